Context: an optimization exercise on an open-source flow, tuned for small area and a short achievable clock period. The choices shown serve that exercise and are no tape-out recipe. The RTL was checked by simulation tests, not by an equivalence proof against the original design. Order is by start time. A run may have started before the one above it ended, and the first run may already hold edits. The series may have gaps, and a smaller design here may also do less where the tests do not look. No activity file was given, so power comes from the tool's default toggle rates.

$ cat config.mk
export PLATFORM = sky130hd
export DESIGN_NAME = tally_fmul
export DESIGN_NICKNAME = tally_fmul
export VERILOG_FILES = /design/flow/design.v
export SDC_FILE = /design/flow/constraint.sdc
export NUM_CORES = 4
export LEC_CHECK = 0
export CAP_MARGIN = 20
export CORE_MARGIN = 2
export CORE_UTILIZATION = 40
export SLEW_MARGIN = 20
$ cat constraint.sdc
create_clock -name core_clock -period 18.0 [get_ports {clk}]
set_input_delay 3.6000 -clock core_clock [delete_from_list [all_inputs] [get_ports {clk}]]
set_output_delay 3.6000 -clock core_clock [all_outputs]
set_load 0.01 [all_outputs]
$ cat design.v
module tally_fmul (
    input  wire        clk,
    input  wire        rst,         
    input  wire        in_valid,
    input  wire [31:0] in_a,
    input  wire [31:0] in_b,
    input  wire [2:0]  in_rm,       
    output reg         out_valid,
    output reg  [31:0] out_res,
    output reg  [4:0]  out_flags    
);
    reg        v1;
    reg [31:0] a1, b1;
    reg [2:0]  rm1;
    always @(posedge clk) begin
        if (rst) begin
            v1  <= 1'b0;
            a1  <= 32'd0;
            b1  <= 32'd0;
            rm1 <= 3'd0;
        end else begin
            v1  <= in_valid;
            a1  <= in_a;
            b1  <= in_b;
            rm1 <= (in_rm > 3'd4) ? 3'd0 : in_rm;
        end
    end
    wire        sa = a1[31], sb = b1[31];
    wire [7:0]  ea = a1[30:23], eb = b1[30:23];
    wire [22:0] fa = a1[22:0],  fb = b1[22:0];
    wire        sign = sa ^ sb;
    wire a_nan  = (ea == 8'hff) && (fa != 23'd0);
    wire b_nan  = (eb == 8'hff) && (fb != 23'd0);
    wire a_snan = a_nan && !fa[22];
    wire b_snan = b_nan && !fb[22];
    wire a_inf  = (ea == 8'hff) && (fa == 23'd0);
    wire b_inf  = (eb == 8'hff) && (fb == 23'd0);
    wire a_zero = (ea == 8'h00) && (fa == 23'd0);
    wire b_zero = (eb == 8'h00) && (fb == 23'd0);
    wire [23:0] ma = {ea != 8'h00, fa};
    wire [23:0] mb = {eb != 8'h00, fb};
    wire [47:0] prod = ma * mb;
    reg [5:0] lz;
    integer i;
    always @(*) begin
        lz = 6'd48;
        for (i = 0; i < 48; i = i + 1)
            if (prod[i]) lz = 6'd47 - i[5:0];
    end
    wire [47:0] pn = prod << lz;
    wire signed [10:0] be = $signed({3'b0, (ea == 8'h00) ? 8'd1 : ea})
                          + $signed({3'b0, (eb == 8'h00) ? 8'd1 : eb})
                          - 11'sd126 - $signed({5'b0, lz});
    wire        denorm = (be < 11'sd1);
    wire [10:0] sh_raw = 11'sd1 - be;
    wire [5:0]  sh     = (sh_raw > 11'd50) ? 6'd50 : sh_raw[5:0];
    wire [97:0] wide   = {pn, 50'd0} >> (denorm ? sh : 6'd0);
    wire [23:0] mant   = wide[97:74];
    wire        guard  = wide[73];
    wire        sticky = |wide[72:0];
    wire        inexact = guard | sticky;
    function round_up;
        input [2:0] rm;
        input       s, lsb, g, st;
        case (rm)
            3'd0:    round_up = g && (st || lsb);
            3'd1:    round_up = 1'b0;
            3'd2:    round_up = s && (g || st);
            3'd3:    round_up = !s && (g || st);
            default: round_up = g;
        endcase
    endfunction
    wire        up   = round_up(rm1, sign, mant[0], guard, sticky);
    wire [10:0] efield = denorm ? 11'd0 : be[10:0] - 11'd1;
    wire [33:0] sum    = {efield, 23'd0} + {10'd0, mant} + {33'd0, up};
    wire        ovf    = !denorm && (sum[33:23] >= 11'd255);
    wire up_norm = round_up(rm1, sign, pn[24], pn[23], |pn[22:0]);
    wire tiny    = denorm && !((be == 11'sd0) && (pn[47:24] == 24'hffffff) && up_norm);
    wire big = (rm1 == 3'd0) || (rm1 == 3'd4) || (rm1 == 3'd2 && sign) || (rm1 == 3'd3 && !sign);
    reg [31:0] res;
    reg [4:0]  flags;
    always @(*) begin
        if (a_nan || b_nan) begin
            res   = 32'h7fc00000;
            flags = {a_snan || b_snan, 4'b0000};
        end else if ((a_inf && b_zero) || (b_inf && a_zero)) begin
            res   = 32'h7fc00000;
            flags = 5'b10000;
        end else if (a_inf || b_inf) begin
            res   = {sign, 31'h7f800000};
            flags = 5'b00000;
        end else if (a_zero || b_zero) begin
            res   = {sign, 31'd0};
            flags = 5'b00000;
        end else if (ovf) begin
            res   = big ? {sign, 31'h7f800000} : {sign, 31'h7f7fffff};
            flags = 5'b00101;
        end else begin
            res   = {sign, sum[30:0]};
            flags = {2'b00, 1'b0, tiny && inexact, inexact};
        end
    end
    always @(posedge clk) begin
        if (rst) begin
            out_valid <= 1'b0;
            out_res   <= 32'd0;
            out_flags <= 5'd0;
        end else begin
            out_valid <= v1;
            out_res   <= res;
            out_flags <= flags;
        end
    end
endmodule
$ cat run.sh
#!/bin/bash
# synth_recipe.tcl (not shown) runs the flow's synth.tcl, then flattens the netlist and writes it again
# the make line also repeats each setting of config.mk as NAME=value (left out here)
make -C /OpenROAD-flow-scripts/flow DESIGN_CONFIG=/design/flow/config.mk WORK_HOME=/design/flow/orfs CLKGATE_MAP_FILE= SYNTH_SCRIPT=/design/flow/synth_recipe.tcl finish
==> flow_summary.json, run 1 <==
{
  "syn-num-nets": 5018,
  "mostFrequentLayoutCells": "582 x inv_1, 530 x and2_1, 483 x fa_1",
  "fp.coreArea_mm2": 0.08528,
  "grt_max_degree": 77,
  "synthMuxAreaShare_pct": 2.093,
  "async_flop_share_pct": 0,
  "fin_nets": 5046,
  "path_class": "flop to flop",
  "fmax_mhz": 58.79,
  "final_core_util_pct": 44.14,
  "yosysTopAreaCellShare_pct": 28.14,
  "antenna_found_initial": 0,
  "start_util_pct": 40.37,
  "seq_area_frac_synth_pct": 6.106,
  "synth-edff-count": 0,
  "dieArea_mm2": 0.08843,
  "startpoint_type": "flop",
  "row_count": 107,
  "synth_top_cell_by_area": "fa_1",
  "tightestPinTransition_ps": 1211,
  "path_clk_slew_ps": 90,
  "yosys_register_bits": 105,
  "finalClockSkew_ps": 17.49,
  "synthToLayoutAreaGrowth_pct": 9.325,
  "hpwl_mm": 104.8,
  "maxSlewHeadroom_pct": 18.94,
  "synth_compound_gate_area_share_pct": 19.90,
  "clkLatencyLatePin_ps": 410,
  "synth_comb_area_leader": "adder cells",
  "worst_setup_path_end_kind": "flop",
  "synth_cells": 4261,
  "crit_fanout": 27,
  "htree_levels": 3,
  "avgRoutedWirePerCell_um": 23.97,
  "required_ps": 18300,
  "ys.flop_type": "dfxtp_1",
  "firstDrtPassIters": 9,
  "gp_congestion": 1.035,
  "finalMaxSlewViolations": 0,
  "maxCapViolations": 0,
  "cts_tree": "built",
  "arrival_ps": 17310,
  "synthAdderAreaFrac_pct": 35.52,
  "post-route-drc-count": 0,
  "io_buffers": 106,
  "vias": 32783,
  "layout_commonest_cell": "inv_1",
  "syn_area_per_cell_um2": 8.080,
  "synth-xor-area-share_pct": 2.159,
  "clock_sinks": 105,
  "die_w_um": 297.4,
  "synthTopCellsByArea": "fa_1 28%, and2_1 9.6%, ha_1 7.4%, inv_1 6.3%, dfxtp_1 6.1%",
  "finalSetupTns_ps": 0,
  "status": "timing/DRC/antenna clean",
  "synth_cell_type_count": 119,
  "fin_crit_ps": 17010,
  "yosysWarnings": 1,
  "drtIter0Drc": 3351,
  "die_h_um": 297.4,
  "routed_wl_mm": 130.4,
  "cpPeakStageDelay_ps": 770,
  "yosys.area_share.simple_pct": 24.61,
  "nFillCells": 8660,
  "finalSetupViolations": 0,
  "numCtsBuffers": 9,
  "overflow": 0,
  "cts_root_buffer": "clkbuf_16",
  "cts_buffer_depth": 2,
  "post-route-period-util_pct": 94.49,
  "ant_nets": 0,
  "worst_path_most_repeated_cell": "buf_4",
  "grt_use_total_pct": 29.36,
  "diodes": 0,
  "ios": 108,
  "layout-drive-gt1-share_pct": 8.593,
  "synth.cell_area_mm2": 0.03443,
  "grt_pass1_wl_mm": 204.2,
  "hold_path_class": "flop to flop",
  "hold_violations": 0,
  "via_per_inst": 6.029,
  "cp_slowest_cell": "a222oi_1",
  "grt_pass1_vias": 33499
}
[routing by layer]
layer  routed length, um  vias to the layer above  share of wire, %  GRT usage [%]
met3               10610                      346               8.1          4.462
met4                5782                        0               4.4          11.77
li1                    -                    14618                 -              -
met1               54760                    16182                42          39.52
met2               59210                     1637                45          47.23
met5                   0                        -                 0              0
[synth_stat cells (97+ instances only)]
cell	n
inv_1	582
and2_1	530
fa_1	484
nand2_1	289
nor2_1	204
ha_1	203
clkbuf_1	183
a21oi_1	140
o21ai_0	113
dfxtp_1	105
nand3_1	101
nor3_1	97
[path summary, 6_finish.rpt]
kind                from          end  slack (ps)  cells past startpoint
setup / recovery  a1[27]  out_res[17]         990                     62
hold / removal        v1    out_valid         440                      1
setup reg to reg  a1[27]  out_res[17]         990                     62
hold reg to reg       v1    out_valid         440                      1
[kinds of logic after synthesis]
| family | after synthesis |
|---|---|
| other cells | 1 |
| flops | 105 |
| fa+ha+maj | 687 |
| buf+inv | 848 |
| compound gates | 914 |
| mux | 69 |
| simple gates | 1553 |
| xor+xnor | 84 |
[layout make-up]
cell class	instances	area, um2	area share, %
inverters	586	2200	5.844
multi-input cells	3311	29240	77.68
well taps	1144	1431	3.803
clock inverters	6	58.81	0.1562
flip-flops and latches	105	2136	5.674
clock buffers	10	229.0	0.6083
repair buffers	276	2345	6.230
[through the flow]
step / area [um2] / worst slack [ps] / hold slack (ps) / cells
global placement: 37100 / 514.4 / 418.5 / 5415
global route: 37640 / -2.723 / 468.8 / 5438
detailed placement: 37100 / 371.2 / 427.4 / 5415
finish: 37640 / 991.5 / 442.8 / 5438
CTS: 37390 / 206.5 / 449.0 / 5431
floorplan: 34430 / 981.5 / 413.8 / 4261
[critical path: cells and delay by family, from the launching register on]
family                     cells  cell delay (ps)
AOI/OAI and AO/OA             24             5670
adders and majority gates     11             5290
buffers and inverters         12             2000
DFF                            1              350
muxes                          2              440
and+or+nand+nor               13             3100
[sequential cells by signal, indices dropped and copies added (netlist names)]
name / cells
out_flags: 4
rm1: 3
b1: 32
v1: 1
a1: 32
out_valid: 1
out_res: 32
[what timing repair did]
item / in CTS / in global routing
setup buffers: 0 / 4
hold buffers: 0 / 0
endpoints found under the setup margin: 0 / 33
resized for setup: 0 / 60
Power of run 1 is not shown: default switching activity piles up to over one toggle a cycle in this logic, so the estimate is an artifact.
==> run 2: too many edits to list; what changed since run 1 <==
design.v: 114 -> 4142 lines; modules unchanged: 0
  tally_fmul: edited, 114 -> 186 lines
  tally_fmul_tree: new, 3185 lines, shown in part
  tally_fmul_add: new, 771 lines
==> module tally_fmul as of run 2 <==
module tally_fmul (
    input  wire        clk,
    input  wire        rst,         
    input  wire        in_valid,
    input  wire [31:0] in_a,
    input  wire [31:0] in_b,
    input  wire [2:0]  in_rm,       
    output reg         out_valid,
    output reg  [31:0] out_res,
    output reg  [4:0]  out_flags    
);
    integer i;
    reg        v0;
    reg [31:0] a0, b0;
    reg        ha0, hb0;            
    reg [2:0]  rm0;
    always @(posedge clk) begin
        v0  <= !rst && in_valid;
        a0  <= in_a;
        b0  <= in_b;
        ha0 <= |in_a[30:23];
        hb0 <= |in_b[30:23];
        rm0 <= in_rm;
    end
    wire        sa = a0[31], sb = b0[31];
    wire [7:0]  ea = a0[30:23], eb = b0[30:23];
    wire [22:0] fa = a0[22:0],  fb = b0[22:0];
    wire a_ez = !ha0, b_ez = !hb0;
    wire a_em = (ea == 8'hff), b_em = (eb == 8'hff);
    wire a_fz = (fa == 23'd0), b_fz = (fb == 23'd0);
    wire a_nan  = a_em & ~a_fz, b_nan  = b_em & ~b_fz;
    wire a_inf  = a_em &  a_fz, b_inf  = b_em &  b_fz;
    wire a_zero = a_ez &  a_fz, b_zero = b_ez &  b_fz;
    wire inv_op = (a_inf & b_zero) | (b_inf & a_zero);
    wire s1_nan = a_nan | b_nan | inv_op;
    wire s1_nv  = (a_nan & ~fa[22]) | (b_nan & ~fb[22]) | inv_op;
    wire [1:0] s1_cls = s1_nan ? 2'd3 : (a_inf | b_inf) ? 2'd2 : (a_zero | b_zero) ? 2'd1 : 2'd0;
    wire [23:0] ma = {ha0, fa};
    wire [23:0] mb = {hb0, fb};
    wire [47:0] rs, rc;
    tally_fmul_tree u_tree (.x(ma), .y(mb), .s(rs), .c(rc));
    reg [4:0] lza, lzb, tza, tzb;
    always @(*) begin
        lza = 5'd0;
        lzb = 5'd0;
        for (i = 0; i < 23; i = i + 1) begin
            if (fa[i]) lza = 5'd23 - i[4:0];
            if (fb[i]) lzb = 5'd23 - i[4:0];
        end
        if (ha0) lza = 5'd0;
        if (hb0) lzb = 5'd0;
        tza = 5'd23;
        tzb = 5'd23;
        for (i = 22; i >= 0; i = i - 1) begin
            if (fa[i]) tza = i[4:0];
            if (fb[i]) tzb = i[4:0];
        end
    end
    wire [4:0] lz = lza | lzb;
    wire [9:0] s1_e = {2'b00, ea} + {2'b00, eb} + {9'd0, a_ez} + {9'd0, b_ez} - 10'd127;
    wire [5:0] s1_t = {1'b0, tza} + {1'b0, tzb};
    wire [2:0] s1_rm = (rm0 > 3'd4) ? 3'd0 : rm0;
    reg        v1;
    reg [47:0] s1r, c1r;
    reg [4:0]  lz1;
    reg [9:0]  e1;
    reg [5:0]  t1;
    reg        sg1, nv1;
    reg [1:0]  cls1;
    reg [2:0]  rm1;
    always @(posedge clk) begin
        v1   <= !rst && v0;
        s1r  <= rs;
        c1r  <= rc;
        lz1  <= lz;
        e1   <= s1_e;
        t1   <= s1_t;
        sg1  <= sa ^ sb;
        nv1  <= s1_nv;
        cls1 <= s1_cls;
        rm1  <= s1_rm;
    end
    wire [47:0] prod;
    tally_fmul_add u_add (.s(s1r), .c(c1r), .p(prod));
    wire [47:0] pl  = prod << lz1;
    wire [25:0] win = pl[47:22];
    wire [9:0]  e   = e1 - {5'd0, lz1};
    wire [6:0]  t   = {1'b0, t1} + {2'b00, lz1};    
    wire        dn0 = e[9] | (e == 10'd0);          
    wire        dn1 = e[9];                         
    wire [9:0]  k0  = 10'd1 - e;                    
    wire [4:0]  k0c = (k0[9:5] != 5'd0) ? 5'd31 : k0[4:0];
    wire [9:0]  te  = {4'd0, t1} + e1;
    wire        st_dn = te[9] || (te < 10'd23);
    wire        st_n0 = t < 7'd22;
    wire        st_n1 = t < 7'd23;
    wire        ez0 = (e == 10'd0);
    wire        ez1 = (e == 10'h3ff);
    wire        ov0 = !e[9] && (e >= 10'd255);
    wire        ov1 = !e[9] && (e >= 10'd254);
    wire        e254 = (e == 10'd254);
    wire        e253 = (e == 10'd253);
    reg        v2;
    reg [25:0] p2;
    reg [7:0]  e2;
    reg [4:0]  k2;
    reg        dn0_2, dn1_2, std_2, stn0_2, stn1_2, ez0_2, ez1_2, ov0_2, ov1_2, m0_2, m1_2;
    reg        sg2, nv2;
    reg [1:0]  cls2;
    reg [2:0]  rm2;
    always @(posedge clk) begin
        v2     <= !rst && v1;
        p2     <= win;
        e2     <= e[7:0];
        k2     <= k0c;
        dn0_2  <= dn0;
        dn1_2  <= dn1;
        std_2  <= st_dn;
        stn0_2 <= st_n0;
        stn1_2 <= st_n1;
        ez0_2  <= ez0;
        ez1_2  <= ez1;
        ov0_2  <= ov0;
        ov1_2  <= ov1;
        m0_2   <= e254;
        m1_2   <= e253;
        sg2    <= sg1;
        nv2    <= nv1;
        cls2   <= cls1;
        rm2    <= rm1;
    end
    function round_up;
        input [2:0] rm;
        input       s, lsb, g, st;
        case (rm)
            3'd0:    round_up = g && (st || lsb);
            3'd1:    round_up = 1'b0;
            3'd2:    round_up = s && (g || st);
            3'd3:    round_up = !s && (g || st);
            default: round_up = g;
        endcase
    endfunction
    wire        p47 = p2[25];
    wire        dn  = p47 ? dn1_2 : dn0_2;
    wire [25:0] pn  = p47 ? {1'b0, p2[25:1]} : p2;
    wire [25:0] ps  = dn0_2 ? (p2 >> k2) : pn;
    wire [23:0] mant   = ps[24:1];
    wire        guard  = ps[0];
    wire        sticky = dn0_2 ? std_2 : (p47 ? stn1_2 : stn0_2);
    wire        inexact = guard | sticky;
    wire        up  = round_up(rm2, sg2, mant[0], guard, sticky);
    wire [7:0]  ebf  = dn ? 8'd0 : e2 + {7'd0, p47};
    wire [7:0]  ebf1 = dn ? 8'd1 : e2 + {7'd0, p47} + 8'd1;
    wire        all1 = &mant[22:0];
    wire [22:0] finc = mant[22:0] + 23'd1;
    wire [22:0] rf   = up ? finc : mant[22:0];
    wire [7:0]  re   = (up && all1) ? ebf1 : ebf;
    wire        ovf  = !dn && (p47 ? (ov1_2 || (m1_2 && up && all1))
                                   : (ov0_2 || (m0_2 && up && all1)));
    wire        sn0  = p47 ? stn1_2 : stn0_2;
    wire        up_n = round_up(rm2, sg2, 1'b1, pn[0], sn0);
    wire        tiny = dn && !((p47 ? ez1_2 : ez0_2) && (pn[24:1] == 24'hffffff) && up_n);
    wire big = (rm2 == 3'd0) || (rm2 == 3'd4) || (rm2 == 3'd2 && sg2) || (rm2 == 3'd3 && !sg2);
    reg [31:0] res;
    reg [4:0]  flags;
    always @(*) begin
        case (cls2)
            2'd3: begin res = 32'h7fc00000;        flags = {nv2, 4'b0000}; end
            2'd2: begin res = {sg2, 31'h7f800000}; flags = 5'b00000; end
            2'd1: begin res = {sg2, 31'd0};        flags = 5'b00000; end
            default:
                if (ovf) begin
                    res   = big ? {sg2, 31'h7f800000} : {sg2, 31'h7f7fffff};
                    flags = 5'b00101;
                end else begin
                    res   = {sg2, re, rf};
                    flags = {3'b000, tiny && inexact, inexact};
                end
        endcase
    end
    always @(posedge clk) begin
        out_valid <= !rst && v2;
        out_res   <= res;
        out_flags <= flags;
    end
endmodule
==> module tally_fmul_tree as of run 2, first 110 of 3185 lines <==
module tally_fmul_tree (
    input  wire [23:0] x,
    input  wire [23:0] y,
    output wire [47:0] s,
    output wire [47:0] c
);
    wire t_p0;
    wire t_p1;
    wire t_p2;
    wire t_p3;
    wire t_p4;
    wire t_p5;
    wire t_p6;
    wire t_p7;
    wire t_p8;
    wire t_p9;
    wire t_p10;
    wire t_p11;
    wire t_p12;
    wire t_p13;
    wire t_p14;
    wire t_p15;
    wire t_p16;
    wire t_p17;
    wire t_p18;
    wire t_p19;
    wire t_p20;
    wire t_p21;
    wire t_p22;
    wire t_p23;
    wire t_p24;
    wire t_p25;
    wire t_p26;
    wire t_p27;
    wire t_p28;
    wire t_p29;
    wire t_p30;
    wire t_p31;
    wire t_p32;
    wire t_p33;
    wire t_p34;
    wire t_p35;
    wire t_p36;
    wire t_p37;
    wire t_p38;
    wire t_p39;
    wire t_p40;
    wire t_p41;
    wire t_p42;
    wire t_p43;
    wire t_p44;
    wire t_p45;
    wire t_p46;
    wire t_p47;
    wire t_p48;
    wire t_p49;
    wire t_p50;
    wire t_p51;
    wire t_p52;
    wire t_p53;
    wire t_p54;
    wire t_p55;
    wire t_p56;
    wire t_p57;
    wire t_p58;
    wire t_p59;
    wire t_p60;
    wire t_p61;
    wire t_p62;
    wire t_p63;
    wire t_p64;
    wire t_p65;
    wire t_p66;
    wire t_p67;
    wire t_p68;
    wire t_p69;
    wire t_p70;
    wire t_p71;
    wire t_p72;
    wire t_p73;
    wire t_p74;
    wire t_p75;
    wire t_p76;
    wire t_p77;
    wire t_p78;
    wire t_p79;
    wire t_p80;
    wire t_p81;
    wire t_p82;
    wire t_p83;
    wire t_p84;
    wire t_p85;
    wire t_p86;
    wire t_p87;
    wire t_p88;
    wire t_p89;
    wire t_p90;
    wire t_p91;
    wire t_p92;
    wire t_p93;
    wire t_p94;
    wire t_p95;
    wire t_p96;
    wire t_p97;
    wire t_p98;
    wire t_p99;
    wire t_p100;
    wire t_p101;
    wire t_p102;
    wire t_p103;
==> module tally_fmul_add as of run 2 <==
module tally_fmul_add (
    input  wire [47:0] s,
    input  wire [47:0] c,
    output wire [47:0] p
);
    wire a_g0;
    wire a_x1;
    wire a_g2;
    wire a_x3;
    wire a_g4;
    wire a_x5;
    wire a_g6;
    wire a_x7;
    wire a_g8;
    wire a_x9;
    wire a_g10;
    wire a_x11;
    wire a_g12;
    wire a_x13;
    wire a_g14;
    wire a_x15;
    wire a_g16;
    wire a_x17;
    wire a_g18;
    wire a_x19;
    wire a_g20;
    wire a_x21;
    wire a_g22;
    wire a_x23;
    wire a_g24;
    wire a_x25;
    wire a_g26;
    wire a_x27;
    wire a_g28;
    wire a_x29;
    wire a_g30;
    wire a_x31;
    wire a_g32;
    wire a_x33;
    wire a_g34;
    wire a_x35;
    wire a_g36;
    wire a_x37;
    wire a_g38;
    wire a_x39;
    wire a_g40;
    wire a_x41;
    wire a_g42;
    wire a_x43;
    wire a_g44;
    wire a_x45;
    wire a_g46;
    wire a_x47;
    wire a_g48;
    wire a_x49;
    wire a_g50;
    wire a_x51;
    wire a_g52;
    wire a_x53;
    wire a_g54;
    wire a_x55;
    wire a_g56;
    wire a_x57;
    wire a_g58;
    wire a_x59;
    wire a_g60;
    wire a_x61;
    wire a_g62;
    wire a_x63;
    wire a_g64;
    wire a_x65;
    wire a_g66;
    wire a_x67;
    wire a_g68;
    wire a_x69;
    wire a_g70;
    wire a_x71;
    wire a_g72;
    wire a_x73;
    wire a_g74;
    wire a_x75;
    wire a_g76;
    wire a_x77;
    wire a_g78;
    wire a_x79;
    wire a_g80;
    wire a_x81;
    wire a_g82;
    wire a_x83;
    wire a_g84;
    wire a_x85;
    wire a_g86;
    wire a_x87;
    wire a_g88;
    wire a_x89;
    wire a_g90;
    wire a_x91;
    wire a_P92;
    wire a_G93;
    wire a_P94;
    wire a_G95;
    wire a_P96;
    wire a_G97;
    wire a_P98;
    wire a_G99;
    wire a_P100;
    wire a_G101;
    wire a_P102;
    wire a_G103;
    wire a_P104;
    wire a_G105;
    wire a_P106;
    wire a_G107;
    wire a_P108;
    wire a_G109;
    wire a_P110;
    wire a_G111;
    wire a_P112;
    wire a_G113;
    wire a_P114;
    wire a_G115;
    wire a_P116;
    wire a_G117;
    wire a_P118;
    wire a_G119;
    wire a_P120;
    wire a_G121;
    wire a_P122;
    wire a_G123;
    wire a_P124;
    wire a_G125;
    wire a_P126;
    wire a_G127;
    wire a_P128;
    wire a_G129;
    wire a_P130;
    wire a_G131;
    wire a_P132;
    wire a_G133;
    wire a_P134;
    wire a_G135;
    wire a_P136;
    wire a_G137;
    wire a_P138;
    wire a_G139;
    wire a_P140;
    wire a_G141;
    wire a_P142;
    wire a_G143;
    wire a_P144;
    wire a_G145;
    wire a_P146;
    wire a_G147;
    wire a_P148;
    wire a_G149;
    wire a_P150;
    wire a_G151;
    wire a_P152;
    wire a_G153;
    wire a_P154;
    wire a_G155;
    wire a_P156;
    wire a_G157;
    wire a_P158;
    wire a_G159;
    wire a_P160;
    wire a_G161;
    wire a_P162;
    wire a_G163;
    wire a_P164;
    wire a_G165;
    wire a_P166;
    wire a_G167;
    wire a_P168;
    wire a_G169;
    wire a_P170;
    wire a_G171;
    wire a_P172;
    wire a_G173;
    wire a_P174;
    wire a_G175;
    wire a_P176;
    wire a_G177;
    wire a_P178;
    wire a_G179;
    wire a_P180;
    wire a_G181;
    wire a_P182;
    wire a_G183;
    wire a_P184;
    wire a_G185;
    wire a_P186;
    wire a_G187;
    wire a_P188;
    wire a_G189;
    wire a_P190;
    wire a_G191;
    wire a_P192;
    wire a_G193;
    wire a_P194;
    wire a_G195;
    wire a_P196;
    wire a_G197;
    wire a_P198;
    wire a_G199;
    wire a_P200;
    wire a_G201;
    wire a_P202;
    wire a_G203;
    wire a_P204;
    wire a_G205;
    wire a_P206;
    wire a_G207;
    wire a_P208;
    wire a_G209;
    wire a_P210;
    wire a_G211;
    wire a_P212;
    wire a_G213;
    wire a_P214;
    wire a_G215;
    wire a_P216;
    wire a_G217;
    wire a_P218;
    wire a_G219;
    wire a_P220;
    wire a_G221;
    wire a_P222;
    wire a_G223;
    wire a_P224;
    wire a_G225;
    wire a_P226;
    wire a_G227;
    wire a_P228;
    wire a_G229;
    wire a_P230;
    wire a_G231;
    wire a_P232;
    wire a_G233;
    wire a_P234;
    wire a_G235;
    wire a_P236;
    wire a_G237;
    wire a_P238;
    wire a_G239;
    wire a_P240;
    wire a_G241;
    wire a_P242;
    wire a_G243;
    wire a_P244;
    wire a_G245;
    wire a_P246;
    wire a_G247;
    wire a_P248;
    wire a_G249;
    wire a_P250;
    wire a_G251;
    wire a_P252;
    wire a_G253;
    wire a_P254;
    wire a_G255;
    wire a_P256;
    wire a_G257;
    wire a_P258;
    wire a_G259;
    wire a_P260;
    wire a_G261;
    wire a_P262;
    wire a_G263;
    wire a_P264;
    wire a_G265;
    wire a_P266;
    wire a_G267;
    wire a_P268;
    wire a_G269;
    wire a_P270;
    wire a_G271;
    wire a_P272;
    wire a_G273;
    wire a_P274;
    wire a_G275;
    wire a_P276;
    wire a_G277;
    wire a_P278;
    wire a_G279;
    wire a_P280;
    wire a_G281;
    wire a_P282;
    wire a_G283;
    wire a_P284;
    wire a_G285;
    wire a_P286;
    wire a_G287;
    wire a_P288;
    wire a_G289;
    wire a_P290;
    wire a_G291;
    wire a_P292;
    wire a_G293;
    wire a_P294;
    wire a_G295;
    wire a_P296;
    wire a_G297;
    wire a_P298;
    wire a_G299;
    wire a_P300;
    wire a_G301;
    wire a_P302;
    wire a_G303;
    wire a_P304;
    wire a_G305;
    wire a_P306;
    wire a_G307;
    wire a_P308;
    wire a_G309;
    wire a_P310;
    wire a_G311;
    wire a_P312;
    wire a_G313;
    wire a_P314;
    wire a_G315;
    wire a_P316;
    wire a_G317;
    wire a_P318;
    wire a_G319;
    wire a_P320;
    wire a_G321;
    wire a_P322;
    wire a_G323;
    wire a_P324;
    wire a_G325;
    wire a_P326;
    wire a_G327;
    wire a_P328;
    wire a_G329;
    wire a_P330;
    wire a_G331;
    wire a_P332;
    wire a_G333;
    wire a_P334;
    wire a_G335;
    wire a_P336;
    wire a_sum337;
    wire a_sum338;
    wire a_sum339;
    wire a_sum340;
    wire a_sum341;
    wire a_sum342;
    wire a_sum343;
    wire a_sum344;
    wire a_sum345;
    wire a_sum346;
    wire a_sum347;
    wire a_sum348;
    wire a_sum349;
    wire a_sum350;
    wire a_sum351;
    wire a_sum352;
    wire a_sum353;
    wire a_sum354;
    wire a_sum355;
    wire a_sum356;
    wire a_sum357;
    wire a_sum358;
    wire a_sum359;
    wire a_sum360;
    wire a_sum361;
    wire a_sum362;
    wire a_sum363;
    wire a_sum364;
    wire a_sum365;
    wire a_sum366;
    wire a_sum367;
    wire a_sum368;
    wire a_sum369;
    wire a_sum370;
    wire a_sum371;
    wire a_sum372;
    wire a_sum373;
    wire a_sum374;
    wire a_sum375;
    wire a_sum376;
    wire a_sum377;
    wire a_sum378;
    wire a_sum379;
    wire a_sum380;
    wire a_sum381;
    assign a_g0 = s[1] & c[1];
    assign a_x1 = s[1] ^ c[1];
    assign a_g2 = s[2] & c[2];
    assign a_x3 = s[2] ^ c[2];
    assign a_g4 = s[3] & c[3];
    assign a_x5 = s[3] ^ c[3];
    assign a_g6 = s[4] & c[4];
    assign a_x7 = s[4] ^ c[4];
    assign a_g8 = s[5] & c[5];
    assign a_x9 = s[5] ^ c[5];
    assign a_g10 = s[6] & c[6];
    assign a_x11 = s[6] ^ c[6];
    assign a_g12 = s[7] & c[7];
    assign a_x13 = s[7] ^ c[7];
    assign a_g14 = s[8] & c[8];
    assign a_x15 = s[8] ^ c[8];
    assign a_g16 = s[9] & c[9];
    assign a_x17 = s[9] ^ c[9];
    assign a_g18 = s[10] & c[10];
    assign a_x19 = s[10] ^ c[10];
    assign a_g20 = s[11] & c[11];
    assign a_x21 = s[11] ^ c[11];
    assign a_g22 = s[12] & c[12];
    assign a_x23 = s[12] ^ c[12];
    assign a_g24 = s[13] & c[13];
    assign a_x25 = s[13] ^ c[13];
    assign a_g26 = s[14] & c[14];
    assign a_x27 = s[14] ^ c[14];
    assign a_g28 = s[15] & c[15];
    assign a_x29 = s[15] ^ c[15];
    assign a_g30 = s[16] & c[16];
    assign a_x31 = s[16] ^ c[16];
    assign a_g32 = s[17] & c[17];
    assign a_x33 = s[17] ^ c[17];
    assign a_g34 = s[18] & c[18];
    assign a_x35 = s[18] ^ c[18];
    assign a_g36 = s[19] & c[19];
    assign a_x37 = s[19] ^ c[19];
    assign a_g38 = s[20] & c[20];
    assign a_x39 = s[20] ^ c[20];
    assign a_g40 = s[21] & c[21];
    assign a_x41 = s[21] ^ c[21];
    assign a_g42 = s[22] & c[22];
    assign a_x43 = s[22] ^ c[22];
    assign a_g44 = s[23] & c[23];
    assign a_x45 = s[23] ^ c[23];
    assign a_g46 = s[24] & c[24];
    assign a_x47 = s[24] ^ c[24];
    assign a_g48 = s[25] & c[25];
    assign a_x49 = s[25] ^ c[25];
    assign a_g50 = s[26] & c[26];
    assign a_x51 = s[26] ^ c[26];
    assign a_g52 = s[27] & c[27];
    assign a_x53 = s[27] ^ c[27];
    assign a_g54 = s[28] & c[28];
    assign a_x55 = s[28] ^ c[28];
    assign a_g56 = s[29] & c[29];
    assign a_x57 = s[29] ^ c[29];
    assign a_g58 = s[30] & c[30];
    assign a_x59 = s[30] ^ c[30];
    assign a_g60 = s[31] & c[31];
    assign a_x61 = s[31] ^ c[31];
    assign a_g62 = s[32] & c[32];
    assign a_x63 = s[32] ^ c[32];
    assign a_g64 = s[33] & c[33];
    assign a_x65 = s[33] ^ c[33];
    assign a_g66 = s[34] & c[34];
    assign a_x67 = s[34] ^ c[34];
    assign a_g68 = s[35] & c[35];
    assign a_x69 = s[35] ^ c[35];
    assign a_g70 = s[36] & c[36];
    assign a_x71 = s[36] ^ c[36];
    assign a_g72 = s[37] & c[37];
    assign a_x73 = s[37] ^ c[37];
    assign a_g74 = s[38] & c[38];
    assign a_x75 = s[38] ^ c[38];
    assign a_g76 = s[39] & c[39];
    assign a_x77 = s[39] ^ c[39];
    assign a_g78 = s[40] & c[40];
    assign a_x79 = s[40] ^ c[40];
    assign a_g80 = s[41] & c[41];
    assign a_x81 = s[41] ^ c[41];
    assign a_g82 = s[42] & c[42];
    assign a_x83 = s[42] ^ c[42];
    assign a_g84 = s[43] & c[43];
    assign a_x85 = s[43] ^ c[43];
    assign a_g86 = s[44] & c[44];
    assign a_x87 = s[44] ^ c[44];
    assign a_g88 = s[45] & c[45];
    assign a_x89 = s[45] ^ c[45];
    assign a_g90 = s[46] & c[46];
    assign a_x91 = s[46] ^ c[46];
    assign a_P92 = a_x1 & s[0];
    assign a_G93 = a_g4 | (a_x5 & a_g2);
    assign a_P94 = a_x5 & a_x3;
    assign a_G95 = a_g8 | (a_x9 & a_g6);
    assign a_P96 = a_x9 & a_x7;
    assign a_G97 = a_g12 | (a_x13 & a_g10);
    assign a_P98 = a_x13 & a_x11;
    assign a_G99 = a_g16 | (a_x17 & a_g14);
    assign a_P100 = a_x17 & a_x15;
    assign a_G101 = a_g20 | (a_x21 & a_g18);
    assign a_P102 = a_x21 & a_x19;
    assign a_G103 = a_g24 | (a_x25 & a_g22);
    assign a_P104 = a_x25 & a_x23;
    assign a_G105 = a_g28 | (a_x29 & a_g26);
    assign a_P106 = a_x29 & a_x27;
    assign a_G107 = a_g32 | (a_x33 & a_g30);
    assign a_P108 = a_x33 & a_x31;
    assign a_G109 = a_g36 | (a_x37 & a_g34);
    assign a_P110 = a_x37 & a_x35;
    assign a_G111 = a_g40 | (a_x41 & a_g38);
    assign a_P112 = a_x41 & a_x39;
    assign a_G113 = a_g44 | (a_x45 & a_g42);
    assign a_P114 = a_x45 & a_x43;
    assign a_G115 = a_g48 | (a_x49 & a_g46);
    assign a_P116 = a_x49 & a_x47;
    assign a_G117 = a_g52 | (a_x53 & a_g50);
    assign a_P118 = a_x53 & a_x51;
    assign a_G119 = a_g56 | (a_x57 & a_g54);
    assign a_P120 = a_x57 & a_x55;
    assign a_G121 = a_g60 | (a_x61 & a_g58);
    assign a_P122 = a_x61 & a_x59;
    assign a_G123 = a_g64 | (a_x65 & a_g62);
    assign a_P124 = a_x65 & a_x63;
    assign a_G125 = a_g68 | (a_x69 & a_g66);
    assign a_P126 = a_x69 & a_x67;
    assign a_G127 = a_g72 | (a_x73 & a_g70);
    assign a_P128 = a_x73 & a_x71;
    assign a_G129 = a_g76 | (a_x77 & a_g74);
    assign a_P130 = a_x77 & a_x75;
    assign a_G131 = a_g80 | (a_x81 & a_g78);
    assign a_P132 = a_x81 & a_x79;
    assign a_G133 = a_g84 | (a_x85 & a_g82);
    assign a_P134 = a_x85 & a_x83;
    assign a_G135 = a_g88 | (a_x89 & a_g86);
    assign a_P136 = a_x89 & a_x87;
    assign a_G137 = a_g2 | (a_x3 & a_g0);
    assign a_P138 = a_x3 & a_P92;
    assign a_G139 = a_G93 | (a_P94 & a_g0);
    assign a_P140 = a_P94 & a_P92;
    assign a_G141 = a_g10 | (a_x11 & a_G95);
    assign a_P142 = a_x11 & a_P96;
    assign a_G143 = a_G97 | (a_P98 & a_G95);
    assign a_P144 = a_P98 & a_P96;
    assign a_G145 = a_g18 | (a_x19 & a_G99);
    assign a_P146 = a_x19 & a_P100;
    assign a_G147 = a_G101 | (a_P102 & a_G99);
    assign a_P148 = a_P102 & a_P100;
    assign a_G149 = a_g26 | (a_x27 & a_G103);
    assign a_P150 = a_x27 & a_P104;
    assign a_G151 = a_G105 | (a_P106 & a_G103);
    assign a_P152 = a_P106 & a_P104;
    assign a_G153 = a_g34 | (a_x35 & a_G107);
    assign a_P154 = a_x35 & a_P108;
    assign a_G155 = a_G109 | (a_P110 & a_G107);
    assign a_P156 = a_P110 & a_P108;
    assign a_G157 = a_g42 | (a_x43 & a_G111);
    assign a_P158 = a_x43 & a_P112;
    assign a_G159 = a_G113 | (a_P114 & a_G111);
    assign a_P160 = a_P114 & a_P112;
    assign a_G161 = a_g50 | (a_x51 & a_G115);
    assign a_P162 = a_x51 & a_P116;
    assign a_G163 = a_G117 | (a_P118 & a_G115);
    assign a_P164 = a_P118 & a_P116;
    assign a_G165 = a_g58 | (a_x59 & a_G119);
    assign a_P166 = a_x59 & a_P120;
    assign a_G167 = a_G121 | (a_P122 & a_G119);
    assign a_P168 = a_P122 & a_P120;
    assign a_G169 = a_g66 | (a_x67 & a_G123);
    assign a_P170 = a_x67 & a_P124;
    assign a_G171 = a_G125 | (a_P126 & a_G123);
    assign a_P172 = a_P126 & a_P124;
    assign a_G173 = a_g74 | (a_x75 & a_G127);
    assign a_P174 = a_x75 & a_P128;
    assign a_G175 = a_G129 | (a_P130 & a_G127);
    assign a_P176 = a_P130 & a_P128;
    assign a_G177 = a_g82 | (a_x83 & a_G131);
    assign a_P178 = a_x83 & a_P132;
    assign a_G179 = a_G133 | (a_P134 & a_G131);
    assign a_P180 = a_P134 & a_P132;
    assign a_G181 = a_g90 | (a_x91 & a_G135);
    assign a_P182 = a_x91 & a_P136;
    assign a_G183 = a_g6 | (a_x7 & a_G139);
    assign a_P184 = a_x7 & a_P140;
    assign a_G185 = a_G95 | (a_P96 & a_G139);
    assign a_P186 = a_P96 & a_P140;
    assign a_G187 = a_G141 | (a_P142 & a_G139);
    assign a_P188 = a_P142 & a_P140;
    assign a_G189 = a_G143 | (a_P144 & a_G139);
    assign a_P190 = a_P144 & a_P140;
    assign a_G191 = a_g22 | (a_x23 & a_G147);
    assign a_P192 = a_x23 & a_P148;
    assign a_G193 = a_G103 | (a_P104 & a_G147);
    assign a_P194 = a_P104 & a_P148;
    assign a_G195 = a_G149 | (a_P150 & a_G147);
    assign a_P196 = a_P150 & a_P148;
    assign a_G197 = a_G151 | (a_P152 & a_G147);
    assign a_P198 = a_P152 & a_P148;
    assign a_G199 = a_g38 | (a_x39 & a_G155);
    assign a_P200 = a_x39 & a_P156;
    assign a_G201 = a_G111 | (a_P112 & a_G155);
    assign a_P202 = a_P112 & a_P156;
    assign a_G203 = a_G157 | (a_P158 & a_G155);
    assign a_P204 = a_P158 & a_P156;
    assign a_G205 = a_G159 | (a_P160 & a_G155);
    assign a_P206 = a_P160 & a_P156;
    assign a_G207 = a_g54 | (a_x55 & a_G163);
    assign a_P208 = a_x55 & a_P164;
    assign a_G209 = a_G119 | (a_P120 & a_G163);
    assign a_P210 = a_P120 & a_P164;
    assign a_G211 = a_G165 | (a_P166 & a_G163);
    assign a_P212 = a_P166 & a_P164;
    assign a_G213 = a_G167 | (a_P168 & a_G163);
    assign a_P214 = a_P168 & a_P164;
    assign a_G215 = a_g70 | (a_x71 & a_G171);
    assign a_P216 = a_x71 & a_P172;
    assign a_G217 = a_G127 | (a_P128 & a_G171);
    assign a_P218 = a_P128 & a_P172;
    assign a_G219 = a_G173 | (a_P174 & a_G171);
    assign a_P220 = a_P174 & a_P172;
    assign a_G221 = a_G175 | (a_P176 & a_G171);
    assign a_P222 = a_P176 & a_P172;
    assign a_G223 = a_g86 | (a_x87 & a_G179);
    assign a_P224 = a_x87 & a_P180;
    assign a_G225 = a_G135 | (a_P136 & a_G179);
    assign a_P226 = a_P136 & a_P180;
    assign a_G227 = a_G181 | (a_P182 & a_G179);
    assign a_P228 = a_P182 & a_P180;
    assign a_G229 = a_g14 | (a_x15 & a_G189);
    assign a_P230 = a_x15 & a_P190;
    assign a_G231 = a_G99 | (a_P100 & a_G189);
    assign a_P232 = a_P100 & a_P190;
    assign a_G233 = a_G145 | (a_P146 & a_G189);
    assign a_P234 = a_P146 & a_P190;
    assign a_G235 = a_G147 | (a_P148 & a_G189);
    assign a_P236 = a_P148 & a_P190;
    assign a_G237 = a_G191 | (a_P192 & a_G189);
    assign a_P238 = a_P192 & a_P190;
    assign a_G239 = a_G193 | (a_P194 & a_G189);
    assign a_P240 = a_P194 & a_P190;
    assign a_G241 = a_G195 | (a_P196 & a_G189);
    assign a_P242 = a_P196 & a_P190;
    assign a_G243 = a_G197 | (a_P198 & a_G189);
    assign a_P244 = a_P198 & a_P190;
    assign a_G245 = a_g46 | (a_x47 & a_G205);
    assign a_P246 = a_x47 & a_P206;
    assign a_G247 = a_G115 | (a_P116 & a_G205);
    assign a_P248 = a_P116 & a_P206;
    assign a_G249 = a_G161 | (a_P162 & a_G205);
    assign a_P250 = a_P162 & a_P206;
    assign a_G251 = a_G163 | (a_P164 & a_G205);
    assign a_P252 = a_P164 & a_P206;
    assign a_G253 = a_G207 | (a_P208 & a_G205);
    assign a_P254 = a_P208 & a_P206;
    assign a_G255 = a_G209 | (a_P210 & a_G205);
    assign a_P256 = a_P210 & a_P206;
    assign a_G257 = a_G211 | (a_P212 & a_G205);
    assign a_P258 = a_P212 & a_P206;
    assign a_G259 = a_G213 | (a_P214 & a_G205);
    assign a_P260 = a_P214 & a_P206;
    assign a_G261 = a_g78 | (a_x79 & a_G221);
    assign a_P262 = a_x79 & a_P222;
    assign a_G263 = a_G131 | (a_P132 & a_G221);
    assign a_P264 = a_P132 & a_P222;
    assign a_G265 = a_G177 | (a_P178 & a_G221);
    assign a_P266 = a_P178 & a_P222;
    assign a_G267 = a_G179 | (a_P180 & a_G221);
    assign a_P268 = a_P180 & a_P222;
    assign a_G269 = a_G223 | (a_P224 & a_G221);
    assign a_P270 = a_P224 & a_P222;
    assign a_G271 = a_G225 | (a_P226 & a_G221);
    assign a_P272 = a_P226 & a_P222;
    assign a_G273 = a_G227 | (a_P228 & a_G221);
    assign a_P274 = a_P228 & a_P222;
    assign a_G275 = a_g30 | (a_x31 & a_G243);
    assign a_P276 = a_x31 & a_P244;
    assign a_G277 = a_G107 | (a_P108 & a_G243);
    assign a_P278 = a_P108 & a_P244;
    assign a_G279 = a_G153 | (a_P154 & a_G243);
    assign a_P280 = a_P154 & a_P244;
    assign a_G281 = a_G155 | (a_P156 & a_G243);
    assign a_P282 = a_P156 & a_P244;
    assign a_G283 = a_G199 | (a_P200 & a_G243);
    assign a_P284 = a_P200 & a_P244;
    assign a_G285 = a_G201 | (a_P202 & a_G243);
    assign a_P286 = a_P202 & a_P244;
    assign a_G287 = a_G203 | (a_P204 & a_G243);
    assign a_P288 = a_P204 & a_P244;
    assign a_G289 = a_G205 | (a_P206 & a_G243);
    assign a_P290 = a_P206 & a_P244;
    assign a_G291 = a_G245 | (a_P246 & a_G243);
    assign a_P292 = a_P246 & a_P244;
    assign a_G293 = a_G247 | (a_P248 & a_G243);
    assign a_P294 = a_P248 & a_P244;
    assign a_G295 = a_G249 | (a_P250 & a_G243);
    assign a_P296 = a_P250 & a_P244;
    assign a_G297 = a_G251 | (a_P252 & a_G243);
    assign a_P298 = a_P252 & a_P244;
    assign a_G299 = a_G253 | (a_P254 & a_G243);
    assign a_P300 = a_P254 & a_P244;
    assign a_G301 = a_G255 | (a_P256 & a_G243);
    assign a_P302 = a_P256 & a_P244;
    assign a_G303 = a_G257 | (a_P258 & a_G243);
    assign a_P304 = a_P258 & a_P244;
    assign a_G305 = a_G259 | (a_P260 & a_G243);
    assign a_P306 = a_P260 & a_P244;
    assign a_G307 = a_g62 | (a_x63 & a_G305);
    assign a_P308 = a_x63 & a_P306;
    assign a_G309 = a_G123 | (a_P124 & a_G305);
    assign a_P310 = a_P124 & a_P306;
    assign a_G311 = a_G169 | (a_P170 & a_G305);
    assign a_P312 = a_P170 & a_P306;
    assign a_G313 = a_G171 | (a_P172 & a_G305);
    assign a_P314 = a_P172 & a_P306;
    assign a_G315 = a_G215 | (a_P216 & a_G305);
    assign a_P316 = a_P216 & a_P306;
    assign a_G317 = a_G217 | (a_P218 & a_G305);
    assign a_P318 = a_P218 & a_P306;
    assign a_G319 = a_G219 | (a_P220 & a_G305);
    assign a_P320 = a_P220 & a_P306;
    assign a_G321 = a_G221 | (a_P222 & a_G305);
    assign a_P322 = a_P222 & a_P306;
    assign a_G323 = a_G261 | (a_P262 & a_G305);
    assign a_P324 = a_P262 & a_P306;
    assign a_G325 = a_G263 | (a_P264 & a_G305);
    assign a_P326 = a_P264 & a_P306;
    assign a_G327 = a_G265 | (a_P266 & a_G305);
    assign a_P328 = a_P266 & a_P306;
    assign a_G329 = a_G267 | (a_P268 & a_G305);
    assign a_P330 = a_P268 & a_P306;
    assign a_G331 = a_G269 | (a_P270 & a_G305);
    assign a_P332 = a_P270 & a_P306;
    assign a_G333 = a_G271 | (a_P272 & a_G305);
    assign a_P334 = a_P272 & a_P306;
    assign a_G335 = a_G273 | (a_P274 & a_G305);
    assign a_P336 = a_P274 & a_P306;
    assign a_sum337 = a_x3 ^ a_g0;
    assign a_sum338 = a_x5 ^ a_G137;
    assign a_sum339 = a_x7 ^ a_G139;
    assign a_sum340 = a_x9 ^ a_G183;
    assign a_sum341 = a_x11 ^ a_G185;
    assign a_sum342 = a_x13 ^ a_G187;
    assign a_sum343 = a_x15 ^ a_G189;
    assign a_sum344 = a_x17 ^ a_G229;
    assign a_sum345 = a_x19 ^ a_G231;
    assign a_sum346 = a_x21 ^ a_G233;
    assign a_sum347 = a_x23 ^ a_G235;
    assign a_sum348 = a_x25 ^ a_G237;
    assign a_sum349 = a_x27 ^ a_G239;
    assign a_sum350 = a_x29 ^ a_G241;
    assign a_sum351 = a_x31 ^ a_G243;
    assign a_sum352 = a_x33 ^ a_G275;
    assign a_sum353 = a_x35 ^ a_G277;
    assign a_sum354 = a_x37 ^ a_G279;
    assign a_sum355 = a_x39 ^ a_G281;
    assign a_sum356 = a_x41 ^ a_G283;
    assign a_sum357 = a_x43 ^ a_G285;
    assign a_sum358 = a_x45 ^ a_G287;
    assign a_sum359 = a_x47 ^ a_G289;
    assign a_sum360 = a_x49 ^ a_G291;
    assign a_sum361 = a_x51 ^ a_G293;
    assign a_sum362 = a_x53 ^ a_G295;
    assign a_sum363 = a_x55 ^ a_G297;
    assign a_sum364 = a_x57 ^ a_G299;
    assign a_sum365 = a_x59 ^ a_G301;
    assign a_sum366 = a_x61 ^ a_G303;
    assign a_sum367 = a_x63 ^ a_G305;
    assign a_sum368 = a_x65 ^ a_G307;
    assign a_sum369 = a_x67 ^ a_G309;
    assign a_sum370 = a_x69 ^ a_G311;
    assign a_sum371 = a_x71 ^ a_G313;
    assign a_sum372 = a_x73 ^ a_G315;
    assign a_sum373 = a_x75 ^ a_G317;
    assign a_sum374 = a_x77 ^ a_G319;
    assign a_sum375 = a_x79 ^ a_G321;
    assign a_sum376 = a_x81 ^ a_G323;
    assign a_sum377 = a_x83 ^ a_G325;
    assign a_sum378 = a_x85 ^ a_G327;
    assign a_sum379 = a_x87 ^ a_G329;
    assign a_sum380 = a_x89 ^ a_G331;
    assign a_sum381 = a_x91 ^ a_G333;
    assign p = {a_G335, a_sum381, a_sum380, a_sum379, a_sum378, a_sum377, a_sum376, a_sum375, a_sum374, a_sum373, a_sum372, a_sum371, a_sum370, a_sum369, a_sum368, a_sum367, a_sum366, a_sum365, a_sum364, a_sum363, a_sum362, a_sum361, a_sum360, a_sum359, a_sum358, a_sum357, a_sum356, a_sum355, a_sum354, a_sum353, a_sum352, a_sum351, a_sum350, a_sum349, a_sum348, a_sum347, a_sum346, a_sum345, a_sum344, a_sum343, a_sum342, a_sum341, a_sum340, a_sum339, a_sum338, a_sum337, a_x1, s[0]};
endmodule
==> flow_summary.json, run 2 <==
{
  "fin_crit_ps": 5396,
  "maxCapViolations": 0,
  "layout-drive-gt1-share_pct": 6.107,
  "synth.cell_area_mm2": 0.03192,
  "post-route-period-util_pct": 29.98,
  "row_count": 103,
  "synth.most_common_cell": "inv_1",
  "dieArea_mm2": 0.08208,
  "power_leakage_nw": 16.07,
  "crit_fanout": 19,
  "place_ws_ps": 12650,
  "routed.top_layer": "met4",
  "tightestPinTransition_ps": 994.1,
  "yosys_register_bits": 287,
  "cts_root_buffer": "clkbuf_16",
  "rsz0062_at_grt": "false",
  "via_per_inst": 5.333,
  "path_clk_slew_ps": 60,
  "reg.largest.list": "s1r x47, c1r x46",
  "layout_commonest_cell": "inv_1",
  "synth_cell_type_count": 89,
  "fp.coreArea_mm2": 0.07900,
  "min_from": "cls1[1]",
  "post_cts_resize_count": 0,
  "finalSetupViolations": 0,
  "ios": 108,
  "largest_reg_flops": 47,
  "finalClockSkew_ps": 29.31,
  "drtIter0Drc": 1746,
  "ant_nets": 0,
  "status": "timing/DRC/antenna clean",
  "die_h_um": 286.5,
  "start_util_pct": 40.41,
  "cts_buffer_depth": 3,
  "grt_pass1_vias": 25659,
  "hold_buffers": 0,
  "postCtsSetupBuffers": 0,
  "startpoint_type": "flop",
  "grt_pass1_wl_mm": 150.2,
  "antenna_found_initial": 3,
  "regMostFlops": "s1r",
  "finalSetupTns_ps": 0,
  "synthTopCellsByCount": "518 x inv_1, 494 x fa_1, 453 x and2_1",
  "post-route-drc-count": 0,
  "io_buffers": 106,
  "routed_wl_mm": 95.29,
  "firstDrtPassIters": 6,
  "overflow": 0,
  "cts_tree": "built",
  "finalWorstSetupSlack_ps": 12600,
  "hpwl_mm": 69.28,
  "worstReg2RegStart": "b0[9]",
  "fin_nets": 4183,
  "die_w_um": 286.5,
  "path_class": "flop to flop",
  "synthTopCellsByArea": "fa_1 31%, dfxtp_1 18%, and2_1 8.9%, inv_1 6.1%, ha_1 4.4%",
  "hold_path_class": "flop to flop",
  "ys.flop_type": "dfxtp_1",
  "cp-startpoint": "b0[9]",
  "finalMaxSlewViolations": 0,
  "maxSlewHeadroom_pct": 33.73,
  "arrival_ps": 5860,
  "grt_max_degree": 50,
  "htree_levels": 2,
  "vias": 24470,
  "yosysWarnings": 1,
  "powerDensity_mw_per_mm2": 159.7,
  "syn_area_per_cell_um2": 9.094,
  "avgRoutedWirePerCell_um": 20.77,
  "clkLatencyLatePin_ps": 600,
  "final_core_util_pct": 44.51,
  "synth-edff-count": 0,
  "yosysTopAreaCellShare_pct": 30.98,
  "clock_sinks": 287,
  "gp_congestion": 0.9119,
  "synthToLayoutAreaGrowth_pct": 10.15,
  "mostFrequentLayoutCells": "518 x inv_1, 494 x fa_1, 453 x and2_1",
  "nFillCells": 7746,
  "required_ps": 18470,
  "met1_length_mm": 39.30,
  "peakVddDrop_mv": 0.09395,
  "synth_cells": 3510,
  "seq_area_frac_synth_pct": 18.00,
  "grt_use_total_pct": 23.71,
  "hold_violations": 0,
  "syn-num-nets": 4186,
  "worst_setup_path_end_kind": "flop",
  "synth_top_cell_by_area": "fa_1",
  "fmax_mhz": 185.3,
  "route.met2.wl_mm": 44.60,
  "met3_length_mm": 7.647,
  "async_flop_share_pct": 0,
  "numCtsBuffers": 38
}
-- run 2: cell types whose count changed after synthesis, moves of 36 or more --
| cell | before | now |
|---|---|---|
| o211ai_1 | 59 | 23 |
| inv_1 | 582 | 518 |
| dfxtp_1 | 105 | 287 |
| nand2_1 | 289 | 204 |
| ha_1 | 203 | 112 |
| and2_1 | 530 | 453 |
| mux2i_1 | 54 | 104 |
| nor2b_1 | 80 | 19 |
| buf_2 | 52 | 11 |
| nor3_1 | 97 | 54 |
| nand3_1 | 101 | 36 |
-- run 2: cell families after synthesis --
| family | Yosys count | share of synthesized area [%] |
|---|---|---|
| AO/OA/AOI/OAI | 521 | 10.92 |
| flip-flops | 287 | 18.00 |
| multiplexers | 153 | 6.025 |
| other | 1 | 0.01175 |
| adder cells (fa/ha/maj) | 606 | 35.37 |
| buffers and inverters | 739 | 8.929 |
| AND/OR/NAND/NOR | 1119 | 18.44 |
| XOR/XNOR | 84 | 2.305 |
-- run 2: power by group --
part	internal, mW	switching, mW	leakage (nW)
logic	1.60	2.18	13.1
registers	0.878	0.168	2.40
clock network	0.438	0.346	0.610
-- run 2: path summary, 6_finish.rpt --
path | depth (start not counted) | slack, ps | endpoint
hold / removal | 0 | 330 | cls2[1]
hold reg to reg | 0 | 330 | cls2[1]
setup / recovery | 13 | 12600 | s1r[27]
setup reg to reg | 13 | 12600 | s1r[27]
-- run 2: critical path: stages (launching register included) --
cell and delay (ps):
dfxtp_1 830, inv_1 440, nor2_1 240, fa_1 460, fa_1 520, inv_1 60
fa_1 530, inv_1 60, fa_1 520, inv_1 50, fa_1 520, inv_1 50
fa_1 500, fa_1 470
-- run 2: per-layer routing --
metal / up-vias / GRT usage, %
li1: 11268 / -
met1: 12035 / 30.18
met2: 937 / 39.41
met3: 230 / 5.231
met4: 0 / 8.901
met5: - / 0
-- run 2: final cells by class --
class | instances | area [um2] | share of cell area [%]
clock buffer | 49 | 1052 | 2.993
sequential | 287 | 5756 | 16.37
antenna | 1 | 2.502 | 0.007117
inverter | 532 | 1997 | 5.679
multi-input combinational | 2484 | 23330 | 66.35
timing repair buffer | 164 | 1496 | 4.256
clock inverter | 21 | 212.7 | 0.6049
tap | 1050 | 1314 | 3.736
-- run 2: metrics by stage --
step / total power [mW] / cell area (um2) / hold WS (ps) / instances
floorplan: 3.631 / 31920 / 309.6 / 3510
CTS: 5.637 / 35160 / 326.6 / 4587
global route: 6.183 / 35160 / 330.3 / 4587
global placement: 4.744 / 33890 / 314.2 / 4517
finish: 5.616 / 35160 / 326.4 / 4588
detailed placement: 4.823 / 33890 / 312.1 / 4517
==> run 3: changes to the inputs <==
--- a/design.v
+++ b/design.v
@@ -57,14 +57,20 @@
         end
     end
     wire [4:0] lz = lza | lzb;
-    wire [9:0] s1_e = {2'b00, ea} + {2'b00, eb} + {9'd0, a_ez} + {9'd0, b_ez} - 10'd127;
-    wire [5:0] s1_t = {1'b0, tza} + {1'b0, tzb};
+    wire [9:0] s1_b = {2'b00, ea} + {2'b00, eb} + {9'd0, a_ez} + {9'd0, b_ez} - 10'd127;
+    wire [9:0] s1_e = s1_b - {5'd0, lz};
+    wire [5:0] s1_t  = {1'b0, tza} + {1'b0, tzb};
+    wire [6:0] s1_tl = {1'b0, s1_t} + {2'b00, lz};
+    wire [9:0] s1_tb = {4'd0, s1_t} + s1_b;
+    wire       s1_sd = s1_tb[9] || (s1_tb < 10'd23);
+    wire       s1_s0 = s1_tl < 7'd22;
+    wire       s1_s1 = s1_tl < 7'd23;
     wire [2:0] s1_rm = (rm0 > 3'd4) ? 3'd0 : rm0;
     reg        v1;
     reg [47:0] s1r, c1r;
     reg [4:0]  lz1;
     reg [9:0]  e1;
-    reg [5:0]  t1;
+    reg        sd1, s01, s11;
     reg        sg1, nv1;
     reg [1:0]  cls1;
     reg [2:0]  rm1;
@@ -74,7 +80,9 @@
         c1r  <= rc;
         lz1  <= lz;
         e1   <= s1_e;
-        t1   <= s1_t;
+        sd1  <= s1_sd;
+        s01  <= s1_s0;
+        s11  <= s1_s1;
         sg1  <= sa ^ sb;
         nv1  <= s1_nv;
         cls1 <= s1_cls;
@@ -84,16 +92,14 @@
     tally_fmul_add u_add (.s(s1r), .c(c1r), .p(prod));
     wire [47:0] pl  = prod << lz1;
     wire [25:0] win = pl[47:22];
-    wire [9:0]  e   = e1 - {5'd0, lz1};
-    wire [6:0]  t   = {1'b0, t1} + {2'b00, lz1};    
+    wire [9:0]  e   = e1;
     wire        dn0 = e[9] | (e == 10'd0);          
     wire        dn1 = e[9];                         
     wire [9:0]  k0  = 10'd1 - e;                    
     wire [4:0]  k0c = (k0[9:5] != 5'd0) ? 5'd31 : k0[4:0];
-    wire [9:0]  te  = {4'd0, t1} + e1;
-    wire        st_dn = te[9] || (te < 10'd23);
-    wire        st_n0 = t < 7'd22;
-    wire        st_n1 = t < 7'd23;
+    wire        st_dn = sd1;
+    wire        st_n0 = s01;
+    wire        st_n1 = s11;
     wire        ez0 = (e == 10'd0);
     wire        ez1 = (e == 10'h3ff);
     wire        ov0 = !e[9] && (e >= 10'd255);
==> flow/run.sh (new file) <==
#!/bin/bash
# Own layout flow: the standard synthesis, a polarity clean-up of the
# synthesised netlist (fixpol.py: full adders are self-dual, so the inverters
# synthesis leaves between them can be removed), then the standard layout
# of that netlist, with faster port buffers. Each tool's output goes to a log
# file of its own in the work folder.
set -euo pipefail
WORK=$(cd "$(dirname "$0")/.." && pwd)
cd "$WORK"
R=$WORK/orfs/results/sky130hd/tally_fmul/base
LIB=$FLOW_HOME/platforms/sky130hd/lib/sky130_fd_sc_hd__tt_025C_1v80.lib

bash standard.sh synth > "$WORK/log_synth.txt" 2>&1
cp "$R/1_2_yosys.v" "$R/1_2_yosys_standard.v"
python3 "$WORK/flow/fixpol.py" "$LIB" "$R/1_2_yosys_standard.v" "$R/1_2_yosys.v" > "$WORK/log_fixpol.txt" 2>&1
rm -f "$R/1_synth.odb" "$R/1_synth.sdc"

export BUFFER_PORTS_ARGS="-buffer_cell sky130_fd_sc_hd__buf_4"
bash standard.sh > "$WORK/log_layout.txt" 2>&1
test -f "$WORK/out/final.def"
==> flow/fixpol.py (new file) <==
#!/usr/bin/env python3
"""Polarity clean-up of a flat sky130hd gate netlist written by Yosys.

Synthesis extracts full adders with arbitrary input and output polarities, which leaves
inverters between them. A full adder is self-dual: FA(~a, ~b, ~c) = (~sum, ~cout). This
pass chooses, for every full adder, whether it works on true or complemented signals,
and for every gate that has a complementary cell (and2/nand2, a21o/a21oi, ...) which of
the two to use, so that the netlist needs as few inverters (and as little area) as
possible. Registers, ports and every other cell stay as they are.

usage: fixpol.py LIBERTY IN.v OUT.v
"""
import re
import sys
import random

LIB, SRC, DST = sys.argv[1:4]
PFX = "sky130_fd_sc_hd__"

# ----------------------------------------------------------------- liberty
lib = open(LIB).read()
cells = {}
for m in re.finditer(r'\n\s*cell\s*\(\s*"?(\w+)"?\s*\)\s*\{', lib):
    name = m.group(1)
    start = m.end()
    depth = 1
    i = start
    while depth:
        c = lib[i]
        if c == "{":
            depth += 1
        elif c == "}":
            depth -= 1
        i += 1
    body = lib[start:i]
    am = re.search(r"\barea\s*:\s*([0-9.]+)", body)
    pins = {}
    for pm in re.finditer(r'\bpin\s*\(\s*"?(\w+)"?\s*\)\s*\{', body):
        pstart = pm.end()
        d = 1
        j = pstart
        while d:
            if body[j] == "{":
                d += 1
            elif body[j] == "}":
                d -= 1
            j += 1
        pb = body[pstart:j]
        dm = re.search(r"\bdirection\s*:\s*\"?(\w+)", pb)
        fm = re.search(r'\bfunction\s*:\s*"([^"]*)"', pb)
        pins[pm.group(1)] = (dm.group(1) if dm else None, fm.group(1) if fm else None)
    cells[name] = (float(am.group(1)) if am else None, pins)

dont_use = re.compile(r"lpflow|probe|bleeder|clkbufkapwr|clkinvkapwr")


def tt(cell):
    """Truth table of a single-output cell as (inputs, outputpin, tuple)."""
    area, pins = cells[cell]
    outs = [p for p, (d, f) in pins.items() if d == "output"]
    ins = sorted(p for p, (d, f) in pins.items() if d == "input")
    if len(outs) != 1:
        return None
    f = pins[outs[0]][1]
    if f is None:
        return None
    expr = f.replace("!", " 1^").replace("&", " & ").replace("|", " | ").replace("^", " ^ ")
    # liberty precedence: ! > & > ^ > | ; Python: & > ^ > |, unary handled by 1^(...)
    expr = re.sub(r"1\^\s*(\w+)", r"(1^\1)", expr)
    expr = re.sub(r"1\^\s*\(", "(1^", expr)
    res = []
    for v in range(1 << len(ins)):
        env = {p: (v >> k) & 1 for k, p in enumerate(ins)}
        try:
            res.append(eval(expr, {}, env) & 1)
        except Exception:
            return None
    return ins, outs[0], tuple(res)


def comp_name(base):
    pairs = [("and", "nand"), ("or", "nor"), ("xor", "xnor"), ("mux2", "mux2i"), ("buf", "inv")]
    m = re.match(r"(\w+?)_(\d+)$", base)
    if not m:
        return []
    stem, drive = m.group(1), m.group(2)
    cands = []
    for a, b in pairs:
        if stem.startswith(a) and not stem.startswith(b):
            cands.append(b + stem[len(a):])
        if stem.startswith(b):
            cands.append(a + stem[len(b):])
    if re.match(r"[ao]\d", stem) or stem.startswith(("a2bb", "o2bb")):
        if stem.endswith("oi") or stem.endswith("ai"):
            cands.append(stem[:-1])
        elif stem.endswith("o") or stem.endswith("a"):
            cands.append(stem + "i")
    out = []
    for c in cands:
        for d in (drive, "1", "0", "2"):
            full = f"{PFX}{c}_{d}"
            if full in cells and not dont_use.search(full):
                out.append(full)
                break
    return out


comp_cache = {}


def complement_of(cell):
    """A cell computing the complement of cell's output with the same input pins, or None."""
    if cell in comp_cache:
        return comp_cache[cell]
    r = None
    if cell.startswith(PFX) and cell in cells:
        t0 = tt(cell)
        if t0:
            for c in comp_name(cell[len(PFX):]):
                t1 = tt(c)
                if t1 and t1[0] == t0[0] and all(x != y for x, y in zip(t0[2], t1[2])):
                    r = (c, t0[1], t1[1])
                    break
    comp_cache[cell] = r
    return r


# ----------------------------------------------------------------- netlist
src = open(SRC).read()
mod = re.search(r"module\s+(\w+)\s*\((.*?)\);(.*)endmodule", src, re.S)
header_ports = mod.group(2)
body = mod.group(3)
inst_re = re.compile(r"^\s*(\w+)\s+(\\\S+ |\S+)\s*\((.*?)\);", re.S | re.M)
decl_lines = []
insts = []
pos = 0
for line_m in re.finditer(r"^\s*(input|output|wire|inout)\b[^;]*;", body, re.M):
    decl_lines.append(line_m.group(0).strip())
body_cells = re.sub(r"^\s*(input|output|wire|inout)\b[^;]*;", "", body, flags=re.M)
if re.search(r"^\s*assign\b", body_cells, re.M):
    sys.exit("fixpol: assign statements not supported")
for m in inst_re.finditer(body_cells):
    typ, name, pins = m.group(1), m.group(2), m.group(3)
    pp = []
    for pm in re.finditer(r"\.(\w+)\s*\(\s*(.*?)\s*\)\s*(?:,|$)", pins.strip(), re.S):
        pp.append((pm.group(1), pm.group(2).strip()))
    insts.append([typ, name, pp])

ports_in, ports_out = set(), set()
for d in decl_lines:
    m = re.match(r"(input|output|inout)\s*(\[\d+:\d+\])?\s*(.*);", d)
    if m:
        names = [x.strip() for x in m.group(3).split(",")]
        rng = m.group(2)
        for n in names:
            if rng:
                hi, lo = map(int, rng[1:-1].split(":"))
                bits = [f"{n}[{k}]" for k in range(min(hi, lo), max(hi, lo) + 1)]
            else:
                bits = [n]
            (ports_in if m.group(1) == "input" else ports_out).update(bits)


def norm(n):
    n = n.strip()
    if n.startswith("\\"):
        return n.split()[0] + " "
    return n


def is_out(cell, pin):
    return cells.get(cell, (None, {}))[1].get(pin, (None,))[0] == "output"


def is_inv(typ):
    return re.match(PFX + r"(clk)?inv_\d+$", typ) is not None


# driver of each net
driver = {}
for k, (typ, name, pp) in enumerate(insts):
    for p, n in pp:
        if is_out(typ, p):
            driver[norm(n)] = (k, p)
for n in ports_in:
    driver[n] = None

# base signal and polarity of each net, following inverter chains
memo = {}


def base(n):
    if n in memo:
        return memo[n]
    d = driver.get(n)
    if d is not None and is_inv(insts[d[0]][0]):
        a = norm(dict(insts[d[0]][2])["A"])
        b, p = base(a)
        r = (b, p ^ 1)
    else:
        r = (n, 0)
    memo[n] = r
    return r


FA = re.compile(PFX + r"fa_\d+$")
# variables: full adders (flip) and complementable gates (use complement)
var_of_cell = {}
for k, (typ, name, pp) in enumerate(insts):
    if is_inv(typ):
        continue
    if FA.match(typ):
        var_of_cell[k] = "fa"
    elif complement_of(typ):
        var_of_cell[k] = "gate"

# consumers: (cell k or None for a port, pin, base signal, polarity needed with var = 0)
needs = {}   # base signal -> list of (k or None, pin, pol)
for k, (typ, name, pp) in enumerate(insts):
    if is_inv(typ):
        continue
    for p, n in pp:
        if not is_out(typ, p):
            n = norm(n)
            if n in ("1'b0", "1'b1") or re.match(r"\d+'[bh]", n):
                continue
            b, pol = base(n)
            needs.setdefault(b, []).append((k, p, pol))
for n in ports_out:
    b, pol = base(n)
    needs.setdefault(b, []).append((None, n, pol))

# driving cell of each base signal
bdrv = {}
for b in needs:
    d = driver.get(b)
    bdrv[b] = d[0] if d is not None else None

state = {k: 0 for k in var_of_cell}
INV_AREA = cells[PFX + "inv_1"][0]


def cell_area(k):
    typ = insts[k][0]
    if var_of_cell.get(k) == "gate" and state[k]:
        return cells[complement_of(typ)[0]][0]
    return cells[typ][0]


def sig_cost(b):
    d = bdrv[b]
    dpol = state.get(d, 0) if d is not None else 0
    want = set()
    for k, p, pol in needs[b]:
        flip = state.get(k, 0) if (k is not None and var_of_cell.get(k) == "fa") else 0
        want.add(pol ^ flip)
    return INV_AREA if (dpol ^ 1) in want else 0.0


cell_sigs = {}
for b, lst in needs.items():
    for k, p, pol in lst:
        if k is not None and k in var_of_cell:
            cell_sigs.setdefault(k, set()).add(b)
out_sigs = {}
for b in needs:
    d = bdrv[b]
    if d is not None and d in var_of_cell:
        out_sigs.setdefault(d, set()).add(b)


def local(k):
    sigs = set(cell_sigs.get(k, ())) | set(out_sigs.get(k, ()))
    return sum(sig_cost(b) for b in sigs) + cell_area(k)


def total():
    return sum(sig_cost(b) for b in needs) + sum(cell_area(k) for k in var_of_cell)


before = total()
rng = random.Random(1)
order = list(var_of_cell)
for it in range(30):
    improved = 0
    rng.shuffle(order)
    for k in order:
        c0 = local(k)
        state[k] ^= 1
        c1 = local(k)
        if c1 < c0 - 1e-9:
            improved += 1
        else:
            state[k] ^= 1
    if not improved:
        break
after = total()

# ----------------------------------------------------------------- rebuild
names_used = set(driver) | set(memo)
cnt = [0]


def fresh():
    while True:
        cnt[0] += 1
        n = f"_pol{cnt[0]}_"
        if n not in names_used:
            names_used.add(n)
            return n


# net name for (base, polarity): polarity 0 keeps the base name
pname = {}
# existing inverter outputs can keep their names for polarity 1
for n, (b, p) in memo.items():
    if p == 1 and (b, 1) not in pname and n not in ports_out:
        pname[(b, 1)] = n


def net(b, p):
    if p == 0:
        return b
    if (b, 1) not in pname:
        pname[(b, 1)] = fresh()
    return pname[(b, 1)]


new_insts = []
extra_invs = []
for b in needs:
    d = bdrv[b]
    dpol = state.get(d, 0) if d is not None else 0
    want = set()
    for k, p, pol in needs[b]:
        flip = state.get(k, 0) if (k is not None and var_of_cell.get(k) == "fa") else 0
        want.add(pol ^ flip)
    if (dpol ^ 1) in want:
        extra_invs.append((net(b, dpol), net(b, dpol ^ 1)))

# port nets must carry their own signal: ports are driven directly by (b, pol)
port_alias = []
for n in ports_out:
    b, pol = base(n)
    if n != net(b, pol):
        port_alias.append((n, net(b, pol)))

for k, (typ, name, pp) in enumerate(insts):
    if is_inv(typ):
        continue
    v = var_of_cell.get(k)
    flip = state.get(k, 0)
    newtyp = typ
    outmap = {}
    if v == "gate" and flip:
        c, op0, op1 = complement_of(typ)
        newtyp = c
        outmap = {op0: op1}
    npp = []
    for p, n in pp:
        nn = norm(n)
        if is_out(typ, p):
            b = nn
            opol = flip if v in ("fa", "gate") else 0
            if b in needs or b in bdrv:
                npp.append((outmap.get(p, p), net(b, opol)))
            else:
                # output with no consumer: keep its net
                npp.append((outmap.get(p, p), nn if opol == 0 else fresh()))
        else:
            if nn in ("1'b0", "1'b1") or re.match(r"\d+'[bh]", nn):
                npp.append((p, n))
                continue
            b, pol = base(nn)
            f = flip if v == "fa" else 0
            npp.append((p, net(b, pol ^ f)))
    new_insts.append((newtyp, name, npp))

for i, (a, y) in enumerate(extra_invs):
    new_insts.append((PFX + "inv_1", f"_polinv{i}_", [("A", a), ("Y", y)]))

# output ports driven through another net: turn the driver's net into the port itself
if port_alias:
    ren = {}
    for n, src_net in port_alias:
        ren[src_net] = n
    new_insts = [(t, nm, [(p, ren.get(x, x)) for p, x in pp]) for t, nm, pp in new_insts]

wires = set()
for t, nm, pp in new_insts:
    for p, x in pp:
        if x not in ports_in and x not in ports_out and not re.match(r"\d+'[bh]", x):
            wires.add(x)

out = [f"module {mod.group(1)}({header_ports});"]
for d in decl_lines:
    if not d.startswith("wire"):
        out.append("  " + d)
for w in sorted(wires):
    out.append(f"  wire {w};")
for t, nm, pp in new_insts:
    out.append(f"  {t} {nm} (")
    out.append(",\n".join(f"    .{p}({x})" for p, x in pp))
    out.append("  );")
out.append("endmodule")
open(DST, "w").write("\n".join(out) + "\n")
nfa = sum(1 for k in var_of_cell if var_of_cell[k] == "fa" and state[k])
ng = sum(1 for k in var_of_cell if var_of_cell[k] == "gate" and state[k])
ninv0 = sum(1 for t, _, _ in insts if is_inv(t))
print(f"fixpol: cost {before:.1f} -> {after:.1f}; inverters {ninv0} -> {len(extra_invs)}; "
      f"flipped {nfa} adders, complemented {ng} gates; port aliases {len(port_alias)}")
==> standard.sh (new file) <==
#!/bin/bash
# synth_recipe.tcl (not shown) runs the flow's synth.tcl, then flattens the netlist and writes it again
# the make line also repeats each setting of config.mk as NAME=value (left out here)
make -C /OpenROAD-flow-scripts/flow DESIGN_CONFIG=/design/flow/config.mk WORK_HOME=/design/flow/orfs CLKGATE_MAP_FILE= SYNTH_SCRIPT=/design/flow/synth_recipe.tcl "${@:-finish}"
removed: run.sh
==> flow_summary.json, run 3 <==
{
  "swShare_pct": 46.42,
  "start_util_pct": 40.52,
  "finalClockSkew_ps": 35.05,
  "drtIter0Drc": 2145,
  "required_ps": 18510,
  "worst_setup_path_end_kind": "flop",
  "post-route-period-util_pct": 31.06,
  "io_buffers": 106,
  "startpoint_type": "flop",
  "cts_root_buffer": "clkbuf_16",
  "hold_path_class": "flop to flop",
  "fmax_mhz": 178.9,
  "row_count": 100,
  "peakVddDrop_mv": 0.1256,
  "cp_slowest_cell": "dfxtp_1",
  "arrival_ps": 6110,
  "hold_violations": 0,
  "place_area_mm2": 0.03183,
  "grt_pass1_vias": 24329,
  "internal_power_mw": 2.966,
  "die_w_um": 279.1,
  "fin_cells": 4032,
  "diodes": 0,
  "rsz0062_at_grt": "false",
  "powerDensity_mw_per_mm2": 167.1,
  "grt_pass1_wl_mm": 145.8,
  "reg.largest.list": "s1r x47, c1r x46",
  "path_cells": "inv_1 > a21oi_1 > o21ai_0 > a21oi_1 > o21ai_0 > a21oi_1 > o21ai_0 > a21oi_1 > o21ai_0 > a21oi_1 > o31a_1 > ha_1 > fa_1 > fa_1 > a21o_1 > a21o_1 > a21o_1 > a21oi_1 > xor2_1 > o221ai_1 > or3_1 > a21oi_1 > a311o_1",
  "final_cell_area_mm2": 0.03313,
  "sequentialPowerShare_pct": 18.8,
  "maxSlewHeadroom_pct": 34.10,
  "cpPeakStageDelay_ps": 810,
  "ios": 108,
  "tightestPinTransition_ps": 987.2,
  "power_switching_mw": 2.570,
  "postCtsSetupBuffers": 0,
  "finalWorstSetupSlack_ps": 12410,
  "finalSetupViolations": 0,
  "synth.cell_area_mm2": 0.03027,
  "clock_sinks": 284,
  "largest_reg_flops": 47,
  "regMostFlops": "s1r",
  "synthToLayoutAreaGrowth_pct": 9.475,
  "finalSetupTns_ps": 0,
  "dp.cells": 3964,
  "vias": 23151,
  "pwr-share-comb_pct": 67.1,
  "cts_tree": "built",
  "synth_cells": 3039,
  "avgRoutedWirePerCell_um": 23.25,
  "syn_area_per_cell_um2": 9.959,
  "layout-drive-gt1-share_pct": 11.33,
  "hold_buffers": 0,
  "htree_levels": 2,
  "clkLatencyLatePin_ps": 600,
  "fin_nets": 3711,
  "finalMaxSlewViolations": 0,
  "clkPwrFrac_pct": 14.1,
  "final_core_util_pct": 44.36,
  "path_delay_family": "compound AO/OA/AOI/OAI gates",
  "path_buf_inv": 1,
  "gp_congestion": 0.9412,
  "numCtsBuffers": 38,
  "routed_wl_mm": 93.73,
  "crit_fanout": 19,
  "syn-num-nets": 3715,
  "grt_max_degree": 80,
  "worst_path_most_repeated_cell": "a21oi_1",
  "path_clk_slew_ps": 60,
  "post-route-drc-count": 0,
  "status": "timing/DRC/antenna clean",
  "dieArea_mm2": 0.07788,
  "fin_crit_ps": 5590,
  "place_ws_ps": 12500,
  "mostFrequentLayoutCells": "494 x fa_1, 471 x and2_1, 281 x dfxtp_1",
  "post_cts_resize_count": 0,
  "ant_nets": 0,
  "grt_use_total_pct": 24.45,
  "fp.coreArea_mm2": 0.07470,
  "cts_buffer_depth": 3,
  "maxCapViolations": 0,
  "power_leakage_nw": 14.29,
  "layout_commonest_cell": "fa_1",
  "yosysWarnings": 1,
  "die_h_um": 279.1,
  "hold-worst-slack_ps": 327.1,
  "hpwl_mm": 66.55,
  "antenna_found_initial": 3,
  "path_class": "flop to flop",
  "overflow": 0,
  "finalPower_mw": 5.537,
  "via_per_inst": 5.742,
  "firstDrtPassIters": 5
}
[run 3: cell count changes in the layout (fill, tap and decap cells not counted), moves of 9 or more]
cell             before  now
mux2i_1             104   81
nor2_1              219  244
buf_4                58  161
and2_1              453  471
mux2_2               20   33
clkdlybuf4s50_1     106    0
o211ai_1             23   11
a31oi_1               9   18
o21ai_0             105   89
a221oi_1              7   16
clkinv_1              9    0
inv_1               518   81
nand2_1             204  138
[run 3: power by group through the flow]
stage / clock network [mW] / registers, mW / logic (mW)
global placement: 0 / 1.05 / 3.62
floorplan: 0 / 0.985 / 2.62
CTS: 0.804 / 1.04 / 3.71
detailed placement: 0 / 1.05 / 3.69
finish: 0.780 / 1.04 / 3.72
global route: 0.822 / 1.06 / 4.16
[run 3: final timing paths]
check        startpoint  endpoint  slack (ps)  cells after the start
max reg2reg      b0[21]       sd1       12410                     23
max              b0[21]       sd1       12410                     23
min reg2reg         nv1       nv2         330                      0
min                 nv1       nv2         330                      0
[run 3: area by class of cell]
cell class | count | area, um2
fill | 7121 | 41560
multi-input combinational | 2466 | 23410
sequential | 284 | 5689
tap | 969 | 1212
timing repair buffer | 161 | 1209
clock buffer | 45 | 1017
inverter | 84 | 315.3
clock inverter | 23 | 279.0
[run 3: per-layer routing]
| metal | vias up | GRT usage, % | wire, um |
|---|---|---|---|
| met5 | - | 0 | 12 |
| met4 | 2 | 9.443 | 3865 |
| met3 | 263 | 4.769 | 7755 |
| met2 | 1067 | 39.67 | 43500 |
| met1 | 11527 | 32.27 | 38600 |
| li1 | 10292 | - | - |
==> run 4: changes to the inputs <==
--- a/design.v
+++ b/design.v
@@ -58,7 +58,6 @@
     end
     wire [4:0] lz = lza | lzb;
     wire [9:0] s1_b = {2'b00, ea} + {2'b00, eb} + {9'd0, a_ez} + {9'd0, b_ez} - 10'd127;
-    wire [9:0] s1_e = s1_b - {5'd0, lz};
     wire [5:0] s1_t  = {1'b0, tza} + {1'b0, tzb};
     wire [6:0] s1_tl = {1'b0, s1_t} + {2'b00, lz};
     wire [9:0] s1_tb = {4'd0, s1_t} + s1_b;
@@ -69,7 +68,7 @@
     reg        v1;
     reg [47:0] s1r, c1r;
     reg [4:0]  lz1;
-    reg [9:0]  e1;
+    reg [9:0]  e1;                  
     reg        sd1, s01, s11;
     reg        sg1, nv1;
     reg [1:0]  cls1;
@@ -79,7 +78,7 @@
         s1r  <= rs;
         c1r  <= rc;
         lz1  <= lz;
-        e1   <= s1_e;
+        e1   <= s1_b;
         sd1  <= s1_sd;
         s01  <= s1_s0;
         s11  <= s1_s1;
@@ -90,13 +89,16 @@
     end
     wire [47:0] prod;
     tally_fmul_add u_add (.s(s1r), .c(c1r), .p(prod));
-    wire [47:0] pl  = prod << lz1;
-    wire [25:0] win = pl[47:22];
-    wire [9:0]  e   = e1;
+    wire [9:0]  e   = e1 - {5'd0, lz1};
     wire        dn0 = e[9] | (e == 10'd0);          
     wire        dn1 = e[9];                         
-    wire [9:0]  k0  = 10'd1 - e;                    
-    wire [4:0]  k0c = (k0[9:5] != 5'd0) ? 5'd31 : k0[4:0];
+    wire [10:0] u_dn = 11'd24 - {e1[9], e1};
+    wire [5:0]  u   = dn0 ? ((u_dn > 11'd50) ? 6'd50 : u_dn[5:0]) : (6'd23 - {1'b0, lz1});
+    wire [49:0] q   = {prod, 2'b00};
+    wire [49:0] qs  = q >> u;
+    wire [26:0] win = qs[26:0];
+    wire [47:0] pl  = prod << lz1;
+    wire        top = pl[47];
     wire        st_dn = sd1;
     wire        st_n0 = s01;
     wire        st_n1 = s11;
@@ -107,9 +109,9 @@
     wire        e254 = (e == 10'd254);
     wire        e253 = (e == 10'd253);
     reg        v2;
-    reg [25:0] p2;
+    reg [26:0] p2;
+    reg        t2;
     reg [7:0]  e2;
-    reg [4:0]  k2;
     reg        dn0_2, dn1_2, std_2, stn0_2, stn1_2, ez0_2, ez1_2, ov0_2, ov1_2, m0_2, m1_2;
     reg        sg2, nv2;
     reg [1:0]  cls2;
@@ -117,8 +119,8 @@
     always @(posedge clk) begin
         v2     <= !rst && v1;
         p2     <= win;
+        t2     <= top;
         e2     <= e[7:0];
-        k2     <= k0c;
         dn0_2  <= dn0;
         dn1_2  <= dn1;
         std_2  <= st_dn;
@@ -146,12 +148,12 @@
             default: round_up = g;
         endcase
     endfunction
-    wire        p47 = p2[25];
+    wire        p47 = t2;
     wire        dn  = p47 ? dn1_2 : dn0_2;
-    wire [25:0] pn  = p47 ? {1'b0, p2[25:1]} : p2;
-    wire [25:0] ps  = dn0_2 ? (p2 >> k2) : pn;
-    wire [23:0] mant   = ps[24:1];
-    wire        guard  = ps[0];
+    wire        nsh = p47 && !dn0_2;                 
+    wire [25:0] ps  = nsh ? p2[26:1] : p2[25:0];
+    wire [23:0] mant   = ps[25:2];
+    wire        guard  = ps[1];
     wire        sticky = dn0_2 ? std_2 : (p47 ? stn1_2 : stn0_2);
     wire        inexact = guard | sticky;
     wire        up  = round_up(rm2, sg2, mant[0], guard, sticky);
@@ -164,8 +166,8 @@
     wire        ovf  = !dn && (p47 ? (ov1_2 || (m1_2 && up && all1))
                                    : (ov0_2 || (m0_2 && up && all1)));
     wire        sn0  = p47 ? stn1_2 : stn0_2;
-    wire        up_n = round_up(rm2, sg2, 1'b1, pn[0], sn0);
-    wire        tiny = dn && !((p47 ? ez1_2 : ez0_2) && (pn[24:1] == 24'hffffff) && up_n);
+    wire        up_n = round_up(rm2, sg2, 1'b1, p2[0], sn0);
+    wire        tiny = dn && !((p47 ? ez1_2 : ez0_2) && (p2[24:1] == 24'hffffff) && up_n);
     wire big = (rm2 == 3'd0) || (rm2 == 3'd4) || (rm2 == 3'd2 && sg2) || (rm2 == 3'd3 && !sg2);
     reg [31:0] res;
     reg [4:0]  flags;
==> flow/run.sh (replaced) <==
#!/bin/bash
# Own layout flow: the standard synthesis, a polarity clean-up of the
# synthesised netlist (fixpol.py: full adders are self-dual and simple gates
# have complementary and De Morgan forms, so most inverters and buffers that
# synthesis leaves can go), then the standard layout of that netlist with
# faster port buffers and timing repair aimed well inside the clock period.
# Each tool's output goes to a log file of its own in the work folder.
set -euo pipefail
WORK=$(cd "$(dirname "$0")/.." && pwd)
cd "$WORK"
R=$WORK/orfs/results/sky130hd/tally_fmul/base
LIB=$FLOW_HOME/platforms/sky130hd/lib/sky130_fd_sc_hd__tt_025C_1v80.lib
MARGIN=${MARGIN:-13.4}

bash standard.sh synth > "$WORK/log_synth.txt" 2>&1
cp "$R/1_2_yosys.v" "$R/1_2_yosys_standard.v"
python3 "$WORK/flow/fixpol.py" "$LIB" "$R/1_2_yosys_standard.v" "$R/1_2_yosys.v" > "$WORK/log_fixpol.txt" 2>&1
rm -f "$R/1_synth.odb" "$R/1_synth.sdc"

bash standard.sh "BUFFER_PORTS_ARGS=-buffer_cell sky130_fd_sc_hd__buf_4" \
    "SETUP_SLACK_MARGIN=$MARGIN" finish > "$WORK/log_layout.txt" 2>&1
test -f "$WORK/out/final.def"
--- a/flow/fixpol.py
+++ b/flow/fixpol.py
@@ -12,6 +12,7 @@
 """
 import re
 import sys
+import os
 import random
 
 LIB, SRC, DST = sys.argv[1:4]
@@ -64,64 +65,90 @@
     f = pins[outs[0]][1]
     if f is None:
         return None
-    expr = f.replace("!", " 1^").replace("&", " & ").replace("|", " | ").replace("^", " ^ ")
-    # liberty precedence: ! > & > ^ > | ; Python: & > ^ > |, unary handled by 1^(...)
-    expr = re.sub(r"1\^\s*(\w+)", r"(1^\1)", expr)
-    expr = re.sub(r"1\^\s*\(", "(1^", expr)
+    if "^" in f or "'" in f:
+        return None
+    expr = f.replace("!", " not ").replace("&", " and ").replace("|", " or ").replace("+", " or ")
     res = []
     for v in range(1 << len(ins)):
         env = {p: (v >> k) & 1 for k, p in enumerate(ins)}
         try:
-            res.append(eval(expr, {}, env) & 1)
+            res.append(1 if eval(expr, {}, env) else 0)
         except Exception:
             return None
     return ins, outs[0], tuple(res)
 
 
-def comp_name(base):
-    pairs = [("and", "nand"), ("or", "nor"), ("xor", "xnor"), ("mux2", "mux2i"), ("buf", "inv")]
+def variants(base):
+    """Names of cells that may realise base with inverted output and/or inputs."""
     m = re.match(r"(\w+?)_(\d+)$", base)
     if not m:
         return []
     stem, drive = m.group(1), m.group(2)
-    cands = []
-    for a, b in pairs:
-        if stem.startswith(a) and not stem.startswith(b):
-            cands.append(b + stem[len(a):])
-        if stem.startswith(b):
-            cands.append(a + stem[len(b):])
-    if re.match(r"[ao]\d", stem) or stem.startswith(("a2bb", "o2bb")):
-        if stem.endswith("oi") or stem.endswith("ai"):
-            cands.append(stem[:-1])
-        elif stem.endswith("o") or stem.endswith("a"):
-            cands.append(stem + "i")
-    out = []
-    for c in cands:
+    outs = {stem}
+    # complement of the output
+    comp = set()
+    for x in outs:
+        for a, b in (("nand", "and"), ("nor", "or"), ("xnor", "xor"), ("mux2i", "mux2"), ("inv", "buf")):
+            if x.startswith(a):
+                comp.add(b + x[len(a):])
+            elif x.startswith(b) and not x.startswith(a):
+                comp.add(a + x[len(b):])
+        if re.match(r"[ao]\d", x) or x.startswith(("a2bb", "o2bb")):
+            if x.endswith(("oi", "ai")):
+                comp.add(x[:-1])
+            elif x.endswith(("o", "a")):
+                comp.add(x + "i")
+    outs |= comp
+    # dual (De Morgan): and <-> or, nand <-> nor, aNN <-> oNN
+    dual = set()
+    for x in outs:
+        for a, b in (("nand", "nor"), ("and", "or")):
+            if x.startswith(a):
+                dual.add(b + x[len(a):])
+            elif x.startswith(b) and not x.startswith(a):
+                dual.add(a + x[len(b):])
+        mm = re.match(r"([ao])(\d+)(oi|ai|o|a)$", x)
+        if mm:
+            f = {"a": "o", "o": "a"}[mm.group(1)]
+            tail = {"oi": "ai", "ai": "oi", "o": "a", "a": "o"}[mm.group(3)]
+            dual.add(f + mm.group(2) + tail)
+    outs |= dual
+    res = []
+    for c in sorted(outs):
         for d in (drive, "1", "0", "2"):
             full = f"{PFX}{c}_{d}"
             if full in cells and not dont_use.search(full):
-                out.append(full)
+                res.append(full)
                 break
-    return out
+    return res
 
 
-comp_cache = {}
+real_cache = {}
 
 
-def complement_of(cell):
-    """A cell computing the complement of cell's output with the same input pins, or None."""
-    if cell in comp_cache:
-        return comp_cache[cell]
-    r = None
-    if cell.startswith(PFX) and cell in cells:
-        t0 = tt(cell)
-        if t0:
-            for c in comp_name(cell[len(PFX):]):
-                t1 = tt(c)
-                if t1 and t1[0] == t0[0] and all(x != y for x, y in zip(t0[2], t1[2])):
-                    r = (c, t0[1], t1[1])
-                    break
-    comp_cache[cell] = r
+def realisations(cell):
+    """[(cell type, {old output pin: new}, output flip, input flip)] computing
+    f(x) ^ oflip from inputs x ^ iflip (all inputs flipped together)."""
+    if cell in real_cache:
+        return real_cache[cell]
+    r = [(cell, {}, 0, 0)]
+    t0 = tt(cell) if cell in cells else None
+    if t0:
+        ins, op0, f0 = t0
+        n = len(ins)
+        full = (1 << n) - 1
+        for c in variants(cell[len(PFX):]):
+            t1 = tt(c)
+            if not t1 or t1[0] != ins:
+                continue
+            for of in (0, 1):
+                for inf in (0, 1):
+                    if c == cell and of == 0 and inf == 0:
+                        continue
+                    ok = all(t1[2][v ^ (full if inf else 0)] == (f0[v] ^ of) for v in range(1 << n))
+                    if ok:
+                        r.append((c, {op0: t1[1]}, of, inf))
+    real_cache[cell] = r
     return r
 
 
@@ -176,6 +203,15 @@
     return re.match(PFX + r"(clk)?inv_\d+$", typ) is not None
 
 
+def is_buf(typ):
+    # buffers are dropped as well (the layout flow removes synthesis buffers anyway)
+    return re.match(PFX + r"(clk)?buf_\d+$", typ) is not None
+
+
+def is_pass(typ):
+    return is_inv(typ) or is_buf(typ)
+
+
 # driver of each net
 driver = {}
 for k, (typ, name, pp) in enumerate(insts):
@@ -193,10 +229,10 @@
     if n in memo:
         return memo[n]
     d = driver.get(n)
-    if d is not None and is_inv(insts[d[0]][0]):
+    if d is not None and is_pass(insts[d[0]][0]):
         a = norm(dict(insts[d[0]][2])["A"])
         b, p = base(a)
-        r = (b, p ^ 1)
+        r = (b, p ^ (1 if is_inv(insts[d[0]][0]) else 0))
     else:
         r = (n, 0)
     memo[n] = r
@@ -204,20 +240,27 @@
 
 
 FA = re.compile(PFX + r"fa_\d+$")
-# variables: full adders (flip) and complementable gates (use complement)
-var_of_cell = {}
+# variables: realisation index of every flexible cell
+reals = {}
 for k, (typ, name, pp) in enumerate(insts):
-    if is_inv(typ):
+    if is_pass(typ):
         continue
+    const_in = any(not is_out(typ, p) and (norm(n) in ("1'b0", "1'b1") or re.match(r"\d+'[bh]", norm(n)))
+                   for p, n in pp)
     if FA.match(typ):
-        var_of_cell[k] = "fa"
-    elif complement_of(typ):
-        var_of_cell[k] = "gate"
+        r = [(typ, {}, 0, 0), (typ, {}, 1, 1)]
+    else:
+        r = realisations(typ)
+    if const_in:
+        r = [x for x in r if x[3] == 0]
+    if len(r) > 1:
+        reals[k] = r
+var_of_cell = reals
 
 # consumers: (cell k or None for a port, pin, base signal, polarity needed with var = 0)
 needs = {}   # base signal -> list of (k or None, pin, pol)
 for k, (typ, name, pp) in enumerate(insts):
-    if is_inv(typ):
+    if is_pass(typ):
         continue
     for p, n in pp:
         if not is_out(typ, p):
@@ -236,64 +279,97 @@
     d = driver.get(b)
     bdrv[b] = d[0] if d is not None else None
 
-state = {k: 0 for k in var_of_cell}
+state = {k: 0 for k in reals}
 INV_AREA = cells[PFX + "inv_1"][0]
 
 
+def oflip(k):
+    return reals[k][state[k]][2] if k in reals else 0
+
+
+def iflip(k):
+    return reals[k][state[k]][3] if k in reals else 0
+
+
 def cell_area(k):
-    typ = insts[k][0]
-    if var_of_cell.get(k) == "gate" and state[k]:
-        return cells[complement_of(typ)[0]][0]
-    return cells[typ][0]
+    return cells[reals[k][state[k]][0]][0]
 
 
 def sig_cost(b):
     d = bdrv[b]
-    dpol = state.get(d, 0) if d is not None else 0
-    want = set()
+    dpol = oflip(d) if d is not None else 0
     for k, p, pol in needs[b]:
-        flip = state.get(k, 0) if (k is not None and var_of_cell.get(k) == "fa") else 0
-        want.add(pol ^ flip)
-    return INV_AREA if (dpol ^ 1) in want else 0.0
+        if (pol ^ (iflip(k) if k is not None else 0)) != dpol:
+            return INV_AREA
+    return 0.0
 
 
 cell_sigs = {}
 for b, lst in needs.items():
     for k, p, pol in lst:
-        if k is not None and k in var_of_cell:
+        if k is not None and k in reals:
             cell_sigs.setdefault(k, set()).add(b)
-out_sigs = {}
 for b in needs:
     d = bdrv[b]
-    if d is not None and d in var_of_cell:
-        out_sigs.setdefault(d, set()).add(b)
+    if d is not None and d in reals:
+        cell_sigs.setdefault(d, set()).add(b)
 
 
 def local(k):
-    sigs = set(cell_sigs.get(k, ())) | set(out_sigs.get(k, ()))
-    return sum(sig_cost(b) for b in sigs) + cell_area(k)
+    return sum(sig_cost(b) for b in cell_sigs.get(k, ())) + cell_area(k)
 
 
 def total():
-    return sum(sig_cost(b) for b in needs) + sum(cell_area(k) for k in var_of_cell)
+    return sum(sig_cost(b) for b in needs) + sum(cell_area(k) for k in reals)
 
 
 before = total()
 rng = random.Random(1)
-order = list(var_of_cell)
+keys = list(reals)
 for it in range(30):
     improved = 0
-    rng.shuffle(order)
-    for k in order:
+    rng.shuffle(keys)
+    for k in keys:
         c0 = local(k)
-        state[k] ^= 1
-        c1 = local(k)
-        if c1 < c0 - 1e-9:
+        s0 = state[k]
+        bestc, bests = c0, s0
+        for j in range(len(reals[k])):
+            if j == s0:
+                continue
+            state[k] = j
+            c = local(k)
+            if c < bestc - 1e-9:
+                bestc, bests = c, j
+        state[k] = bests
+        if bests != s0:
             improved += 1
-        else:
-            state[k] ^= 1
     if not improved:
         break
+
+import math
+cur = total()
+best = cur
+best_state = dict(state)
+NMOV = int(os.environ.get("FIXPOL_MOVES", "80")) * len(keys)
+T0, T1 = 4.0, 0.05
+for i in range(NMOV):
+    T = T0 * (T1 / T0) ** (i / NMOV)
+    k = keys[rng.randrange(len(keys))]
+    c0 = local(k)
+    s0 = state[k]
+    j = rng.randrange(len(reals[k]) - 1)
+    if j >= s0:
+        j += 1
+    state[k] = j
+    d = local(k) - c0
+    if d <= 0 or rng.random() < math.exp(-d / T):
+        cur += d
+        if cur < best - 1e-9:
+            best = cur
+            best_state = dict(state)
+    else:
+        state[k] = s0
+state = best_state
 after = total()
 
 # ----------------------------------------------------------------- rebuild
@@ -330,50 +406,55 @@
 extra_invs = []
 for b in needs:
     d = bdrv[b]
-    dpol = state.get(d, 0) if d is not None else 0
-    want = set()
-    for k, p, pol in needs[b]:
-        flip = state.get(k, 0) if (k is not None and var_of_cell.get(k) == "fa") else 0
-        want.add(pol ^ flip)
+    dpol = oflip(d) if d is not None else 0
+    want = set(pol ^ (iflip(k) if k is not None else 0) for k, p, pol in needs[b])
     if (dpol ^ 1) in want:
         extra_invs.append((net(b, dpol), net(b, dpol ^ 1)))
 
 # port nets must carry their own signal: ports are driven directly by (b, pol)
 port_alias = []
-for n in ports_out:
+port_bufs = []
+claimed = set()
+for n in sorted(ports_out):
+    b, pol = base(n)
+    src_net = net(b, pol)
+    if n == src_net:
+        claimed.add(src_net)
+for n in sorted(ports_out):
     b, pol = base(n)
-    if n != net(b, pol):
-        port_alias.append((n, net(b, pol)))
+    src_net = net(b, pol)
+    if n == src_net:
+        continue
+    if src_net in claimed or src_net in ports_in:
+        port_bufs.append((src_net, n))
+    else:
+        claimed.add(src_net)
+        port_alias.append((n, src_net))
 
 for k, (typ, name, pp) in enumerate(insts):
-    if is_inv(typ):
+    if is_pass(typ):
         continue
-    v = var_of_cell.get(k)
-    flip = state.get(k, 0)
-    newtyp = typ
-    outmap = {}
-    if v == "gate" and flip:
-        c, op0, op1 = complement_of(typ)
-        newtyp = c
-        outmap = {op0: op1}
+    if k in reals:
+        newtyp, outmap, of, inf = reals[k][state[k]]
+    else:
+        newtyp, outmap, of, inf = typ, {}, 0, 0
     npp = []
     for p, n in pp:
         nn = norm(n)
         if is_out(typ, p):
             b = nn
-            opol = flip if v in ("fa", "gate") else 0
             if b in needs or b in bdrv:
-                npp.append((outmap.get(p, p), net(b, opol)))
+                npp.append((outmap.get(p, p), net(b, of)))
             else:
-                # output with no consumer: keep its net
-                npp.append((outmap.get(p, p), nn if opol == 0 else fresh()))
+                npp.append((outmap.get(p, p), nn if of == 0 else fresh()))
         else:
             if nn in ("1'b0", "1'b1") or re.match(r"\d+'[bh]", nn):
+                if inf:
+                    sys.exit("fixpol: constant input on a flipped cell")
                 npp.append((p, n))
                 continue
             b, pol = base(nn)
-            f = flip if v == "fa" else 0
-            npp.append((p, net(b, pol ^ f)))
+            npp.append((p, net(b, pol ^ inf)))
     new_insts.append((newtyp, name, npp))
 
 for i, (a, y) in enumerate(extra_invs):
@@ -385,6 +466,9 @@
     for n, src_net in port_alias:
         ren[src_net] = n
     new_insts = [(t, nm, [(p, ren.get(x, x)) for p, x in pp]) for t, nm, pp in new_insts]
+    port_bufs = [(ren.get(a, a), y) for a, y in port_bufs]
+for i, (a, y) in enumerate(port_bufs):
+    new_insts.append((PFX + "buf_1", f"_polbuf{i}_", [("A", a), ("X", y)]))
 
 wires = set()
 for t, nm, pp in new_insts:
@@ -404,8 +488,8 @@
     out.append("  );")
 out.append("endmodule")
 open(DST, "w").write("\n".join(out) + "\n")
-nfa = sum(1 for k in var_of_cell if var_of_cell[k] == "fa" and state[k])
-ng = sum(1 for k in var_of_cell if var_of_cell[k] == "gate" and state[k])
-ninv0 = sum(1 for t, _, _ in insts if is_inv(t))
+nfa = sum(1 for k in reals if FA.match(insts[k][0]) and state[k])
+ng = sum(1 for k in reals if not FA.match(insts[k][0]) and state[k])
+ninv0 = sum(1 for t, _, _ in insts if is_pass(t))
 print(f"fixpol: cost {before:.1f} -> {after:.1f}; inverters {ninv0} -> {len(extra_invs)}; "
       f"flipped {nfa} adders, complemented {ng} gates; port aliases {len(port_alias)}")
==> flow_summary.json, run 4 <==
{
  "row_count": 97,
  "hpwl_mm": 71.37,
  "worstReg2RegStart": "a0[17]",
  "hold_path_class": "flop to flop",
  "syn-num-nets": 3649,
  "grt_pass1_wl_mm": 153.4,
  "required_ps": 14400,
  "fp.coreArea_mm2": 0.07003,
  "fin_cells": 4240,
  "start_util_pct": 40.35,
  "ios": 108,
  "synth_cells": 2972,
  "peakVddDrop_mv": 0.08692,
  "antenna_found_initial": 1,
  "dieArea_mm2": 0.07279,
  "grt_max_degree": 57,
  "die_h_um": 269.8,
  "internal_power_mw": 3.007,
  "arrival_ps": 1010,
  "status": "timing/DRC/antenna clean",
  "numCtsBuffers": 35,
  "finalMaxSlewViolations": 0,
  "nFillCells": 6647,
  "avgRoutedWirePerCell_um": 23.69,
  "clkLatencyLatePin_ps": 610,
  "power_switching_mw": 2.778,
  "io_buffers": 106,
  "layout_commonest_cell": "nor2_1",
  "cp-startpoint": "out_res[22]",
  "powerDensity_mw_per_mm2": 170.7,
  "cp_slowest_cell": "dfxtp_2",
  "vias": 24713,
  "yosysWarnings": 1,
  "finalSetupViolations": 0,
  "clock_sinks": 280,
  "diodes": 0,
  "die_w_um": 269.8,
  "largest_reg_flops": 47,
  "sequentialPowerShare_pct": 17.6,
  "min_from": "rm1[0]",
  "grt_use_total_pct": 27.42,
  "tightestPinTransition_ps": 981.9,
  "finalClockSkew_ps": 60.31,
  "startpoint_type": "flop",
  "worst_setup_path_end_kind": "output pin",
  "regMostFlops": "s1r",
  "path_buf_inv": 1,
  "routed_wl_mm": 100.4,
  "fin_nets": 3950,
  "clkPwrFrac_pct": 13.0,
  "dp.cells": 4070,
  "mostFrequentLayoutCells": "667 x nor2_1, 489 x fa_1, 219 x dfxtp_1",
  "via_per_inst": 5.829,
  "post-route-drc-count": 0,
  "rsz0062_at_grt": "true",
  "reg.largest.list": "s1r x47, c1r x46",
  "overflow": 0,
  "firstDrtPassIters": 5,
  "hold_buffers": 0,
  "maxCapViolations": 0,
  "crit_fanout": 1,
  "htree_levels": 2,
  "path_clk_slew_ps": 70,
  "fmax_mhz": 217.1,
  "ant_nets": 0,
  "synthToLayoutAreaGrowth_pct": 19.96,
  "finalSetupTns_ps": 0,
  "cts_buffer_depth": 3,
  "power_leakage_nw": 14.68,
  "syn_area_per_cell_um2": 9.509,
  "maxSlewHeadroom_pct": 34.04,
  "path_cells": "buf_6",
  "path_class": "flop to output pin",
  "cts_tree": "built",
  "hold_violations": 0,
  "synth.cell_area_mm2": 0.02826,
  "pwr-share-comb_pct": 69.4,
  "swShare_pct": 48.02,
  "fin_crit_ps": 4607,
  "gp_congestion": 0.9883,
  "reg2reg_depth": 10,
  "drtIter0Drc": 2208,
  "post-route-period-util_pct": 25.60,
  "path_delay_family": "flip-flops",
  "layout-drive-gt1-share_pct": 18.27,
  "grt_pass1_vias": 25326,
  "cts_root_buffer": "clkbuf_16",
  "path_depth": 1,
  "holdPathStages": 0,
  "cpPeakStageDelay_ps": 320
}
==> run 4: layer usage <==
metal | part of all wire (%) | routed length (um) | global-route usage [%]
met1 | 40 | 40180 | 35.50
met2 | 45 | 44890 | 42.89
met3 | 9.2 | 9255 | 6.001
met4 | 6.1 | 6128 | 14.87
met5 | 0 | 0 | 0
==> run 4: metrics by stage <==
stage                     util [%]  cell area, um2  hold slack [ps]  power, mW  worst slack (ps)
after floorplan                  -           28390            309.6      3.625             13280
after global placement       43.91           30750            311.3      4.745             12620
after detailed placement     43.91           30750            313.6      4.768             12620
after CTS                    47.02           32920            328.9      5.616             13290
after global routing         48.41           33900            330.9      6.274             13300
final                        48.41           33900            327.1      5.785             13390
==> run 4: worst paths after layout <==
path                      end  slack (ps)
setup / recovery  out_res[22]       13390
hold / removal         rm2[0]         330
setup reg to reg      s1r[26]       13430
hold reg to reg        rm2[0]         330
==> run 4: area by class of cell <==
| class | instances | area [um2] | share of cell area, % |
|---|---|---|---|
| Multi-Input combinational cell | 2525 | 22600 | 66.66 |
| Sequential cell | 280 | 5702 | 16.82 |
| Timing Repair Buffer | 252 | 2417 | 7.131 |
| Tap cell | 940 | 1176 | 3.469 |
| Clock buffer | 43 | 967.2 | 2.853 |
| Inverter | 170 | 763.2 | 2.251 |
| Clock inverter | 21 | 229.0 | 0.6754 |
| Timing Repair inverter | 9 | 47.55 | 0.1403 |
==> run 4: power by group through the flow <==
stage          combinational (mW)  sequential, mW  clock (mW)
2_1_floorplan                2.65           0.972           0
3_3_place_gp                 3.73            1.01           0
3_5_place_dp                 3.76            1.01           0
4_1_cts                      3.84            1.01       0.764
5_1_grt                      4.45            1.04       0.787
6_report                     4.01            1.02       0.752
==> run 4: what timing repair did <==
item / CTS / global route
setup endpoints to repair: 134 / 101
setup buffers: 41 / 46
gates cloned: 12 / 6
gates resized for setup: 159 / 153
pin swaps: 5 / 58
==> run 5: changes to the inputs <==
--- a/design.v
+++ b/design.v
@@ -64,7 +64,11 @@
     wire       s1_sd = s1_tb[9] || (s1_tb < 10'd23);
     wire       s1_s0 = s1_tl < 7'd22;
     wire       s1_s1 = s1_tl < 7'd23;
-    wire [2:0] s1_rm = (rm0 > 3'd4) ? 3'd0 : rm0;
+    wire       s1_sg = sa ^ sb;
+    wire [1:0] s1_rc = (rm0 == 3'd4) ? 2'd1 :
+                       (rm0 == 3'd1) ? 2'd2 :
+                       (rm0 == 3'd2) ? (s1_sg ? 2'd3 : 2'd2) :
+                       (rm0 == 3'd3) ? (s1_sg ? 2'd2 : 2'd3) : 2'd0;
     reg        v1;
     reg [47:0] s1r, c1r;
     reg [4:0]  lz1;
@@ -72,7 +76,7 @@
     reg        sd1, s01, s11;
     reg        sg1, nv1;
     reg [1:0]  cls1;
-    reg [2:0]  rm1;
+    reg [1:0]  rc1;
     always @(posedge clk) begin
         v1   <= !rst && v0;
         s1r  <= rs;
@@ -82,10 +86,10 @@
         sd1  <= s1_sd;
         s01  <= s1_s0;
         s11  <= s1_s1;
-        sg1  <= sa ^ sb;
+        sg1  <= s1_sg;
         nv1  <= s1_nv;
         cls1 <= s1_cls;
-        rm1  <= s1_rm;
+        rc1  <= s1_rc;
     end
     wire [47:0] prod;
     tally_fmul_add u_add (.s(s1r), .c(c1r), .p(prod));
@@ -102,52 +106,45 @@
     wire        st_dn = sd1;
     wire        st_n0 = s01;
     wire        st_n1 = s11;
-    wire        ez0 = (e == 10'd0);
-    wire        ez1 = (e == 10'h3ff);
-    wire        ov0 = !e[9] && (e >= 10'd255);
-    wire        ov1 = !e[9] && (e >= 10'd254);
-    wire        e254 = (e == 10'd254);
-    wire        e253 = (e == 10'd253);
     reg        v2;
     reg [26:0] p2;
     reg        t2;
-    reg [7:0]  e2;
-    reg        dn0_2, dn1_2, std_2, stn0_2, stn1_2, ez0_2, ez1_2, ov0_2, ov1_2, m0_2, m1_2;
+    reg [9:0]  e2;
+    reg        dn0_2, std_2, stn0_2, stn1_2;
     reg        sg2, nv2;
     reg [1:0]  cls2;
-    reg [2:0]  rm2;
+    reg [1:0]  rc2;
     always @(posedge clk) begin
         v2     <= !rst && v1;
         p2     <= win;
         t2     <= top;
-        e2     <= e[7:0];
+        e2     <= e;
         dn0_2  <= dn0;
-        dn1_2  <= dn1;
         std_2  <= st_dn;
         stn0_2 <= st_n0;
         stn1_2 <= st_n1;
-        ez0_2  <= ez0;
-        ez1_2  <= ez1;
-        ov0_2  <= ov0;
-        ov1_2  <= ov1;
-        m0_2   <= e254;
-        m1_2   <= e253;
         sg2    <= sg1;
         nv2    <= nv1;
         cls2   <= cls1;
-        rm2    <= rm1;
+        rc2    <= rc1;
     end
     function round_up;
-        input [2:0] rm;
-        input       s, lsb, g, st;
-        case (rm)
-            3'd0:    round_up = g && (st || lsb);
-            3'd1:    round_up = 1'b0;
-            3'd2:    round_up = s && (g || st);
-            3'd3:    round_up = !s && (g || st);
-            default: round_up = g;
+        input [1:0] rc;
+        input       lsb, g, st;
+        case (rc)
+            2'd0:    round_up = g && (st || lsb);
+            2'd1:    round_up = g;
+            2'd2:    round_up = 1'b0;
+            default: round_up = g || st;
         endcase
     endfunction
+    wire        dn1_2 = e2[9];
+    wire        ez0_2 = (e2 == 10'd0);
+    wire        ez1_2 = (e2 == 10'h3ff);
+    wire        ov0_2 = !e2[9] && (e2 >= 10'd255);
+    wire        ov1_2 = !e2[9] && (e2 >= 10'd254);
+    wire        m0_2  = (e2 == 10'd254);
+    wire        m1_2  = (e2 == 10'd253);
     wire        p47 = t2;
     wire        dn  = p47 ? dn1_2 : dn0_2;
     wire        nsh = p47 && !dn0_2;                 
@@ -156,9 +153,9 @@
     wire        guard  = ps[1];
     wire        sticky = dn0_2 ? std_2 : (p47 ? stn1_2 : stn0_2);
     wire        inexact = guard | sticky;
-    wire        up  = round_up(rm2, sg2, mant[0], guard, sticky);
-    wire [7:0]  ebf  = dn ? 8'd0 : e2 + {7'd0, p47};
-    wire [7:0]  ebf1 = dn ? 8'd1 : e2 + {7'd0, p47} + 8'd1;
+    wire        up  = round_up(rc2, mant[0], guard, sticky);
+    wire [7:0]  ebf  = dn ? 8'd0 : e2[7:0] + {7'd0, p47};
+    wire [7:0]  ebf1 = dn ? 8'd1 : e2[7:0] + {7'd0, p47} + 8'd1;
     wire        all1 = &mant[22:0];
     wire [22:0] finc = mant[22:0] + 23'd1;
     wire [22:0] rf   = up ? finc : mant[22:0];
@@ -166,9 +163,9 @@
     wire        ovf  = !dn && (p47 ? (ov1_2 || (m1_2 && up && all1))
                                    : (ov0_2 || (m0_2 && up && all1)));
     wire        sn0  = p47 ? stn1_2 : stn0_2;
-    wire        up_n = round_up(rm2, sg2, 1'b1, p2[0], sn0);
+    wire        up_n = round_up(rc2, 1'b1, p2[0], sn0);
     wire        tiny = dn && !((p47 ? ez1_2 : ez0_2) && (p2[24:1] == 24'hffffff) && up_n);
-    wire big = (rm2 == 3'd0) || (rm2 == 3'd4) || (rm2 == 3'd2 && sg2) || (rm2 == 3'd3 && !sg2);
+    wire big = (rc2 != 2'd2);
     reg [31:0] res;
     reg [4:0]  flags;
     always @(*) begin
@@ -3639,131 +3636,51 @@
     wire a_P254;
     wire a_G255;
     wire a_P256;
-    wire a_G257;
-    wire a_P258;
-    wire a_G259;
-    wire a_P260;
-    wire a_G261;
-    wire a_P262;
-    wire a_G263;
-    wire a_P264;
-    wire a_G265;
-    wire a_P266;
-    wire a_G267;
-    wire a_P268;
-    wire a_G269;
-    wire a_P270;
-    wire a_G271;
-    wire a_P272;
-    wire a_G273;
-    wire a_P274;
-    wire a_G275;
-    wire a_P276;
-    wire a_G277;
-    wire a_P278;
-    wire a_G279;
-    wire a_P280;
-    wire a_G281;
-    wire a_P282;
-    wire a_G283;
-    wire a_P284;
-    wire a_G285;
-    wire a_P286;
-    wire a_G287;
-    wire a_P288;
-    wire a_G289;
-    wire a_P290;
-    wire a_G291;
-    wire a_P292;
-    wire a_G293;
-    wire a_P294;
-    wire a_G295;
-    wire a_P296;
-    wire a_G297;
-    wire a_P298;
-    wire a_G299;
-    wire a_P300;
-    wire a_G301;
-    wire a_P302;
-    wire a_G303;
-    wire a_P304;
-    wire a_G305;
-    wire a_P306;
-    wire a_G307;
-    wire a_P308;
-    wire a_G309;
-    wire a_P310;
-    wire a_G311;
-    wire a_P312;
-    wire a_G313;
-    wire a_P314;
-    wire a_G315;
-    wire a_P316;
-    wire a_G317;
-    wire a_P318;
-    wire a_G319;
-    wire a_P320;
-    wire a_G321;
-    wire a_P322;
-    wire a_G323;
-    wire a_P324;
-    wire a_G325;
-    wire a_P326;
-    wire a_G327;
-    wire a_P328;
-    wire a_G329;
-    wire a_P330;
-    wire a_G331;
-    wire a_P332;
-    wire a_G333;
-    wire a_P334;
-    wire a_G335;
-    wire a_P336;
-    wire a_sum337;
-    wire a_sum338;
-    wire a_sum339;
-    wire a_sum340;
-    wire a_sum341;
-    wire a_sum342;
-    wire a_sum343;
-    wire a_sum344;
-    wire a_sum345;
-    wire a_sum346;
-    wire a_sum347;
-    wire a_sum348;
-    wire a_sum349;
-    wire a_sum350;
-    wire a_sum351;
-    wire a_sum352;
-    wire a_sum353;
-    wire a_sum354;
-    wire a_sum355;
-    wire a_sum356;
-    wire a_sum357;
-    wire a_sum358;
-    wire a_sum359;
-    wire a_sum360;
-    wire a_sum361;
-    wire a_sum362;
-    wire a_sum363;
-    wire a_sum364;
-    wire a_sum365;
-    wire a_sum366;
-    wire a_sum367;
-    wire a_sum368;
-    wire a_sum369;
-    wire a_sum370;
-    wire a_sum371;
-    wire a_sum372;
-    wire a_sum373;
-    wire a_sum374;
-    wire a_sum375;
-    wire a_sum376;
-    wire a_sum377;
-    wire a_sum378;
-    wire a_sum379;
-    wire a_sum380;
-    wire a_sum381;
+    wire a_sum257;
+    wire a_sum258;
+    wire a_sum259;
+    wire a_sum260;
+    wire a_sum261;
+    wire a_sum262;
+    wire a_sum263;
+    wire a_sum264;
+    wire a_sum265;
+    wire a_sum266;
+    wire a_sum267;
+    wire a_sum268;
+    wire a_sum269;
+    wire a_sum270;
+    wire a_sum271;
+    wire a_sum272;
+    wire a_sum273;
+    wire a_sum274;
+    wire a_sum275;
+    wire a_sum276;
+    wire a_sum277;
+    wire a_sum278;
+    wire a_sum279;
+    wire a_sum280;
+    wire a_sum281;
+    wire a_sum282;
+    wire a_sum283;
+    wire a_sum284;
+    wire a_sum285;
+    wire a_sum286;
+    wire a_sum287;
+    wire a_sum288;
+    wire a_sum289;
+    wire a_sum290;
+    wire a_sum291;
+    wire a_sum292;
+    wire a_sum293;
+    wire a_sum294;
+    wire a_sum295;
+    wire a_sum296;
+    wire a_sum297;
+    wire a_sum298;
+    wire a_sum299;
+    wire a_sum300;
+    wire a_sum301;
     assign a_g0 = s[1] & c[1];
     assign a_x1 = s[1] ^ c[1];
     assign a_g2 = s[2] & c[2];
@@ -3901,250 +3818,170 @@
     assign a_P134 = a_x85 & a_x83;
     assign a_G135 = a_g88 | (a_x89 & a_g86);
     assign a_P136 = a_x89 & a_x87;
-    assign a_G137 = a_g2 | (a_x3 & a_g0);
-    assign a_P138 = a_x3 & a_P92;
-    assign a_G139 = a_G93 | (a_P94 & a_g0);
-    assign a_P140 = a_P94 & a_P92;
-    assign a_G141 = a_g10 | (a_x11 & a_G95);
-    assign a_P142 = a_x11 & a_P96;
-    assign a_G143 = a_G97 | (a_P98 & a_G95);
-    assign a_P144 = a_P98 & a_P96;
-    assign a_G145 = a_g18 | (a_x19 & a_G99);
-    assign a_P146 = a_x19 & a_P100;
-    assign a_G147 = a_G101 | (a_P102 & a_G99);
-    assign a_P148 = a_P102 & a_P100;
-    assign a_G149 = a_g26 | (a_x27 & a_G103);
-    assign a_P150 = a_x27 & a_P104;
-    assign a_G151 = a_G105 | (a_P106 & a_G103);
-    assign a_P152 = a_P106 & a_P104;
-    assign a_G153 = a_g34 | (a_x35 & a_G107);
-    assign a_P154 = a_x35 & a_P108;
-    assign a_G155 = a_G109 | (a_P110 & a_G107);
-    assign a_P156 = a_P110 & a_P108;
-    assign a_G157 = a_g42 | (a_x43 & a_G111);
-    assign a_P158 = a_x43 & a_P112;
-    assign a_G159 = a_G113 | (a_P114 & a_G111);
-    assign a_P160 = a_P114 & a_P112;
-    assign a_G161 = a_g50 | (a_x51 & a_G115);
-    assign a_P162 = a_x51 & a_P116;
-    assign a_G163 = a_G117 | (a_P118 & a_G115);
-    assign a_P164 = a_P118 & a_P116;
-    assign a_G165 = a_g58 | (a_x59 & a_G119);
-    assign a_P166 = a_x59 & a_P120;
-    assign a_G167 = a_G121 | (a_P122 & a_G119);
-    assign a_P168 = a_P122 & a_P120;
-    assign a_G169 = a_g66 | (a_x67 & a_G123);
-    assign a_P170 = a_x67 & a_P124;
-    assign a_G171 = a_G125 | (a_P126 & a_G123);
-    assign a_P172 = a_P126 & a_P124;
-    assign a_G173 = a_g74 | (a_x75 & a_G127);
-    assign a_P174 = a_x75 & a_P128;
-    assign a_G175 = a_G129 | (a_P130 & a_G127);
-    assign a_P176 = a_P130 & a_P128;
-    assign a_G177 = a_g82 | (a_x83 & a_G131);
-    assign a_P178 = a_x83 & a_P132;
-    assign a_G179 = a_G133 | (a_P134 & a_G131);
-    assign a_P180 = a_P134 & a_P132;
-    assign a_G181 = a_g90 | (a_x91 & a_G135);
-    assign a_P182 = a_x91 & a_P136;
-    assign a_G183 = a_g6 | (a_x7 & a_G139);
-    assign a_P184 = a_x7 & a_P140;
-    assign a_G185 = a_G95 | (a_P96 & a_G139);
-    assign a_P186 = a_P96 & a_P140;
-    assign a_G187 = a_G141 | (a_P142 & a_G139);
-    assign a_P188 = a_P142 & a_P140;
-    assign a_G189 = a_G143 | (a_P144 & a_G139);
-    assign a_P190 = a_P144 & a_P140;
-    assign a_G191 = a_g22 | (a_x23 & a_G147);
-    assign a_P192 = a_x23 & a_P148;
-    assign a_G193 = a_G103 | (a_P104 & a_G147);
-    assign a_P194 = a_P104 & a_P148;
-    assign a_G195 = a_G149 | (a_P150 & a_G147);
-    assign a_P196 = a_P150 & a_P148;
-    assign a_G197 = a_G151 | (a_P152 & a_G147);
-    assign a_P198 = a_P152 & a_P148;
-    assign a_G199 = a_g38 | (a_x39 & a_G155);
-    assign a_P200 = a_x39 & a_P156;
-    assign a_G201 = a_G111 | (a_P112 & a_G155);
-    assign a_P202 = a_P112 & a_P156;
-    assign a_G203 = a_G157 | (a_P158 & a_G155);
-    assign a_P204 = a_P158 & a_P156;
-    assign a_G205 = a_G159 | (a_P160 & a_G155);
-    assign a_P206 = a_P160 & a_P156;
-    assign a_G207 = a_g54 | (a_x55 & a_G163);
-    assign a_P208 = a_x55 & a_P164;
-    assign a_G209 = a_G119 | (a_P120 & a_G163);
-    assign a_P210 = a_P120 & a_P164;
-    assign a_G211 = a_G165 | (a_P166 & a_G163);
-    assign a_P212 = a_P166 & a_P164;
-    assign a_G213 = a_G167 | (a_P168 & a_G163);
-    assign a_P214 = a_P168 & a_P164;
-    assign a_G215 = a_g70 | (a_x71 & a_G171);
-    assign a_P216 = a_x71 & a_P172;
-    assign a_G217 = a_G127 | (a_P128 & a_G171);
-    assign a_P218 = a_P128 & a_P172;
-    assign a_G219 = a_G173 | (a_P174 & a_G171);
-    assign a_P220 = a_P174 & a_P172;
-    assign a_G221 = a_G175 | (a_P176 & a_G171);
-    assign a_P222 = a_P176 & a_P172;
-    assign a_G223 = a_g86 | (a_x87 & a_G179);
-    assign a_P224 = a_x87 & a_P180;
-    assign a_G225 = a_G135 | (a_P136 & a_G179);
-    assign a_P226 = a_P136 & a_P180;
-    assign a_G227 = a_G181 | (a_P182 & a_G179);
-    assign a_P228 = a_P182 & a_P180;
-    assign a_G229 = a_g14 | (a_x15 & a_G189);
-    assign a_P230 = a_x15 & a_P190;
-    assign a_G231 = a_G99 | (a_P100 & a_G189);
-    assign a_P232 = a_P100 & a_P190;
-    assign a_G233 = a_G145 | (a_P146 & a_G189);
-    assign a_P234 = a_P146 & a_P190;
-    assign a_G235 = a_G147 | (a_P148 & a_G189);
-    assign a_P236 = a_P148 & a_P190;
-    assign a_G237 = a_G191 | (a_P192 & a_G189);
-    assign a_P238 = a_P192 & a_P190;
-    assign a_G239 = a_G193 | (a_P194 & a_G189);
-    assign a_P240 = a_P194 & a_P190;
-    assign a_G241 = a_G195 | (a_P196 & a_G189);
-    assign a_P242 = a_P196 & a_P190;
-    assign a_G243 = a_G197 | (a_P198 & a_G189);
-    assign a_P244 = a_P198 & a_P190;
-    assign a_G245 = a_g46 | (a_x47 & a_G205);
-    assign a_P246 = a_x47 & a_P206;
-    assign a_G247 = a_G115 | (a_P116 & a_G205);
-    assign a_P248 = a_P116 & a_P206;
-    assign a_G249 = a_G161 | (a_P162 & a_G205);
-    assign a_P250 = a_P162 & a_P206;
-    assign a_G251 = a_G163 | (a_P164 & a_G205);
-    assign a_P252 = a_P164 & a_P206;
-    assign a_G253 = a_G207 | (a_P208 & a_G205);
-    assign a_P254 = a_P208 & a_P206;
-    assign a_G255 = a_G209 | (a_P210 & a_G205);
-    assign a_P256 = a_P210 & a_P206;
-    assign a_G257 = a_G211 | (a_P212 & a_G205);
-    assign a_P258 = a_P212 & a_P206;
-    assign a_G259 = a_G213 | (a_P214 & a_G205);
-    assign a_P260 = a_P214 & a_P206;
-    assign a_G261 = a_g78 | (a_x79 & a_G221);
-    assign a_P262 = a_x79 & a_P222;
-    assign a_G263 = a_G131 | (a_P132 & a_G221);
-    assign a_P264 = a_P132 & a_P222;
-    assign a_G265 = a_G177 | (a_P178 & a_G221);
-    assign a_P266 = a_P178 & a_P222;
-    assign a_G267 = a_G179 | (a_P180 & a_G221);
-    assign a_P268 = a_P180 & a_P222;
-    assign a_G269 = a_G223 | (a_P224 & a_G221);
-    assign a_P270 = a_P224 & a_P222;
-    assign a_G271 = a_G225 | (a_P226 & a_G221);
-    assign a_P272 = a_P226 & a_P222;
-    assign a_G273 = a_G227 | (a_P228 & a_G221);
-    assign a_P274 = a_P228 & a_P222;
-    assign a_G275 = a_g30 | (a_x31 & a_G243);
-    assign a_P276 = a_x31 & a_P244;
-    assign a_G277 = a_G107 | (a_P108 & a_G243);
-    assign a_P278 = a_P108 & a_P244;
-    assign a_G279 = a_G153 | (a_P154 & a_G243);
-    assign a_P280 = a_P154 & a_P244;
-    assign a_G281 = a_G155 | (a_P156 & a_G243);
-    assign a_P282 = a_P156 & a_P244;
-    assign a_G283 = a_G199 | (a_P200 & a_G243);
-    assign a_P284 = a_P200 & a_P244;
-    assign a_G285 = a_G201 | (a_P202 & a_G243);
-    assign a_P286 = a_P202 & a_P244;
-    assign a_G287 = a_G203 | (a_P204 & a_G243);
-    assign a_P288 = a_P204 & a_P244;
-    assign a_G289 = a_G205 | (a_P206 & a_G243);
-    assign a_P290 = a_P206 & a_P244;
-    assign a_G291 = a_G245 | (a_P246 & a_G243);
-    assign a_P292 = a_P246 & a_P244;
-    assign a_G293 = a_G247 | (a_P248 & a_G243);
-    assign a_P294 = a_P248 & a_P244;
-    assign a_G295 = a_G249 | (a_P250 & a_G243);
-    assign a_P296 = a_P250 & a_P244;
-    assign a_G297 = a_G251 | (a_P252 & a_G243);
-    assign a_P298 = a_P252 & a_P244;
-    assign a_G299 = a_G253 | (a_P254 & a_G243);
-    assign a_P300 = a_P254 & a_P244;
-    assign a_G301 = a_G255 | (a_P256 & a_G243);
-    assign a_P302 = a_P256 & a_P244;
-    assign a_G303 = a_G257 | (a_P258 & a_G243);
-    assign a_P304 = a_P258 & a_P244;
-    assign a_G305 = a_G259 | (a_P260 & a_G243);
-    assign a_P306 = a_P260 & a_P244;
-    assign a_G307 = a_g62 | (a_x63 & a_G305);
-    assign a_P308 = a_x63 & a_P306;
-    assign a_G309 = a_G123 | (a_P124 & a_G305);
-    assign a_P310 = a_P124 & a_P306;
-    assign a_G311 = a_G169 | (a_P170 & a_G305);
-    assign a_P312 = a_P170 & a_P306;
-    assign a_G313 = a_G171 | (a_P172 & a_G305);
-    assign a_P314 = a_P172 & a_P306;
-    assign a_G315 = a_G215 | (a_P216 & a_G305);
-    assign a_P316 = a_P216 & a_P306;
-    assign a_G317 = a_G217 | (a_P218 & a_G305);
-    assign a_P318 = a_P218 & a_P306;
-    assign a_G319 = a_G219 | (a_P220 & a_G305);
-    assign a_P320 = a_P220 & a_P306;
-    assign a_G321 = a_G221 | (a_P222 & a_G305);
-    assign a_P322 = a_P222 & a_P306;
-    assign a_G323 = a_G261 | (a_P262 & a_G305);
-    assign a_P324 = a_P262 & a_P306;
-    assign a_G325 = a_G263 | (a_P264 & a_G305);
-    assign a_P326 = a_P264 & a_P306;
-    assign a_G327 = a_G265 | (a_P266 & a_G305);
-    assign a_P328 = a_P266 & a_P306;
-    assign a_G329 = a_G267 | (a_P268 & a_G305);
-    assign a_P330 = a_P268 & a_P306;
-    assign a_G331 = a_G269 | (a_P270 & a_G305);
-    assign a_P332 = a_P270 & a_P306;
-    assign a_G333 = a_G271 | (a_P272 & a_G305);
-    assign a_P334 = a_P272 & a_P306;
-    assign a_G335 = a_G273 | (a_P274 & a_G305);
-    assign a_P336 = a_P274 & a_P306;
-    assign a_sum337 = a_x3 ^ a_g0;
-    assign a_sum338 = a_x5 ^ a_G137;
-    assign a_sum339 = a_x7 ^ a_G139;
-    assign a_sum340 = a_x9 ^ a_G183;
-    assign a_sum341 = a_x11 ^ a_G185;
-    assign a_sum342 = a_x13 ^ a_G187;
-    assign a_sum343 = a_x15 ^ a_G189;
-    assign a_sum344 = a_x17 ^ a_G229;
-    assign a_sum345 = a_x19 ^ a_G231;
-    assign a_sum346 = a_x21 ^ a_G233;
-    assign a_sum347 = a_x23 ^ a_G235;
-    assign a_sum348 = a_x25 ^ a_G237;
-    assign a_sum349 = a_x27 ^ a_G239;
-    assign a_sum350 = a_x29 ^ a_G241;
-    assign a_sum351 = a_x31 ^ a_G243;
-    assign a_sum352 = a_x33 ^ a_G275;
-    assign a_sum353 = a_x35 ^ a_G277;
-    assign a_sum354 = a_x37 ^ a_G279;
-    assign a_sum355 = a_x39 ^ a_G281;
-    assign a_sum356 = a_x41 ^ a_G283;
-    assign a_sum357 = a_x43 ^ a_G285;
-    assign a_sum358 = a_x45 ^ a_G287;
-    assign a_sum359 = a_x47 ^ a_G289;
-    assign a_sum360 = a_x49 ^ a_G291;
-    assign a_sum361 = a_x51 ^ a_G293;
-    assign a_sum362 = a_x53 ^ a_G295;
-    assign a_sum363 = a_x55 ^ a_G297;
-    assign a_sum364 = a_x57 ^ a_G299;
-    assign a_sum365 = a_x59 ^ a_G301;
-    assign a_sum366 = a_x61 ^ a_G303;
-    assign a_sum367 = a_x63 ^ a_G305;
-    assign a_sum368 = a_x65 ^ a_G307;
-    assign a_sum369 = a_x67 ^ a_G309;
-    assign a_sum370 = a_x69 ^ a_G311;
-    assign a_sum371 = a_x71 ^ a_G313;
-    assign a_sum372 = a_x73 ^ a_G315;
-    assign a_sum373 = a_x75 ^ a_G317;
-    assign a_sum374 = a_x77 ^ a_G319;
-    assign a_sum375 = a_x79 ^ a_G321;
-    assign a_sum376 = a_x81 ^ a_G323;
-    assign a_sum377 = a_x83 ^ a_G325;
-    assign a_sum378 = a_x85 ^ a_G327;
-    assign a_sum379 = a_x87 ^ a_G329;
-    assign a_sum380 = a_x89 ^ a_G331;
-    assign a_sum381 = a_x91 ^ a_G333;
-    assign p = {a_G335, a_sum381, a_sum380, a_sum379, a_sum378, a_sum377, a_sum376, a_sum375, a_sum374, a_sum373, a_sum372, a_sum371, a_sum370, a_sum369, a_sum368, a_sum367, a_sum366, a_sum365, a_sum364, a_sum363, a_sum362, a_sum361, a_sum360, a_sum359, a_sum358, a_sum357, a_sum356, a_sum355, a_sum354, a_sum353, a_sum352, a_sum351, a_sum350, a_sum349, a_sum348, a_sum347, a_sum346, a_sum345, a_sum344, a_sum343, a_sum342, a_sum341, a_sum340, a_sum339, a_sum338, a_sum337, a_x1, s[0]};
+    assign a_G137 = a_G93 | (a_P94 & a_g0);
+    assign a_P138 = a_P94 & a_P92;
+    assign a_G139 = a_G97 | (a_P98 & a_G95);
+    assign a_P140 = a_P98 & a_P96;
+    assign a_G141 = a_G101 | (a_P102 & a_G99);
+    assign a_P142 = a_P102 & a_P100;
+    assign a_G143 = a_G105 | (a_P106 & a_G103);
+    assign a_P144 = a_P106 & a_P104;
+    assign a_G145 = a_G109 | (a_P110 & a_G107);
+    assign a_P146 = a_P110 & a_P108;
+    assign a_G147 = a_G113 | (a_P114 & a_G111);
+    assign a_P148 = a_P114 & a_P112;
+    assign a_G149 = a_G117 | (a_P118 & a_G115);
+    assign a_P150 = a_P118 & a_P116;
+    assign a_G151 = a_G121 | (a_P122 & a_G119);
+    assign a_P152 = a_P122 & a_P120;
+    assign a_G153 = a_G125 | (a_P126 & a_G123);
+    assign a_P154 = a_P126 & a_P124;
+    assign a_G155 = a_G129 | (a_P130 & a_G127);
+    assign a_P156 = a_P130 & a_P128;
+    assign a_G157 = a_G133 | (a_P134 & a_G131);
+    assign a_P158 = a_P134 & a_P132;
+    assign a_G159 = a_G139 | (a_P140 & a_G137);
+    assign a_P160 = a_P140 & a_P138;
+    assign a_G161 = a_G143 | (a_P144 & a_G141);
+    assign a_P162 = a_P144 & a_P142;
+    assign a_G163 = a_G147 | (a_P148 & a_G145);
+    assign a_P164 = a_P148 & a_P146;
+    assign a_G165 = a_G151 | (a_P152 & a_G149);
+    assign a_P166 = a_P152 & a_P150;
+    assign a_G167 = a_G155 | (a_P156 & a_G153);
+    assign a_P168 = a_P156 & a_P154;
+    assign a_G169 = a_G161 | (a_P162 & a_G159);
+    assign a_P170 = a_P162 & a_P160;
+    assign a_G171 = a_G165 | (a_P166 & a_G163);
+    assign a_P172 = a_P166 & a_P164;
+    assign a_G173 = a_G171 | (a_P172 & a_G169);
+    assign a_P174 = a_P172 & a_P170;
+    assign a_G175 = a_G163 | (a_P164 & a_G169);
+    assign a_P176 = a_P164 & a_P170;
+    assign a_G177 = a_G167 | (a_P168 & a_G173);
+    assign a_P178 = a_P168 & a_P174;
+    assign a_G179 = a_G141 | (a_P142 & a_G159);
+    assign a_P180 = a_P142 & a_P160;
+    assign a_G181 = a_G145 | (a_P146 & a_G169);
+    assign a_P182 = a_P146 & a_P170;
+    assign a_G183 = a_G149 | (a_P150 & a_G175);
+    assign a_P184 = a_P150 & a_P176;
+    assign a_G185 = a_G153 | (a_P154 & a_G173);
+    assign a_P186 = a_P154 & a_P174;
+    assign a_G187 = a_G157 | (a_P158 & a_G177);
+    assign a_P188 = a_P158 & a_P178;
+    assign a_G189 = a_G95 | (a_P96 & a_G137);
+    assign a_P190 = a_P96 & a_P138;
+    assign a_G191 = a_G99 | (a_P100 & a_G159);
+    assign a_P192 = a_P100 & a_P160;
+    assign a_G193 = a_G103 | (a_P104 & a_G179);
+    assign a_P194 = a_P104 & a_P180;
+    assign a_G195 = a_G107 | (a_P108 & a_G169);
+    assign a_P196 = a_P108 & a_P170;
+    assign a_G197 = a_G111 | (a_P112 & a_G181);
+    assign a_P198 = a_P112 & a_P182;
+    assign a_G199 = a_G115 | (a_P116 & a_G175);
+    assign a_P200 = a_P116 & a_P176;
+    assign a_G201 = a_G119 | (a_P120 & a_G183);
+    assign a_P202 = a_P120 & a_P184;
+    assign a_G203 = a_G123 | (a_P124 & a_G173);
+    assign a_P204 = a_P124 & a_P174;
+    assign a_G205 = a_G127 | (a_P128 & a_G185);
+    assign a_P206 = a_P128 & a_P186;
+    assign a_G207 = a_G131 | (a_P132 & a_G177);
+    assign a_P208 = a_P132 & a_P178;
+    assign a_G209 = a_G135 | (a_P136 & a_G187);
+    assign a_P210 = a_P136 & a_P188;
+    assign a_G211 = a_g2 | (a_x3 & a_g0);
+    assign a_P212 = a_x3 & a_P92;
+    assign a_G213 = a_g6 | (a_x7 & a_G137);
+    assign a_P214 = a_x7 & a_P138;
+    assign a_G215 = a_g10 | (a_x11 & a_G189);
+    assign a_P216 = a_x11 & a_P190;
+    assign a_G217 = a_g14 | (a_x15 & a_G159);
+    assign a_P218 = a_x15 & a_P160;
+    assign a_G219 = a_g18 | (a_x19 & a_G191);
+    assign a_P220 = a_x19 & a_P192;
+    assign a_G221 = a_g22 | (a_x23 & a_G179);
+    assign a_P222 = a_x23 & a_P180;
+    assign a_G223 = a_g26 | (a_x27 & a_G193);
+    assign a_P224 = a_x27 & a_P194;
+    assign a_G225 = a_g30 | (a_x31 & a_G169);
+    assign a_P226 = a_x31 & a_P170;
+    assign a_G227 = a_g34 | (a_x35 & a_G195);
+    assign a_P228 = a_x35 & a_P196;
+    assign a_G229 = a_g38 | (a_x39 & a_G181);
+    assign a_P230 = a_x39 & a_P182;
+    assign a_G231 = a_g42 | (a_x43 & a_G197);
+    assign a_P232 = a_x43 & a_P198;
+    assign a_G233 = a_g46 | (a_x47 & a_G175);
+    assign a_P234 = a_x47 & a_P176;
+    assign a_G235 = a_g50 | (a_x51 & a_G199);
+    assign a_P236 = a_x51 & a_P200;
+    assign a_G237 = a_g54 | (a_x55 & a_G183);
+    assign a_P238 = a_x55 & a_P184;
+    assign a_G239 = a_g58 | (a_x59 & a_G201);
+    assign a_P240 = a_x59 & a_P202;
+    assign a_G241 = a_g62 | (a_x63 & a_G173);
+    assign a_P242 = a_x63 & a_P174;
+    assign a_G243 = a_g66 | (a_x67 & a_G203);
+    assign a_P244 = a_x67 & a_P204;
+    assign a_G245 = a_g70 | (a_x71 & a_G185);
+    assign a_P246 = a_x71 & a_P186;
+    assign a_G247 = a_g74 | (a_x75 & a_G205);
+    assign a_P248 = a_x75 & a_P206;
+    assign a_G249 = a_g78 | (a_x79 & a_G177);
+    assign a_P250 = a_x79 & a_P178;
+    assign a_G251 = a_g82 | (a_x83 & a_G207);
+    assign a_P252 = a_x83 & a_P208;
+    assign a_G253 = a_g86 | (a_x87 & a_G187);
+    assign a_P254 = a_x87 & a_P188;
+    assign a_G255 = a_g90 | (a_x91 & a_G209);
+    assign a_P256 = a_x91 & a_P210;
+    assign a_sum257 = a_x3 ^ a_g0;
+    assign a_sum258 = a_x5 ^ a_G211;
+    assign a_sum259 = a_x7 ^ a_G137;
+    assign a_sum260 = a_x9 ^ a_G213;
+    assign a_sum261 = a_x11 ^ a_G189;
+    assign a_sum262 = a_x13 ^ a_G215;
+    assign a_sum263 = a_x15 ^ a_G159;
+    assign a_sum264 = a_x17 ^ a_G217;
+    assign a_sum265 = a_x19 ^ a_G191;
+    assign a_sum266 = a_x21 ^ a_G219;
+    assign a_sum267 = a_x23 ^ a_G179;
+    assign a_sum268 = a_x25 ^ a_G221;
+    assign a_sum269 = a_x27 ^ a_G193;
+    assign a_sum270 = a_x29 ^ a_G223;
+    assign a_sum271 = a_x31 ^ a_G169;
+    assign a_sum272 = a_x33 ^ a_G225;
+    assign a_sum273 = a_x35 ^ a_G195;
+    assign a_sum274 = a_x37 ^ a_G227;
+    assign a_sum275 = a_x39 ^ a_G181;
+    assign a_sum276 = a_x41 ^ a_G229;
+    assign a_sum277 = a_x43 ^ a_G197;
+    assign a_sum278 = a_x45 ^ a_G231;
+    assign a_sum279 = a_x47 ^ a_G175;
+    assign a_sum280 = a_x49 ^ a_G233;
+    assign a_sum281 = a_x51 ^ a_G199;
+    assign a_sum282 = a_x53 ^ a_G235;
+    assign a_sum283 = a_x55 ^ a_G183;
+    assign a_sum284 = a_x57 ^ a_G237;
+    assign a_sum285 = a_x59 ^ a_G201;
+    assign a_sum286 = a_x61 ^ a_G239;
+    assign a_sum287 = a_x63 ^ a_G173;
+    assign a_sum288 = a_x65 ^ a_G241;
+    assign a_sum289 = a_x67 ^ a_G203;
+    assign a_sum290 = a_x69 ^ a_G243;
+    assign a_sum291 = a_x71 ^ a_G185;
+    assign a_sum292 = a_x73 ^ a_G245;
+    assign a_sum293 = a_x75 ^ a_G205;
+    assign a_sum294 = a_x77 ^ a_G247;
+    assign a_sum295 = a_x79 ^ a_G177;
+    assign a_sum296 = a_x81 ^ a_G249;
+    assign a_sum297 = a_x83 ^ a_G207;
+    assign a_sum298 = a_x85 ^ a_G251;
+    assign a_sum299 = a_x87 ^ a_G187;
+    assign a_sum300 = a_x89 ^ a_G253;
+    assign a_sum301 = a_x91 ^ a_G209;
+    assign p = {a_G255, a_sum301, a_sum300, a_sum299, a_sum298, a_sum297, a_sum296, a_sum295, a_sum294, a_sum293, a_sum292, a_sum291, a_sum290, a_sum289, a_sum288, a_sum287, a_sum286, a_sum285, a_sum284, a_sum283, a_sum282, a_sum281, a_sum280, a_sum279, a_sum278, a_sum277, a_sum276, a_sum275, a_sum274, a_sum273, a_sum272, a_sum271, a_sum270, a_sum269, a_sum268, a_sum267, a_sum266, a_sum265, a_sum264, a_sum263, a_sum262, a_sum261, a_sum260, a_sum259, a_sum258, a_sum257, a_x1, s[0]};
 endmodule
==> flow_summary.json, run 5 <==
{
  "status": "timing/DRC/antenna clean",
  "fp.coreArea_mm2": 0.06740,
  "mostFrequentLayoutCells": "634 x nor2_1, 497 x fa_1, 209 x dfxtp_1",
  "path_buf_inv": 1,
  "fin_crit_ps": 4605,
  "clkLatencyLatePin_ps": 570,
  "finalWorstSetupSlack_ps": 13390,
  "ios": 108,
  "fin_nets": 3691,
  "largest_reg_flops": 47,
  "reg2reg_depth": 19,
  "startpoint_type": "flop",
  "layout_commonest_cell": "nor2_1",
  "finalSetupTns_ps": 0,
  "post-route-period-util_pct": 25.58,
  "sequentialPowerShare_pct": 16.6,
  "path_depth": 1,
  "layout-drive-gt1-share_pct": 19.46,
  "hold_violations": 0,
  "path_delay_family": "flip-flops",
  "syn-num-nets": 3418,
  "row_count": 95,
  "grt_pass1_vias": 24845,
  "cts_buffer_depth": 3,
  "path_clk_slew_ps": 70,
  "overflow": 0,
  "ant_nets": 0,
  "regMostFlops": "s1r",
  "grt_use_total_pct": 27.07,
  "fin_cells": 3895,
  "place_ws_ps": 12540,
  "clock_sinks": 273,
  "arrival_ps": 1010,
  "peakVddDrop_mv": 0.09340,
  "crit_fanout": 1,
  "synth_cells": 2725,
  "nFillCells": 6060,
  "fmax_mhz": 217.1,
  "hold-worst-slack_ps": 329.9,
  "cpPeakStageDelay_ps": 320,
  "firstDrtPassIters": 6,
  "synth.cell_area_mm2": 0.02737,
  "post-route-drc-count": 0,
  "numCtsBuffers": 34,
  "gp_congestion": 0.9890,
  "maxCapViolations": 0,
  "power_switching_mw": 2.934,
  "dieArea_mm2": 0.07053,
  "hpwl_mm": 66.30,
  "required_ps": 14400,
  "avgRoutedWirePerCell_um": 25.34,
  "dp.cells": 3765,
  "grt_pass1_wl_mm": 145.2,
  "maxSlewHeadroom_pct": 38.88,
  "hold_path_class": "flop to flop",
  "synthToLayoutAreaGrowth_pct": 21.65,
  "hold_buffers": 0,
  "htree_levels": 2,
  "die_w_um": 265.6,
  "worst_setup_path_end_kind": "output pin",
  "routed_wl_mm": 98.68,
  "die_h_um": 265.6,
  "swShare_pct": 47.88,
  "pwr-share-comb_pct": 71.7,
  "powerDensity_mw_per_mm2": 184.0,
  "finalPower_mw": 6.127,
  "start_util_pct": 40.61,
  "path_cells": "buf_6",
  "drtIter0Drc": 2151,
  "finalClockSkew_ps": 37.66,
  "grt_max_degree": 57,
  "vias": 23462,
  "via_per_inst": 6.024,
  "cts_root_buffer": "clkbuf_16",
  "finalSetupViolations": 0,
  "diodes": 0,
  "cp_slowest_cell": "dfxtp_2",
  "yosysWarnings": 1,
  "antenna_found_initial": 1,
  "syn_area_per_cell_um2": 10.04,
  "power_leakage_nw": 14.62,
  "io_buffers": 106,
  "cts_tree": "built",
  "rsz0062_at_grt": "true",
  "reg.largest.list": "s1r x47, c1r x46",
  "internal_power_mw": 3.193,
  "holdPathStages": 0,
  "path_class": "flop to output pin",
  "finalMaxSlewViolations": 0,
  "clkPwrFrac_pct": 11.7,
  "tightestPinTransition_ps": 911.4
}
[run 5: power groups by stage]
stage | sequential [mW] | combinational, mW | clock (mW)
6_report | 1.02 | 4.39 | 0.716
5_1_grt | 1.04 | 4.75 | 0.758
4_1_cts | 1.01 | 4.11 | 0.733
3_5_place_dp | 1.01 | 3.96 | 0
3_3_place_gp | 1.00 | 3.91 | 0
2_1_floorplan | 0.974 | 2.58 | 0
[run 5: area by class of cell]
| class | instances | area [um2] | area share [%] |
|---|---|---|---|
| clock buffers | 42 | 922.1 | 2.770 |
| clock inverters | 18 | 249.0 | 0.7478 |
| inverters | 132 | 548.0 | 1.646 |
| multi-input cells | 2322 | 22310 | 67.00 |
| flip-flops and latches | 273 | 5568 | 16.72 |
| well taps | 873 | 1092 | 3.281 |
| repair buffers | 235 | 2609 | 7.835 |
[run 5: stage by stage]
step	util (%)	area (um2)
floorplan	-	27470
global placement	44.26	29830
detailed placement	44.27	29830
CTS	47.52	32020
global route	49.40	33290
finish	49.40	33290
[run 5: per-layer routing]
metal / part of all wire, % / track usage, %
met1: 38 / 33.96
met2: 47 / 44.53
met3: 9.5 / 5.629
met4: 5.5 / 13.36
met5: 0 / 0
[run 5: worst paths after layout]
check / start / to / slack, ps
setup / recovery: out_flags[1] / out_flags[1] / 13390
hold / removal: cls1[1] / cls2[1] / 330
setup reg to reg: s1r[17] / p2[18] / 13440
hold reg to reg: cls1[1] / cls2[1] / 330
[run 5: what timing repair did]
action,in CTS,in global routing
gates resized for setup,201,193
pin swaps,36,61
setup buffers,20,31
endpoints found under the setup margin,106,108
gates cloned,4,15
endpoints found under the hold margin,0,0
==> run 6: changes to the inputs <==
--- a/design.v
+++ b/design.v
@@ -37,8 +37,10 @@
     wire [1:0] s1_cls = s1_nan ? 2'd3 : (a_inf | b_inf) ? 2'd2 : (a_zero | b_zero) ? 2'd1 : 2'd0;
     wire [23:0] ma = {ha0, fa};
     wire [23:0] mb = {hb0, fb};
-    wire [47:0] rs, rc;
-    tally_fmul_tree u_tree (.x(ma), .y(mb), .s(rs), .c(rc));
+    wire [47:0]  rs;
+    wire [47:12] rc;
+    wire         rk;
+    tally_fmul_tree u_tree (.x(ma), .y(mb), .s(rs), .c(rc), .k(rk));
     reg [4:0] lza, lzb, tza, tzb;
     always @(*) begin
         lza = 5'd0;
@@ -61,16 +63,21 @@
     wire [5:0] s1_t  = {1'b0, tza} + {1'b0, tzb};
     wire [6:0] s1_tl = {1'b0, s1_t} + {2'b00, lz};
     wire [9:0] s1_tb = {4'd0, s1_t} + s1_b;
-    wire       s1_sd = s1_tb[9] || (s1_tb < 10'd23);
-    wire       s1_s0 = s1_tl < 7'd22;
-    wire       s1_s1 = s1_tl < 7'd23;
+    wire       tb_ge23 = s1_tb[4] & (s1_tb[3] | (s1_tb[2] & s1_tb[1] & s1_tb[0]));
+    wire       tl_ge22 = s1_tl[4] & (s1_tl[3] | (s1_tl[2] & s1_tl[1]));
+    wire       tl_ge23 = s1_tl[4] & (s1_tl[3] | (s1_tl[2] & s1_tl[1] & s1_tl[0]));
+    wire       s1_sd = s1_tb[9] || ((s1_tb[8:5] == 4'd0) && !tb_ge23);
+    wire       s1_s0 = (s1_tl[6:5] == 2'd0) && !tl_ge22;
+    wire       s1_s1 = (s1_tl[6:5] == 2'd0) && !tl_ge23;
     wire       s1_sg = sa ^ sb;
     wire [1:0] s1_rc = (rm0 == 3'd4) ? 2'd1 :
                        (rm0 == 3'd1) ? 2'd2 :
                        (rm0 == 3'd2) ? (s1_sg ? 2'd3 : 2'd2) :
                        (rm0 == 3'd3) ? (s1_sg ? 2'd2 : 2'd3) : 2'd0;
     reg        v1;
-    reg [47:0] s1r, c1r;
+    reg [47:0] s1r;
+    reg [47:12] c1r;
+    reg        k1r;
     reg [4:0]  lz1;
     reg [9:0]  e1;                  
     reg        sd1, s01, s11;
@@ -81,6 +88,7 @@
         v1   <= !rst && v0;
         s1r  <= rs;
         c1r  <= rc;
+        k1r  <= rk;
         lz1  <= lz;
         e1   <= s1_b;
         sd1  <= s1_sd;
@@ -92,15 +100,19 @@
         rc1  <= s1_rc;
     end
     wire [47:0] prod;
-    tally_fmul_add u_add (.s(s1r), .c(c1r), .p(prod));
+    tally_fmul_add u_add (.s(s1r), .c(c1r), .k(k1r), .p(prod));
     wire [9:0]  e   = e1 - {5'd0, lz1};
     wire        dn0 = e[9] | (e == 10'd0);          
     wire        dn1 = e[9];                         
     wire [10:0] u_dn = 11'd24 - {e1[9], e1};
-    wire [5:0]  u   = dn0 ? ((u_dn > 11'd50) ? 6'd50 : u_dn[5:0]) : (6'd23 - {1'b0, lz1});
+    wire [5:0]  u   = dn0 ? ((u_dn[10:6] != 5'd0) ? 6'd63 : u_dn[5:0]) : (6'd23 - {1'b0, lz1});
     wire [49:0] q   = {prod, 2'b00};
-    wire [49:0] qs  = q >> u;
-    wire [26:0] win = qs[26:0];
+    wire [49:0] q32 = u[5] ? {32'd0, q[49:32]} : q;
+    wire [42:0] q16 = u[4] ? {9'd0, q32[49:16]} : q32[42:0];
+    wire [34:0] q8  = u[3] ? q16[42:8] : q16[34:0];
+    wire [30:0] q4  = u[2] ? q8[34:4]  : q8[30:0];
+    wire [28:0] q2  = u[1] ? q4[30:2]  : q4[28:0];
+    wire [26:0] win = u[0] ? q2[27:1]  : q2[26:0];
     wire [47:0] pl  = prod << lz1;
     wire        top = pl[47];
     wire        st_dn = sd1;
@@ -141,8 +153,8 @@
     wire        dn1_2 = e2[9];
     wire        ez0_2 = (e2 == 10'd0);
     wire        ez1_2 = (e2 == 10'h3ff);
-    wire        ov0_2 = !e2[9] && (e2 >= 10'd255);
-    wire        ov1_2 = !e2[9] && (e2 >= 10'd254);
+    wire        ov0_2 = !e2[9] && (e2[8] || (&e2[7:0]));    
+    wire        ov1_2 = !e2[9] && (e2[8] || (&e2[7:1]));    
     wire        m0_2  = (e2 == 10'd254);
     wire        m1_2  = (e2 == 10'd253);
     wire        p47 = t2;
@@ -154,12 +166,12 @@
     wire        sticky = dn0_2 ? std_2 : (p47 ? stn1_2 : stn0_2);
     wire        inexact = guard | sticky;
     wire        up  = round_up(rc2, mant[0], guard, sticky);
-    wire [7:0]  ebf  = dn ? 8'd0 : e2[7:0] + {7'd0, p47};
-    wire [7:0]  ebf1 = dn ? 8'd1 : e2[7:0] + {7'd0, p47} + 8'd1;
     wire        all1 = &mant[22:0];
     wire [22:0] finc = mant[22:0] + 23'd1;
     wire [22:0] rf   = up ? finc : mant[22:0];
-    wire [7:0]  re   = (up && all1) ? ebf1 : ebf;
+    wire        cr   = up && all1;      
+    wire        pe   = p47 && !dn;
+    wire [7:0]  re   = (dn ? 8'd0 : e2[7:0]) + {6'd0, pe & cr, pe ^ cr};
     wire        ovf  = !dn && (p47 ? (ov1_2 || (m1_2 && up && all1))
                                    : (ov0_2 || (m0_2 && up && all1)));
     wire        sn0  = p47 ? stn1_2 : stn0_2;
@@ -193,7 +205,8 @@
     input  wire [23:0] x,
     input  wire [23:0] y,
     output wire [47:0] s,
-    output wire [47:0] c
+    output wire [47:12] c,
+    output wire        k
 );
     wire t_p0;
     wire t_p1;
@@ -1783,6 +1796,77 @@
     wire t_c1585;
     wire t_s1586;
     wire t_c1587;
+    wire t_g1588;
+    wire t_x1589;
+    wire t_g1590;
+    wire t_x1591;
+    wire t_g1592;
+    wire t_x1593;
+    wire t_g1594;
+    wire t_x1595;
+    wire t_g1596;
+    wire t_x1597;
+    wire t_g1598;
+    wire t_x1599;
+    wire t_g1600;
+    wire t_x1601;
+    wire t_g1602;
+    wire t_x1603;
+    wire t_g1604;
+    wire t_x1605;
+    wire t_g1606;
+    wire t_x1607;
+    wire t_g1608;
+    wire t_x1609;
+    wire t_P1610;
+    wire t_G1611;
+    wire t_P1612;
+    wire t_G1613;
+    wire t_P1614;
+    wire t_G1615;
+    wire t_P1616;
+    wire t_G1617;
+    wire t_P1618;
+    wire t_G1619;
+    wire t_P1620;
+    wire t_G1621;
+    wire t_P1622;
+    wire t_G1623;
+    wire t_P1624;
+    wire t_G1625;
+    wire t_P1626;
+    wire t_G1627;
+    wire t_P1628;
+    wire t_G1629;
+    wire t_P1630;
+    wire t_G1631;
+    wire t_P1632;
+    wire t_G1633;
+    wire t_P1634;
+    wire t_G1635;
+    wire t_P1636;
+    wire t_G1637;
+    wire t_P1638;
+    wire t_G1639;
+    wire t_P1640;
+    wire t_G1641;
+    wire t_P1642;
+    wire t_G1643;
+    wire t_P1644;
+    wire t_G1645;
+    wire t_P1646;
+    wire t_G1647;
+    wire t_P1648;
+    wire t_sum1649;
+    wire t_sum1650;
+    wire t_sum1651;
+    wire t_sum1652;
+    wire t_sum1653;
+    wire t_sum1654;
+    wire t_sum1655;
+    wire t_sum1656;
+    wire t_sum1657;
+    wire t_sum1658;
     assign t_p0 = x[0] & y[0];
     assign t_p1 = x[1] & y[0];
     assign t_p2 = x[2] & y[0];
@@ -3371,12 +3455,85 @@
     assign t_c1585 = (t_s1498 & t_c1415) | (t_s1498 & t_c1497) | (t_c1415 & t_c1497);
     assign t_s1586 = t_p551 ^ t_p574 ^ t_c1499;
     assign t_c1587 = (t_p551 & t_p574) | (t_p551 & t_c1499) | (t_p574 & t_c1499);
-    assign s = {1'b0, t_p575, t_s1586, t_s1584, t_s1582, t_s1580, t_s1578, t_s1576, t_s1574, t_s1572, t_s1570, t_s1568, t_s1566, t_s1564, t_s1562, t_s1560, t_s1558, t_s1556, t_s1554, t_s1552, t_s1550, t_s1548, t_s1546, t_s1544, t_s1542, t_s1540, t_s1538, t_s1536, t_s1534, t_s1532, t_s1530, t_s1528, t_s1526, t_s1524, t_s1522, t_s1520, t_s1518, t_s1516, t_s1514, t_s1512, t_s1510, t_s1508, t_s1506, t_s1504, t_s1502, t_s1500, t_p1, t_p0};
-    assign c = {1'b0, t_c1587, t_c1585, t_c1583, t_c1581, t_c1579, t_c1577, t_c1575, t_c1573, t_c1571, t_c1569, t_c1567, t_c1565, t_c1563, t_c1561, t_c1559, t_c1557, t_c1555, t_c1553, t_c1551, t_c1549, t_c1547, t_c1545, t_c1543, t_c1541, t_c1539, t_c1537, t_c1535, t_c1533, t_c1531, t_c1529, t_c1527, t_c1525, t_c1523, t_c1521, t_c1519, t_c1517, t_c1515, t_c1513, t_c1511, t_c1509, t_c1507, t_c1505, t_c1503, t_c1501, t_p48, t_p24, 1'b0};
+    assign t_g1588 = t_p1 & t_p24;
+    assign t_x1589 = t_p1 ^ t_p24;
+    assign t_g1590 = t_s1500 & t_p48;
+    assign t_x1591 = t_s1500 ^ t_p48;
+    assign t_g1592 = t_s1502 & t_c1501;
+    assign t_x1593 = t_s1502 ^ t_c1501;
+    assign t_g1594 = t_s1504 & t_c1503;
+    assign t_x1595 = t_s1504 ^ t_c1503;
+    assign t_g1596 = t_s1506 & t_c1505;
+    assign t_x1597 = t_s1506 ^ t_c1505;
+    assign t_g1598 = t_s1508 & t_c1507;
+    assign t_x1599 = t_s1508 ^ t_c1507;
+    assign t_g1600 = t_s1510 & t_c1509;
+    assign t_x1601 = t_s1510 ^ t_c1509;
+    assign t_g1602 = t_s1512 & t_c1511;
+    assign t_x1603 = t_s1512 ^ t_c1511;
+    assign t_g1604 = t_s1514 & t_c1513;
+    assign t_x1605 = t_s1514 ^ t_c1513;
+    assign t_g1606 = t_s1516 & t_c1515;
+    assign t_x1607 = t_s1516 ^ t_c1515;
+    assign t_g1608 = t_s1518 & t_c1517;
+    assign t_x1609 = t_s1518 ^ t_c1517;
+    assign t_P1610 = t_x1589 & t_p0;
+    assign t_G1611 = t_g1592 | (t_x1593 & t_g1590);
+    assign t_P1612 = t_x1593 & t_x1591;
+    assign t_G1613 = t_g1596 | (t_x1597 & t_g1594);
+    assign t_P1614 = t_x1597 & t_x1595;
+    assign t_G1615 = t_g1600 | (t_x1601 & t_g1598);
+    assign t_P1616 = t_x1601 & t_x1599;
+    assign t_G1617 = t_g1604 | (t_x1605 & t_g1602);
+    assign t_P1618 = t_x1605 & t_x1603;
+    assign t_G1619 = t_g1608 | (t_x1609 & t_g1606);
+    assign t_P1620 = t_x1609 & t_x1607;
+    assign t_G1621 = t_g1590 | (t_x1591 & t_g1588);
+    assign t_P1622 = t_x1591 & t_P1610;
+    assign t_G1623 = t_G1611 | (t_P1612 & t_g1588);
+    assign t_P1624 = t_P1612 & t_P1610;
+    assign t_G1625 = t_g1598 | (t_x1599 & t_G1613);
+    assign t_P1626 = t_x1599 & t_P1614;
+    assign t_G1627 = t_G1615 | (t_P1616 & t_G1613);
+    assign t_P1628 = t_P1616 & t_P1614;
+    assign t_G1629 = t_g1606 | (t_x1607 & t_G1617);
+    assign t_P1630 = t_x1607 & t_P1618;
+    assign t_G1631 = t_G1619 | (t_P1620 & t_G1617);
+    assign t_P1632 = t_P1620 & t_P1618;
+    assign t_G1633 = t_g1594 | (t_x1595 & t_G1623);
+    assign t_P1634 = t_x1595 & t_P1624;
+    assign t_G1635 = t_G1613 | (t_P1614 & t_G1623);
+    assign t_P1636 = t_P1614 & t_P1624;
+    assign t_G1637 = t_G1625 | (t_P1626 & t_G1623);
+    assign t_P1638 = t_P1626 & t_P1624;
+    assign t_G1639 = t_G1627 | (t_P1628 & t_G1623);
+    assign t_P1640 = t_P1628 & t_P1624;
+    assign t_G1641 = t_g1602 | (t_x1603 & t_G1639);
+    assign t_P1642 = t_x1603 & t_P1640;
+    assign t_G1643 = t_G1617 | (t_P1618 & t_G1639);
+    assign t_P1644 = t_P1618 & t_P1640;
+    assign t_G1645 = t_G1629 | (t_P1630 & t_G1639);
+    assign t_P1646 = t_P1630 & t_P1640;
+    assign t_G1647 = t_G1631 | (t_P1632 & t_G1639);
+    assign t_P1648 = t_P1632 & t_P1640;
+    assign t_sum1649 = t_x1591 ^ t_g1588;
+    assign t_sum1650 = t_x1593 ^ t_G1621;
+    assign t_sum1651 = t_x1595 ^ t_G1623;
+    assign t_sum1652 = t_x1597 ^ t_G1633;
+    assign t_sum1653 = t_x1599 ^ t_G1635;
+    assign t_sum1654 = t_x1601 ^ t_G1637;
+    assign t_sum1655 = t_x1603 ^ t_G1639;
+    assign t_sum1656 = t_x1605 ^ t_G1641;
+    assign t_sum1657 = t_x1607 ^ t_G1643;
+    assign t_sum1658 = t_x1609 ^ t_G1645;
+    assign s = {1'b0, t_p575, t_s1586, t_s1584, t_s1582, t_s1580, t_s1578, t_s1576, t_s1574, t_s1572, t_s1570, t_s1568, t_s1566, t_s1564, t_s1562, t_s1560, t_s1558, t_s1556, t_s1554, t_s1552, t_s1550, t_s1548, t_s1546, t_s1544, t_s1542, t_s1540, t_s1538, t_s1536, t_s1534, t_s1532, t_s1530, t_s1528, t_s1526, t_s1524, t_s1522, t_s1520, t_sum1658, t_sum1657, t_sum1656, t_sum1655, t_sum1654, t_sum1653, t_sum1652, t_sum1651, t_sum1650, t_sum1649, t_x1589, t_p0};
+    assign c = {1'b0, t_c1587, t_c1585, t_c1583, t_c1581, t_c1579, t_c1577, t_c1575, t_c1573, t_c1571, t_c1569, t_c1567, t_c1565, t_c1563, t_c1561, t_c1559, t_c1557, t_c1555, t_c1553, t_c1551, t_c1549, t_c1547, t_c1545, t_c1543, t_c1541, t_c1539, t_c1537, t_c1535, t_c1533, t_c1531, t_c1529, t_c1527, t_c1525, t_c1523, t_c1521, t_c1519};
+    assign k = t_G1647;
 endmodule
 module tally_fmul_add (
     input  wire [47:0] s,
-    input  wire [47:0] c,
+    input  wire [47:12] c,
+    input  wire        k,
     output wire [47:0] p
 );
     wire a_g0;
@@ -3450,27 +3607,27 @@
     wire a_g68;
     wire a_x69;
     wire a_g70;
-    wire a_x71;
-    wire a_g72;
-    wire a_x73;
-    wire a_g74;
-    wire a_x75;
-    wire a_g76;
-    wire a_x77;
-    wire a_g78;
-    wire a_x79;
-    wire a_g80;
-    wire a_x81;
-    wire a_g82;
-    wire a_x83;
-    wire a_g84;
-    wire a_x85;
-    wire a_g86;
-    wire a_x87;
-    wire a_g88;
-    wire a_x89;
-    wire a_g90;
-    wire a_x91;
+    wire a_G71;
+    wire a_P72;
+    wire a_G73;
+    wire a_P74;
+    wire a_G75;
+    wire a_P76;
+    wire a_G77;
+    wire a_P78;
+    wire a_G79;
+    wire a_P80;
+    wire a_G81;
+    wire a_P82;
+    wire a_G83;
+    wire a_P84;
+    wire a_G85;
+    wire a_P86;
+    wire a_G87;
+    wire a_P88;
+    wire a_G89;
+    wire a_P90;
+    wire a_G91;
     wire a_P92;
     wire a_G93;
     wire a_P94;
@@ -3620,22 +3777,22 @@
     wire a_P238;
     wire a_G239;
     wire a_P240;
-    wire a_G241;
-    wire a_P242;
-    wire a_G243;
-    wire a_P244;
-    wire a_G245;
-    wire a_P246;
-    wire a_G247;
-    wire a_P248;
-    wire a_G249;
-    wire a_P250;
-    wire a_G251;
-    wire a_P252;
-    wire a_G253;
-    wire a_P254;
-    wire a_G255;
-    wire a_P256;
+    wire a_sum241;
+    wire a_sum242;
+    wire a_sum243;
+    wire a_sum244;
+    wire a_sum245;
+    wire a_sum246;
+    wire a_sum247;
+    wire a_sum248;
+    wire a_sum249;
+    wire a_sum250;
+    wire a_sum251;
+    wire a_sum252;
+    wire a_sum253;
+    wire a_sum254;
+    wire a_sum255;
+    wire a_sum256;
     wire a_sum257;
     wire a_sum258;
     wire a_sum259;
@@ -3655,333 +3812,281 @@
     wire a_sum273;
     wire a_sum274;
     wire a_sum275;
-    wire a_sum276;
-    wire a_sum277;
-    wire a_sum278;
-    wire a_sum279;
-    wire a_sum280;
-    wire a_sum281;
-    wire a_sum282;
-    wire a_sum283;
-    wire a_sum284;
-    wire a_sum285;
-    wire a_sum286;
-    wire a_sum287;
-    wire a_sum288;
-    wire a_sum289;
-    wire a_sum290;
-    wire a_sum291;
-    wire a_sum292;
-    wire a_sum293;
-    wire a_sum294;
-    wire a_sum295;
-    wire a_sum296;
-    wire a_sum297;
-    wire a_sum298;
-    wire a_sum299;
-    wire a_sum300;
-    wire a_sum301;
-    assign a_g0 = s[1] & c[1];
-    assign a_x1 = s[1] ^ c[1];
-    assign a_g2 = s[2] & c[2];
-    assign a_x3 = s[2] ^ c[2];
-    assign a_g4 = s[3] & c[3];
-    assign a_x5 = s[3] ^ c[3];
-    assign a_g6 = s[4] & c[4];
-    assign a_x7 = s[4] ^ c[4];
-    assign a_g8 = s[5] & c[5];
-    assign a_x9 = s[5] ^ c[5];
-    assign a_g10 = s[6] & c[6];
-    assign a_x11 = s[6] ^ c[6];
-    assign a_g12 = s[7] & c[7];
-    assign a_x13 = s[7] ^ c[7];
-    assign a_g14 = s[8] & c[8];
-    assign a_x15 = s[8] ^ c[8];
-    assign a_g16 = s[9] & c[9];
-    assign a_x17 = s[9] ^ c[9];
-    assign a_g18 = s[10] & c[10];
-    assign a_x19 = s[10] ^ c[10];
-    assign a_g20 = s[11] & c[11];
-    assign a_x21 = s[11] ^ c[11];
-    assign a_g22 = s[12] & c[12];
-    assign a_x23 = s[12] ^ c[12];
-    assign a_g24 = s[13] & c[13];
-    assign a_x25 = s[13] ^ c[13];
-    assign a_g26 = s[14] & c[14];
-    assign a_x27 = s[14] ^ c[14];
-    assign a_g28 = s[15] & c[15];
-    assign a_x29 = s[15] ^ c[15];
-    assign a_g30 = s[16] & c[16];
-    assign a_x31 = s[16] ^ c[16];
-    assign a_g32 = s[17] & c[17];
-    assign a_x33 = s[17] ^ c[17];
-    assign a_g34 = s[18] & c[18];
-    assign a_x35 = s[18] ^ c[18];
-    assign a_g36 = s[19] & c[19];
-    assign a_x37 = s[19] ^ c[19];
-    assign a_g38 = s[20] & c[20];
-    assign a_x39 = s[20] ^ c[20];
-    assign a_g40 = s[21] & c[21];
-    assign a_x41 = s[21] ^ c[21];
-    assign a_g42 = s[22] & c[22];
-    assign a_x43 = s[22] ^ c[22];
-    assign a_g44 = s[23] & c[23];
-    assign a_x45 = s[23] ^ c[23];
-    assign a_g46 = s[24] & c[24];
-    assign a_x47 = s[24] ^ c[24];
-    assign a_g48 = s[25] & c[25];
-    assign a_x49 = s[25] ^ c[25];
-    assign a_g50 = s[26] & c[26];
-    assign a_x51 = s[26] ^ c[26];
-    assign a_g52 = s[27] & c[27];
-    assign a_x53 = s[27] ^ c[27];
-    assign a_g54 = s[28] & c[28];
-    assign a_x55 = s[28] ^ c[28];
-    assign a_g56 = s[29] & c[29];
-    assign a_x57 = s[29] ^ c[29];
-    assign a_g58 = s[30] & c[30];
-    assign a_x59 = s[30] ^ c[30];
-    assign a_g60 = s[31] & c[31];
-    assign a_x61 = s[31] ^ c[31];
-    assign a_g62 = s[32] & c[32];
-    assign a_x63 = s[32] ^ c[32];
-    assign a_g64 = s[33] & c[33];
-    assign a_x65 = s[33] ^ c[33];
-    assign a_g66 = s[34] & c[34];
-    assign a_x67 = s[34] ^ c[34];
-    assign a_g68 = s[35] & c[35];
-    assign a_x69 = s[35] ^ c[35];
-    assign a_g70 = s[36] & c[36];
-    assign a_x71 = s[36] ^ c[36];
-    assign a_g72 = s[37] & c[37];
-    assign a_x73 = s[37] ^ c[37];
-    assign a_g74 = s[38] & c[38];
-    assign a_x75 = s[38] ^ c[38];
-    assign a_g76 = s[39] & c[39];
-    assign a_x77 = s[39] ^ c[39];
-    assign a_g78 = s[40] & c[40];
-    assign a_x79 = s[40] ^ c[40];
-    assign a_g80 = s[41] & c[41];
-    assign a_x81 = s[41] ^ c[41];
-    assign a_g82 = s[42] & c[42];
-    assign a_x83 = s[42] ^ c[42];
-    assign a_g84 = s[43] & c[43];
-    assign a_x85 = s[43] ^ c[43];
-    assign a_g86 = s[44] & c[44];
-    assign a_x87 = s[44] ^ c[44];
-    assign a_g88 = s[45] & c[45];
-    assign a_x89 = s[45] ^ c[45];
-    assign a_g90 = s[46] & c[46];
-    assign a_x91 = s[46] ^ c[46];
-    assign a_P92 = a_x1 & s[0];
-    assign a_G93 = a_g4 | (a_x5 & a_g2);
-    assign a_P94 = a_x5 & a_x3;
-    assign a_G95 = a_g8 | (a_x9 & a_g6);
-    assign a_P96 = a_x9 & a_x7;
-    assign a_G97 = a_g12 | (a_x13 & a_g10);
-    assign a_P98 = a_x13 & a_x11;
-    assign a_G99 = a_g16 | (a_x17 & a_g14);
-    assign a_P100 = a_x17 & a_x15;
-    assign a_G101 = a_g20 | (a_x21 & a_g18);
-    assign a_P102 = a_x21 & a_x19;
-    assign a_G103 = a_g24 | (a_x25 & a_g22);
-    assign a_P104 = a_x25 & a_x23;
-    assign a_G105 = a_g28 | (a_x29 & a_g26);
-    assign a_P106 = a_x29 & a_x27;
-    assign a_G107 = a_g32 | (a_x33 & a_g30);
-    assign a_P108 = a_x33 & a_x31;
-    assign a_G109 = a_g36 | (a_x37 & a_g34);
-    assign a_P110 = a_x37 & a_x35;
-    assign a_G111 = a_g40 | (a_x41 & a_g38);
-    assign a_P112 = a_x41 & a_x39;
-    assign a_G113 = a_g44 | (a_x45 & a_g42);
-    assign a_P114 = a_x45 & a_x43;
-    assign a_G115 = a_g48 | (a_x49 & a_g46);
-    assign a_P116 = a_x49 & a_x47;
-    assign a_G117 = a_g52 | (a_x53 & a_g50);
-    assign a_P118 = a_x53 & a_x51;
-    assign a_G119 = a_g56 | (a_x57 & a_g54);
-    assign a_P120 = a_x57 & a_x55;
-    assign a_G121 = a_g60 | (a_x61 & a_g58);
-    assign a_P122 = a_x61 & a_x59;
-    assign a_G123 = a_g64 | (a_x65 & a_g62);
-    assign a_P124 = a_x65 & a_x63;
-    assign a_G125 = a_g68 | (a_x69 & a_g66);
-    assign a_P126 = a_x69 & a_x67;
-    assign a_G127 = a_g72 | (a_x73 & a_g70);
-    assign a_P128 = a_x73 & a_x71;
-    assign a_G129 = a_g76 | (a_x77 & a_g74);
-    assign a_P130 = a_x77 & a_x75;
-    assign a_G131 = a_g80 | (a_x81 & a_g78);
-    assign a_P132 = a_x81 & a_x79;
-    assign a_G133 = a_g84 | (a_x85 & a_g82);
-    assign a_P134 = a_x85 & a_x83;
-    assign a_G135 = a_g88 | (a_x89 & a_g86);
-    assign a_P136 = a_x89 & a_x87;
-    assign a_G137 = a_G93 | (a_P94 & a_g0);
-    assign a_P138 = a_P94 & a_P92;
-    assign a_G139 = a_G97 | (a_P98 & a_G95);
-    assign a_P140 = a_P98 & a_P96;
-    assign a_G141 = a_G101 | (a_P102 & a_G99);
-    assign a_P142 = a_P102 & a_P100;
-    assign a_G143 = a_G105 | (a_P106 & a_G103);
-    assign a_P144 = a_P106 & a_P104;
-    assign a_G145 = a_G109 | (a_P110 & a_G107);
-    assign a_P146 = a_P110 & a_P108;
-    assign a_G147 = a_G113 | (a_P114 & a_G111);
-    assign a_P148 = a_P114 & a_P112;
-    assign a_G149 = a_G117 | (a_P118 & a_G115);
-    assign a_P150 = a_P118 & a_P116;
-    assign a_G151 = a_G121 | (a_P122 & a_G119);
-    assign a_P152 = a_P122 & a_P120;
-    assign a_G153 = a_G125 | (a_P126 & a_G123);
-    assign a_P154 = a_P126 & a_P124;
-    assign a_G155 = a_G129 | (a_P130 & a_G127);
-    assign a_P156 = a_P130 & a_P128;
-    assign a_G157 = a_G133 | (a_P134 & a_G131);
-    assign a_P158 = a_P134 & a_P132;
-    assign a_G159 = a_G139 | (a_P140 & a_G137);
-    assign a_P160 = a_P140 & a_P138;
-    assign a_G161 = a_G143 | (a_P144 & a_G141);
-    assign a_P162 = a_P144 & a_P142;
-    assign a_G163 = a_G147 | (a_P148 & a_G145);
-    assign a_P164 = a_P148 & a_P146;
-    assign a_G165 = a_G151 | (a_P152 & a_G149);
-    assign a_P166 = a_P152 & a_P150;
-    assign a_G167 = a_G155 | (a_P156 & a_G153);
-    assign a_P168 = a_P156 & a_P154;
-    assign a_G169 = a_G161 | (a_P162 & a_G159);
-    assign a_P170 = a_P162 & a_P160;
-    assign a_G171 = a_G165 | (a_P166 & a_G163);
-    assign a_P172 = a_P166 & a_P164;
-    assign a_G173 = a_G171 | (a_P172 & a_G169);
-    assign a_P174 = a_P172 & a_P170;
-    assign a_G175 = a_G163 | (a_P164 & a_G169);
-    assign a_P176 = a_P164 & a_P170;
-    assign a_G177 = a_G167 | (a_P168 & a_G173);
-    assign a_P178 = a_P168 & a_P174;
-    assign a_G179 = a_G141 | (a_P142 & a_G159);
-    assign a_P180 = a_P142 & a_P160;
-    assign a_G181 = a_G145 | (a_P146 & a_G169);
-    assign a_P182 = a_P146 & a_P170;
-    assign a_G183 = a_G149 | (a_P150 & a_G175);
-    assign a_P184 = a_P150 & a_P176;
-    assign a_G185 = a_G153 | (a_P154 & a_G173);
-    assign a_P186 = a_P154 & a_P174;
-    assign a_G187 = a_G157 | (a_P158 & a_G177);
-    assign a_P188 = a_P158 & a_P178;
-    assign a_G189 = a_G95 | (a_P96 & a_G137);
-    assign a_P190 = a_P96 & a_P138;
-    assign a_G191 = a_G99 | (a_P100 & a_G159);
-    assign a_P192 = a_P100 & a_P160;
-    assign a_G193 = a_G103 | (a_P104 & a_G179);
-    assign a_P194 = a_P104 & a_P180;
-    assign a_G195 = a_G107 | (a_P108 & a_G169);
-    assign a_P196 = a_P108 & a_P170;
-    assign a_G197 = a_G111 | (a_P112 & a_G181);
-    assign a_P198 = a_P112 & a_P182;
-    assign a_G199 = a_G115 | (a_P116 & a_G175);
-    assign a_P200 = a_P116 & a_P176;
-    assign a_G201 = a_G119 | (a_P120 & a_G183);
-    assign a_P202 = a_P120 & a_P184;
-    assign a_G203 = a_G123 | (a_P124 & a_G173);
-    assign a_P204 = a_P124 & a_P174;
-    assign a_G205 = a_G127 | (a_P128 & a_G185);
-    assign a_P206 = a_P128 & a_P186;
-    assign a_G207 = a_G131 | (a_P132 & a_G177);
-    assign a_P208 = a_P132 & a_P178;
-    assign a_G209 = a_G135 | (a_P136 & a_G187);
-    assign a_P210 = a_P136 & a_P188;
-    assign a_G211 = a_g2 | (a_x3 & a_g0);
-    assign a_P212 = a_x3 & a_P92;
-    assign a_G213 = a_g6 | (a_x7 & a_G137);
-    assign a_P214 = a_x7 & a_P138;
-    assign a_G215 = a_g10 | (a_x11 & a_G189);
-    assign a_P216 = a_x11 & a_P190;
-    assign a_G217 = a_g14 | (a_x15 & a_G159);
-    assign a_P218 = a_x15 & a_P160;
-    assign a_G219 = a_g18 | (a_x19 & a_G191);
-    assign a_P220 = a_x19 & a_P192;
-    assign a_G221 = a_g22 | (a_x23 & a_G179);
-    assign a_P222 = a_x23 & a_P180;
-    assign a_G223 = a_g26 | (a_x27 & a_G193);
-    assign a_P224 = a_x27 & a_P194;
-    assign a_G225 = a_g30 | (a_x31 & a_G169);
-    assign a_P226 = a_x31 & a_P170;
-    assign a_G227 = a_g34 | (a_x35 & a_G195);
-    assign a_P228 = a_x35 & a_P196;
-    assign a_G229 = a_g38 | (a_x39 & a_G181);
-    assign a_P230 = a_x39 & a_P182;
-    assign a_G231 = a_g42 | (a_x43 & a_G197);
-    assign a_P232 = a_x43 & a_P198;
-    assign a_G233 = a_g46 | (a_x47 & a_G175);
-    assign a_P234 = a_x47 & a_P176;
-    assign a_G235 = a_g50 | (a_x51 & a_G199);
-    assign a_P236 = a_x51 & a_P200;
-    assign a_G237 = a_g54 | (a_x55 & a_G183);
-    assign a_P238 = a_x55 & a_P184;
-    assign a_G239 = a_g58 | (a_x59 & a_G201);
-    assign a_P240 = a_x59 & a_P202;
-    assign a_G241 = a_g62 | (a_x63 & a_G173);
-    assign a_P242 = a_x63 & a_P174;
-    assign a_G243 = a_g66 | (a_x67 & a_G203);
-    assign a_P244 = a_x67 & a_P204;
-    assign a_G245 = a_g70 | (a_x71 & a_G185);
-    assign a_P246 = a_x71 & a_P186;
-    assign a_G247 = a_g74 | (a_x75 & a_G205);
-    assign a_P248 = a_x75 & a_P206;
-    assign a_G249 = a_g78 | (a_x79 & a_G177);
-    assign a_P250 = a_x79 & a_P178;
-    assign a_G251 = a_g82 | (a_x83 & a_G207);
-    assign a_P252 = a_x83 & a_P208;
-    assign a_G253 = a_g86 | (a_x87 & a_G187);
-    assign a_P254 = a_x87 & a_P188;
-    assign a_G255 = a_g90 | (a_x91 & a_G209);
-    assign a_P256 = a_x91 & a_P210;
-    assign a_sum257 = a_x3 ^ a_g0;
-    assign a_sum258 = a_x5 ^ a_G211;
-    assign a_sum259 = a_x7 ^ a_G137;
-    assign a_sum260 = a_x9 ^ a_G213;
-    assign a_sum261 = a_x11 ^ a_G189;
-    assign a_sum262 = a_x13 ^ a_G215;
-    assign a_sum263 = a_x15 ^ a_G159;
-    assign a_sum264 = a_x17 ^ a_G217;
-    assign a_sum265 = a_x19 ^ a_G191;
-    assign a_sum266 = a_x21 ^ a_G219;
-    assign a_sum267 = a_x23 ^ a_G179;
-    assign a_sum268 = a_x25 ^ a_G221;
-    assign a_sum269 = a_x27 ^ a_G193;
-    assign a_sum270 = a_x29 ^ a_G223;
-    assign a_sum271 = a_x31 ^ a_G169;
-    assign a_sum272 = a_x33 ^ a_G225;
-    assign a_sum273 = a_x35 ^ a_G195;
-    assign a_sum274 = a_x37 ^ a_G227;
-    assign a_sum275 = a_x39 ^ a_G181;
-    assign a_sum276 = a_x41 ^ a_G229;
-    assign a_sum277 = a_x43 ^ a_G197;
-    assign a_sum278 = a_x45 ^ a_G231;
-    assign a_sum279 = a_x47 ^ a_G175;
-    assign a_sum280 = a_x49 ^ a_G233;
-    assign a_sum281 = a_x51 ^ a_G199;
-    assign a_sum282 = a_x53 ^ a_G235;
-    assign a_sum283 = a_x55 ^ a_G183;
-    assign a_sum284 = a_x57 ^ a_G237;
-    assign a_sum285 = a_x59 ^ a_G201;
-    assign a_sum286 = a_x61 ^ a_G239;
-    assign a_sum287 = a_x63 ^ a_G173;
-    assign a_sum288 = a_x65 ^ a_G241;
-    assign a_sum289 = a_x67 ^ a_G203;
-    assign a_sum290 = a_x69 ^ a_G243;
-    assign a_sum291 = a_x71 ^ a_G185;
-    assign a_sum292 = a_x73 ^ a_G245;
-    assign a_sum293 = a_x75 ^ a_G205;
-    assign a_sum294 = a_x77 ^ a_G247;
-    assign a_sum295 = a_x79 ^ a_G177;
-    assign a_sum296 = a_x81 ^ a_G249;
-    assign a_sum297 = a_x83 ^ a_G207;
-    assign a_sum298 = a_x85 ^ a_G251;
-    assign a_sum299 = a_x87 ^ a_G187;
-    assign a_sum300 = a_x89 ^ a_G253;
-    assign a_sum301 = a_x91 ^ a_G209;
-    assign p = {a_G255, a_sum301, a_sum300, a_sum299, a_sum298, a_sum297, a_sum296, a_sum295, a_sum294, a_sum293, a_sum292, a_sum291, a_sum290, a_sum289, a_sum288, a_sum287, a_sum286, a_sum285, a_sum284, a_sum283, a_sum282, a_sum281, a_sum280, a_sum279, a_sum278, a_sum277, a_sum276, a_sum275, a_sum274, a_sum273, a_sum272, a_sum271, a_sum270, a_sum269, a_sum268, a_sum267, a_sum266, a_sum265, a_sum264, a_sum263, a_sum262, a_sum261, a_sum260, a_sum259, a_sum258, a_sum257, a_x1, s[0]};
+    assign a_g0 = s[12] & c[12];
+    assign a_x1 = s[12] ^ c[12];
+    assign a_g2 = s[13] & c[13];
+    assign a_x3 = s[13] ^ c[13];
+    assign a_g4 = s[14] & c[14];
+    assign a_x5 = s[14] ^ c[14];
+    assign a_g6 = s[15] & c[15];
+    assign a_x7 = s[15] ^ c[15];
+    assign a_g8 = s[16] & c[16];
+    assign a_x9 = s[16] ^ c[16];
+    assign a_g10 = s[17] & c[17];
+    assign a_x11 = s[17] ^ c[17];
+    assign a_g12 = s[18] & c[18];
+    assign a_x13 = s[18] ^ c[18];
+    assign a_g14 = s[19] & c[19];
+    assign a_x15 = s[19] ^ c[19];
+    assign a_g16 = s[20] & c[20];
+    assign a_x17 = s[20] ^ c[20];
+    assign a_g18 = s[21] & c[21];
+    assign a_x19 = s[21] ^ c[21];
+    assign a_g20 = s[22] & c[22];
+    assign a_x21 = s[22] ^ c[22];
+    assign a_g22 = s[23] & c[23];
+    assign a_x23 = s[23] ^ c[23];
+    assign a_g24 = s[24] & c[24];
+    assign a_x25 = s[24] ^ c[24];
+    assign a_g26 = s[25] & c[25];
+    assign a_x27 = s[25] ^ c[25];
+    assign a_g28 = s[26] & c[26];
+    assign a_x29 = s[26] ^ c[26];
+    assign a_g30 = s[27] & c[27];
+    assign a_x31 = s[27] ^ c[27];
+    assign a_g32 = s[28] & c[28];
+    assign a_x33 = s[28] ^ c[28];
+    assign a_g34 = s[29] & c[29];
+    assign a_x35 = s[29] ^ c[29];
+    assign a_g36 = s[30] & c[30];
+    assign a_x37 = s[30] ^ c[30];
+    assign a_g38 = s[31] & c[31];
+    assign a_x39 = s[31] ^ c[31];
+    assign a_g40 = s[32] & c[32];
+    assign a_x41 = s[32] ^ c[32];
+    assign a_g42 = s[33] & c[33];
+    assign a_x43 = s[33] ^ c[33];
+    assign a_g44 = s[34] & c[34];
+    assign a_x45 = s[34] ^ c[34];
+    assign a_g46 = s[35] & c[35];
+    assign a_x47 = s[35] ^ c[35];
+    assign a_g48 = s[36] & c[36];
+    assign a_x49 = s[36] ^ c[36];
+    assign a_g50 = s[37] & c[37];
+    assign a_x51 = s[37] ^ c[37];
+    assign a_g52 = s[38] & c[38];
+    assign a_x53 = s[38] ^ c[38];
+    assign a_g54 = s[39] & c[39];
+    assign a_x55 = s[39] ^ c[39];
+    assign a_g56 = s[40] & c[40];
+    assign a_x57 = s[40] ^ c[40];
+    assign a_g58 = s[41] & c[41];
+    assign a_x59 = s[41] ^ c[41];
+    assign a_g60 = s[42] & c[42];
+    assign a_x61 = s[42] ^ c[42];
+    assign a_g62 = s[43] & c[43];
+    assign a_x63 = s[43] ^ c[43];
+    assign a_g64 = s[44] & c[44];
+    assign a_x65 = s[44] ^ c[44];
+    assign a_g66 = s[45] & c[45];
+    assign a_x67 = s[45] ^ c[45];
+    assign a_g68 = s[46] & c[46];
+    assign a_x69 = s[46] ^ c[46];
+    assign a_g70 = a_g0 | (a_x1 & k);
+    assign a_G71 = a_g2 | (a_x3 & a_g70);
+    assign a_P72 = a_x3 & a_x1;
+    assign a_G73 = a_g6 | (a_x7 & a_g4);
+    assign a_P74 = a_x7 & a_x5;
+    assign a_G75 = a_g10 | (a_x11 & a_g8);
+    assign a_P76 = a_x11 & a_x9;
+    assign a_G77 = a_g14 | (a_x15 & a_g12);
+    assign a_P78 = a_x15 & a_x13;
+    assign a_G79 = a_g18 | (a_x19 & a_g16);
+    assign a_P80 = a_x19 & a_x17;
+    assign a_G81 = a_g22 | (a_x23 & a_g20);
+    assign a_P82 = a_x23 & a_x21;
+    assign a_G83 = a_g26 | (a_x27 & a_g24);
+    assign a_P84 = a_x27 & a_x25;
+    assign a_G85 = a_g30 | (a_x31 & a_g28);
+    assign a_P86 = a_x31 & a_x29;
+    assign a_G87 = a_g34 | (a_x35 & a_g32);
+    assign a_P88 = a_x35 & a_x33;
+    assign a_G89 = a_g38 | (a_x39 & a_g36);
+    assign a_P90 = a_x39 & a_x37;
+    assign a_G91 = a_g42 | (a_x43 & a_g40);
+    assign a_P92 = a_x43 & a_x41;
+    assign a_G93 = a_g46 | (a_x47 & a_g44);
+    assign a_P94 = a_x47 & a_x45;
+    assign a_G95 = a_g50 | (a_x51 & a_g48);
+    assign a_P96 = a_x51 & a_x49;
+    assign a_G97 = a_g54 | (a_x55 & a_g52);
+    assign a_P98 = a_x55 & a_x53;
+    assign a_G99 = a_g58 | (a_x59 & a_g56);
+    assign a_P100 = a_x59 & a_x57;
+    assign a_G101 = a_g62 | (a_x63 & a_g60);
+    assign a_P102 = a_x63 & a_x61;
+    assign a_G103 = a_g66 | (a_x67 & a_g64);
+    assign a_P104 = a_x67 & a_x65;
+    assign a_G105 = a_g4 | (a_x5 & a_G71);
+    assign a_P106 = a_x5 & a_P72;
+    assign a_G107 = a_G73 | (a_P74 & a_G71);
+    assign a_P108 = a_P74 & a_P72;
+    assign a_G109 = a_g12 | (a_x13 & a_G75);
+    assign a_P110 = a_x13 & a_P76;
+    assign a_G111 = a_G77 | (a_P78 & a_G75);
+    assign a_P112 = a_P78 & a_P76;
+    assign a_G113 = a_g20 | (a_x21 & a_G79);
+    assign a_P114 = a_x21 & a_P80;
+    assign a_G115 = a_G81 | (a_P82 & a_G79);
+    assign a_P116 = a_P82 & a_P80;
+    assign a_G117 = a_g28 | (a_x29 & a_G83);
+    assign a_P118 = a_x29 & a_P84;
+    assign a_G119 = a_G85 | (a_P86 & a_G83);
+    assign a_P120 = a_P86 & a_P84;
+    assign a_G121 = a_g36 | (a_x37 & a_G87);
+    assign a_P122 = a_x37 & a_P88;
+    assign a_G123 = a_G89 | (a_P90 & a_G87);
+    assign a_P124 = a_P90 & a_P88;
+    assign a_G125 = a_g44 | (a_x45 & a_G91);
+    assign a_P126 = a_x45 & a_P92;
+    assign a_G127 = a_G93 | (a_P94 & a_G91);
+    assign a_P128 = a_P94 & a_P92;
+    assign a_G129 = a_g52 | (a_x53 & a_G95);
+    assign a_P130 = a_x53 & a_P96;
+    assign a_G131 = a_G97 | (a_P98 & a_G95);
+    assign a_P132 = a_P98 & a_P96;
+    assign a_G133 = a_g60 | (a_x61 & a_G99);
+    assign a_P134 = a_x61 & a_P100;
+    assign a_G135 = a_G101 | (a_P102 & a_G99);
+    assign a_P136 = a_P102 & a_P100;
+    assign a_G137 = a_g68 | (a_x69 & a_G103);
+    assign a_P138 = a_x69 & a_P104;
+    assign a_G139 = a_g8 | (a_x9 & a_G107);
+    assign a_P140 = a_x9 & a_P108;
+    assign a_G141 = a_G75 | (a_P76 & a_G107);
+    assign a_P142 = a_P76 & a_P108;
+    assign a_G143 = a_G109 | (a_P110 & a_G107);
+    assign a_P144 = a_P110 & a_P108;
+    assign a_G145 = a_G111 | (a_P112 & a_G107);
+    assign a_P146 = a_P112 & a_P108;
+    assign a_G147 = a_g24 | (a_x25 & a_G115);
+    assign a_P148 = a_x25 & a_P116;
+    assign a_G149 = a_G83 | (a_P84 & a_G115);
+    assign a_P150 = a_P84 & a_P116;
+    assign a_G151 = a_G117 | (a_P118 & a_G115);
+    assign a_P152 = a_P118 & a_P116;
+    assign a_G153 = a_G119 | (a_P120 & a_G115);
+    assign a_P154 = a_P120 & a_P116;
+    assign a_G155 = a_g40 | (a_x41 & a_G123);
+    assign a_P156 = a_x41 & a_P124;
+    assign a_G157 = a_G91 | (a_P92 & a_G123);
+    assign a_P158 = a_P92 & a_P124;
+    assign a_G159 = a_G125 | (a_P126 & a_G123);
+    assign a_P160 = a_P126 & a_P124;
+    assign a_G161 = a_G127 | (a_P128 & a_G123);
+    assign a_P162 = a_P128 & a_P124;
+    assign a_G163 = a_g56 | (a_x57 & a_G131);
+    assign a_P164 = a_x57 & a_P132;
+    assign a_G165 = a_G99 | (a_P100 & a_G131);
+    assign a_P166 = a_P100 & a_P132;
+    assign a_G167 = a_G133 | (a_P134 & a_G131);
+    assign a_P168 = a_P134 & a_P132;
+    assign a_G169 = a_G135 | (a_P136 & a_G131);
+    assign a_P170 = a_P136 & a_P132;
+    assign a_G171 = a_g16 | (a_x17 & a_G145);
+    assign a_P172 = a_x17 & a_P146;
+    assign a_G173 = a_G79 | (a_P80 & a_G145);
+    assign a_P174 = a_P80 & a_P146;
+    assign a_G175 = a_G113 | (a_P114 & a_G145);
+    assign a_P176 = a_P114 & a_P146;
+    assign a_G177 = a_G115 | (a_P116 & a_G145);
+    assign a_P178 = a_P116 & a_P146;
+    assign a_G179 = a_G147 | (a_P148 & a_G145);
+    assign a_P180 = a_P148 & a_P146;
+    assign a_G181 = a_G149 | (a_P150 & a_G145);
+    assign a_P182 = a_P150 & a_P146;
+    assign a_G183 = a_G151 | (a_P152 & a_G145);
+    assign a_P184 = a_P152 & a_P146;
+    assign a_G185 = a_G153 | (a_P154 & a_G145);
+    assign a_P186 = a_P154 & a_P146;
+    assign a_G187 = a_g48 | (a_x49 & a_G161);
+    assign a_P188 = a_x49 & a_P162;
+    assign a_G189 = a_G95 | (a_P96 & a_G161);
+    assign a_P190 = a_P96 & a_P162;
+    assign a_G191 = a_G129 | (a_P130 & a_G161);
+    assign a_P192 = a_P130 & a_P162;
+    assign a_G193 = a_G131 | (a_P132 & a_G161);
+    assign a_P194 = a_P132 & a_P162;
+    assign a_G195 = a_G163 | (a_P164 & a_G161);
+    assign a_P196 = a_P164 & a_P162;
+    assign a_G197 = a_G165 | (a_P166 & a_G161);
+    assign a_P198 = a_P166 & a_P162;
+    assign a_G199 = a_G167 | (a_P168 & a_G161);
+    assign a_P200 = a_P168 & a_P162;
+    assign a_G201 = a_G169 | (a_P170 & a_G161);
+    assign a_P202 = a_P170 & a_P162;
+    assign a_G203 = a_g32 | (a_x33 & a_G185);
+    assign a_P204 = a_x33 & a_P186;
+    assign a_G205 = a_G87 | (a_P88 & a_G185);
+    assign a_P206 = a_P88 & a_P186;
+    assign a_G207 = a_G121 | (a_P122 & a_G185);
+    assign a_P208 = a_P122 & a_P186;
+    assign a_G209 = a_G123 | (a_P124 & a_G185);
+    assign a_P210 = a_P124 & a_P186;
+    assign a_G211 = a_G155 | (a_P156 & a_G185);
+    assign a_P212 = a_P156 & a_P186;
+    assign a_G213 = a_G157 | (a_P158 & a_G185);
+    assign a_P214 = a_P158 & a_P186;
+    assign a_G215 = a_G159 | (a_P160 & a_G185);
+    assign a_P216 = a_P160 & a_P186;
+    assign a_G217 = a_G161 | (a_P162 & a_G185);
+    assign a_P218 = a_P162 & a_P186;
+    assign a_G219 = a_G187 | (a_P188 & a_G185);
+    assign a_P220 = a_P188 & a_P186;
+    assign a_G221 = a_G189 | (a_P190 & a_G185);
+    assign a_P222 = a_P190 & a_P186;
+    assign a_G223 = a_G191 | (a_P192 & a_G185);
+    assign a_P224 = a_P192 & a_P186;
+    assign a_G225 = a_G193 | (a_P194 & a_G185);
+    assign a_P226 = a_P194 & a_P186;
+    assign a_G227 = a_G195 | (a_P196 & a_G185);
+    assign a_P228 = a_P196 & a_P186;
+    assign a_G229 = a_G197 | (a_P198 & a_G185);
+    assign a_P230 = a_P198 & a_P186;
+    assign a_G231 = a_G199 | (a_P200 & a_G185);
+    assign a_P232 = a_P200 & a_P186;
+    assign a_G233 = a_G201 | (a_P202 & a_G185);
+    assign a_P234 = a_P202 & a_P186;
+    assign a_G235 = a_g64 | (a_x65 & a_G233);
+    assign a_P236 = a_x65 & a_P234;
+    assign a_G237 = a_G103 | (a_P104 & a_G233);
+    assign a_P238 = a_P104 & a_P234;
+    assign a_G239 = a_G137 | (a_P138 & a_G233);
+    assign a_P240 = a_P138 & a_P234;
+    assign a_sum241 = a_x1 ^ k;
+    assign a_sum242 = a_x3 ^ a_g70;
+    assign a_sum243 = a_x5 ^ a_G71;
+    assign a_sum244 = a_x7 ^ a_G105;
+    assign a_sum245 = a_x9 ^ a_G107;
+    assign a_sum246 = a_x11 ^ a_G139;
+    assign a_sum247 = a_x13 ^ a_G141;
+    assign a_sum248 = a_x15 ^ a_G143;
+    assign a_sum249 = a_x17 ^ a_G145;
+    assign a_sum250 = a_x19 ^ a_G171;
+    assign a_sum251 = a_x21 ^ a_G173;
+    assign a_sum252 = a_x23 ^ a_G175;
+    assign a_sum253 = a_x25 ^ a_G177;
+    assign a_sum254 = a_x27 ^ a_G179;
+    assign a_sum255 = a_x29 ^ a_G181;
+    assign a_sum256 = a_x31 ^ a_G183;
+    assign a_sum257 = a_x33 ^ a_G185;
+    assign a_sum258 = a_x35 ^ a_G203;
+    assign a_sum259 = a_x37 ^ a_G205;
+    assign a_sum260 = a_x39 ^ a_G207;
+    assign a_sum261 = a_x41 ^ a_G209;
+    assign a_sum262 = a_x43 ^ a_G211;
+    assign a_sum263 = a_x45 ^ a_G213;
+    assign a_sum264 = a_x47 ^ a_G215;
+    assign a_sum265 = a_x49 ^ a_G217;
+    assign a_sum266 = a_x51 ^ a_G219;
+    assign a_sum267 = a_x53 ^ a_G221;
+    assign a_sum268 = a_x55 ^ a_G223;
+    assign a_sum269 = a_x57 ^ a_G225;
+    assign a_sum270 = a_x59 ^ a_G227;
+    assign a_sum271 = a_x61 ^ a_G229;
+    assign a_sum272 = a_x63 ^ a_G231;
+    assign a_sum273 = a_x65 ^ a_G233;
+    assign a_sum274 = a_x67 ^ a_G235;
+    assign a_sum275 = a_x69 ^ a_G237;
+    assign p = {a_G239, a_sum275, a_sum274, a_sum273, a_sum272, a_sum271, a_sum270, a_sum269, a_sum268, a_sum267, a_sum266, a_sum265, a_sum264, a_sum263, a_sum262, a_sum261, a_sum260, a_sum259, a_sum258, a_sum257, a_sum256, a_sum255, a_sum254, a_sum253, a_sum252, a_sum251, a_sum250, a_sum249, a_sum248, a_sum247, a_sum246, a_sum245, a_sum244, a_sum243, a_sum242, a_sum241, s[11:0]};
 endmodule
==> flow/run.sh (replaced) <==
#!/bin/bash
set -euo pipefail
WORK=$(cd "$(dirname "$0")/.." && pwd)
cd "$WORK"
R=$WORK/orfs/results/sky130hd/tally_fmul/base
LIB=$FLOW_HOME/platforms/sky130hd/lib/sky130_fd_sc_hd__tt_025C_1v80.lib
MARGIN=${MARGIN:-13.4}

bash standard.sh synth > "$WORK/log_synth.txt" 2>&1
cp "$R/1_2_yosys.v" "$R/1_2_yosys_standard.v"
python3 "$WORK/flow/fixpol.py" "$LIB" "$R/1_2_yosys_standard.v" "$R/1_2_yosys.v" > "$WORK/log_fixpol.txt" 2>&1
rm -f "$R/1_synth.odb" "$R/1_synth.sdc"

bash standard.sh "BUFFER_PORTS_ARGS=-buffer_cell sky130_fd_sc_hd__buf_2" \
    "SETUP_SLACK_MARGIN=$MARGIN" \
    finish > "$WORK/log_layout.txt" 2>&1
test -f "$WORK/out/final.def"
--- a/config.mk
+++ b/config.mk
@@ -8,4 +8,6 @@
 export CAP_MARGIN = 20
 export CORE_MARGIN = 2
 export CORE_UTILIZATION = 40
+export CTS_CLUSTER_DIAMETER = 100
+export CTS_CLUSTER_SIZE = 16
 export SLEW_MARGIN = 20
==> flow_summary.json, run 6 <==
{
  "numCtsBuffers": 24,
  "path_clk_slew_ps": 70,
  "post-route-drc-count": 0,
  "finalMaxSlewViolations": 0,
  "ant_nets": 0,
  "path_buf_inv": 1,
  "rsz0062_at_grt": "true",
  "grt_pass1_vias": 23249,
  "vias": 21960,
  "die_w_um": 259.2,
  "maxSlewHeadroom_pct": 37.69,
  "startpoint_type": "flop",
  "die_h_um": 259.2,
  "finalClockSkew_ps": 22.58,
  "regMostFlops": "s1r",
  "status": "timing/DRC/antenna clean",
  "drtIter0Drc": 2011,
  "path_cells": "buf_2",
  "hpwl_mm": 60.54,
  "diodes": 0,
  "finalSetupTns_ps": 0,
  "largest_reg_flops": 47,
  "finalPower_mw": 5.051,
  "hold_violations": 0,
  "arrival_ps": 1000,
  "gp_congestion": 0.9180,
  "grt_max_degree": 49,
  "grt_pass1_wl_mm": 133.1,
  "overflow": 0,
  "via_per_inst": 5.864,
  "mostFrequentLayoutCells": "645 x nor2_1, 492 x fa_1, 234 x dfxtp_1",
  "tightestPinTransition_ps": 926.1,
  "clock_sinks": 263,
  "reg.largest.list": "s1r x47, c1r x35",
  "cts_buffer_depth": 3,
  "maxCapViolations": 0,
  "peakVddDrop_mv": 0.08840,
  "fmax_mhz": 217.6,
  "place_ws_ps": 12530,
  "start_util_pct": 40.42,
  "syn_area_per_cell_um2": 9.959,
  "finalSetupViolations": 0,
  "row_count": 93,
  "ios": 108,
  "routed_wl_mm": 88.57,
  "fin_nets": 3559,
  "cts_root_buffer": "clkbuf_16",
  "required_ps": 14400,
  "worst_setup_path_end_kind": "output pin",
  "syn-num-nets": 3295,
  "synth.cell_area_mm2": 0.02605,
  "layout_commonest_cell": "nor2_1",
  "hold-worst-slack_ps": 328.2,
  "synth_cells": 2616,
  "crit_fanout": 1,
  "path_class": "flop to output pin",
  "cts_tree": "built",
  "synthToLayoutAreaGrowth_pct": 16.65,
  "htree_levels": 1,
  "dieArea_mm2": 0.06719,
  "powerDensity_mw_per_mm2": 166.2,
  "antenna_found_initial": 0,
  "yosysWarnings": 1,
  "finalWorstSetupSlack_ps": 13400,
  "avgRoutedWirePerCell_um": 23.65,
  "cpPeakStageDelay_ps": 310,
  "fp.coreArea_mm2": 0.06446,
  "firstDrtPassIters": 7,
  "clkLatencyLatePin_ps": 580,
  "fin_cells": 3745,
  "cp_slowest_cell": "dfxtp_1",
  "hold_buffers": 0,
  "grt_use_total_pct": 25.69,
  "fin_crit_ps": 4595,
  "hold_path_class": "flop to flop",
  "layout-drive-gt1-share_pct": 15.54,
  "io_buffers": 106,
  "post-route-period-util_pct": 25.53,
  "power_leakage_nw": 13.39,
  "path_delay_family": "flip-flops",
  "dp.cells": 3629
}
run 6: changes by cell type in the layout (fill, tap and decap cells not counted), sizes merged, moves of 16 or more:
cell,delta
mux2i,-54
inv,-19
clkbuf,-21
a21oi,+17
xnor2,+18
o21ai,+16
run 6: path summary, 6_finish.rpt:
check / startpoint / endpoint / slack, ps / cells past startpoint
worst max-delay path: out_res[23] / out_res[23] / 13400 / 1
worst min-delay path: rc1[1] / rc2[1] / 330 / 0
worst max register to register: b0[10] / c1r[15] / 13460 / 10
worst min register to register: rc1[1] / rc2[1] / 330 / 0
run 6: power by group:
| group | total (mW) | leakage (nW) | switching [mW] | internal, mW |
|---|---|---|---|---|
| clock | 0.525 | 0.366 | 0.251 | 0.274 |
| sequential | 0.947 | 2.21 | 0.129 | 0.818 |
| combinational | 3.58 | 10.8 | 2.05 | 1.53 |
| total | 5.05 | 13.4 | 2.43 | 2.62 |
run 6: repair_timing:
| item | in CTS | in global routing |
|---|---|---|
| pin swaps | 9 | 47 |
| endpoints found under the hold margin | 0 | 0 |
| resized for setup | 92 | 144 |
| setup buffers | 21 | 44 |
| setup endpoints to repair | 137 | 114 |
| gates cloned | 4 | 11 |
run 6: per-stage QoR:
stage	utilization (%)	area [um2]
3_5_place_dp	43.55	28070
2_1_floorplan	-	26060
5_1_grt	47.14	30390
6_report	47.14	30390
4_1_cts	45.53	29350
3_3_place_gp	43.51	28050
run 6: final cells by class:
class                           count  area, um2
Fill cell                        6013      34070
Multi-Input combinational cell   2237      20750
Sequential cell                   263       5321
Timing Repair Buffer              230       1932
Tap cell                          855       1070
Clock buffer                       27      643.1
Inverter                          119      519.2
Clock inverter                      9      122.6
Timing Repair inverter              5      32.53
run 6: layer usage:
| metal | routed length, um | global-route usage (%) |
|---|---|---|
| met1 | 33480 | 32.09 |
| met3 | 8999 | 5.438 |
| met2 | 41310 | 43.32 |
| met5 | 0 | 0 |
| met4 | 4775 | 10.58 |
==> run 7: changes to the inputs <==
--- a/config.mk
+++ b/config.mk
@@ -7,7 +7,7 @@
 export LEC_CHECK = 0
 export CAP_MARGIN = 20
 export CORE_MARGIN = 2
-export CORE_UTILIZATION = 40
+export CORE_UTILIZATION = 55
 export CTS_CLUSTER_DIAMETER = 100
 export CTS_CLUSTER_SIZE = 16
 export SLEW_MARGIN = 20
==> flow_summary.json, run 7 <==
{
  "status": "timing/DRC/antenna clean",
  "path_class": "flop to output pin",
  "rsz0062_at_grt": "true",
  "power_leakage_nw": 13.28,
  "maxCapViolations": 0,
  "firstDrtPassIters": 26,
  "reg.largest.list": "s1r x47, c1r x35",
  "grt_use_total_pct": 35.49,
  "layout-drive-gt1-share_pct": 15.35,
  "gp_congestion": 0.9648,
  "grt_pass1_vias": 23081,
  "overflow": 0,
  "vias": 22120,
  "start_util_pct": 55.84,
  "holdPathStages": 0,
  "peakVddDrop_mv": 0.1038,
  "syn_area_per_cell_um2": 9.959,
  "r2r_slack_ps": 13430,
  "maxSlewHeadroom_pct": 24.03,
  "finalMaxSlewViolations": 0,
  "post-route-period-util_pct": 25.63,
  "drtIter0Drc": 2056,
  "hold_path_class": "flop to flop",
  "synth.cell_area_mm2": 0.02605,
  "crit_fanout": 1,
  "cts_tree": "built",
  "largest_reg_flops": 47,
  "r2r_end": "sd1",
  "fin_cells": 3488,
  "ant_nets": 0,
  "min_from": "rc1[0]",
  "die_w_um": 221.6,
  "cts_buffer_depth": 3,
  "hpwl_mm": 62.85,
  "finalSetupTns_ps": 0,
  "layout_commonest_cell": "nor2_1",
  "path_clk_slew_ps": 70,
  "dieArea_mm2": 0.04913,
  "syn-num-nets": 3295,
  "use_met1_pct": 43.33,
  "numCtsBuffers": 22,
  "fmax_mhz": 216.8,
  "fp.coreArea_mm2": 0.04665,
  "path_buf_inv": 1,
  "reg2reg_depth": 21,
  "clock_sinks": 263,
  "antenna_found_initial": 0,
  "grt_pass1_wl_mm": 133.3,
  "path_cells": "buf_6",
  "ios": 108,
  "mostFrequentLayoutCells": "649 x nor2_1, 495 x fa_1, 227 x dfxtp_1",
  "final_core_util_pct": 63.99,
  "required_ps": 14400,
  "place_ws_ps": 12670,
  "cpPeakStageDelay_ps": 330,
  "path_delay_family": "flip-flops",
  "worstReg2RegStart": "b0[20]",
  "io_buffers": 106,
  "worst_setup_path_end_kind": "output pin",
  "regMostFlops": "s1r",
  "finalWorstSetupSlack_ps": 13390,
  "grt.met2_usage_pct": 60.13,
  "synthToLayoutAreaGrowth_pct": 14.58,
  "synth_cells": 2616,
  "arrival_ps": 1010,
  "clkLatencyLatePin_ps": 580,
  "startpoint_type": "flop",
  "via_per_inst": 6.342,
  "htree_levels": 1,
  "finalClockSkew_ps": 22.70,
  "fin_crit_ps": 4614,
  "powerDensity_mw_per_mm2": 170.5,
  "busiest_layer": "met2",
  "row_count": 79,
  "met3_usage_pct": 8.190,
  "die_h_um": 221.6,
  "tightestPinTransition_ps": 1129,
  "finalSetupViolations": 0,
  "fin_nets": 3554,
  "cp_slowest_cell": "dfxtp_2",
  "hold_violations": 0,
  "cts_root_buffer": "clkbuf_16",
  "yosysWarnings": 1,
  "avgRoutedWirePerCell_um": 25.28,
  "routed_wl_mm": 88.17,
  "post-route-drc-count": 0,
  "dp.cells": 3385,
  "worstHoldEndpoint": "rc2[0]",
  "grt_max_degree": 49,
  "nFillCells": 3804
}
## run 7: what timing repair did
item / CTS / global route
hold buffers: 0 / 0
resized for setup: 103 / 132
pin swaps: 9 / 46
setup buffers: 31 / 29
endpoints found under the setup margin: 124 / 122
cloned: 5 / 8
hold endpoints to repair: 0 / 0
## run 7: stage by stage
stage	hold slack [ps]	total power [mW]	cell area (um2)
CTS	325.1	4.976	29060
floorplan	309.6	3.241	26060
global route	329.4	5.479	29850
finish	323.5	5.090	29850
global placement	312.4	4.330	27770
detailed placement	312.1	4.425	27800
## run 7: where the power goes
part / switching, mW / internal [mW] / total (mW) / leakage [nW]
sequential: 0.126 / 0.819 / 0.945 / 2.21
combinational: 2.12 / 1.56 / 3.67 / 10.8
clock: 0.244 / 0.228 / 0.472 / 0.306
total: 2.49 / 2.60 / 5.09 / 13.3
## run 7: layout make-up
| cell class | instances | area, um2 | share of cell area, % |
|---|---|---|---|
| timing repair buffer | 227 | 1836 | 6.149 |
| timing repair inverter | 4 | 22.52 | 0.07544 |
| inverter | 119 | 529.3 | 1.773 |
| sequential | 263 | 5328 | 17.85 |
| antenna | 1 | 2.502 | 0.008383 |
| clock buffer | 24 | 568.0 | 1.903 |
| multi-input combinational | 2238 | 20740 | 69.49 |
| tap | 607 | 759.5 | 2.544 |
| clock inverter | 5 | 62.56 | 0.2096 |
## run 7: per-layer routing
layer | vias to the layer above | wire [um]
met3 | 333 | 9524
met4 | 2 | 4920
met1 | 10946 | 31670
met2 | 1424 | 42010
met5 | - | 44
li1 | 9415 | -
## run 7: worst max path at each step
| stage | from | to | slack (ps) | depth (start not counted) |
|---|---|---|---|---|
| 2_1_floorplan | a0[22] | s1r[22] | 13470 | 9 |
| 3_3_place_gp | t2 | out_res[29] | 12660 | 19 |
| 3_5_place_dp | a0[22] | sd1 | 12670 | 23 |
| 4_1_cts | b0[21] | sd1 | 13330 | 24 |
| 5_1_grt | b0[20] | sd1 | 13310 | 21 |
| 6_report | out_res[11] | out_res[11] | 13390 | 1 |
==> run 8: changes to the inputs <==
--- a/config.mk
+++ b/config.mk
@@ -7,7 +7,7 @@
 export LEC_CHECK = 0
 export CAP_MARGIN = 20
 export CORE_MARGIN = 2
-export CORE_UTILIZATION = 55
+export CORE_UTILIZATION = 40
 export CTS_CLUSTER_DIAMETER = 100
-export CTS_CLUSTER_SIZE = 16
+export CTS_CLUSTER_SIZE = 20
 export SLEW_MARGIN = 20
==> flow_summary.json, run 8 <==
{
  "via_per_inst": 5.911,
  "finalPower_mw": 5.033,
  "path_cells": "buf_2",
  "path_clk_slew_ps": 80,
  "synthToLayoutAreaGrowth_pct": 16.53,
  "tightestPinTransition_ps": 934.3,
  "routed_wl_mm": 88.51,
  "cts_buffer_depth": 3,
  "io_buffers": 106,
  "finalClockSkew_ps": 22.97,
  "syn_area_per_cell_um2": 9.959,
  "arrival_ps": 1000,
  "hold-worst-slack_ps": 329.6,
  "dieArea_mm2": 0.06719,
  "required_ps": 14400,
  "synth.cell_area_mm2": 0.02605,
  "avgRoutedWirePerCell_um": 23.65,
  "post-route-drc-count": 0,
  "start_util_pct": 40.42,
  "layout_commonest_cell": "nor2_1",
  "rsz0062_at_grt": "true",
  "path_buf_inv": 1,
  "die_h_um": 259.2,
  "mostFrequentLayoutCells": "640 x nor2_1, 495 x fa_1, 236 x dfxtp_1",
  "cp_slowest_cell": "dfxtp_1",
  "htree_levels": 1,
  "cts_tree": "built",
  "hpwl_mm": 60.54,
  "worst_setup_path_end_kind": "output pin",
  "holdPathStages": 0,
  "startpoint_type": "flop",
  "firstDrtPassIters": 6,
  "path_depth": 1,
  "regMostFlops": "s1r",
  "synth_cells": 2616,
  "path_delay_family": "flip-flops",
  "gp_congestion": 0.9180,
  "power_leakage_nw": 13.38,
  "row_count": 93,
  "maxCapViolations": 0,
  "fin_nets": 3555,
  "finalSetupViolations": 0,
  "clkLatencyLatePin_ps": 570,
  "overflow": 0,
  "hold_violations": 0,
  "maxSlewHeadroom_pct": 37.14,
  "fp.coreArea_mm2": 0.06446,
  "crit_fanout": 1,
  "post-route-period-util_pct": 25.55,
  "numCtsBuffers": 22,
  "finalSetupTns_ps": 0,
  "vias": 22126,
  "finalWorstSetupSlack_ps": 13400,
  "finalMaxSlewViolations": 0,
  "drtIter0Drc": 1918,
  "place_ws_ps": 12530,
  "antenna_found_initial": 0,
  "yosysWarnings": 1,
  "reg2reg_depth": 21,
  "hold_buffers": 0,
  "ios": 108,
  "reg.largest.list": "s1r x47, c1r x35",
  "grt_use_total_pct": 25.64,
  "grt_pass1_wl_mm": 132.8,
  "grt_pass1_vias": 23281,
  "cpPeakStageDelay_ps": 320,
  "cts_root_buffer": "clkbuf_16",
  "powerDensity_mw_per_mm2": 165.8,
  "hold_path_class": "flop to flop",
  "layout-drive-gt1-share_pct": 15.48,
  "die_w_um": 259.2,
  "largest_reg_flops": 47,
  "peakVddDrop_mv": 0.08670,
  "fin_crit_ps": 4599,
  "diodes": 0,
  "status": "timing/DRC/antenna clean",
  "path_class": "flop to output pin",
  "clock_sinks": 263,
  "ant_nets": 0,
  "grt_max_degree": 49,
  "fmax_mhz": 217.4,
  "syn-num-nets": 3295
}
## run 8: final timing paths
path / startpoint / end / slack [ps]
max: out_res[23] / out_res[23] / 13400
min: rc1[1] / rc2[1] / 330
max reg2reg: a0[2] / s01 / 13410
min reg2reg: rc1[1] / rc2[1] / 330
## run 8: through the flow
step,instances,cell area [um2],utilization (%)
2_1_floorplan,2616,26060,-
3_3_place_gp,3628,28050,43.51
3_5_place_dp,3629,28070,43.55
4_1_cts,3689,29310,45.47
5_1_grt,3743,30360,47.10
6_report,3743,30360,47.10
## run 8: per-layer routing
metal	GRT usage, %	up-vias	part of all wire (%)
met4	11.59	0	5.4
met1	32.17	11061	38
li1	-	9430	-
met5	0	-	0
met3	5.224	319	10
met2	42.71	1316	46
## run 8: power breakdown
part | internal, mW | total, mW | switching [mW]
registers | 0.817 | 0.947 | 0.130
logic | 1.52 | 3.57 | 2.05
clock network | 0.259 | 0.517 | 0.258
## run 8: layout make-up
type | count | area (um2)
clock buffer | 23 | 575.6
clock inverter | 13 | 168.9
fill | 6023 | 34100
inverter | 119 | 516.7
multi-input combinational | 2237 | 20760
sequential | 263 | 5319
tap | 855 | 1070
timing repair buffer | 228 | 1914
timing repair inverter | 5 | 32.53
## run 8: repair_timing
action | 4_1_cts | 5_1_grt
gates cloned | 4 | 11
setup endpoints to repair | 134 | 111
setup buffers | 20 | 43
pin swaps | 7 | 43
resized for setup | 93 | 136
==> run 9: changes to the inputs <==
--- a/flow/run.sh
+++ b/flow/run.sh
@@ -11,7 +11,7 @@
 python3 "$WORK/flow/fixpol.py" "$LIB" "$R/1_2_yosys_standard.v" "$R/1_2_yosys.v" > "$WORK/log_fixpol.txt" 2>&1
 rm -f "$R/1_synth.odb" "$R/1_synth.sdc"
 
-bash standard.sh "BUFFER_PORTS_ARGS=-buffer_cell sky130_fd_sc_hd__buf_2" \
+bash standard.sh "BUFFER_PORTS_ARGS=-buffer_cell sky130_fd_sc_hd__buf_1" \
     "SETUP_SLACK_MARGIN=$MARGIN" \
     finish > "$WORK/log_layout.txt" 2>&1
 test -f "$WORK/out/final.def"
==> flow_summary.json, run 9 <==
{
  "status": "timing/DRC/antenna clean",
  "io_buffers": 106,
  "cts_buffer_depth": 3,
  "cpPeakStageDelay_ps": 320,
  "vias": 22107,
  "finalPower_mw": 5.017,
  "cts_tree": "built",
  "post-route-period-util_pct": 25.59,
  "r2r_slack_ps": 13430,
  "row_count": 93,
  "arrival_ps": 1010,
  "use_met1_pct": 32.27,
  "post-route-drc-count": 0,
  "worstSetupEndpoint": "out_res[24]",
  "grt_pass1_vias": 23482,
  "busiest_layer": "met2",
  "hold_violations": 0,
  "reg.largest.list": "s1r x47, c1r x35",
  "yosysWarnings": 1,
  "ant_nets": 0,
  "reg2reg_depth": 9,
  "largest_reg_flops": 47,
  "path_depth": 1,
  "fin_nets": 3552,
  "fp.coreArea_mm2": 0.06446,
  "dieArea_mm2": 0.06719,
  "finalMaxSlewViolations": 0,
  "worst_setup_path_end_kind": "output pin",
  "crit_fanout": 1,
  "power_leakage_nw": 13.18,
  "fin_crit_ps": 4607,
  "maxCapViolations": 0,
  "gp_congestion": 0.9584,
  "hpwl_mm": 61.82,
  "ios": 108,
  "rsz0062_at_grt": "true",
  "htree_levels": 1,
  "syn_area_per_cell_um2": 9.959,
  "multiInputGateArea_mm2": 0.02078,
  "die_h_um": 259.2,
  "synth_cells": 2616,
  "synthToLayoutAreaGrowth_pct": 15.99,
  "cp-startpoint": "out_res[24]",
  "clock_sinks": 263,
  "numCtsBuffers": 21,
  "finalSetupTns_ps": 0,
  "avgRoutedWirePerCell_um": 23.54,
  "path_class": "flop to output pin",
  "seqCellArea_mm2": 0.005314,
  "met3_usage_pct": 5.136,
  "path_clk_slew_ps": 80,
  "r2r_end": "s1r[22]",
  "nFillCells": 6061,
  "peakVddDrop_mv": 0.09204,
  "path_delay_family": "flip-flops",
  "maxSlewHeadroom_pct": 37.74,
  "via_per_inst": 5.913,
  "layout_commonest_cell": "nor2_1",
  "regMostFlops": "s1r",
  "worstReg2RegStart": "b0[1]",
  "clkLatencyLatePin_ps": 570,
  "start_util_pct": 40.42,
  "overflow": 0,
  "grt.met2_usage_pct": 43.37,
  "grt_pass1_wl_mm": 133.6,
  "layout-drive-gt1-share_pct": 13.00,
  "powerDensity_mw_per_mm2": 166.0,
  "antenna_found_initial": 1,
  "tightestPinTransition_ps": 925.3,
  "cts_root_buffer": "clkbuf_16",
  "die_w_um": 259.2,
  "mostFrequentLayoutCells": "649 x nor2_1, 494 x fa_1, 232 x dfxtp_1",
  "grt_use_total_pct": 25.73,
  "required_ps": 14400,
  "path_cells": "buf_2",
  "hold_path_class": "flop to flop",
  "grt_max_degree": 49,
  "fmax_mhz": 217.1,
  "firstDrtPassIters": 8,
  "syn-num-nets": 3295,
  "path_buf_inv": 1,
  "routed_wl_mm": 88.00,
  "startpoint_type": "flop",
  "final_core_util_pct": 46.88,
  "finalClockSkew_ps": 30.30,
  "cp_slowest_cell": "dfxtp_1",
  "synth.cell_area_mm2": 0.02605,
  "diodes": 0,
  "drtIter0Drc": 1996,
  "hold-worst-slack_ps": 330.4,
  "finalSetupViolations": 0
}
[run 9: through the flow]
step,setup slack (ps),std cells,instance area (um2)
finish,13390,3739,30220
global route,13320,3739,30220
CTS,13360,3696,29230
detailed placement,12530,3634,27970
global placement,12540,3632,27940
floorplan,13470,2616,26060
[run 9: final cells by class]
class / instances / share of cell area (%)
clock inverters: 10 / 0.4761
multi-input cells: 2236 / 68.76
inverters: 119 / 1.693
clock buffers: 24 / 1.876
flip-flops and latches: 263 / 17.58
repair inverters: 2 / 0.04140
repair buffers: 230 / 6.028
well taps: 855 / 3.540
[run 9: how the worst min path moves through the flow]
stage,start,endpoint,slack [ps],depth (start not counted)
final,sg1,sg2,330,0
after global routing,nv1,nv2,340,0
after floorplan,cls1[0],cls2[0],310,0
after detailed placement,sg1,sg2,310,0
after global placement,nv1,nv2,310,0
after CTS,sg1,sg2,330,0
[run 9: report_power, final]
group          switching [mW]  internal (mW)
sequential              0.132          0.819
combinational            2.04           1.53
clock                   0.247          0.250
total                    2.41           2.60
[run 9: routing by layer]
layer / part of all wire [%] / up-vias
li1: - / 9418
met1: 38 / 11008
met2: 47 / 1345
met3: 10 / 336
met4: 5.2 / 0
met5: 0 / -
[run 9: repair_timing]
item	4_1_cts	5_1_grt
gates resized for setup	116	152
pin swaps	8	40
setup buffers	26	35
hold buffers	0	0
endpoints found under the setup margin	144	109
cloned	2	8
==> run 10: changes to the inputs <==
==> flow/run.sh (replaced) <==
#!/bin/bash
set -euo pipefail
WORK=$(cd "$(dirname "$0")/.." && pwd)
cd "$WORK"
R=$WORK/orfs/results/sky130hd/tally_fmul/base
LIB=$FLOW_HOME/platforms/sky130hd/lib/sky130_fd_sc_hd__tt_025C_1v80.lib
MARGIN=${MARGIN:-13.5}

bash standard.sh synth > "$WORK/log_synth.txt" 2>&1
cp "$R/1_2_yosys.v" "$R/1_2_yosys_standard.v"
python3 "$WORK/flow/fixpol.py" "$LIB" "$R/1_2_yosys_standard.v" "$R/1_2_yosys.v" > "$WORK/log_fixpol.txt" 2>&1
rm -f "$R/1_synth.odb" "$R/1_synth.sdc"

bash standard.sh "BUFFER_PORTS_ARGS=-buffer_cell sky130_fd_sc_hd__buf_2" \
    "SETUP_SLACK_MARGIN=$MARGIN" \
    finish > "$WORK/log_layout.txt" 2>&1
test -f "$WORK/out/final.def"
--- a/config.mk
+++ b/config.mk
@@ -9,5 +9,5 @@
 export CORE_MARGIN = 2
 export CORE_UTILIZATION = 40
 export CTS_CLUSTER_DIAMETER = 100
-export CTS_CLUSTER_SIZE = 20
+export CTS_CLUSTER_SIZE = 16
 export SLEW_MARGIN = 20
==> flow_summary.json, run 10 <==
{
  "status": "timing/DRC/antenna clean",
  "synth.cell_area_mm2": 0.02605,
  "io_buffers": 106,
  "grt_max_degree": 49,
  "ant_nets": 0,
  "path_class": "flop to output pin",
  "yosysWarnings": 1,
  "grt_pass1_wl_mm": 138.2,
  "fin_nets": 3571,
  "synth_cells": 2616,
  "overflow": 0,
  "required_ps": 14400,
  "syn_area_per_cell_um2": 9.959,
  "grt_use_total_pct": 26.68,
  "multiInputGateArea_mm2": 0.02090,
  "largest_reg_flops": 47,
  "powerDensity_mw_per_mm2": 163.8,
  "cts_root_buffer": "clkbuf_16",
  "cts_tree": "built",
  "finalWorstSetupSlack_ps": 13410,
  "finalMaxSlewViolations": 0,
  "place_ws_ps": 12410,
  "reg.largest.list": "s1r x47, c1r x35",
  "vias": 22295,
  "fin_crit_ps": 4589,
  "dieArea_mm2": 0.06719,
  "arrival_ps": 990,
  "hpwl_mm": 61.24,
  "cp_slowest_cell": "dfxtp_1",
  "fin_cells": 3758,
  "firstDrtPassIters": 7,
  "path_depth": 1,
  "regMostFlops": "s1r",
  "clkLatencyLatePin_ps": 580,
  "finalSetupViolations": 0,
  "maxSlewHeadroom_pct": 28.30,
  "rsz0062_at_grt": "true",
  "hold_buffers": 0,
  "startpoint_type": "flop",
  "fp.coreArea_mm2": 0.06446,
  "numCtsBuffers": 24,
  "cts_buffer_depth": 3,
  "die_w_um": 259.2,
  "ios": 108,
  "antenna_found_initial": 2,
  "htree_levels": 1,
  "maxCapViolations": 0,
  "dp.cells": 3627,
  "drtIter0Drc": 2101,
  "grt_pass1_vias": 23976,
  "post-route-drc-count": 0,
  "die_h_um": 259.2,
  "gp_congestion": 0.9373,
  "reg2reg_depth": 22,
  "layout-drive-gt1-share_pct": 17.23,
  "row_count": 93,
  "nFillCells": 6002,
  "hold_path_class": "flop to flop",
  "start_util_pct": 40.42,
  "peakVddDrop_mv": 0.08329,
  "tightestPinTransition_ps": 1066,
  "synthToLayoutAreaGrowth_pct": 17.76,
  "avgRoutedWirePerCell_um": 23.98,
  "finalClockSkew_ps": 34.55,
  "path_delay_family": "flip-flops",
  "hold_violations": 0,
  "power_leakage_nw": 13.49,
  "layout_commonest_cell": "nor2_1",
  "mostFrequentLayoutCells": "633 x nor2_1, 491 x fa_1, 220 x dfxtp_1",
  "clock_sinks": 263,
  "cpPeakStageDelay_ps": 310,
  "seqCellArea_mm2": 0.005344,
  "post-route-period-util_pct": 25.49,
  "syn-num-nets": 3295,
  "routed_wl_mm": 90.10,
  "holdPathStages": 0,
  "via_per_inst": 5.933,
  "path_cells": "buf_2",
  "path_buf_inv": 1,
  "finalSetupTns_ps": 0,
  "worst_setup_path_end_kind": "output pin",
  "fmax_mhz": 217.9,
  "path_clk_slew_ps": 70,
  "crit_fanout": 1
}
[run 10: worst paths after layout]
path	startpoint	to	slack, ps
setup / recovery	out_flags[4]	out_flags[4]	13410
hold / removal	sg1	sg2	330
setup reg to reg	b0[20]	sd1	13520
hold reg to reg	sg1	sg2	330
[run 10: repair_timing]
action / CTS / global route
setup endpoints to repair: 151 / 115
gates resized for setup: 145 / 153
cloned: 10 / 7
setup buffers: 44 / 33
pin swaps: 12 / 68
[run 10: power breakdown]
group          switching, mW  internal, mW  leakage, nW  total [mW]
clock network          0.255         0.265        0.369       0.519
registers              0.132         0.820         2.21       0.952
logic                   2.03          1.53         10.9        3.55
[run 10: through the flow]
| stage | power (mW) | cell area [um2] | hold WS, ps | utilization (%) |
|---|---|---|---|---|
| 4_1_cts | 4.895 | 29790 | 331.5 | 46.21 |
| 5_1_grt | 5.449 | 30680 | 338.2 | 47.59 |
| 6_report | 5.026 | 30680 | 328.6 | 47.59 |
| 3_5_place_dp | 4.295 | 28060 | 314.7 | 43.52 |
| 3_3_place_gp | 4.198 | 28060 | 314.5 | 43.52 |
| 2_1_floorplan | 3.241 | 26080 | 309.6 | - |
[run 10: routing by layer]
| layer | global-route usage, % | wire length [um] |
|---|---|---|
| met5 | 0 | 0 |
| met4 | 13.09 | 5004 |
| met3 | 6.200 | 8956 |
| met2 | 44.86 | 42710 |
| met1 | 32.24 | 33430 |
[run 10: final cells by class]
| class | count | share of cell area [%] |
|---|---|---|
| multi-input cells | 2240 | 68.13 |
| flip-flops and latches | 263 | 17.42 |
| repair buffers | 240 | 6.709 |
| well taps | 855 | 3.487 |
| clock buffers | 28 | 2.141 |
| inverters | 119 | 1.729 |
| clock inverters | 8 | 0.2895 |
| repair inverters | 4 | 0.08972 |
| diodes | 1 | 0.008156 |

-- re-timing with driven ports --
The flow's constraints put no driver on any port. The routed layouts listed below were extracted and timed again, unchanged, in two steps.
Step 1 assumes that a clkbuf_16 drives the clock port and a buf_2 every other input.
Step 2 also shifts input and output timing later by t, the mid clock arrival at the registers, as if the neighbouring blocks saw the same clock.
a / b / c = no drivers / after step 1 / after step 2; a / b = the first two.
| run | shift t [ns] | setup slack, ns | worst hold slack (ns) |
|---|---|---|---|
| run 1 | 0.469 | 0.992 / 0.992 / 0.992 | 0.443 / 0.443 / 0.443 |
| run 2 | 0.646 | 12.604 / 12.604 / 12.604 | 0.326 / 0.326 / 0.326 |
| run 3 | 0.639 | 12.410 / 12.410 / 12.410 | 0.327 / 0.327 / 0.327 |
| run 4 | 0.643 | 13.393 / 13.328 / 13.432 | 0.327 / 0.327 / 0.327 |
| run 5 | 0.618 | 13.395 / 13.330 / 13.437 | 0.330 / 0.330 / 0.330 |
| run 6 | 0.625 | 13.405 / 13.346 / 13.459 | 0.328 / 0.328 / 0.328 |
| run 7 | 0.630 | 13.386 / 13.324 / 13.426 | 0.323 / 0.323 / 0.323 |
| run 8 | 0.615 | 13.401 / 13.346 / 13.413 | 0.330 / 0.330 / 0.330 |
| run 9 | 0.619 | 13.393 / 13.329 / 13.433 | 0.330 / 0.330 / 0.330 |
| run 10 | 0.627 | 13.411 / 13.349 / 13.520 | 0.329 / 0.329 / 0.329 |
After both steps every run listed still meets setup and hold.
